From an optimization exercise on the open Yosys and OpenROAD flow, aimed at small area; shortcuts taken in it are not production practice. RTL that was checked went through simulation tests only; none was proved equivalent to the original. The runs stand in the order in which they began. Some may have run side by side, so a run need not build on the results above it, and the first need not be the original design. The series may have gaps, and a smaller design here may also do less where the tests do not look. For runs 1 and 17, only the layout was checked, not whether the RTL still works. Power and IR drop assume default switching activity.

--- flow/run.sh ---
#!/bin/bash
# synth_recipe.tcl (not shown) runs the flow's synth.tcl, then flattens the netlist and writes it again
# the make line also repeats each setting of config.mk as NAME=value (left out here)
make -C /OpenROAD-flow-scripts/flow DESIGN_CONFIG=/design/flow/config.mk WORK_HOME=/design/flow/orfs CLKGATE_MAP_FILE= SYNTH_SCRIPT=/design/flow/synth_recipe.tcl finish
--- flow/config.mk ---
export PLATFORM = sky130hd
export DESIGN_NAME = tod_counter
export DESIGN_NICKNAME = tod_counter
export VERILOG_FILES = /design/flow/design.v
export SDC_FILE = /design/flow/constraint.sdc
export NUM_CORES = 4
export LEC_CHECK = 0
export CAP_MARGIN = 20
export CORE_MARGIN = 2
export CORE_UTILIZATION = 40
export SLEW_MARGIN = 20
--- flow/constraint.sdc ---
create_clock -name core_clock -period 12.0 [get_ports {clk}]
set_input_delay 2.4000 -clock core_clock [delete_from_list [all_inputs] [get_ports {clk}]]
set_output_delay 2.4000 -clock core_clock [all_outputs]
set_load 0.01 [all_outputs]
--- flow/design.v ---
module tod_counter (
    input             clk,
    input             rst_n,
    input             cmd_valid,
    output            cmd_ready,
    input      [31:0] cmd_w6,
    input      [31:0] cmd_w7,
    input      [31:0] cmd_w8,
    input      [31:0] cmd_w9,
    output reg        cpl_valid,
    output reg        cpl_ok,
    output reg [31:0] cpl_res0,
    output reg [31:0] cpl_res1,
    output     [31:0] tod_ns,
    output     [31:0] tod_frac,
    output     [29:0] tod_subsec,
    output     [31:0] tod_wraps,
    output     [63:0] tod_inc,
    output reg        pps,
    output reg        wrap
);
    localparam [63:0] INC_NOMINAL = 64'h0000_0002_0000_0000;
    localparam [63:0] INC_MIN     = 64'h0000_0001_FFBE_76C9;   
    localparam [63:0] INC_MAX     = 64'h0000_0002_0041_8937;   
    localparam [31:0] SECOND      = 32'd1_000_000_000;
    localparam [31:0] TWO64_MOD   = 32'd709_551_616;           
    localparam [2:0] KIND_SET  = 3'd0;
    localparam [2:0] KIND_STEP = 3'd1;
    localparam [2:0] KIND_RATE = 3'd2;
    localparam [2:0] S_IDLE  = 3'd0;
    localparam [2:0] S_CHECK = 3'd1;
    localparam [2:0] S_MOD   = 3'd2;
    localparam [2:0] S_FIX   = 3'd3;
    localparam [2:0] S_STEP  = 3'd4;
    reg [63:0] acc;
    reg [29:0] subsec;
    reg [31:0] wraps;
    reg [63:0] inc;
    assign tod_ns     = acc[63:32];
    assign tod_frac   = acc[31:0];
    assign tod_subsec = subsec;
    assign tod_wraps  = wraps;
    assign tod_inc    = inc;
    reg [2:0]  state;
    reg [31:0] c6, c7, c8, c9;
    reg [63:0] mod_sh;      
    reg [30:0] mod_r;       
    reg [6:0]  mod_cnt;
    reg [29:0] d_mod;       
    assign cmd_ready = (state == S_IDLE);
    wire [2:0]  kind = c6[2:0];
    wire        lock = c6[8];
    wire [63:0] c_inc = {c8, c7};
    wire rsv_w6   = |(c6 & ~32'h0000_0107);
    wire rsv_word = ((kind == 3'd2) && (c9 != 32'd0)) ||
                    ((kind == 3'd3) && (c9 != 32'd0)) ||
                    ((kind == 3'd4) && ((c7 | c8 | c9) != 32'd0));
    wire rsv_lock = lock && ((kind == 3'd3) || (kind == 3'd4));
    wire bad_rsv  = rsv_w6 || rsv_word || rsv_lock;
    wire bad_kind = (kind > KIND_RATE);
    wire bad_sub  = (kind == KIND_SET) && (c8 > 32'd999_999_999);
    wire bad_inc  = (kind == KIND_RATE) && ((c_inc < INC_MIN) || (c_inc > INC_MAX));
    wire [7:0] reason = bad_rsv  ? 8'd2 :
                        bad_kind ? 8'd1 :
                        (bad_sub || bad_inc) ? 8'd2 : 8'd0;
    wire [32:0] cnt_lo  = {1'b0, acc[31:0]} + {1'b0, inc[31:0]};
    wire [64:0] cnt_sum = {1'b0, acc} + {1'b0, inc};
    wire [31:0] cnt_sub = {2'b00, subsec} + inc[63:32] + {31'd0, cnt_lo[32]};
    wire        cnt_pps = (cnt_sub >= SECOND);
    wire [31:0] cnt_sub_wrapped = cnt_pps ? (cnt_sub - SECOND) : cnt_sub;
    wire [32:0] rate_lo  = {1'b0, acc[31:0]} + {1'b0, c7};
    wire [64:0] rate_sum = {1'b0, acc} + {1'b0, c_inc};
    wire [31:0] rate_sub = {2'b00, subsec} + c8 + {31'd0, rate_lo[32]};
    wire        rate_pps = (rate_sub >= SECOND);
    wire [31:0] rate_sub_wrapped = rate_pps ? (rate_sub - SECOND) : rate_sub;
    wire [63:0] step_acc = acc + inc + {c7, c9};
    wire [33:0] step_lo  = {2'b00, acc[31:0]} + {2'b00, inc[31:0]} + {2'b00, c9};
    wire [31:0] step_sub = {2'b00, subsec} + inc[63:32] + {30'd0, step_lo[33:32]} + {2'b00, d_mod};
    wire [31:0] step_sub1 = (step_sub >= SECOND) ? (step_sub - SECOND) : step_sub;
    wire [31:0] step_sub2 = (step_sub1 >= SECOND) ? (step_sub1 - SECOND) : step_sub1;
    wire [30:0] mod_next  = {mod_r[29:0], mod_sh[63]};
    wire [30:0] mod_red   = (mod_next >= SECOND[30:0]) ? (mod_next - SECOND[30:0]) : mod_next;
    wire [31:0] fix_neg   = {1'b0, mod_r} - TWO64_MOD;
    wire [31:0] fix_val   = fix_neg[31] ? (fix_neg + SECOND) : fix_neg;
    wire apply_set  = (state == S_CHECK) && (reason == 8'd0) && (kind == KIND_SET);
    wire apply_rate = (state == S_CHECK) && (reason == 8'd0) && (kind == KIND_RATE);
    wire apply_step = (state == S_STEP);
    always @(posedge clk) begin
        if (!rst_n) begin
            acc    <= 64'd0;
            subsec <= 30'd0;
            wraps  <= 32'd0;
            inc    <= INC_NOMINAL;
            pps    <= 1'b0;
            wrap   <= 1'b0;
        end else if (apply_set) begin
            acc    <= {c7, c9};
            subsec <= c8[29:0];
            pps    <= 1'b0;
            wrap   <= 1'b0;
        end else if (apply_step) begin
            acc    <= step_acc;
            subsec <= step_sub2[29:0];
            pps    <= 1'b0;
            wrap   <= 1'b0;
        end else if (apply_rate) begin
            inc    <= c_inc;
            acc    <= rate_sum[63:0];
            subsec <= rate_sub_wrapped[29:0];
            wraps  <= wraps + {31'd0, rate_sum[64]};
            pps    <= rate_pps;
            wrap   <= rate_sum[64];
        end else begin
            acc    <= cnt_sum[63:0];
            subsec <= cnt_sub_wrapped[29:0];
            wraps  <= wraps + {31'd0, cnt_sum[64]};
            pps    <= cnt_pps;
            wrap   <= cnt_sum[64];
        end
    end
    always @(posedge clk) begin
        if (!rst_n) begin
            state     <= S_IDLE;
            cpl_valid <= 1'b0;
        end else begin
            cpl_valid <= 1'b0;
            case (state)
                S_IDLE: begin
                    if (cmd_valid) begin
                        c6    <= cmd_w6;
                        c7    <= cmd_w7;
                        c8    <= cmd_w8;
                        c9    <= cmd_w9;
                        state <= S_CHECK;
                    end
                end
                S_CHECK: begin
                    if (reason != 8'd0) begin
                        cpl_valid <= 1'b1;
                        cpl_ok    <= 1'b0;
                        cpl_res0  <= {24'd0, reason};
                        cpl_res1  <= 32'd0;
                        state     <= S_IDLE;
                    end else if (kind == KIND_SET) begin
                        cpl_valid <= 1'b1;
                        cpl_ok    <= 1'b1;
                        cpl_res0  <= acc[63:32];
                        cpl_res1  <= c7;
                        state     <= S_IDLE;
                    end else if (kind == KIND_RATE) begin
                        cpl_valid <= 1'b1;
                        cpl_ok    <= 1'b1;
                        cpl_res0  <= rate_sum[63:32];
                        cpl_res1  <= 32'd0;
                        state     <= S_IDLE;
                    end else begin
                        mod_sh  <= {c8, c7};
                        mod_r   <= 31'd0;
                        mod_cnt <= 7'd0;
                        state   <= S_MOD;
                    end
                end
                S_MOD: begin
                    mod_r   <= mod_red;
                    mod_sh  <= {mod_sh[62:0], 1'b0};
                    mod_cnt <= mod_cnt + 7'd1;
                    if (mod_cnt == 7'd63)
                        state <= S_FIX;
                end
                S_FIX: begin
                    d_mod <= c8[31] ? fix_val[29:0] : mod_r[29:0];
                    state <= S_STEP;
                end
                S_STEP: begin
                    cpl_valid <= 1'b1;
                    cpl_ok    <= 1'b1;
                    cpl_res0  <= acc[63:32];
                    cpl_res1  <= step_acc[63:32];
                    state     <= S_IDLE;
                end
                default: state <= S_IDLE;
            endcase
        end
    end
endmodule
==> implementation parameters, run 1 <==
Parameter                              Value

Run status
  Outcome ... timing/DRC/antenna clean

GRT
  Antenna violations before repair ... 11
  Total routing resource utilization after global routing ... 28.7%
  GR Overflow Total ... 0
  Largest net degree at the start of global routing ... 67
  Global-route wire length before repair ... 235,000 um
  Number of global-route vias before repair ... 36,220

Logic synthesis
  Post-synthesis cell count ... 4,669
  Commonest cells in the netlist ... a21oi_1, nand2_1, nor2_1, edfxtp_1, ha_1
  Number of enable flip-flop cells after synthesis ... 325
  Average cell area after synthesis ... 9.04 um^2
  Top flip-flop cell by instance count after synthesis ... edfxtp_1
  Post-synth ARST share ... 0%
  Number of distinct library cells after synthesis ... 127
  Part of the Yosys area used for sequential elements ... 32.4%
  Area share of the largest cell type after synthesis ... 23.1%
  Number of warnings printed during yosys synthesis ... 1
  Combined area of all synthesized cells ... 42,200 um^2
  Synth top area cells ... edfxtp_1, ha_1, dfxtp_1, xnor2_1, a21oi_1
  Number of register bits inferred by synthesis ... 521
  Area leader, netlist ... edfxtp_1
  Leading cell type by number of instances after synthesis ... a21oi_1

Detailed routing
  Top layer reached by signal wires ... met5
  Via Count ... 39,131
  Length of routed met3 wiring ... 15,100 um
  Final antenna-violating net count ... 0
  Detailed-route vias per instance ... 6.07
  Final WL ... 161,000 um
  Routed wire length on met2 ... 69,000 um
  Starting DRT DRC Count ... 4,571
  Detailed-route DRC error count ... 0
  Met1 layer wirelength in the final routing ... 71,600 um
  Number of detailed-routing iterations run before antenna repair ... 5
  Average wire per cell in the routed design ... 24.9 um

Critical path
  Start point of the critical path ... acc[1]
  Kind of end point of the critical path ... flip-flop
  Crit path launch type ... flip-flop
  Most frequent cell on the critical path ... a21oi_1
  Worst reg2reg startpoint ... acc[1]
  Library cell contributing the largest single delay on the critical path ... a221oi_2
  Max FO, Critical Path ... 11
  Crit-path max cell delay ... 0.80 ns
  Worst Path Class, Setup ... reg -> reg
  Data arrival time at the worst-slack endpoint ... 11.77 ns
  Bufs and invs on worst path ... 2
  Critical path's top delay family ... compound AO/OA/AOI/OAI gates
  CP required ... 12.56 ns

Min path
  Launch point of the worst hold path ... mod_r[6]
  Tightest Hold Check Type ... reg -> reg

Clocking
  TritonCTS clock tree ... done
  Worst-skew pair later-pin latency ... 0.67 ns
  Post-CTS Resized ... 0
  Post-CTS Setup Bufs ... 0
  Clock buffer count from CTS ... 67
  Sink count of the clock tree ... 521
  Clk root buf ... clkbuf_16
  H-tree depth reported by CTS ... 3
  Clock-pin slew on the worst setup and hold paths ... 0.06 ns
  Number of buffers between clock root and the deepest sink ... 3
  Hold_buf cts ... 0

Layout
  Layout cell share with drive strength beyond 1 ... 7.23%
  Layout-stage area growth over the synthesis result ... 18.2%
  Count of placed standard cells in the final layout, fillers left out ... 6,444
  Post-route design area ... 49,900 um^2
  Final net count ... 5,524
  Fill cell instance count of the final layout ... 10,008

STA
  Max-slew violation count ... 0
  Relative slew margins ... 22.9%
  Pin slew with the least headroom to its limit ... 1.16 ns
  Count of endpoints failing setup in the final report ... 0
  Maximum clock frequency ... 0.0892 GHz
  Total count of hold-check failures in the final report ... 0
  Worst setup skew after layout ... 0.0531 ns
  Aggregate negative setup slack ... 0 ns
  Unrepaired setup endpoints after global routing ... false
  Min Clock Period, post-route ... 11.21 ns
  Share of the clock period used by the worst path ... 93.4%
  Worst path setup slack after routing ... 0.788 ns

Run
  Total of max-cap violations ... 0

Die
  Floorplan core area ... 105,000 um^2
  Std cell rows ... 119
  Effective utilization at floorplan ... 40.2%
  X dimension of the die ... 329 um
  Full die area ... 108,000 um^2
  I/O pins ... 390
  Vertical die dimension ... 329 um

Placed design
  Final GP Congestion ... 0.973
  Post-detail-place hpwl ... 123,000 um
  Placement-stage cell area ... 47,600 um^2
  # placed instances ... 6,321
  Port buffer count ... 389
  Post-Place Worst Slack ... 1.07 ns

Power
  Leakage component of the power ... 0.0201 uW
  Power density normalized to cell area ... 91.8 nW/um^2
  Maximum vdd drop ... 0.000146 V
  Power after layout ... 4580 uW
sequential cells by signal (all words and copies together), names as in the netlist, 3 cells and up:
register / count
acc: 64
inc: 64
mod_sh: 64
c6: 32
c7: 32
c8: 32
c9: 32
cpl_res0: 32
cpl_res1: 32
wraps: 32
mod_r: 31
d_mod: 30
subsec: 30
mod_cnt: 7
state: 3
cells by family after synthesis:
logic type / synth area share, %
multiplexers: 2.21
adder cells (fa/ha/maj): 12.9
buffers and inverters: 3.00
flip-flops: 32.4
AND/OR/NAND/NOR: 16.9
AO/OA/AOI/OAI: 23.9
XOR/XNOR: 8.72
per-stage QoR:
stage                     hold WS, ns  util, %
after floorplan                 0.442        -
after global placement          0.465     45.4
after detailed placement        0.477     45.4
after CTS                       0.492     47.5
after global routing            0.495     47.5
final                           0.484     47.5
layout make-up:
class                   count  area [um^2]  share of cell area (%)
diodes                      2         5.00                  0.0100
clock buffers              92         1840                    3.69
repair buffers            464         4450                    8.92
inverters                 111          419                   0.840
well taps                1391         1740                    3.49
multi-input cells        3835        27400                    54.8
clock inverters            28          419                   0.840
flip-flops and latches    521        13700                    27.4
worst reg2reg max path, delay by kind of cell (launching register included):
family	cells	cell delay [ns]
compound gates	18	6.14
fa+ha+maj	6	1.92
simple gates	6	1.65
xor+xnor	2	0.56
flops	1	0.48
buf+inv	2	0.38
final timing paths:
path                              endpoint  cells after the start  slack (ns)
worst max-delay path            subsec[20]                     34        0.79
worst min-delay path              d_mod[6]                      0        0.48
worst max register to register  subsec[20]                     34        0.79
worst min register to register    d_mod[6]                      0        0.48
cell usage in the layout, fill, tap and decap left out, types with 147 or more instances in the layout:
| cell type | n |
|---|---|
| clkdlybuf4s50_1 | 388 |
| nor2_1 | 353 |
| xnor2_1 | 263 |
| xor2_1 | 147 |
| o21ai_0 | 263 |
| ha_1 | 321 |
| dfxtp_1 | 196 |
| a21o_1 | 163 |
| nand2_1 | 388 |
| edfxtp_1 | 325 |
| a21oi_1 | 410 |
where the power goes:
part	internal, uW	switching [uW]
sequential	1930	42.0
combinational	195	286
clock	1280	857
total	3400	1180
layer usage:
layer	vias up	track usage, %
met1	18941	40.9
met5	-	0
met2	1754	43.2
li1	18203	-
met4	6	8.84
met3	227	6.28
==> run 2: changes to the inputs <==
==> flow/design.v (replaced) <==
module tod_counter (
    input             clk,
    input             rst_n,
    input             cmd_valid,
    output            cmd_ready,
    input      [31:0] cmd_w6,
    input      [31:0] cmd_w7,
    input      [31:0] cmd_w8,
    input      [31:0] cmd_w9,
    output reg        cpl_valid,
    output            cpl_ok,
    output     [31:0] cpl_res0,
    output     [31:0] cpl_res1,
    output     [31:0] tod_ns,
    output     [31:0] tod_frac,
    output     [29:0] tod_subsec,
    output     [31:0] tod_wraps,
    output     [63:0] tod_inc,
    output reg        pps,
    output reg        wrap
);
    localparam [30:0] SECOND = 31'd1_000_000_000;
    localparam [21:0] MOD5   = 22'd1_953_125;       
    localparam [20:0] MOD5M1 = 21'd1_953_124;       
    function [64:0] radd(input [63:0] a, input [63:0] b, input cin, input integer w);
        integer i;
        reg c;
        begin
            radd = 65'd0;
            c = cin;
            for (i = 0; i < 64; i = i + 1) begin
                if (i < w) begin
                    radd[i] = a[i] ^ b[i] ^ c;
                    c = (a[i] & b[i]) | (c & (a[i] ^ b[i]));
                end
            end
            radd[64] = c;
            for (i = 0; i < 64; i = i + 1)
                if (i == w) radd[i] = c;
        end
    endfunction
    reg [63:0] acc;
    reg [29:0] subsec;
    reg [31:0] wraps;
    reg [23:0] dinc;        
    reg [31:0] hold;        
    reg [3:0]  cnt;         
    reg        f_ok, f_rate, f_r2;
    wire       inc_s = dinc[23];
    assign tod_ns     = acc[63:32];
    assign tod_frac   = acc[31:0];
    assign tod_subsec = subsec;
    assign tod_wraps  = wraps;
    assign tod_inc    = {30'd0, ~inc_s, {9{inc_s}}, dinc};
    wire [2:0] kind = cmd_w6[2:0];
    wire       lock = cmd_w6[8];
    wire       w9z  = (cmd_w9 == 32'd0);
    wire       rsv_w6   = (|cmd_w6[31:9]) | (|cmd_w6[7:3]);
    wire       rsv_word = ((kind == 3'd2 || kind == 3'd3) && !w9z) ||
                          ((kind == 3'd4) && ((cmd_w7 | cmd_w8 | cmd_w9) != 32'd0));
    wire       rsv_lock = lock && (kind == 3'd3 || kind == 3'd4);
    wire       bad_rsv  = rsv_w6 | rsv_word | rsv_lock;
    wire       bad_kind = (kind > 3'd2);
    wire [64:0] gt_sub = radd({32'd0, cmd_w8}, {32'd0, ~32'd999_999_999}, 1'b0, 32);
    wire [64:0] ge_min = radd({32'd0, cmd_w7}, {32'd0, ~32'hFFBE_76C9}, 1'b1, 32);
    wire [64:0] gt_max = radd({32'd0, cmd_w7}, {32'd0, ~32'h0041_8937}, 1'b0, 32);
    wire       bad_sub  = (kind == 3'd0) && gt_sub[32];
    wire       inc_ok   = ((cmd_w8 == 32'd1) && ge_min[32]) ||
                          ((cmd_w8 == 32'd2) && !gt_max[32]);
    wire       bad_inc  = (kind == 3'd2) && !inc_ok;
    wire       bad      = bad_rsv | bad_kind | bad_sub | bad_inc;
    wire       r2       = bad_rsv | (!bad_kind & (bad_sub | bad_inc));
    wire       set_ok  = !bad && (kind == 3'd0);
    wire       step_ok = !bad && (kind == 3'd1);
    wire       rate_ok = !bad && (kind == 3'd2);
    wire       last    = (cnt == 4'd14);
    assign cmd_ready   = !step_ok | last;
    wire       accept     = rst_n & cmd_valid & cmd_ready;
    wire       apply_set  = cmd_valid & set_ok;
    wire       apply_rate = cmd_valid & rate_ok;
    wire       apply_step = cmd_valid & step_ok & last;
    wire       mod_busy   = cmd_valid & step_ok & !last;
    wire        d_s = cmd_w8[31];
    wire [55:0] dq  = {d_s, d_s, cmd_w8[30:0], cmd_w7[31:9]};
    wire [3:0]  chunk = dq[55 - 4*cnt -: 4];
    wire [20:0] r_in  = (cnt == 4'd0) ? (d_s ? MOD5M1 : 21'd0) : hold[20:0];
    function [20:0] mstep(input [20:0] r, input b);
        reg [64:0] d;
        begin
            d = radd({42'd0, r, b}, {42'd0, ~MOD5}, 1'b1, 22);
            mstep = d[22] ? d[20:0] : {r[19:0], b};
        end
    endfunction
    wire [20:0] r1 = mstep(r_in, chunk[3]);
    wire [20:0] r2m = mstep(r1, chunk[2]);
    wire [20:0] r3 = mstep(r2m, chunk[1]);
    wire [20:0] r4 = mstep(r3, chunk[0]);
    wire [29:0] step_x = {hold[20:0], cmd_w7[8:0]};
    wire [23:0] dinc_sel = apply_rate ? cmd_w7[23:0] : dinc;
    wire        sel_s    = dinc_sel[23];
    wire [63:0] inc_sel  = {30'd0, ~sel_s, {9{sel_s}}, dinc_sel};
    wire [64:0] base_lo = radd({32'd0, acc[31:0]}, {32'd0, inc_sel[31:0]}, 1'b0, 32);
    wire [64:0] base_hi = radd({32'd0, acc[63:32]}, {32'd0, inc_sel[63:32]}, base_lo[32], 32);
    wire        c1      = base_lo[32];
    wire        carry64 = base_hi[32];
    wire [31:0] add_lo  = apply_step ? cmd_w9 : 32'd0;
    wire [31:0] add_hi  = apply_step ? cmd_w7 : 32'd0;
    wire [64:0] sum_lo  = radd({32'd0, base_lo[31:0]}, {32'd0, add_lo}, 1'b0, 32);
    wire [64:0] sum_hi  = radd({32'd0, base_hi[31:0]}, {32'd0, add_hi}, sum_lo[32], 32);
    wire        c2      = sum_lo[32];
    wire [29:0] x_add   = apply_step ? step_x : 30'd0;
    wire [64:0] s_sum1  = radd({34'd0, subsec}, {34'd0, x_add}, c1, 30);
    wire [64:0] s_sum2  = radd({33'd0, s_sum1[30:0]}, {62'd0, ~sel_s, sel_s}, c2, 31);
    wire [30:0] s_sum   = s_sum2[30:0];
    wire [64:0] s_sub   = radd({33'd0, s_sum}, {33'd0, ~SECOND}, 1'b1, 31);
    wire        s_ge    = s_sub[31];
    wire [30:0] s_red1  = s_ge ? s_sub[30:0] : s_sum;
    wire        s_ge2   = (s_red1[30:2] == SECOND[30:2]);
    wire [29:0] s_red   = s_ge2 ? {28'd0, s_red1[1:0]} : s_red1[29:0];
    wire        plain   = !(apply_set | apply_step);
    wire [64:0] wraps_inc = radd({32'd0, wraps}, 64'd0, carry64, 32);
    always @(posedge clk) begin
        if (!rst_n) begin
            acc    <= 64'd0;
            subsec <= 30'd0;
            wraps  <= 32'd0;
            dinc   <= 24'd0;
            pps    <= 1'b0;
            wrap   <= 1'b0;
        end else begin
            acc    <= apply_set ? {cmd_w7, cmd_w9} : {sum_hi[31:0], sum_lo[31:0]};
            subsec <= apply_set ? cmd_w8[29:0] : s_red;
            if (plain)
                wraps <= wraps_inc[31:0];
            dinc   <= dinc_sel;
            pps    <= plain & s_ge;
            wrap   <= plain & carry64;
        end
    end
    always @(posedge clk) begin
        if (!rst_n) begin
            cnt       <= 4'd0;
            cpl_valid <= 1'b0;
        end else begin
            cnt       <= mod_busy ? cnt + 4'd1 : 4'd0;
            cpl_valid <= accept;
        end
        f_ok   <= !bad;
        f_rate <= (kind == 3'd2);
        f_r2   <= r2;
        hold   <= mod_busy ? {acc[63:53], r4} : acc[63:32];
    end
    assign cpl_ok   = f_ok;
    assign cpl_res0 = !f_ok  ? {30'd0, f_r2, !f_r2} :
                      f_rate ? acc[63:32] : hold;
    assign cpl_res1 = (f_ok & !f_rate) ? acc[63:32] : 32'd0;
endmodule
--- a/flow/config.mk
+++ b/flow/config.mk
@@ -5,6 +5,7 @@
 export SDC_FILE = /design/flow/constraint.sdc
 export NUM_CORES = 4
 export LEC_CHECK = 0
+export ABC_AREA = 1
 export CAP_MARGIN = 20
 export CORE_MARGIN = 2
 export CORE_UTILIZATION = 40
==> run 2 against run 1 <==
Against the previous run:
- clock power decreased by 72%
- via count shrank 57%
- now fails the layout checks on negative setup slack
- largest cell class unchanged
- utilization grew 16 points
- total power shrank 62%
- synthesized cell count decreased by 54%
- non-clock buffer count up 304
- final area down 49%
==> implementation parameters, run 2 <==
Parameter                              Value

Critical path
  Kind of end point of the critical path ... flip-flop
  Crit path launch type ... primary input
  Most frequent cell on the critical path ... fa_2
  Data arrival time at the worst-slack endpoint ... 27.24 ns (+15.47 ns)
  Worst Path Class, Setup ... in -> reg
  Bufs and invs on worst path ... 7 (+5)
  Library cell contributing the largest single delay on the critical path ... fa_2
  CP required ... 12.34 ns (-0.22 ns)
  Worst reg-to-reg setup slack ... -11.84 ns (-12.63 ns)
  Max FO, Critical Path ... 3 (-8)
  Start point of the critical path ... cmd_w6[2]
  Critical path's top delay family ... adder cells
  Crit-path max cell delay ... 0.44 ns (-0.36 ns)
  Worst reg2reg startpoint ... cnt[0]

Layout
  Most frequent cells in the layout ... buf_4, nand2_1, inv_1
  Flip-flop count of the largest register after layout ... 64
  Top reg by flops ... acc
  Fill cell instance count of the final layout ... 3,562 (-64%)
  Layout cell share with drive strength beyond 1 ... 33.9% (+27 points)
  Registers with the most flip-flops ... acc: 64 flops, hold: 32 flops, wraps: 32 flops
  Sequential cell area ... 3840 um^2 (-72%)
  Layout-stage area growth over the synthesis result ... 57.1%
  Count of placed standard cells in the final layout, fillers left out ... 3,380 (-48%)
  Area taken by multi-input logic gates ... 12,500 um^2 (-54%)
  Most frequent standard cell in the layout excluding fill and tap cells ... buf_4
  Final net count ... 3,284 (-41%)

Logic synthesis
  Number of warnings printed during yosys synthesis ... 1 (unchanged)
  Post-synth ARST share ... 0% (unchanged)
  Average cell area after synthesis ... 7.61 um^2 (-16%)
  Number of enable flip-flop cells after synthesis ... 0 (-100%)
  Part of the Yosys area used for sequential elements ... 23.5% (-8.9 points)
  Number of distinct library cells after synthesis ... 51 (-60%)
  Multiplexer share of the synthesized area ... 1.16% (-1.0 points)
  Combined area of all synthesized cells ... 16,300 um^2 (-61%)
  Area share of the largest cell type after synthesis ... 23.5% (+0.40 points)
  Dominant combinational cell family by area after synthesis ... adder cells
  Number of register bits inferred by synthesis ... 192 (-63%)
  Top flip-flop cell by instance count after synthesis ... dfxtp_1
  Synthesized-area fraction occupied by and/or/nand/nor cells ... 17.9% (+1.0 points)
  Synth top area cells ... dfxtp_1, fa_1, ha_1, inv_1, o21ai_0
  Area leader, netlist ... dfxtp_1
  Compound-cell area share of the yosys netlist ... 14.1% (-9.8 points)
  Leading cell type by number of instances after synthesis ... inv_1
  Xor and xnor area share after synthesis ... 0.536% (-8.2 points)
  Commonest cells in the netlist ... inv_1, nand2_1, nor2_1, o21ai_0, ha_1
  Adder and majority cell fraction of the synthesized area ... 30.6% (+18 points)
  Post-synthesis cell count ... 2,148 (-54%)

Placed design
  Post-detail-place hpwl ... 48,300 um (-61%)
  # placed instances ... 3,315 (-48%)
  Post-Place Worst Slack ... -16.25 ns (-17.31 ns)
  Port buffer count ... 359 (-7.7%)
  Final GP Congestion ... 0.910 (-6.5%)

STA
  Min Clock Period, post-route ... 26.90 ns (+15.69 ns)
  Max-slew violation count ... 0 (unchanged)
  Worst path setup slack after routing ... -14.90 ns (-15.69 ns)
  Pin slew with the least headroom to its limit ... 1.24 ns (+0.0866 ns)
  Worst setup skew after layout ... 0.0110 ns (-0.0422 ns)
  Unrepaired setup endpoints after global routing ... true
  Total count of hold-check failures in the final report ... 0 (unchanged)
  Aggregate negative setup slack ... -1142.26 ns (-1142.26 ns)
  Relative slew margins ... 17.1% (-5.8 points)
  Share of the clock period used by the worst path ... 224% (+130 points)
  Count of endpoints failing setup in the final report ... 128 (+128)
  Maximum clock frequency ... 0.0372 GHz (-58%)

GRT
  Largest net degree at the start of global routing ... 103 (+54%)
  Number of global-route vias before repair ... 16,486 (-54%)
  Total routing resource utilization after global routing ... 28.3% (-0.43 points)
  Antenna violations before repair ... 11 (unchanged)
  GR Overflow Total ... 0 (unchanged)
  Global-route wire length before repair ... 90,800 um (-61%)

Clocking
  Sink count of the clock tree ... 192 (-63%)
  H-tree depth reported by CTS ... 4 (+1)
  Clock buffer count from CTS ... 17 (-75%)
  Clk root buf ... clkbuf_16
  TritonCTS clock tree ... done
  Clock-pin slew on the worst setup and hold paths ... 0.08 ns (+0.02 ns)
  Worst-skew pair later-pin latency ... 0.47 ns (-0.20 ns)
  Hold_buf cts ... 0 (unchanged)
  Number of buffers between clock root and the deepest sink ... 2 (-1)

Die
  I/O pins ... 390 (unchanged)
  Floorplan core area ... 40,600 um^2 (-61%)
  Std cell rows ... 74 (-38%)
  Vertical die dimension ... 206 um (-37%)
  Effective utilization at floorplan ... 40.3% (+0.076 points)
  X dimension of the die ... 206 um (-37%)
  Full die area ... 42,500 um^2 (-61%)

Detailed routing
  Via Count ... 16,797 (-57%)
  Detailed-route vias per instance ... 4.97 (-18%)
  Final antenna-violating net count ... 0 (unchanged)
  Number of detailed-routing iterations run before antenna repair ... 7 (+2)
  Detailed-route DRC error count ... 0 (unchanged)
  Final WL ... 61,500 um (-62%)
  Starting DRT DRC Count ... 883 (-81%)
  Average wire per cell in the routed design ... 18.2 um (-27%)

Power
  Share of power burned in combinational logic ... 29.2% (+19 points)
  Switching power of the nets ... 553 uW (-53%)
  Leakage component of the power ... 0.0113 uW (-44%)
  Int Power ... 1210 uW (-64%)
  Seq pwr share ... 36.4% (-6.5 points)
  Maximum vdd drop ... 0.000101 V (-31%)
  Switching portion of total power ... 31.3% (+5.5 points)
  Share of power burned in the clock network ... 34.4% (-12 points)
  Power density normalized to cell area ... 68.7 nW/um^2 (-25%)

Run status
  Outcome ... failed layout checks
  Blocking Checks ... negative setup slack

Min path
  Launch point of the worst hold path ... acc[61]
  Tightest Hold Check Type ... reg -> reg

Run
  Total of max-cap violations ... 0 (unchanged)
-- run 2: cell count changes in the layout (fill, tap and decap cells not counted), sizes merged, moves of 89 or more --
cell,delta
clkdlybuf4s50,-157
a21o,-163
xnor2,-259
xor2,-146
nor2,-89
buf,+342
inv,+221
ha,-125
a21oi,-303
and3,-90
edfxtp,-325
-- run 2: cells by family after synthesis --
logic type,count (synthesis)
buffers and inverters,470
flip-flops,192
multiplexers,19
XOR/XNOR,10
AND/OR/NAND/NOR,700
other,1
AO/OA/AOI/OAI,433
adder cells (fa/ha/maj),323
-- run 2: per-layer routing --
metal / vias up / part of all wire, % / track usage [%]
met2: 498 / 49 / 48.0
met4: 12 / 3.7 / 11.0
li1: 8168 / - / -
met3: 102 / 5.7 / 5.41
met5: - / 0.12 / 0
met1: 8017 / 42 / 35.4
-- run 2: per-stage QoR --
stage / area (um^2) / util, % / power [uW] / hold WS (ns)
global placement: 23200 / 57.2 / 1040 / 0.413
detailed placement: 23200 / 57.2 / 1040 / 0.412
floorplan: 16800 / - / 855 / 0.409
global route: 25700 / 63.3 / 1850 / 0.413
finish: 25700 / 63.3 / 1760 / 0.408
CTS: 24000 / 59.2 / 1650 / 0.418
-- run 2: what timing repair did --
| item | in CTS | in global routing |
|---|---|---|
| gates cloned | 1 | 2 |
| setup buffers | 4 | 29 |
| resized for setup | 42 | 588 |
| pin swaps | 17 | 120 |
| setup endpoints to repair | 131 | 130 |
-- run 2: final cells by class --
type | instances | area share [%]
diodes | 5 | 0.0487
clock buffers | 20 | 1.74
clock inverters | 12 | 0.560
inverters | 333 | 5.10
multi-input cells | 1517 | 48.7
flip-flops and latches | 192 | 15.0
well taps | 532 | 2.59
repair buffers | 768 | 26.2
repair inverters | 1 | 0.0341
-- run 2: power groups by stage --
stage                     clock network [uW]  registers [uW]  logic [uW]
final                                    607             642         515
after global routing                     636             643         567
after CTS                                613             642         390
after detailed placement                   0             657         385
after global placement                     0             657         378
after floorplan                            0             657         197
-- run 2: final timing paths --
check	end	cells past startpoint
setup / recovery	acc[63]	85
hold / removal	hold[29]	0
setup reg to reg	acc[63]	76
hold reg to reg	hold[29]	0
==> run 3: changes to the inputs <==
==> flow/design.v (replaced) <==
module tod_counter (
    input             clk,
    input             rst_n,
    input             cmd_valid,
    output            cmd_ready,
    input      [31:0] cmd_w6,
    input      [31:0] cmd_w7,
    input      [31:0] cmd_w8,
    input      [31:0] cmd_w9,
    output reg        cpl_valid,
    output            cpl_ok,
    output     [31:0] cpl_res0,
    output     [31:0] cpl_res1,
    output     [31:0] tod_ns,
    output     [31:0] tod_frac,
    output     [29:0] tod_subsec,
    output     [31:0] tod_wraps,
    output     [63:0] tod_inc,
    output reg        pps,
    output reg        wrap
);
    localparam [20:0] MOD5   = 21'd1_953_125;       
    localparam [20:0] NEGTOP = 21'd1_690_981;       
    localparam [3:0] C_IDLE = 4'd0;
    localparam [3:0] C_TAKE = 4'd1;                 
    localparam [3:0] C_W    = 4'd13;                
    localparam [3:0] C_STEP = 4'd14;                
    function [64:0] radd(input [63:0] a, input [63:0] b, input cin, input integer w);
        integer i;
        reg c;
        begin
            radd = 65'd0;
            c = cin;
            for (i = 0; i < 64; i = i + 1) begin
                if (i < w) begin
                    radd[i] = a[i] ^ b[i] ^ c;
                    c = (a[i] & b[i]) | (c & (a[i] ^ b[i]));
                end
            end
            radd[64] = c;
            for (i = 0; i < 64; i = i + 1)
                if (i == w) radd[i] = c;
        end
    endfunction
    function [65:0] fadd(input [63:0] a, input [63:0] b);
        reg [63:0] g, p;
        reg [64:0] c;
        reg [15:0] bg, bp;
        reg        g01, p01, g23, p23;
        integer i, j, l, s;
        begin
            g = a & b;
            p = a ^ b;
            for (j = 0; j < 16; j = j + 1) begin
                g01 = g[4*j+1] | (p[4*j+1] & g[4*j]);
                p01 = p[4*j+1] & p[4*j];
                g23 = g[4*j+3] | (p[4*j+3] & g[4*j+2]);
                p23 = p[4*j+3] & p[4*j+2];
                bg[j] = g23 | (p23 & g01);
                bp[j] = p23 & p01;
            end
            for (l = 0; l < 4; l = l + 1)
                for (j = 0; j < 16; j = j + 1)
                    if ((j >> l) & 1) begin
                        s = ((j >> l) << l) - 1;
                        bg[j] = bg[j] | (bp[j] & bg[s]);
                        bp[j] = bp[j] & bp[s];
                    end
            for (j = 0; j < 16; j = j + 1) begin
                c[4*j] = (j == 0) ? 1'b0 : bg[j-1];
                for (i = 0; i < 3; i = i + 1)
                    c[4*j+i+1] = g[4*j+i] | (p[4*j+i] & c[4*j+i]);
            end
            c[64] = bg[15];
            fadd = {c[32], c[64], p ^ c[63:0]};
        end
    endfunction
    function [20:0] mred(input [21:0] x);
        reg [21:0] m;
        reg [22:0] br;
        integer i;
        begin
            m = {1'b0, MOD5};
            br[0] = 1'b0;
            for (i = 0; i < 22; i = i + 1)
                br[i+1] = m[i] ? (~x[i] | br[i]) : (~x[i] & br[i]);
            for (i = 0; i < 21; i = i + 1)
                mred[i] = x[i] ^ (~br[22] & (m[i] ^ br[i]));
        end
    endfunction
    reg [63:0] acc;
    reg [29:0] subsec;
    reg [31:0] wraps;
    reg [23:0] dinc;        
    reg [31:0] hold;        
    reg [3:0]  cnt;         
    reg        dec_set, dec_step, dec_rate, dec_bad, dec_r2;
    reg        kprev;       
    wire       inc_s = dinc[23];
    assign tod_ns     = acc[63:32];
    assign tod_frac   = acc[31:0];
    assign tod_subsec = subsec;
    assign tod_wraps  = wraps;
    assign tod_inc    = {30'd0, ~inc_s, {9{inc_s}}, dinc};
    wire [2:0] kind = cmd_w6[2:0];
    wire       lock = cmd_w6[8];
    wire       w9z  = (cmd_w9 == 32'd0);
    wire       rsv_w6   = (|cmd_w6[31:9]) | (|cmd_w6[7:3]);
    wire       rsv_word = ((kind == 3'd2 || kind == 3'd3) && !w9z) ||
                          ((kind == 3'd4) && ((cmd_w7 | cmd_w8 | cmd_w9) != 32'd0));
    wire       rsv_lock = lock && (kind == 3'd3 || kind == 3'd4);
    wire       bad_rsv  = rsv_w6 | rsv_word | rsv_lock;
    wire       bad_kind = kind[2] | (kind[1] & kind[0]);
    wire [64:0] gt_sub = radd({32'd0, cmd_w8}, {32'd0, ~32'd999_999_999}, 1'b0, 32);
    wire [64:0] ge_min = radd({32'd0, cmd_w7}, {32'd0, ~32'hFFBE_76C9}, 1'b1, 32);
    wire [64:0] gt_max = radd({32'd0, cmd_w7}, {32'd0, ~32'h0041_8937}, 1'b0, 32);
    wire       bad_sub  = (kind == 3'd0) && gt_sub[32];
    wire       inc_ok   = ((cmd_w8 == 32'd1) && ge_min[32]) ||
                          ((cmd_w8 == 32'd2) && !gt_max[32]);
    wire       bad_inc  = (kind == 3'd2) && !inc_ok;
    wire       bad      = bad_rsv | bad_kind | bad_sub | bad_inc;
    wire       r2       = bad_rsv | (!bad_kind & (bad_sub | bad_inc));
    wire       at_take = (cnt == C_TAKE);
    wire       at_w    = (cnt == C_W);
    wire       at_step = (cnt == C_STEP);
    assign cmd_ready   = (at_take & !dec_step) | at_step;
    wire       accept  = rst_n & cmd_ready;
    wire       a_set   = rst_n & at_take & dec_set;
    wire       a_rate  = rst_n & at_take & dec_rate;
    wire       a_step  = rst_n & at_step;
    wire       mod_on  = dec_step & (cnt != C_IDLE) & (cnt < C_W);
    wire       keep    = rst_n & !a_set;                
    wire       plain   = keep & !a_step;                
    wire        d_s   = cmd_w8[31];
    wire [64:0] r_st  = radd({46'd0, cmd_w8[30:13]}, {43'd0, d_s ? NEGTOP : 21'd0}, 1'b0, 21);
    wire [35:0] dq    = {cmd_w8[12:0], cmd_w7[31:9]};
    reg  [2:0]  chunk;
    always @(*) begin
        case (cnt)
            4'd1:    chunk = dq[35:33];
            4'd2:    chunk = dq[32:30];
            4'd3:    chunk = dq[29:27];
            4'd4:    chunk = dq[26:24];
            4'd5:    chunk = dq[23:21];
            4'd6:    chunk = dq[20:18];
            4'd7:    chunk = dq[17:15];
            4'd8:    chunk = dq[14:12];
            4'd9:    chunk = dq[11:9];
            4'd10:   chunk = dq[8:6];
            4'd11:   chunk = dq[5:3];
            default: chunk = dq[2:0];
        endcase
    end
    wire [64:0] w_sum = radd({43'd0, subsec[29:9]}, {43'd0, hold[20:0]}, 1'b0, 21);
    wire [20:0] r1    = mred({hold[20:0], chunk[2]});
    wire [20:0] r2m   = mred({r1, chunk[1]});
    wire [21:0] x3    = at_w ? w_sum[21:0] : {r2m, chunk[0]};
    wire [20:0] r3    = mred(x3);
    wire [23:0] dinc_sel = a_rate ? cmd_w7[23:0] : dinc;
    wire        sel_s    = dinc_sel[23];
    wire [63:0] inc_sel  = {30'd0, ~sel_s, {9{sel_s}}, dinc_sel};
    wire [63:0] op_a  = acc & {64{keep}};
    wire [63:0] op_b  = inc_sel & {64{keep}};
    wire [63:0] op_c  = {cmd_w7, cmd_w9} & {64{a_set | a_step}};
    wire [63:0] cs_s  = op_a ^ op_b ^ op_c;
    wire [63:0] cs_c  = (op_a & op_b) | (op_a & op_c) | (op_b & op_c);
    wire [65:0] acc_n = fadd(cs_s, {cs_c[62:0], 1'b0});
    wire        c_lo1  = cs_c[31];
    wire        c_lo2  = acc_n[65];
    wire        carry64 = acc_n[64];
    wire [1:0]  inc_hi = {~sel_s, sel_s} & {2{keep}};
    wire [8:0]  lo_e   = a_step ? cmd_w7[8:0] : (a_set ? cmd_w8[8:0] : 9'd0);
    wire [10:0] lo_pre = {2'd0, subsec[8:0] & {9{keep}}} + {2'd0, lo_e} +
                         {9'd0, inc_hi} + {10'd0, c_lo1};
    wire [10:0] lo_sum = lo_pre + {10'd0, c_lo2};
    wire [1:0]  k_hi   = lo_sum[10:9];
    wire [20:0] hi_w   = a_step ? hold[20:0] :
                         (a_set ? cmd_w8[29:9] : (subsec[29:9] & {21{keep}}));
    wire [2:0]  hi_j   = {1'b0, k_hi} + {2'd0, a_step & kprev};
    wire [20:0] hi_sum = hi_w + {18'd0, hi_j};
    wire        hi_ge  = (hi_sum[20:2] == MOD5[20:2]) && (hi_sum[1:0] != 2'd0);
    wire [20:0] hi_out = hi_ge ? {19'd0, hi_sum[1:0] - 2'd1} : hi_sum;
    reg  [31:0] wr_ones;
    integer wi;
    always @(*) begin
        wr_ones[0] = 1'b1;
        for (wi = 1; wi < 32; wi = wi + 1)
            wr_ones[wi] = wr_ones[wi-1] & wraps[wi-1];
    end
    wire [31:0] wraps_inc = wraps ^ (wr_ones & {32{carry64 & plain}});
    always @(posedge clk) begin
        acc    <= acc_n[63:0];
        subsec <= {hi_out, lo_sum[8:0]};
        wraps  <= wraps_inc & {32{rst_n}};
        dinc   <= dinc_sel & {24{rst_n}};
        pps    <= plain & hi_ge;
        wrap   <= plain & carry64;
        kprev  <= k_hi[0];
    end
    always @(posedge clk) begin
        if (!rst_n || accept || (cnt == C_IDLE && !cmd_valid))
            cnt <= C_IDLE;
        else
            cnt <= cnt + 4'd1;
        cpl_valid <= accept;
        if (cnt == C_IDLE) begin
            dec_set  <= !bad && (kind == 3'd0);
            dec_step <= !bad && (kind == 3'd1);
            dec_rate <= !bad && (kind == 3'd2);
            dec_bad  <= bad;
            dec_r2   <= r2;
        end
        if (cnt == C_IDLE)
            hold[20:0] <= r_st[20:0];
        else if (mod_on | at_w)
            hold[20:0] <= r3;
        else
            hold[20:0] <= acc[52:32];
        hold[31:21] <= acc[63:53];
    end
    assign cpl_ok   = !dec_bad;
    assign cpl_res0 = dec_bad  ? {30'd0, dec_r2, !dec_r2} :
                      dec_rate ? acc[63:32] : hold;
    assign cpl_res1 = (dec_bad | dec_rate) ? 32'd0 : acc[63:32];
endmodule
--- a/flow/config.mk
+++ b/flow/config.mk
@@ -5,7 +5,6 @@
 export SDC_FILE = /design/flow/constraint.sdc
 export NUM_CORES = 4
 export LEC_CHECK = 0
-export ABC_AREA = 1
 export CAP_MARGIN = 20
 export CORE_MARGIN = 2
 export CORE_UTILIZATION = 40
==> run 3 against run 2 <==
Against the previous run:
- now clean on timing, DRC and antenna
- clock skew grew 0.014 ns
- sequential share of layout area grew 2.8 points
- worst setup slack gained 16 ns
- count of clock-buffer cells in the layout shrank 1
- die area grew 7.2%
- non-clock buffer count shrank 368
- worst hold slack gained 0.0051 ns
- synthesized area grew 7.3%
- fmax grew 140%
- critical path depth shrank 43
==> implementation parameters, run 3 <==
Parameter                              Value

Detailed routing
  Via Count ... 16,414 (-2.3%)
  Starting DRT DRC Count ... 1,276 (+45%)
  Detailed-route DRC error count ... 0 (unchanged)
  Detailed-route vias per instance ... 5.54 (+11%)
  Final WL ... 65,700 um (+6.7%)
  Average wire per cell in the routed design ... 22.2 um (+22%)
  Final antenna-violating net count ... 0 (unchanged)
  Number of detailed-routing iterations run before antenna repair ... 5 (-2)

Power
  Power after layout ... 2450 uW (+39%)
  Power density normalized to cell area ... 111 nW/um^2 (+61%)
  Maximum vdd drop ... 0.0000968 V (-3.8%)
  Leakage component of the power ... 0.00960 uW (-15%)

Layout
  Top reg by flops ... acc
  Flip-flop count of the largest register after layout ... 64 (unchanged)
  Most frequent cells in the layout ... clkdlybuf4s50_1, dfxtp_1, inv_1
  Registers with the most flip-flops ... acc: 64 flops, hold: 32 flops, wraps: 32 flops
  Layout-stage area growth over the synthesis result ... 26.5%
  Post-Route Utilization ... 51.4% (-12 points)
  Final net count ... 2,739 (-17%)
  Fill cell instance count of the final layout ... 4,168 (+17%)
  Most frequent standard cell in the layout excluding fill and tap cells ... clkdlybuf4s50_1
  Layout cell share with drive strength beyond 1 ... 5.51% (-28 points)
  Count of placed standard cells in the final layout, fillers left out ... 2,965 (-12%)

Placed design
  Post-detail-place hpwl ... 52,900 um (+9.5%)
  # placed instances ... 2,931 (-12%)
  Port buffer count ... 359 (unchanged)
  Post-Place Worst Slack ... -0.000779 ns (+16.25 ns)
  Final GP Congestion ... 0.927 (+1.9%)

STA
  Tightest hold margin ... 0.413 ns (+0.00515 ns)
  Total count of hold-check failures in the final report ... 0 (unchanged)
  Relative slew margins ... 27.8% (+11 points)
  Worst setup skew after layout ... 0.0253 ns (+0.0144 ns)
  Max-slew violation count ... 0 (unchanged)
  Count of endpoints failing setup in the final report ... 0 (-100%)
  Share of the clock period used by the worst path ... 94.2% (-130 points)
  Unrepaired setup endpoints after global routing ... false
  Maximum clock frequency ... 0.0884 GHz (+140%)
  Pin slew with the least headroom to its limit ... 1.08 ns (-0.164 ns)
  Min Clock Period, post-route ... 11.31 ns (-15.59 ns)
  Worst path setup slack after routing ... 0.692 ns (+15.59 ns)

Clocking
  Hold_buf cts ... 0 (unchanged)
  Sink count of the clock tree ... 195 (+1.6%)
  Number of buffers between clock root and the deepest sink ... 2 (unchanged)
  Clock buffer count from CTS ... 17 (unchanged)
  TritonCTS clock tree ... done
  Post-CTS Resized ... 0 (-100%)
  Post-CTS Setup Bufs ... 0 (-4)
  Worst-skew pair later-pin latency ... 0.49 ns (+0.02 ns)
  Clk root buf ... clkbuf_16
  H-tree depth reported by CTS ... 4 (unchanged)
  Clock-pin slew on the worst setup and hold paths ... 0.07 ns (about the same)

Run status
  Outcome ... timing/DRC/antenna clean

Die
  Effective utilization at floorplan ... 40.6% (+0.32 points)
  Full die area ... 45,500 um^2 (+7.2%)
  Floorplan core area ... 43,200 um^2 (+6.5%)
  X dimension of the die ... 213 um (+3.5%)
  Std cell rows ... 76 (+2.7%)
  I/O pins ... 390 (unchanged)
  Vertical die dimension ... 213 um (+3.5%)

GRT
  Total routing resource utilization after global routing ... 28.8% (+0.51 points)
  Antenna violations before repair ... 3 (-8)
  Global-route wire length before repair ... 97,800 um (+7.6%)
  GR Overflow Total ... 0 (unchanged)
  Largest net degree at the start of global routing ... 82 (-20%)
  Number of global-route vias before repair ... 16,106 (-2.3%)

Critical path
  Most frequent cell on the critical path ... a21o_1
  Data arrival time at the worst-slack endpoint ... 11.71 ns (-15.53 ns)
  Crit path launch type ... primary input
  Critical path's top delay family ... compound AO/OA/AOI/OAI gates
  Bufs and invs on worst path ... 6 (-1)
  Worst reg2reg startpoint ... hold[0]
  Worst reg-to-reg setup slack ... 1.72 ns (+13.56 ns)
  Worst Path Class, Setup ... in -> reg
  Kind of end point of the critical path ... flip-flop
  Worst R2R End ... hold[1]
  Crit-path max cell delay ... 0.48 ns (+0.04 ns)
  CP required ... 12.40 ns (+0.06 ns)
  Worst Reg-to-Reg Cells ... 34 (-55%)
  Max FO, Critical Path ... 24 (+21)
  Library cell contributing the largest single delay on the critical path ... fa_1

Logic synthesis
  Commonest cells in the netlist ... dfxtp_1, inv_1, nor2_1, nand2_1, ha_1
  Number of warnings printed during yosys synthesis ... 1 (unchanged)
  Post-synth ARST share ... 0% (unchanged)
  Area share of the largest cell type after synthesis ... 21.7% (-1.8 points)
  Synth top area cells ... dfxtp_1, fa_1, ha_1, inv_1, and3_1
  Area leader, netlist ... dfxtp_1
  Leading cell type by number of instances after synthesis ... dfxtp_1
  Number of enable flip-flop cells after synthesis ... 5 (+5)
  Top flip-flop cell by instance count after synthesis ... dfxtp_1
  Average cell area after synthesis ... 8.50 um^2 (+12%)
  Number of register bits inferred by synthesis ... 195 (+1.6%)
  Combined area of all synthesized cells ... 17,500 um^2 (+7.3%)
  Number of distinct library cells after synthesis ... 106 (+110%)
  Part of the Yosys area used for sequential elements ... 22.5% (-0.97 points)
  Post-synthesis cell count ... 2,063 (-4.0%)

Run
  Total of max-cap violations ... 0 (unchanged)

Min path
  Cell depth of the worst hold path ... 0 (unchanged)
  Launch point of the worst hold path ... acc[56]
  End point of the most critical hold path ... hold[24]
  Tightest Hold Check Type ... reg -> reg
==> run 3: cell types whose count changed after synthesis, sizes merged, moves of 51 or more <==
cell / previous run / this run
xnor2: 8 / 59
nor2: 270 / 146
nor2b: 0 / 81
o21ai: 290 / 59
ha: 196 / 128
and2: 0 / 96
nand2: 314 / 140
inv: 330 / 161
and3: 3 / 96
==> run 3: worst max path at each step <==
stage,startpoint,to,cells after the start
2_1_floorplan,rst_n,subsec[27],47
4_1_cts,rst_n,subsec[10],38
5_1_grt,cmd_w7[2],subsec[10],42
6_report,rst_n,subsec[10],42
3_5_place_dp,rst_n,subsec[10],38
3_3_place_gp,rst_n,subsec[10],38
==> run 3: layout make-up <==
cell class	instances	area [um^2]	share of cell area [%]
Multi-Input combinational cell	1589	12400	55.8
Sequential cell	195	3950	17.8
Clock inverter	13	140	0.632
Timing Repair Buffer	400	3920	17.6
Inverter	162	608	2.74
Clock buffer	19	443	2.00
Tap cell	585	732	3.30
Antenna cell	2	5.00	0.0226
==> run 3: worst reg2reg max path: cells and delay by family (launching register included) <==
family          cells  cell delay (ns)
compound gates      3             0.41
simple gates        2             0.24
xor+xnor            1             0.15
mux                 1             0.48
fa+ha+maj          22             7.88
buf+inv             5             0.47
flops               1             0.49
==> run 3: routing by layer <==
metal	wire length (um)	vias up	track usage [%]	share of wire [%]
met5	12	-	0	0.018
met4	2130	2	10.9	3.2
met3	4360	86	4.60	6.6
met2	30500	634	47.1	46
met1	28600	7984	38.4	44
li1	-	7708	-	-
==> run 3: report_power, final <==
group          internal, uW  switching (uW)  leakage [uW]  total [uW]
clock                   300             299      0.000290         599
combinational           411             638       0.00772        1050
sequential              701             104       0.00159         805
==> run 3: cell families after synthesis <==
group / synth area share (%)
flops: 22.5
other cells: 0.0214
buf+inv: 7.68
simple gates: 23.9
compound gates: 15.3
mux: 2.92
fa+ha+maj: 22.3
xor+xnor: 5.29
==> run 3: metrics by stage <==
stage	instance area [um^2]	TNS [ns]
final	22200	0
after global placement	21600	0
after detailed placement	21600	-0.000779
after CTS	22200	0
after global routing	22200	0
after floorplan	17600	0
==> run 4: changes to the inputs <==
==> flow/flow/run.sh (new file) <==
#!/bin/bash
# The standard layout (bash standard.sh), with the port buffers that
# placement inserts made the smallest buffer cell instead of the default.
set -euo pipefail
export BUFFER_PORTS_ARGS="-buffer_cell sky130_fd_sc_hd__buf_1"
bash standard.sh > standard_flow.log 2>&1
==> flow/standard.sh (new file) <==
#!/bin/bash
# synth_recipe.tcl (not shown) runs the flow's synth.tcl, then flattens the netlist and writes it again
# the make line also repeats each setting of config.mk as NAME=value (left out here)
make -C /OpenROAD-flow-scripts/flow DESIGN_CONFIG=/design/flow/config.mk WORK_HOME=/design/flow/orfs CLKGATE_MAP_FILE= SYNTH_SCRIPT=/design/flow/synth_recipe.tcl "${@:-finish}"
removed: flow/run.sh
==> run 4 against run 3 <==
Against the previous run:
- die area is the same
- worst setup slack gained 0.13 ns
- synthesized area is the same
- largest power group unchanged
- final cell count shrank 0.27%
- non-clock buffer count shrank 9
- utilization shrank 5.3 points
- flip-flop and latch count is the same
- synthesized cell count is the same
- fmax grew 1.2%
- worst hold slack lost 0.00053 ns
- routed wire length shrank 2.8%
==> implementation parameters, run 4 <==
Parameter                              Value

Run status
  Outcome ... timing/DRC/antenna clean

Logic synthesis
  Number of warnings printed during yosys synthesis ... 1 (unchanged)
  Average cell area after synthesis ... 8.50 um^2 (unchanged)
  Top flip-flop cell by instance count after synthesis ... dfxtp_1
  Number of distinct library cells after synthesis ... 106 (unchanged)
  Area leader, netlist ... dfxtp_1
  Synth top area cells ... dfxtp_1, fa_1, ha_1, inv_1, and3_1
  Area share of the largest cell type after synthesis ... 21.7% (unchanged)
  Post-synthesis cell count ... 2,063 (unchanged)
  Leading cell type by number of instances after synthesis ... dfxtp_1
  Commonest cells in the netlist ... dfxtp_1, inv_1, nor2_1, nand2_1, ha_1
  Post-synth ARST share ... 0% (unchanged)
  Number of enable flip-flop cells after synthesis ... 5 (unchanged)
  Combined area of all synthesized cells ... 17,500 um^2 (unchanged)
  Part of the Yosys area used for sequential elements ... 22.5% (unchanged)
  Number of register bits inferred by synthesis ... 195 (unchanged)

STA
  Relative slew margins ... 32.4% (+4.6 points)
  Share of the clock period used by the worst path ... 93.1% (-1.1 points)
  Maximum clock frequency ... 0.0895 GHz (+1.2%)
  Worst path setup slack after routing ... 0.824 ns (+0.132 ns)
  Min Clock Period, post-route ... 11.18 ns (-0.132 ns)
  Pin slew with the least headroom to its limit ... 1.01 ns (-0.0687 ns)
  Max-slew violation count ... 0 (unchanged)
  Unrepaired setup endpoints after global routing ... false
  Worst setup skew after layout ... 0.0147 ns (-0.0107 ns)
  Count of endpoints failing setup in the final report ... 0 (unchanged)
  Aggregate negative setup slack ... 0 ns (unchanged)
  Total count of hold-check failures in the final report ... 0 (unchanged)

Die
  Floorplan core area ... 43,200 um^2 (unchanged)
  Effective utilization at floorplan ... 40.6% (unchanged)
  Full die area ... 45,500 um^2 (unchanged)
  Vertical die dimension ... 213 um (unchanged)
  Std cell rows ... 76 (unchanged)
  X dimension of the die ... 213 um (unchanged)
  I/O pins ... 390 (unchanged)

Min path
  Launch point of the worst hold path ... acc[59]
  End point of the most critical hold path ... hold[27]
  Cell depth of the worst hold path ... 0 (unchanged)
  Tightest Hold Check Type ... reg -> reg

Layout
  Most frequent standard cell in the layout excluding fill and tap cells ... buf_1
  Count of placed standard cells in the final layout, fillers left out ... 2,957 (-0.27%)
  Top reg by flops ... acc
  Most frequent cells in the layout ... buf_1, dfxtp_1, inv_1
  Flip-flop count of the largest register after layout ... 64 (unchanged)
  Post-Route Utilization ... 46.1% (-5.3 points)
  Registers with the most flip-flops ... acc: 64 flops, hold: 32 flops, wraps: 32 flops
  Layout-stage area growth over the synthesis result ... 13.5%
  Layout cell share with drive strength beyond 1 ... 5.32% (-0.19 points)
  Final net count ... 2,730 (-0.33%)

Critical path
  Crit-path max cell delay ... 0.52 ns (+0.04 ns)
  Data arrival time at the worst-slack endpoint ... 11.57 ns (-0.14 ns)
  Worst reg-to-reg setup slack ... 1.85 ns (+0.13 ns)
  Worst Reg-to-Reg Cells ... 34 (unchanged)
  Worst reg2reg startpoint ... hold[0]
  Most frequent cell on the critical path ... a21o_1
  Worst Path Class, Setup ... in -> reg
  Library cell contributing the largest single delay on the critical path ... fa_1
  Worst R2R End ... hold[1]
  CP required ... 12.40 ns (about the same)
  Kind of end point of the critical path ... flip-flop
  Max FO, Critical Path ... 24 (unchanged)
  Crit path launch type ... primary input

Detailed routing
  Average wire per cell in the routed design ... 21.6 um (-2.5%)
  Length of routed met3 wiring ... 4650 um (+6.6%)
  Starting DRT DRC Count ... 1,455 (+14%)
  Via Count ... 16,444 (+0.18%)
  Final WL ... 63,900 um (-2.8%)
  Final antenna-violating net count ... 0 (unchanged)
  Met1 layer wirelength in the final routing ... 27,800 um (-2.9%)
  Number of detailed-routing iterations run before antenna repair ... 8 (+3)
  Top layer reached by signal wires ... met5
  Detailed-route DRC error count ... 0 (unchanged)
  Routed wire length on met2 ... 29,300 um (-3.9%)
  Detailed-route vias per instance ... 5.56 (+0.45%)

GRT
  Antenna violations before repair ... 5 (+2)
  Number of global-route vias before repair ... 15,954 (-0.94%)
  Global-route wire length before repair ... 96,400 um (-1.4%)
  Largest net degree at the start of global routing ... 57 (-30%)
  Total routing resource utilization after global routing ... 28.2% (-0.63 points)
  GR Overflow Total ... 0 (unchanged)

Clocking
  Clock-pin slew on the worst setup and hold paths ... 0.08 ns (about the same)
  TritonCTS clock tree ... done
  Clock buffer count from CTS ... 17 (unchanged)
  Post-CTS Setup Bufs ... 0 (unchanged)
  H-tree depth reported by CTS ... 4 (unchanged)
  Worst-skew pair later-pin latency ... 0.48 ns (about the same)
  Hold_buf cts ... 0 (unchanged)
  Clk root buf ... clkbuf_16
  Sink count of the clock tree ... 195 (unchanged)
  Number of buffers between clock root and the deepest sink ... 2 (unchanged)
  Post-CTS Resized ... 0 (unchanged)

Placed design
  # placed instances ... 2,922 (-0.31%)
  Post-detail-place hpwl ... 51,700 um (-2.2%)
  Post-Place Worst Slack ... 0.0206 ns (+0.0213 ns)
  Final GP Congestion ... 0.973 (+4.9%)
  Port buffer count ... 359 (unchanged)

Power
  Maximum vdd drop ... 0.000100 V (+3.7%)
  Power after layout ... 2400 uW (-2.2%)
  Leakage component of the power ... 0.00870 uW (-9.4%)
  Power density normalized to cell area ... 121 nW/um^2 (+9.1%)

Run
  Total of max-cap violations ... 0 (unchanged)
-- run 4: cells by family after synthesis --
group,Yosys count,synth area share (%)
other cells,1,0.0214
simple gates,792,23.9
xor+xnor,102,5.29
buf+inv,308,7.68
flops,195,22.5
compound gates,371,15.3
mux,50,2.92
fa+ha+maj,244,22.3
-- run 4: how the worst max path moves through the flow --
stage	from	to	slack, ns	cells past startpoint
floorplan	rst_n	subsec[27]	0.37	47
global placement	rst_n	subsec[10]	0.26	43
detailed placement	rst_n	subsec[10]	0.02	42
CTS	rst_n	subsec[10]	0.49	42
global route	rst_n	subsec[10]	0.006	44
finish	rst_n	subsec[10]	0.82	44
-- run 4: critical path: cells and delay by family --
family | cells | cell delay, ns
fa+ha+maj | 6 | 2.42
simple gates | 11 | 2.13
mux | 1 | 0.21
buf+inv | 5 | 0.80
xor+xnor | 2 | 0.32
compound gates | 19 | 3.27
-- run 4: cell type report --
class | count | area, um^2
fillers | 4407 | 23300
multi-input cells | 1589 | 12400
flip-flops and latches | 195 | 3950
repair buffers | 391 | 1600
well taps | 585 | 732
inverters | 162 | 608
clock buffers | 18 | 429
clock inverters | 14 | 166
diodes | 3 | 7.51
-- run 4: report_power, final --
group          internal [uW]  switching, uW  leakage, uW
Clock                    314            296     0.000291
Combinational            346            643      0.00682
Sequential               701            101      0.00159
Total                   1360           1040      0.00870
-- run 4: metrics by stage --
step / instance area, um^2 / hold slack (ns)
2_1_floorplan: 17600 / 0.408
3_3_place_gp: 19300 / 0.418
3_5_place_dp: 19300 / 0.405
4_1_cts: 19900 / 0.423
5_1_grt: 19900 / 0.434
6_report: 19900 / 0.413
-- run 4: layer usage --
metal	vias up	global-route usage, %
met5	-	0
met3	109	5.27
met1	7945	38.0
met4	4	9.70
met2	704	45.3
li1	7682	-
==> run 5: changes to the inputs <==
--- a/flow/design.v
+++ b/flow/design.v
@@ -67,9 +67,11 @@
                         bp[j] = bp[j] & bp[s];
                     end
             for (j = 0; j < 16; j = j + 1) begin
-                c[4*j] = (j == 0) ? 1'b0 : bg[j-1];
-                for (i = 0; i < 3; i = i + 1)
-                    c[4*j+i+1] = g[4*j+i] | (p[4*j+i] & c[4*j+i]);
+                c[4*j]   = (j == 0) ? 1'b0 : bg[j-1];
+                c[4*j+1] = g[4*j] | (p[4*j] & c[4*j]);
+                c[4*j+2] = g[4*j+1] | (p[4*j+1] & g[4*j]) | (p[4*j+1] & p[4*j] & c[4*j]);
+                c[4*j+3] = g[4*j+2] | (p[4*j+2] & g[4*j+1]) | (p[4*j+2] & p[4*j+1] & g[4*j]) |
+                           (p[4*j+2] & p[4*j+1] & p[4*j] & c[4*j]);
             end
             c[64] = bg[15];
             fadd = {c[32], c[64], p ^ c[63:0]};
@@ -170,14 +172,28 @@
     wire        carry64 = acc_n[64];
     wire [1:0]  inc_hi = {~sel_s, sel_s} & {2{keep}};
     wire [8:0]  lo_e   = a_step ? cmd_w7[8:0] : (a_set ? cmd_w8[8:0] : 9'd0);
-    wire [10:0] lo_pre = {2'd0, subsec[8:0] & {9{keep}}} + {2'd0, lo_e} +
-                         {9'd0, inc_hi} + {10'd0, c_lo1};
-    wire [10:0] lo_sum = lo_pre + {10'd0, c_lo2};
+    wire [64:0] lo_p1  = radd({55'd0, subsec[8:0] & {9{keep}}}, {55'd0, lo_e}, c_lo1, 9);
+    wire [64:0] lo_pre = radd({54'd0, lo_p1[9:0]}, {62'd0, inc_hi}, 1'b0, 10);
+    reg  [10:0] lo_ones;
+    reg  [20:0] hi_ones;
+    integer oi;
+    always @(*) begin
+        lo_ones[0] = 1'b1;
+        for (oi = 1; oi < 11; oi = oi + 1)
+            lo_ones[oi] = lo_ones[oi-1] & lo_pre[oi-1];
+    end
+    wire [10:0] lo_sum = lo_pre[10:0] ^ (lo_ones & {11{c_lo2}});
     wire [1:0]  k_hi   = lo_sum[10:9];
     wire [20:0] hi_w   = a_step ? hold[20:0] :
                          (a_set ? cmd_w8[29:9] : (subsec[29:9] & {21{keep}}));
     wire [2:0]  hi_j   = {1'b0, k_hi} + {2'd0, a_step & kprev};
-    wire [20:0] hi_sum = hi_w + {18'd0, hi_j};
+    wire [2:0]  hi_lo  = {1'b0, hi_w[1:0]} + hi_j;
+    always @(*) begin
+        hi_ones[2] = 1'b1;
+        for (oi = 3; oi < 21; oi = oi + 1)
+            hi_ones[oi] = hi_ones[oi-1] & hi_w[oi-1];
+    end
+    wire [20:0] hi_sum = {hi_w[20:2] ^ (hi_ones[20:2] & {19{hi_lo[2]}}), hi_lo[1:0]};
     wire        hi_ge  = (hi_sum[20:2] == MOD5[20:2]) && (hi_sum[1:0] != 2'd0);
     wire [20:0] hi_out = hi_ge ? {19'd0, hi_sum[1:0] - 2'd1} : hi_sum;
     reg  [31:0] wr_ones;
==> run 5 against run 4 <==
Against the previous run:
- non-clock buffer count up 1
- count of clock-buffer cells in the layout rose by 1
- global-route usage is 0.78 points higher
==> implementation parameters, run 5 <==
Parameter                              Value

Layout
  Final net count ... 2,733 (+0.11%)
  Most frequent cells in the layout ... buf_1, dfxtp_1, nand2_1
  Post-Route Utilization ... 46.1% (about the same)
  Flip-flop count of the largest register after layout ... 64 (unchanged)
  Layout cell share with drive strength beyond 1 ... 5.13% (-0.19 points)
  Layout-stage area growth over the synthesis result ... 13.3%
  Fill cell instance count of the final layout ... 4,348 (-1.3%)
  Top reg by flops ... acc
  Registers with the most flip-flops ... acc: 64 flops, hold: 32 flops, wraps: 32 flops
  Most frequent standard cell in the layout excluding fill and tap cells ... buf_1

GRT
  Number of global-route vias before repair ... 15,856 (-0.61%)
  Antenna violations before repair ... 12 (+7)
  Global-route wire length before repair ... 96,500 um (+0.13%)
  GR Overflow Total ... 0 (unchanged)
  Total routing resource utilization after global routing ... 28.9% (+0.78 points)
  Largest net degree at the start of global routing ... 62 (+8.8%)

Critical path
  CP required ... 12.41 ns (about the same)
  Worst Reg-to-Reg Cells ... 38 (+12%)
  Worst Path Class, Setup ... in -> reg
  Max FO, Critical Path ... 13 (-46%)
  Most frequent cell on the critical path ... fa_1
  Crit path launch type ... primary input
  Crit-path max cell delay ... 0.46 ns (-0.06 ns)
  Kind of end point of the critical path ... flip-flop
  Data arrival time at the worst-slack endpoint ... 11.80 ns (+0.23 ns)
  Library cell contributing the largest single delay on the critical path ... fa_1

Clocking
  TritonCTS clock tree ... done
  Sink count of the clock tree ... 195 (unchanged)
  Post-CTS Setup Bufs ... 0 (unchanged)
  Number of buffers between clock root and the deepest sink ... 2 (unchanged)
  Clock-pin slew on the worst setup and hold paths ... 0.08 ns (about the same)
  H-tree depth reported by CTS ... 4 (unchanged)
  Clock buffer count from CTS ... 17 (unchanged)
  Clk root buf ... clkbuf_16
  Worst-skew pair later-pin latency ... 0.49 ns (about the same)

Logic synthesis
  Part of the Yosys area used for sequential elements ... 23.0% (+0.45 points)
  Number of enable flip-flop cells after synthesis ... 5 (unchanged)
  Number of warnings printed during yosys synthesis ... 1 (unchanged)
  Number of distinct library cells after synthesis ... 102 (-3.8%)
  Commonest cells in the netlist ... dfxtp_1, nand2_1, nor2_1, and2_1, ha_1
  Post-synth ARST share ... 0% (unchanged)
  Area share of the largest cell type after synthesis ... 22.1% (+0.44 points)
  Number of register bits inferred by synthesis ... 195 (unchanged)
  Top flip-flop cell by instance count after synthesis ... dfxtp_1
  Post-synthesis cell count ... 2,080 (+0.82%)
  Synth top area cells ... dfxtp_1, fa_1, ha_1, and2_1, nand2_1
  Combined area of all synthesized cells ... 17,200 um^2 (-2.0%)
  Area leader, netlist ... dfxtp_1
  Leading cell type by number of instances after synthesis ... dfxtp_1
  Average cell area after synthesis ... 8.26 um^2 (-2.8%)

Min path
  Cell depth of the worst hold path ... 0 (unchanged)
  Tightest Hold Check Type ... reg -> reg

STA
  Aggregate negative setup slack ... 0 ns (unchanged)
  Share of the clock period used by the worst path ... 94.9% (+1.8 points)
  Unrepaired setup endpoints after global routing ... false
  Worst setup skew after layout ... 0.0177 ns (+0.00304 ns)
  Total count of hold-check failures in the final report ... 0 (unchanged)
  Pin slew with the least headroom to its limit ... 1.03 ns (+0.0203 ns)
  Relative slew margins ... 31.0% (-1.4 points)
  Maximum clock frequency ... 0.0878 GHz (-1.9%)
  Min Clock Period, post-route ... 11.39 ns (+0.212 ns)
  Max-slew violation count ... 0 (unchanged)
  Count of endpoints failing setup in the final report ... 0 (unchanged)

Power
  Power after layout ... 2570 uW (+7.1%)
  Leakage component of the power ... 0.00855 uW (-1.7%)
  Power density normalized to cell area ... 132 nW/um^2 (+9.5%)
  Maximum vdd drop ... 0.0000828 V (-17%)

Detailed routing
  Final antenna-violating net count ... 0 (unchanged)
  Starting DRT DRC Count ... 1,529 (+5.1%)
  Final WL ... 65,300 um (+2.2%)
  Via Count ... 16,688 (+1.5%)
  Number of detailed-routing iterations run before antenna repair ... 5 (-3)
  Detailed-route vias per instance ... 5.67 (+2.0%)
  Average wire per cell in the routed design ... 22.2 um (+2.7%)
  Detailed-route DRC error count ... 0 (unchanged)

Run
  Total of max-cap violations ... 0 (unchanged)

Placed design
  Post-detail-place hpwl ... 51,900 um (+0.43%)
  Final GP Congestion ... 0.943 (-3.1%)
  Port buffer count ... 359 (unchanged)

Die
  I/O pins ... 390 (unchanged)
  Effective utilization at floorplan ... 40.7% (+0.087 points)
  Floorplan core area ... 42,200 um^2 (-2.2%)
  Vertical die dimension ... 211 um (-0.97%)
  Std cell rows ... 75 (-1.3%)
  Full die area ... 44,600 um^2 (-1.9%)
  X dimension of the die ... 211 um (-0.97%)

Run status
  Outcome ... timing/DRC/antenna clean
-- run 5: path summary, 6_finish.rpt --
check,startpoint,end,slack [ns]
hold / removal,acc[53],hold[21],0.41
setup / recovery,rst_n,subsec[10],0.61
hold reg to reg,acc[53],hold[21],0.41
setup reg to reg,cnt[3],subsec[10],1.55
-- run 5: layout make-up --
class | instances | area, um^2 | area share (%)
Multi-Input combinational cell | 1648 | 12200 | 62.5
Sequential cell | 195 | 3950 | 20.3
Timing Repair Buffer | 392 | 1600 | 8.20
Clock buffer | 19 | 433 | 2.22
Tap cell | 539 | 674 | 3.46
Clock inverter | 13 | 138 | 0.707
Antenna cell | 7 | 17.5 | 0.0900
Inverter | 130 | 495 | 2.54
-- run 5: stage by stage --
step / hold WS (ns) / std cells / worst slack, ns / instance area, um^2
2_1_floorplan: 0.408 / 2109 / 0.00116 / 17300
4_1_cts: 0.415 / 2936 / 0.490 / 19500
3_5_place_dp: 0.403 / 2904 / -0.00607 / 18900
5_1_grt: 0.433 / 2942 / 0.0105 / 19500
6_report: 0.413 / 2943 / 0.612 / 19500
3_3_place_gp: 0.399 / 2904 / 0.142 / 18900
-- run 5: worst max-delay path: cells and delay by family --
kind            cells  cell delay, ns
compound gates      2            0.30
simple gates       11            2.55
fa+ha+maj          14            5.21
xor+xnor            2            0.46
mux                 1            0.21
buf+inv             7            0.68
-- run 5: kinds of logic after synthesis --
logic type | Yosys count | synth area share [%]
and+or+nand+nor | 836 | 25.1
AOI/OAI and AO/OA | 403 | 16.2
buffers and inverters | 266 | 7.05
adders and majority gates | 218 | 19.8
DFF | 195 | 23.0
xor gates and xnor gates | 117 | 6.09
muxes | 44 | 2.63
other | 1 | 0.0218
-- run 5: where the power goes --
| part | switching, uW | internal, uW | total [uW] |
|---|---|---|---|
| sequential | 130 | 705 | 835 |
| clock | 300 | 294 | 594 |
| combinational | 737 | 405 | 1140 |
-- run 5: repair_timing --
| action | 4_1_cts | 5_1_grt |
|---|---|---|
| hold buffers | 0 | 0 |
| resized for setup | 0 | 1 |
| setup endpoints to repair | 0 | 13 |
-- run 5: routing by layer --
| metal | global-route usage, % | share of wire, % |
|---|---|---|
| met5 | 0 | 0.081 |
| met4 | 12.0 | 3.8 |
| met3 | 6.13 | 8.1 |
| met2 | 45.7 | 45 |
| met1 | 38.5 | 43 |
==> run 6: changes to the inputs <==
--- a/flow/config.mk
+++ b/flow/config.mk
@@ -8,4 +8,5 @@
 export CAP_MARGIN = 20
 export CORE_MARGIN = 2
 export CORE_UTILIZATION = 40
+export CTS_BUF_LIST = sky130_fd_sc_hd__clkbuf_8
 export SLEW_MARGIN = 20
==> run 6 against run 5 <==
Against the previous run:
- worst hold slack improved by 0.0035 ns
- via count increased by 0.41%
- routed wire length up 0.10%
- die area unchanged
- first-iteration DRC count increased by 2.7%
==> implementation parameters, run 6 <==
Parameter                              Value

Run status
  Outcome ... timing/DRC/antenna clean

Run
  Total of max-cap violations ... 0 (unchanged)

Die
  X dimension of the die ... 211 um (unchanged)
  Std cell rows ... 75 (unchanged)
  I/O pins ... 390 (unchanged)
  Floorplan core area ... 42,200 um^2 (unchanged)
  Vertical die dimension ... 211 um (unchanged)
  Effective utilization at floorplan ... 40.7% (unchanged)
  Full die area ... 44,600 um^2 (unchanged)

GRT
  Antenna violations before repair ... 11 (-1)
  Global-route wire length before repair ... 96,400 um (-0.13%)
  GR Overflow Total ... 0 (unchanged)
  Total routing resource utilization after global routing ... 28.9% (-0.084 points)
  Number of global-route vias before repair ... 15,833 (-0.15%)
  Largest net degree at the start of global routing ... 62 (unchanged)

STA
  Pin slew with the least headroom to its limit ... 1.05 ns (+0.0194 ns)
  Share of the clock period used by the worst path ... 94.5% (-0.43 points)
  Worst path setup slack after routing ... 0.664 ns (+0.0512 ns)
  Unrepaired setup endpoints after global routing ... false
  Max-slew violation count ... 0 (unchanged)
  Tightest hold margin ... 0.417 ns (+0.00352 ns)
  Relative slew margins ... 29.7% (-1.3 points)
  Worst setup skew after layout ... 0.0323 ns (+0.0146 ns)
  Count of endpoints failing setup in the final report ... 0 (unchanged)
  Maximum clock frequency ... 0.0882 GHz (+0.45%)
  Total count of hold-check failures in the final report ... 0 (unchanged)
  Min Clock Period, post-route ... 11.34 ns (-0.0512 ns)

Critical path
  Data arrival time at the worst-slack endpoint ... 11.82 ns (+0.02 ns)
  Library cell contributing the largest single delay on the critical path ... fa_1
  Crit-path max cell delay ... 0.46 ns (about the same)
  Crit path launch type ... primary input
  Most frequent cell on the critical path ... fa_1
  Max FO, Critical Path ... 13 (unchanged)
  Kind of end point of the critical path ... flip-flop
  Worst Reg-to-Reg Cells ... 38 (unchanged)
  Worst Path Class, Setup ... in -> reg
  CP required ... 12.48 ns (+0.07 ns)

Logic synthesis
  Compound-cell area share of the yosys netlist ... 16.2% (unchanged)
  Xor and xnor area share after synthesis ... 6.09% (unchanged)
  Post-synth ARST share ... 0% (unchanged)
  Dominant combinational cell family by area after synthesis ... simple AND/OR/NAND/NOR gates
  Multiplexer share of the synthesized area ... 2.63% (unchanged)
  Area share of the largest cell type after synthesis ... 22.1% (unchanged)
  Number of enable flip-flop cells after synthesis ... 5 (unchanged)
  Adder and majority cell fraction of the synthesized area ... 19.8% (unchanged)
  Leading cell type by number of instances after synthesis ... dfxtp_1
  Number of warnings printed during yosys synthesis ... 1 (unchanged)
  Number of register bits inferred by synthesis ... 195 (unchanged)
  Area leader, netlist ... dfxtp_1
  Top flip-flop cell by instance count after synthesis ... dfxtp_1
  Number of distinct library cells after synthesis ... 102 (unchanged)
  Combined area of all synthesized cells ... 17,200 um^2 (unchanged)
  Synth top area cells ... dfxtp_1, fa_1, ha_1, and2_1, nand2_1
  Part of the Yosys area used for sequential elements ... 23.0% (unchanged)
  Synthesized-area fraction occupied by and/or/nand/nor cells ... 25.1% (unchanged)
  Post-synthesis cell count ... 2,080 (unchanged)
  Commonest cells in the netlist ... dfxtp_1, nand2_1, nor2_1, and2_1, ha_1
  Average cell area after synthesis ... 8.26 um^2 (unchanged)

Clocking
  TritonCTS clock tree ... done
  H-tree depth reported by CTS ... 4 (unchanged)
  Post-CTS Setup Bufs ... 0 (unchanged)
  Clock-pin slew on the worst setup and hold paths ... 0.11 ns (+0.03 ns)
  Clock buffer count from CTS ... 17 (unchanged)
  Post-CTS Resized ... 0 (unchanged)
  Hold_buf cts ... 0 (unchanged)
  Clk root buf ... clkbuf_8
  Worst-skew pair later-pin latency ... 0.55 ns (+0.06 ns)
  Number of buffers between clock root and the deepest sink ... 2 (unchanged)
  Sink count of the clock tree ... 195 (unchanged)

Detailed routing
  Average wire per cell in the routed design ... 22.2 um (+0.10%)
  Final antenna-violating net count ... 0 (unchanged)
  Via Count ... 16,756 (+0.41%)
  Detailed-route vias per instance ... 5.69 (+0.41%)
  Number of detailed-routing iterations run before antenna repair ... 6 (+1)
  Final WL ... 65,400 um (+0.10%)
  Starting DRT DRC Count ... 1,570 (+2.7%)
  Detailed-route DRC error count ... 0 (unchanged)

Placed design
  # placed instances ... 2,904 (unchanged)
  Port buffer count ... 359 (unchanged)
  Final GP Congestion ... 0.943 (unchanged)
  Post-Place Worst Slack ... -0.00607 ns (unchanged)
  Post-detail-place hpwl ... 51,900 um (unchanged)

Layout
  Most frequent standard cell in the layout excluding fill and tap cells ... buf_1
  Top reg by flops ... acc
  Registers with the most flip-flops ... acc: 64 flops, hold: 32 flops, wraps: 32 flops
  Layout-stage area growth over the synthesis result ... 12.2%
  Post-Route Utilization ... 45.7% (-0.45 points)
  Most frequent cells in the layout ... buf_1, dfxtp_1, nand2_1
  Final net count ... 2,733 (unchanged)
  Fill cell instance count of the final layout ... 4,391 (+0.99%)
  Layout cell share with drive strength beyond 1 ... 5.13% (unchanged)
  Flip-flop count of the largest register after layout ... 64 (unchanged)
  Count of placed standard cells in the final layout, fillers left out ... 2,943 (unchanged)

Power
  Maximum vdd drop ... 0.0000837 V (+1.1%)
  Power density normalized to cell area ... 126 nW/um^2 (-4.5%)
  Power after layout ... 2430 uW (-5.4%)
  Leakage component of the power ... 0.00847 uW (-0.92%)

Min path
  Cell depth of the worst hold path ... 0 (unchanged)
  Tightest Hold Check Type ... reg -> reg
run 6: cell counts after synthesis:
Identical to the previous run, type by type.
run 6: kinds of logic (layout without fill, tap and decap cells):
group           after synthesis  in the layout
flops                       195            195
fa+ha+maj                   218            218
other cells                   1             37
mux                          44             44
simple gates                836            836
compound gates              403            403
buf+inv                     266            554
xor+xnor                    117            117
run 6: final cells by class:
| type | instances | area [um^2] | area share [%] |
|---|---|---|---|
| Clock inverter | 15 | 145 | 0.753 |
| Clock buffer | 17 | 234 | 1.21 |
| Timing Repair Buffer | 392 | 1600 | 8.28 |
| Inverter | 130 | 495 | 2.57 |
| Multi-Input combinational cell | 1648 | 12200 | 63.1 |
| Tap cell | 539 | 674 | 3.50 |
| Antenna cell | 7 | 17.5 | 0.0909 |
| Sequential cell | 195 | 3950 | 20.5 |
run 6: worst paths after layout:
path | from | end | slack [ns]
setup / recovery | rst_n | subsec[10] | 0.66
hold / removal | acc[53] | hold[21] | 0.42
setup reg to reg | cnt[3] | subsec[10] | 1.53
hold reg to reg | acc[53] | hold[21] | 0.42
run 6: metrics by stage:
step / area [um^2] / TNS (ns)
global route: 19300 / 0
floorplan: 17300 / 0
global placement: 18900 / 0
finish: 19300 / 0
detailed placement: 18900 / -0.00607
CTS: 19300 / 0
run 6: power breakdown:
group	internal (uW)	total, uW	switching (uW)	leakage, uW
sequential	705	835	130	0.00159
clock	170	453	283	0.000200
combinational	405	1140	738	0.00668
total	1280	2430	1150	0.00847
run 6: critical path: cells and delay by family:
family	cells	cell delay [ns]
compound gates	2	0.30
xor+xnor	2	0.46
fa+ha+maj	14	5.20
buf+inv	7	0.67
mux	1	0.21
simple gates	11	2.55
run 6: per-layer routing:
metal / wire, um / vias up / GRT usage, % / share of wire (%)
met5: 58 / - / 0 / 0.089
met4: 2470 / 8 / 11.6 / 3.8
met3: 5110 / 137 / 5.68 / 7.8
met2: 29200 / 728 / 45.7 / 45
met1: 28500 / 8071 / 38.7 / 44
li1: - / 7812 / - / -
==> run 7: changes to the inputs <==
==> flow/config.mk (replaced) <==
export PLATFORM = sky130hd
export DESIGN_NAME = tod_counter
export DESIGN_NICKNAME = tod_counter
export VERILOG_FILES = /design/flow/design.v
export SDC_FILE = /design/flow/constraint.sdc
export NUM_CORES = 4
export LEC_CHECK = 0
export ABC_AREA = 1
export CAP_MARGIN = 20
export CORE_MARGIN = 2
export CORE_UTILIZATION = 60
export SLEW_MARGIN = 20
==> run 7 against run 6 <==
Against the previous run:
- count of clock-buffer cells in the layout is the same
- clock skew down 0.018 ns
- worst setup slack gained 0.13 ns
- synthesized cell count grew 12%
- via count grew 0.60%
- critical path type unchanged
- critical endpoint is now subsec[29]
==> implementation parameters, run 7 <==
Parameter                              Value

Critical path
  Worst reg2reg startpoint ... cnt[2]
  Max FO, Critical Path ... 12 (-1)
  CP required ... 12.34 ns (-0.14 ns)
  Kind of end point of the critical path ... flip-flop
  Logic depth of the worst path, buffers included ... 57 (+54%)
  Critical path's top delay family ... adder cells
  Worst Reg-to-Reg Cells ... 58 (+53%)
  Crit path launch type ... primary input
  Worst R2R End ... subsec[29]
  Library cell contributing the largest single delay on the critical path ... fa_1
  Crit-path max cell delay ... 0.46 ns (about the same)
  Worst Path Class, Setup ... in -> reg
  Worst reg-to-reg setup slack ... 1.97 ns (+0.44 ns)
  Most frequent cell on the critical path ... inv_1
  Bufs and invs on worst path ... 23 (+16)
  Data arrival time at the worst-slack endpoint ... 11.54 ns (-0.28 ns)
  Start point of the critical path ... rst_n
  Critical path endpoint ... subsec[29]

Clocking
  Clk root buf ... clkbuf_16
  Number of buffers between clock root and the deepest sink ... 2 (unchanged)
  TritonCTS clock tree ... done
  Sink count of the clock tree ... 195 (unchanged)
  Hold_buf cts ... 0 (unchanged)
  Worst-skew pair later-pin latency ... 0.46 ns (-0.09 ns)
  H-tree depth reported by CTS ... 4 (unchanged)
  Clock buffer count from CTS ... 17 (unchanged)
  Clock-pin slew on the worst setup and hold paths ... 0.09 ns (-0.02 ns)

GRT
  Number of global-route vias before repair ... 15,865 (+0.20%)
  Global-route wire length before repair ... 83,800 um (-13%)
  Total routing resource utilization after global routing ... 37.7% (+8.8 points)
  GR Overflow Total ... 0 (unchanged)
  Antenna violations before repair ... 1 (-10)
  Largest net degree at the start of global routing ... 63 (+1.6%)

Layout
  Flip-flop count of the largest register after layout ... 64 (unchanged)
  Most frequent cells in the layout ... inv_1, buf_1, nand2_1
  Layout-stage area growth over the synthesis result ... 13.5%
  Area taken by multi-input logic gates ... 10,400 um^2 (-15%)
  Top reg by flops ... acc
  Registers with the most flip-flops ... acc: 64 flops, hold: 32 flops, wraps: 32 flops
  Layout cell share with drive strength beyond 1 ... 5.64% (+0.51 points)
  Most frequent standard cell in the layout excluding fill and tap cells ... inv_1
  Final net count ... 3,011 (+10%)
  Fill cell instance count of the final layout ... 2,461 (-44%)
  Sequential cell area ... 3950 um^2 (unchanged)

STA
  Worst path setup slack after routing ... 0.796 ns (+0.132 ns)
  Max-slew violation count ... 0 (unchanged)
  Total count of hold-check failures in the final report ... 0 (unchanged)
  Worst setup skew after layout ... 0.0139 ns (-0.0184 ns)
  Count of endpoints failing setup in the final report ... 0 (unchanged)
  Min Clock Period, post-route ... 11.20 ns (-0.132 ns)
  Pin slew with the least headroom to its limit ... 0.714 ns (-0.337 ns)
  Aggregate negative setup slack ... 0 ns (unchanged)
  Relative slew margins ... 52.1% (+22 points)
  Share of the clock period used by the worst path ... 93.4% (-1.1 points)
  Maximum clock frequency ... 0.0893 GHz (+1.2%)

Detailed routing
  Via Count ... 16,857 (+0.60%)
  Final antenna-violating net count ... 0 (unchanged)
  Detailed-route DRC error count ... 0 (unchanged)
  Average wire per cell in the routed design ... 18.1 um (-18%)
  Detailed-route vias per instance ... 5.59 (-1.9%)
  Number of detailed-routing iterations run before antenna repair ... 6 (unchanged)
  Starting DRT DRC Count ... 1,597 (+1.7%)
  Final WL ... 54,700 um (-16%)

Min path
  Tightest Hold Check Type ... reg -> reg
  Cell depth of the worst hold path ... 0 (unchanged)

Power
  Leakage component of the power ... 0.00884 uW (+4.3%)
  Share of power burned in the clock network ... 27.8% (+9.2 points)
  Switching power of the nets ... 945 uW (-18%)
  Int Power ... 1260 uW (-1.9%)
  Switching portion of total power ... 43.0% (-4.4 points)
  Seq pwr share ... 34.8% (+0.4 points)
  Share of power burned in combinational logic ... 37.5% (-9.5 points)
  Maximum vdd drop ... 0.0000853 V (+1.8%)
  Power density normalized to cell area ... 118 nW/um^2 (-6.1%)

Logic synthesis
  Area leader, netlist ... dfxtp_1
  Adder and majority cell fraction of the synthesized area ... 20.8% (+0.99 points)
  Number of enable flip-flop cells after synthesis ... 5 (unchanged)
  Number of register bits inferred by synthesis ... 195 (unchanged)
  Compound-cell area share of the yosys netlist ... 11.6% (-4.6 points)
  Xor and xnor area share after synthesis ... 4.17% (-1.9 points)
  Post-synth ARST share ... 0% (unchanged)
  Dominant combinational cell family by area after synthesis ... simple AND/OR/NAND/NOR gates
  Top flip-flop cell by instance count after synthesis ... dfxtp_1
  Multiplexer share of the synthesized area ... 0% (-2.6 points)
  Part of the Yosys area used for sequential elements ... 24.1% (+1.1 points)
  Synthesized-area fraction occupied by and/or/nand/nor cells ... 25.4% (+0.27 points)
  Combined area of all synthesized cells ... 16,400 um^2 (-4.8%)
  Post-synthesis cell count ... 2,335 (+12%)
  Area share of the largest cell type after synthesis ... 23.2% (+1.1 points)
  Commonest cells in the netlist ... inv_1, nand2_1, nor2_1, dfxtp_1, o21ai_0
  Leading cell type by number of instances after synthesis ... inv_1
  Synth top area cells ... dfxtp_1, fa_1, ha_1, inv_1, nand2_1
  Number of distinct library cells after synthesis ... 54 (-47%)
  Average cell area after synthesis ... 7.01 um^2 (-15%)
  Number of warnings printed during yosys synthesis ... 1 (unchanged)

Die
  Effective utilization at floorplan ... 60.9% (+20 points)
  X dimension of the die ... 169 um (-20%)
  Floorplan core area ... 26,900 um^2 (-36%)
  Full die area ... 28,600 um^2 (-36%)
  Vertical die dimension ... 169 um (-20%)
  Std cell rows ... 60 (-20%)
  I/O pins ... 390 (unchanged)

Placed design
  Post-detail-place hpwl ... 44,200 um (-15%)
  Port buffer count ... 359 (unchanged)
  Final GP Congestion ... 1.05 (+12%)
  Post-Place Worst Slack ... 0.00230 ns (+0.00836 ns)

Run status
  Outcome ... timing/DRC/antenna clean

Run
  Total of max-cap violations ... 0 (unchanged)
[run 7: cell count changes after synthesis, moves of 60 or more]
cell,change
o21ai_0,+60
nand2_1,+175
and3_1,-88
inv_1,+291
nor2_1,+178
and2_1,-128
[run 7: cell type report]
class                      instances  share of cell area, %
multi-input combinational       1627                   55.7
timing repair buffer             392                   8.74
clock buffer                      17                   2.29
antenna                            2                 0.0269
tap                              341                   2.30
clock inverter                    15                  0.983
inverter                         428                   8.66
sequential                       195                   21.3
timing repair inverter             1                 0.0269
[run 7: power by group through the flow]
stage | combinational (uW) | sequential [uW] | clock (uW)
5_1_grt | 924 | 769 | 638
3_5_place_dp | 801 | 778 | 0
4_1_cts | 807 | 763 | 614
2_1_floorplan | 617 | 768 | 0
6_report | 825 | 765 | 611
3_3_place_gp | 780 | 777 | 0
[run 7: timing repair]
action                     CTS  global route
setup endpoints to repair    0            16
setup buffers                0             3
gates resized for setup      0            29
[run 7: kinds of logic after synthesis]
| family | after synthesis |
|---|---|
| simple gates | 963 |
| xor+xnor | 78 |
| other cells | 1 |
| compound gates | 338 |
| flops | 195 |
| fa+ha+maj | 218 |
| buf+inv | 542 |
[run 7: worst min path at each step]
stage | end | start
floorplan | hold[21] | acc[53]
detailed placement | hold[22] | acc[54]
global placement | hold[27] | acc[59]
global route | hold[27] | acc[59]
finish | hold[22] | acc[54]
CTS | hold[22] | acc[54]
[run 7: metrics by stage]
step / utilization, % / hold slack, ns / cell area (um^2) / std cells / power, uW
global route: 69.2 / 0.378 / 18600 / 3017 / 2330
floorplan: - / 0.393 / 16500 / 2364 / 1380
CTS: 68.6 / 0.367 / 18400 / 3011 / 2180
finish: 69.2 / 0.366 / 18600 / 3018 / 2200
global placement: 66.4 / 0.354 / 17800 / 2979 / 1560
detailed placement: 66.4 / 0.355 / 17800 / 2979 / 1580
[run 7: per-layer routing]
metal / wire length [um] / vias to the layer above / part of all wire, % / track usage [%]
met5: 0 / - / 0 / 0
met4: 2420 / 0 / 4.4 / 16.4
met3: 5180 / 179 / 9.5 / 7.60
met2: 24300 / 896 / 44 / 59.9
met1: 22800 / 7778 / 42 / 50.0
li1: - / 8004 / - / -
==> run 8: changes to the inputs <==
--- a/flow/config.mk
+++ b/flow/config.mk
@@ -8,5 +8,5 @@
 export ABC_AREA = 1
 export CAP_MARGIN = 20
 export CORE_MARGIN = 2
-export CORE_UTILIZATION = 60
+export CORE_UTILIZATION = 40
 export SLEW_MARGIN = 20
==> run 8 against run 7 <==
Against the previous run:
- clock power is 3.6% lower
- synthesized area stayed put
- non-clock buffer count is 9 higher
- worst hold slack hardly changed
- final cell count is 6.5% higher
- final area is 1.2% higher
- sequential share of layout area is 0.26 points lower
- worst setup slack better by 0.0052 ns
- utilization is 23 points lower
- largest cell class unchanged
- highest routed layer is now met5
==> implementation parameters, run 8 <==
Parameter                              Value

Clocking
  Clk root buf ... clkbuf_16
  Post-CTS Setup Bufs ... 0 (unchanged)
  TritonCTS clock tree ... done
  Worst-skew pair later-pin latency ... 0.47 ns (about the same)
  H-tree depth reported by CTS ... 4 (unchanged)
  Clock-pin slew on the worst setup and hold paths ... 0.07 ns (-0.02 ns)
  Clock buffer count from CTS ... 17 (unchanged)
  Sink count of the clock tree ... 195 (unchanged)
  Number of buffers between clock root and the deepest sink ... 2 (unchanged)

Logic synthesis
  Compound-cell area share of the yosys netlist ... 11.6% (unchanged)
  Number of distinct library cells after synthesis ... 54 (unchanged)
  Xor and xnor area share after synthesis ... 4.17% (unchanged)
  Multiplexer share of the synthesized area ... 0% (unchanged)
  Post-synthesis cell count ... 2,335 (unchanged)
  Number of register bits inferred by synthesis ... 195 (unchanged)
  Top flip-flop cell by instance count after synthesis ... dfxtp_1
  Synthesized-area fraction occupied by and/or/nand/nor cells ... 25.4% (unchanged)
  Leading cell type by number of instances after synthesis ... inv_1
  Post-synth ARST share ... 0% (unchanged)
  Adder and majority cell fraction of the synthesized area ... 20.8% (unchanged)
  Synth top area cells ... dfxtp_1, fa_1, ha_1, inv_1, nand2_1
  Dominant combinational cell family by area after synthesis ... simple AND/OR/NAND/NOR gates
  Area leader, netlist ... dfxtp_1
  Combined area of all synthesized cells ... 16,400 um^2 (unchanged)
  Part of the Yosys area used for sequential elements ... 24.1% (unchanged)
  Number of enable flip-flop cells after synthesis ... 5 (unchanged)
  Average cell area after synthesis ... 7.01 um^2 (unchanged)
  Number of warnings printed during yosys synthesis ... 1 (unchanged)
  Area share of the largest cell type after synthesis ... 23.2% (unchanged)
  Commonest cells in the netlist ... inv_1, nand2_1, nor2_1, dfxtp_1, o21ai_0

Layout
  Most frequent standard cell in the layout excluding fill and tap cells ... inv_1
  Layout cell share with drive strength beyond 1 ... 5.56% (-0.089 points)
  Layout-stage area growth over the synthesis result ... 14.9%
  Most frequent cells in the layout ... inv_1, buf_1, nand2_1
  Number of diodes added for antenna fixing ... 0 (-2)
  Flip-flop count of the largest register after layout ... 64 (unchanged)
  Top reg by flops ... acc
  Count of placed standard cells in the final layout, fillers left out ... 3,214 (+6.5%)
  Final net count ... 3,019 (+0.27%)
  Registers with the most flip-flops ... acc: 64 flops, hold: 32 flops, wraps: 32 flops

Detailed routing
  Starting DRT DRC Count ... 1,244 (-22%)
  Number of detailed-routing iterations run before antenna repair ... 5 (-1)
  Detailed-route vias per instance ... 5.12 (-8.4%)
  Detailed-route DRC error count ... 0 (unchanged)
  Final WL ... 58,500 um (+7.0%)
  Average wire per cell in the routed design ... 18.2 um (+0.45%)
  Final antenna-violating net count ... 0 (unchanged)
  Via Count ... 16,451 (-2.4%)

Power
  Leakage component of the power ... 0.00885 uW (about the same)
  Switching power of the nets ... 913 uW (-3.4%)
  Maximum vdd drop ... 0.000121 V (+41%)
  Int Power ... 1280 uW (+1.6%)
  Share of power burned in combinational logic ... 38.0% (+0.5 points)
  Switching portion of total power ... 41.7% (-1.2 points)
  Power after layout ... 2190 uW (-0.52%)
  Seq pwr share ... 35.0% (+0.2 points)
  Share of power burned in the clock network ... 26.9% (-0.9 points)
  Power density normalized to cell area ... 116 nW/um^2 (-1.7%)

STA
  Share of the clock period used by the worst path ... 93.3% (about the same)
  Worst setup skew after layout ... 0.0161 ns (+0.00221 ns)
  Pin slew with the least headroom to its limit ... 1.12 ns (+0.408 ns)
  Total count of hold-check failures in the final report ... 0 (unchanged)
  Unrepaired setup endpoints after global routing ... false
  Min Clock Period, post-route ... 11.20 ns (-0.00520 ns)
  Max-slew violation count ... 0 (unchanged)
  Relative slew margins ... 25.2% (-27 points)
  Maximum clock frequency ... 0.0893 GHz (about the same)
  Count of endpoints failing setup in the final report ... 0 (unchanged)
  Aggregate negative setup slack ... 0 ns (unchanged)

Die
  Floorplan core area ... 40,600 um^2 (+51%)
  Std cell rows ... 74 (+23%)
  I/O pins ... 390 (unchanged)
  Effective utilization at floorplan ... 40.3% (-21 points)
  X dimension of the die ... 206 um (+22%)
  Full die area ... 42,600 um^2 (+49%)
  Vertical die dimension ... 206 um (+22%)

GRT
  Global-route wire length before repair ... 89,000 um (+6.1%)
  Number of global-route vias before repair ... 15,734 (-0.83%)
  Largest net degree at the start of global routing ... 64 (+1.6%)
  Antenna violations before repair ... 1 (unchanged)
  GR Overflow Total ... 0 (unchanged)
  Total routing resource utilization after global routing ... 27.6% (-10 points)

Critical path
  CP required ... 12.34 ns (about the same)
  Kind of end point of the critical path ... flip-flop
  Data arrival time at the worst-slack endpoint ... 11.54 ns (about the same)
  Most frequent cell on the critical path ... inv_1
  Crit path launch type ... primary input
  Library cell contributing the largest single delay on the critical path ... fa_1
  Crit-path max cell delay ... 0.47 ns (about the same)
  Worst Path Class, Setup ... in -> reg
  Max FO, Critical Path ... 28 (+16)

Run status
  Outcome ... timing/DRC/antenna clean

Placed design
  Final GP Congestion ... 0.963 (-8.7%)
  # placed instances ... 3,183 (+6.8%)
  Post-detail-place hpwl ... 48,600 um (+10%)
  Port buffer count ... 359 (unchanged)

Min path
  Tightest Hold Check Type ... reg -> reg

Run
  Total of max-cap violations ... 0 (unchanged)
run 8: critical path, delay by kind of cell:
family / cells / cell delay (ns)
xor gates and xnor gates: 2 / 0.32
adders and majority gates: 14 / 5.12
buffers and inverters: 22 / 1.93
and+or+nand+nor: 17 / 1.75
run 8: worst paths after layout:
check          start         end  slack [ns]  depth (start not counted)
min          acc[58]    hold[26]        0.37                          0
max            rst_n  subsec[29]        0.80                         55
min reg2reg  acc[58]    hold[26]        0.37                          0
max reg2reg   cnt[2]  subsec[29]        1.99                         58
run 8: per-layer routing:
layer	wire length [um]	track usage [%]	share of wire (%)	vias to the layer above
li1	-	-	-	8029
met1	25900	36.3	44	7728
met2	26600	44.7	45	577
met3	3710	4.89	6.3	115
met4	2230	11.7	3.8	2
met5	13	0	0.022	-
run 8: cells by family (layout without fill, tap and decap cells):
family | Yosys count | in the layout
XOR/XNOR | 78 | 78
other | 1 | 30
AO/OA/AOI/OAI | 338 | 338
buffers and inverters | 542 | 860
AND/OR/NAND/NOR | 963 | 963
adder cells (fa/ha/maj) | 218 | 218
flip-flops | 195 | 195
run 8: area by class of cell:
class / instances / area, um^2
fill: 4274 / 21800
clock inverter: 11 / 116
sequential: 195 / 3950
clock buffer: 20 / 467
multi-input combinational: 1627 / 10300
timing repair buffer: 401 / 1700
tap: 532 / 666
inverter: 428 / 1610
run 8: what timing repair did:
action	CTS	global route
resized for setup	0	17
hold buffers	0	0
endpoints found under the setup margin	0	15
endpoints found under the hold margin	0	0
run 8: metrics by stage:
stage / hold slack (ns) / util (%) / instance area [um^2] / setup WS, ns
floorplan: 0.393 / - / 16500 / 0.0798
global placement: 0.366 / 44.7 / 18200 / 0.202
detailed placement: 0.363 / 44.7 / 18200 / 0.0692
CTS: 0.375 / 46.2 / 18800 / 0.583
global route: 0.381 / 46.3 / 18800 / 0.0380
finish: 0.366 / 46.3 / 18800 / 0.801
run 8: power groups by stage:
stage	Sequential (uW)	Combinational [uW]	Clock [uW]
floorplan	768	617	0
global placement	781	807	0
detailed placement	782	821	0
CTS	767	825	607
global route	772	945	629
finish	767	832	589
==> run 9: changes to the inputs <==
--- a/flow/config.mk
+++ b/flow/config.mk
@@ -9,4 +9,6 @@
 export CAP_MARGIN = 20
 export CORE_MARGIN = 2
 export CORE_UTILIZATION = 40
+export CTS_BUF_LIST = sky130_fd_sc_hd__clkbuf_8
+export CTS_CLUSTER_SIZE = 12
 export SLEW_MARGIN = 20
==> run 9 against run 8 <==
Against the previous run:
- routed wire length fell by 0.13%
- total power fell by 6.6%
- worst hold slack improved by 0.0014 ns
- register-to-register slack got worse by 0.08 ns
- clock skew rose by 0.0059 ns
- final cell count barely moved
- via count fell by 0.13%
- die area did not move
- global-route usage fell by 0.081 points
==> implementation parameters, run 9 <==
Parameter                              Value

Logic synthesis
  Post-synthesis cell count ... 2,335 (unchanged)
  Leading cell type by number of instances after synthesis ... inv_1
  Part of the Yosys area used for sequential elements ... 24.1% (unchanged)
  Number of register bits inferred by synthesis ... 195 (unchanged)
  Top flip-flop cell by instance count after synthesis ... dfxtp_1
  Combined area of all synthesized cells ... 16,400 um^2 (unchanged)
  Average cell area after synthesis ... 7.01 um^2 (unchanged)
  Post-synth ARST share ... 0% (unchanged)
  Number of warnings printed during yosys synthesis ... 1 (unchanged)
  Area share of the largest cell type after synthesis ... 23.2% (unchanged)
  Commonest cells in the netlist ... inv_1, nand2_1, nor2_1, dfxtp_1, o21ai_0
  Number of distinct library cells after synthesis ... 54 (unchanged)
  Synth top area cells ... dfxtp_1, fa_1, ha_1, inv_1, nand2_1
  Area leader, netlist ... dfxtp_1
  Number of enable flip-flop cells after synthesis ... 5 (unchanged)

Detailed routing
  Via Count ... 16,430 (-0.13%)
  Starting DRT DRC Count ... 1,203 (-3.3%)
  Detailed-route vias per instance ... 5.11 (-0.16%)
  Final antenna-violating net count ... 0 (unchanged)
  Number of detailed-routing iterations run before antenna repair ... 6 (+1)
  Detailed-route DRC error count ... 0 (unchanged)
  Final WL ... 58,400 um (-0.13%)
  Average wire per cell in the routed design ... 18.2 um (-0.16%)

Critical path
  Data arrival time at the worst-slack endpoint ... 11.63 ns (+0.09 ns)
  Most frequent cell on the critical path ... inv_1
  Start point of the critical path ... rst_n
  Crit-path max cell delay ... 0.47 ns (about the same)
  Library cell contributing the largest single delay on the critical path ... fa_1
  Crit path launch type ... primary input
  Worst reg2reg startpoint ... cnt[2]
  Worst Path Class, Setup ... in -> reg
  Worst Reg-to-Reg Cells ... 58 (unchanged)
  CP required ... 12.40 ns (+0.06 ns)
  Critical path endpoint ... subsec[29]
  Kind of end point of the critical path ... flip-flop
  Max FO, Critical Path ... 28 (unchanged)
  Worst reg-to-reg setup slack ... 1.91 ns (-0.08 ns)
  Worst R2R End ... subsec[29]

STA
  Maximum clock frequency ... 0.0890 GHz (-0.29%)
  Worst setup skew after layout ... 0.0220 ns (+0.00587 ns)
  Relative slew margins ... 27.2% (+2.0 points)
  Count of endpoints failing setup in the final report ... 0 (unchanged)
  Pin slew with the least headroom to its limit ... 1.09 ns (-0.0307 ns)
  Unrepaired setup endpoints after global routing ... false
  Total count of hold-check failures in the final report ... 0 (unchanged)
  Share of the clock period used by the worst path ... 93.6% (+0.27 points)
  Tightest hold margin ... 0.367 ns (+0.00137 ns)
  Aggregate negative setup slack ... 0 ns (unchanged)
  Min Clock Period, post-route ... 11.23 ns (+0.0325 ns)
  Max-slew violation count ... 0 (unchanged)

Die
  I/O pins ... 390 (unchanged)
  Floorplan core area ... 40,600 um^2 (unchanged)
  Std cell rows ... 74 (unchanged)
  Vertical die dimension ... 206 um (unchanged)
  Full die area ... 42,600 um^2 (unchanged)
  Effective utilization at floorplan ... 40.3% (unchanged)
  X dimension of the die ... 206 um (unchanged)

Power
  Share of power burned in combinational logic ... 40.6% (+2.6 points)
  Power after layout ... 2050 uW (-6.6%)
  Int Power ... 1150 uW (-9.6%)
  Maximum vdd drop ... 0.0000799 V (-34%)
  Share of power burned in the clock network ... 21.9% (-5.0 points)
  Switching power of the nets ... 892 uW (-2.4%)
  Switching portion of total power ... 43.6% (+1.9 points)
  Power density normalized to cell area ... 110 nW/um^2 (-5.6%)
  Seq pwr share ... 37.5% (+2.5 points)
  Leakage component of the power ... 0.00876 uW (-0.97%)

GRT
  GR Overflow Total ... 0 (unchanged)
  Total routing resource utilization after global routing ... 27.6% (-0.081 points)
  Largest net degree at the start of global routing ... 64 (unchanged)
  Global-route wire length before repair ... 88,400 um (-0.60%)
  Number of global-route vias before repair ... 15,747 (+0.083%)
  Antenna violations before repair ... 1 (unchanged)

Placed design
  Port buffer count ... 359 (unchanged)
  Final GP Congestion ... 0.963 (unchanged)
  # placed instances ... 3,183 (unchanged)
  Post-detail-place hpwl ... 48,600 um (unchanged)
  Placement-stage cell area ... 18,200 um^2 (unchanged)

Clocking
  H-tree depth reported by CTS ... 4 (unchanged)
  Clock buffer count from CTS ... 17 (unchanged)
  Sink count of the clock tree ... 195 (unchanged)
  TritonCTS clock tree ... done
  Clk root buf ... clkbuf_8
  Number of buffers between clock root and the deepest sink ... 2 (unchanged)
  Clock-pin slew on the worst setup and hold paths ... 0.10 ns (+0.03 ns)
  Hold_buf cts ... 0 (unchanged)
  Worst-skew pair later-pin latency ... 0.53 ns (+0.06 ns)

Layout
  Layout-stage area growth over the synthesis result ... 13.7%
  Final net count ... 3,019 (unchanged)
  Flip-flop count of the largest register after layout ... 64 (unchanged)
  Count of placed standard cells in the final layout, fillers left out ... 3,215 (+0.031%)
  Most frequent standard cell in the layout excluding fill and tap cells ... inv_1
  Fill cell instance count of the final layout ... 4,290 (+0.37%)
  Most frequent cells in the layout ... inv_1, buf_1, nand2_1
  Registers with the most flip-flops ... acc: 64 flops, hold: 32 flops, wraps: 32 flops
  Top reg by flops ... acc
  Layout cell share with drive strength beyond 1 ... 5.52% (-0.037 points)
  Post-route design area ... 18,600 um^2 (-1.0%)

Min path
  Cell depth of the worst hold path ... 0 (unchanged)
  Tightest Hold Check Type ... reg -> reg

Run
  Total of max-cap violations ... 0 (unchanged)

Run status
  Outcome ... timing/DRC/antenna clean
==> run 9: cell count changes in the layout (fill, tap and decap cells not counted) <==
cell       change
buf_4          +1
buf_6          -1
clkbuf_16     -17
clkbuf_8      +17
diode_2        +1
fa_1           +1
fa_2           -1
==> run 9: stage by stage <==
stage | utilization (%) | worst slack [ns]
after CTS | 45.7 | 0.648
after global placement | 44.7 | 0.202
after detailed placement | 44.7 | 0.0692
after global routing | 45.8 | 0.0636
final | 45.8 | 0.769
after floorplan | - | 0.0798
==> run 9: how the worst min path moves through the flow <==
stage          slack (ns)  endpoint    start
2_1_floorplan        0.39  hold[21]  acc[53]
3_3_place_gp         0.37  hold[21]  acc[53]
3_5_place_dp         0.36  hold[26]  acc[58]
4_1_cts              0.38  hold[26]  acc[58]
5_1_grt              0.38  hold[26]  acc[58]
6_report             0.37  hold[26]  acc[58]
==> run 9: power by group through the flow <==
stage          logic (uW)  registers, uW  clock network [uW]
2_1_floorplan         617            768                   0
3_3_place_gp          807            781                   0
3_5_place_dp          821            782                   0
4_1_cts               825            767                 465
5_1_grt               944            772                 488
6_report              829            767                 448
==> run 9: cells by family after synthesis <==
group / synth area share, %
flip-flops: 24.1
XOR/XNOR: 4.17
buffers and inverters: 13.8
AO/OA/AOI/OAI: 11.6
adder cells (fa/ha/maj): 20.8
other: 0.0229
AND/OR/NAND/NOR: 25.4
==> run 9: layout make-up <==
class / instances / area, um^2 / share of cell area [%]
sequential: 195 / 3950 / 21.2
antenna: 1 / 2.50 / 0.0134
tap: 532 / 666 / 3.57
clock inverter: 11 / 116 / 0.625
timing repair buffer: 401 / 1690 / 9.09
multi-input combinational: 1627 / 10300 / 55.3
clock buffer: 20 / 275 / 1.48
inverter: 428 / 1610 / 8.65
==> run 9: per-layer routing <==
layer / part of all wire [%] / vias up / global-route usage, % / wire [um]
met1: 44 / 7658 / 35.5 / 25500
met5: 0.029 / - / 0 / 17
met4: 4.8 / 2 / 14.1 / 2800
met3: 7.1 / 135 / 5.90 / 4130
met2: 44 / 605 / 43.4 / 26000
li1: - / 8030 / - / -
==> run 9: critical path: cells and delay by family <==
family | cells | cell delay (ns)
xor gates and xnor gates | 2 | 0.32
adders and majority gates | 14 | 5.19
buffers and inverters | 22 | 1.93
and+or+nand+nor | 17 | 1.75
==> run 9: what timing repair did <==
action                                 CTS  global route
endpoints found under the hold margin    0             0
gates resized for setup                  0            15
setup buffers                            0             0
setup endpoints to repair                0            15
==> run 10: changes to the inputs <==
--- a/flow/design.v
+++ b/flow/design.v
@@ -77,6 +77,14 @@
             fadd = {c[32], c[64], p ^ c[63:0]};
         end
     endfunction
+    function gtk(input [31:0] x, input [31:0] k);
+        integer i;
+        begin
+            gtk = 1'b0;
+            for (i = 0; i < 32; i = i + 1)
+                gtk = k[i] ? (x[i] & gtk) : (x[i] | gtk);
+        end
+    endfunction
     function [20:0] mred(input [21:0] x);
         reg [21:0] m;
         reg [22:0] br;
@@ -113,12 +121,9 @@
     wire       rsv_lock = lock && (kind == 3'd3 || kind == 3'd4);
     wire       bad_rsv  = rsv_w6 | rsv_word | rsv_lock;
     wire       bad_kind = kind[2] | (kind[1] & kind[0]);
-    wire [64:0] gt_sub = radd({32'd0, cmd_w8}, {32'd0, ~32'd999_999_999}, 1'b0, 32);
-    wire [64:0] ge_min = radd({32'd0, cmd_w7}, {32'd0, ~32'hFFBE_76C9}, 1'b1, 32);
-    wire [64:0] gt_max = radd({32'd0, cmd_w7}, {32'd0, ~32'h0041_8937}, 1'b0, 32);
-    wire       bad_sub  = (kind == 3'd0) && gt_sub[32];
-    wire       inc_ok   = ((cmd_w8 == 32'd1) && ge_min[32]) ||
-                          ((cmd_w8 == 32'd2) && !gt_max[32]);
+    wire       bad_sub  = (kind == 3'd0) && gtk(cmd_w8, 32'd999_999_999);
+    wire       inc_ok   = ((cmd_w8 == 32'd1) && gtk(cmd_w7, 32'hFFBE_76C8)) ||
+                          ((cmd_w8 == 32'd2) && !gtk(cmd_w7, 32'h0041_8937));
     wire       bad_inc  = (kind == 3'd2) && !inc_ok;
     wire       bad      = bad_rsv | bad_kind | bad_sub | bad_inc;
     wire       r2       = bad_rsv | (!bad_kind & (bad_sub | bad_inc));
--- a/flow/config.mk
+++ b/flow/config.mk
@@ -9,6 +9,4 @@
 export CAP_MARGIN = 20
 export CORE_MARGIN = 2
 export CORE_UTILIZATION = 40
-export CTS_BUF_LIST = sky130_fd_sc_hd__clkbuf_8
-export CTS_CLUSTER_SIZE = 12
 export SLEW_MARGIN = 20
==> run 10 against run 9 <==
Against the previous run:
- count of clock-buffer cells in the layout is 3 lower
- worst setup slack worse by 0.095 ns
- largest cell class unchanged
- routed wire length is 1.3% higher
==> implementation parameters, run 10 <==
Parameter                              Value

Run
  Total of max-cap violations ... 0 (unchanged)

Detailed routing
  Final antenna-violating net count ... 0 (unchanged)
  Starting DRT DRC Count ... 1,180 (-1.9%)
  Average wire per cell in the routed design ... 18.5 um (+2.0%)
  Final WL ... 59,200 um (+1.3%)
  Detailed-route DRC error count ... 0 (unchanged)
  Via Count ... 16,458 (+0.17%)
  Detailed-route vias per instance ... 5.15 (+0.83%)
  Number of detailed-routing iterations run before antenna repair ... 5 (-1)

Layout
  Registers with the most flip-flops ... acc: 64 flops, hold: 32 flops, wraps: 32 flops
  Top reg by flops ... acc
  Most frequent standard cell in the layout excluding fill and tap cells ... inv_1
  Most frequent cells in the layout ... inv_1, buf_1, nor2_1
  Layout cell share with drive strength beyond 1 ... 5.00% (-0.52 points)
  Post-Route Utilization ... 46.2% (+0.39 points)
  Layout-stage area growth over the synthesis result ... 14.5%
  Final net count ... 2,996 (-0.76%)
  Flip-flop count of the largest register after layout ... 64 (unchanged)

Clocking
  Clock-pin slew on the worst setup and hold paths ... 0.08 ns (-0.02 ns)
  Post-CTS Setup Bufs ... 0 (unchanged)
  Clk root buf ... clkbuf_16
  TritonCTS clock tree ... done
  Clock buffer count from CTS ... 17 (unchanged)
  Number of buffers between clock root and the deepest sink ... 2 (unchanged)
  H-tree depth reported by CTS ... 4 (unchanged)
  Worst-skew pair later-pin latency ... 0.48 ns (-0.05 ns)
  Sink count of the clock tree ... 195 (unchanged)

Logic synthesis
  Compound-cell area share of the yosys netlist ... 12.1% (+0.45 points)
  Post-synthesis cell count ... 2,318 (-0.73%)
  Commonest cells in the netlist ... inv_1, nor2_1, nand2_1, dfxtp_1, o21ai_0
  Adder and majority cell fraction of the synthesized area ... 20.8% (about the same)
  Synth top area cells ... dfxtp_1, fa_1, ha_1, inv_1, nor2_1
  Area share of the largest cell type after synthesis ... 23.3% (about the same)
  Multiplexer share of the synthesized area ... 0.0612% (+0.061 points)
  Average cell area after synthesis ... 7.06 um^2 (+0.65%)
  Area leader, netlist ... dfxtp_1
  Part of the Yosys area used for sequential elements ... 24.2% (about the same)
  Post-synth ARST share ... 0% (unchanged)
  Number of enable flip-flop cells after synthesis ... 5 (unchanged)
  Number of warnings printed during yosys synthesis ... 1 (unchanged)
  Combined area of all synthesized cells ... 16,400 um^2 (about the same)
  Top flip-flop cell by instance count after synthesis ... dfxtp_1
  Synthesized-area fraction occupied by and/or/nand/nor cells ... 25.0% (-0.38 points)
  Number of register bits inferred by synthesis ... 195 (unchanged)
  Number of distinct library cells after synthesis ... 60 (+11%)
  Leading cell type by number of instances after synthesis ... inv_1
  Xor and xnor area share after synthesis ... 4.02% (-0.16 points)
  Dominant combinational cell family by area after synthesis ... simple AND/OR/NAND/NOR gates

Power
  Leakage component of the power ... 0.00885 uW (+1.0%)
  Int Power ... 1260 uW (+9.6%)
  Power density normalized to cell area ... 117 nW/um^2 (+6.4%)
  Switching power of the nets ... 925 uW (+3.8%)
  Share of power burned in the clock network ... 26.8% (+4.9 points)
  Switching portion of total power ... 42.3% (-1.3 points)
  Seq pwr share ... 34.9% (-2.6 points)
  Maximum vdd drop ... 0.000105 V (+31%)
  Share of power burned in combinational logic ... 38.3% (-2.3 points)

Critical path
  CP required ... 12.37 ns (-0.03 ns)
  Data arrival time at the worst-slack endpoint ... 11.70 ns (+0.07 ns)
  Most frequent cell on the critical path ... fa_1
  Crit-path max cell delay ... 0.49 ns (+0.02 ns)
  Library cell contributing the largest single delay on the critical path ... or4_1
  Kind of end point of the critical path ... flip-flop
  Crit path launch type ... primary input
  Worst Path Class, Setup ... in -> reg
  Bufs and invs on worst path ... 12 (-45%)
  Critical path's top delay family ... adder cells
  Max FO, Critical Path ... 29 (+3.6%)

Min path
  Tightest Hold Check Type ... reg -> reg

Die
  Effective utilization at floorplan ... 40.3% (+0.058 points)
  I/O pins ... 390 (unchanged)
  X dimension of the die ... 206 um (about the same)
  Std cell rows ... 74 (unchanged)
  Floorplan core area ... 40,600 um^2 (-0.23%)
  Vertical die dimension ... 206 um (about the same)
  Full die area ... 42,500 um^2 (about the same)

GRT
  Largest net degree at the start of global routing ... 63 (-1.6%)
  Number of global-route vias before repair ... 16,062 (+2.0%)
  GR Overflow Total ... 0 (unchanged)
  Total routing resource utilization after global routing ... 27.9% (+0.29 points)
  Global-route wire length before repair ... 89,100 um (+0.75%)
  Antenna violations before repair ... 8 (+7)

Placed design
  Port buffer count ... 359 (unchanged)
  Post-Place Worst Slack ... 0.228 ns (+0.159 ns)
  Final GP Congestion ... 0.966 (+0.33%)
  Post-detail-place hpwl ... 49,000 um (+0.66%)

STA
  Maximum clock frequency ... 0.0883 GHz (-0.83%)
  Count of endpoints failing setup in the final report ... 0 (unchanged)
  Pin slew with the least headroom to its limit ... 0.992 ns (-0.0991 ns)
  Max-slew violation count ... 0 (unchanged)
  Relative slew margins ... 33.2% (+6.1 points)
  Share of the clock period used by the worst path ... 94.4% (+0.79 points)
  Tightest hold margin ... 0.376 ns (+0.00897 ns)
  Aggregate negative setup slack ... 0 ns (unchanged)
  Total count of hold-check failures in the final report ... 0 (unchanged)
  Worst path setup slack after routing ... 0.674 ns (-0.0945 ns)
  Min Clock Period, post-route ... 11.33 ns (+0.0945 ns)
  Worst setup skew after layout ... 0.0129 ns (-0.00905 ns)
  Unrepaired setup endpoints after global routing ... false

Run status
  Outcome ... timing/DRC/antenna clean
## run 10: per-stage QoR
step                total power, uW  instance area, um^2  instances
floorplan                      1390                16500       2347
global placement               1590                18100       3159
detailed placement             1610                18100       3159
CTS                            2200                18700       3190
global route                   2340                18700       3193
finish                         2190                18700       3194
## run 10: worst paths after layout
kind           start        end  slack (ns)  cells past startpoint
min reg2reg  acc[54]   hold[22]        0.38                      0
max reg2reg   cnt[2]  subsec[9]        1.84                     43
max            rst_n  subsec[9]        0.67                     40
min          acc[54]   hold[22]        0.38                      0
## run 10: metal layers
layer | share of wire, % | vias up | wire length, um | track usage, %
met1 | 41 | 7766 | 24300 | 33.8
met5 | 0.088 | - | 52 | 0
met4 | 3.3 | 8 | 1970 | 10.3
met2 | 49 | 606 | 28800 | 48.3
met3 | 6.9 | 109 | 4080 | 5.91
li1 | - | 7969 | - | -
## run 10: repair_timing
action | CTS | global route
gates resized for setup | 0 | 2
hold buffers | 0 | 0
endpoints found under the setup margin | 0 | 14
## run 10: power by group through the flow
| stage | Combinational, uW | Sequential [uW] | Clock [uW] |
|---|---|---|---|
| finish | 839 | 764 | 586 |
| global placement | 812 | 779 | 0 |
| floorplan | 616 | 769 | 0 |
| detailed placement | 827 | 780 | 0 |
| CTS | 834 | 765 | 600 |
| global route | 950 | 771 | 621 |
## run 10: area by class of cell
| cell class | count | area [um^2] |
|---|---|---|
| Inverter | 428 | 1610 |
| Clock buffer | 17 | 425 |
| Timing Repair Buffer | 396 | 1650 |
| Fill cell | 4290 | 21800 |
| Multi-Input combinational cell | 1609 | 10300 |
| Antenna cell | 3 | 7.51 |
| Sequential cell | 195 | 3950 |
| Clock inverter | 14 | 149 |
| Tap cell | 532 | 666 |
## run 10: logic make-up (layout without fill, tap and decap cells)
family,count (synthesis),in the layout
adders and majority gates,218,218
DFF,195,195
and+or+nand+nor,932,932
muxes,1,1
AOI/OAI and AO/OA,353,353
xor gates and xnor gates,75,75
buffers and inverters,543,855
other,1,33
## run 10: worst reg2reg max path, delay by kind of cell (launching register included)
| family | cells | cell delay [ns] |
|---|---|---|
| xor+xnor | 3 | 0.46 |
| fa+ha+maj | 16 | 5.97 |
| flops | 1 | 0.36 |
| simple gates | 12 | 2.03 |
| buf+inv | 12 | 1.24 |
==> run 11: changes to the inputs <==
--- a/flow/config.mk
+++ b/flow/config.mk
@@ -9,4 +9,6 @@
 export CAP_MARGIN = 20
 export CORE_MARGIN = 2
 export CORE_UTILIZATION = 40
+export CTS_BUF_LIST = sky130_fd_sc_hd__clkbuf_8
+export CTS_CLUSTER_SIZE = 8
 export SLEW_MARGIN = 20
==> run 11 against run 10 <==
Against the previous run:
- worst setup slack improved by 0.036 ns
- worst hold slack improved by 0.0011 ns
- global-route usage barely moved
- sequential share of layout area rose by 0.23 points
- clock power fell by 24%
- largest cell class unchanged
- critical path type unchanged
- register-to-register slack got worse by 0.06 ns
- utilization fell by 0.49 points
- final cell count barely moved
- die area did not move
==> implementation parameters, run 11 <==
Parameter                              Value

GRT
  Number of global-route vias before repair ... 16,065 (+0.019%)
  Antenna violations before repair ... 8 (unchanged)
  Global-route wire length before repair ... 89,000 um (about the same)
  Largest net degree at the start of global routing ... 63 (unchanged)
  GR Overflow Total ... 0 (unchanged)
  Total routing resource utilization after global routing ... 27.8% (about the same)

Power
  Int Power ... 1140 uW (-9.7%)
  Share of power burned in combinational logic ... 40.9% (+2.6 points)
  Switching power of the nets ... 904 uW (-2.3%)
  Maximum vdd drop ... 0.0000720 V (-31%)
  Power after layout ... 2050 uW (-6.5%)
  Share of power burned in the clock network ... 21.7% (-5.1 points)
  Switching portion of total power ... 44.2% (+1.9 points)
  Seq pwr share ... 37.4% (+2.5 points)
  Power density normalized to cell area ... 110 nW/um^2 (-5.5%)
  Leakage component of the power ... 0.00876 uW (-1.0%)

Min path
  Tightest Hold Check Type ... reg -> reg
  Cell depth of the worst hold path ... 0 (unchanged)

STA
  Min Clock Period, post-route ... 11.29 ns (-0.0362 ns)
  Max-slew violation count ... 0 (unchanged)
  Unrepaired setup endpoints after global routing ... false
  Worst setup skew after layout ... 0.0197 ns (+0.00674 ns)
  Total count of hold-check failures in the final report ... 0 (unchanged)
  Pin slew with the least headroom to its limit ... 0.997 ns (+0.00484 ns)
  Relative slew margins ... 32.9% (-0.33 points)
  Share of the clock period used by the worst path ... 94.1% (-0.30 points)
  Count of endpoints failing setup in the final report ... 0 (unchanged)
  Worst path setup slack after routing ... 0.710 ns (+0.0362 ns)
  Maximum clock frequency ... 0.0886 GHz (+0.32%)
  Tightest hold margin ... 0.377 ns (+0.00109 ns)
  Aggregate negative setup slack ... 0 ns (unchanged)

Layout
  Area taken by multi-input logic gates ... 10,300 um^2 (unchanged)
  Layout-stage area growth over the synthesis result ... 13.3%
  Top reg by flops ... acc
  Fill cell instance count of the final layout ... 4,316 (+0.61%)
  Post-route design area ... 18,500 um^2 (-1.1%)
  Layout cell share with drive strength beyond 1 ... 5.00% (unchanged)
  Most frequent standard cell in the layout excluding fill and tap cells ... inv_1
  Sequential cell area ... 3950 um^2 (unchanged)
  Final net count ... 2,996 (unchanged)
  Registers with the most flip-flops ... acc: 64 flops, hold: 32 flops, wraps: 32 flops
  Flip-flop count of the largest register after layout ... 64 (unchanged)
  Most frequent cells in the layout ... inv_1, buf_1, nor2_1

Detailed routing
  Number of detailed-routing iterations run before antenna repair ... 5 (unchanged)
  Starting DRT DRC Count ... 1,152 (-2.4%)
  Detailed-route DRC error count ... 0 (unchanged)
  Via Count ... 16,394 (-0.39%)
  Final WL ... 59,000 um (-0.18%)
  Detailed-route vias per instance ... 5.13 (-0.36%)
  Average wire per cell in the routed design ... 18.5 um (-0.15%)
  Final antenna-violating net count ... 0 (unchanged)

Logic synthesis
  Leading cell type by number of instances after synthesis ... inv_1
  Post-synth ARST share ... 0% (unchanged)
  Number of distinct library cells after synthesis ... 60 (unchanged)
  Average cell area after synthesis ... 7.06 um^2 (unchanged)
  Number of register bits inferred by synthesis ... 195 (unchanged)
  Post-synthesis cell count ... 2,318 (unchanged)
  Synth top area cells ... dfxtp_1, fa_1, ha_1, inv_1, nor2_1
  Area leader, netlist ... dfxtp_1
  Top flip-flop cell by instance count after synthesis ... dfxtp_1
  Number of enable flip-flop cells after synthesis ... 5 (unchanged)
  Area share of the largest cell type after synthesis ... 23.3% (unchanged)
  Commonest cells in the netlist ... inv_1, nor2_1, nand2_1, dfxtp_1, o21ai_0
  Combined area of all synthesized cells ... 16,400 um^2 (unchanged)
  Number of warnings printed during yosys synthesis ... 1 (unchanged)
  Part of the Yosys area used for sequential elements ... 24.2% (unchanged)

Critical path
  Worst Reg-to-Reg Cells ... 43 (unchanged)
  Critical path's top delay family ... adder cells
  Max FO, Critical Path ... 29 (unchanged)
  CP required ... 12.43 ns (+0.06 ns)
  Library cell contributing the largest single delay on the critical path ... or4_1
  Crit path launch type ... primary input
  Worst Path Class, Setup ... in -> reg
  Crit-path max cell delay ... 0.49 ns (about the same)
  Data arrival time at the worst-slack endpoint ... 11.72 ns (+0.02 ns)
  Bufs and invs on worst path ... 12 (unchanged)
  Most frequent cell on the critical path ... fa_1
  Logic depth of the worst path, buffers included ... 40 (unchanged)
  Kind of end point of the critical path ... flip-flop

Clocking
  Hold_buf cts ... 0 (unchanged)
  Clock buffer count from CTS ... 17 (unchanged)
  Clk root buf ... clkbuf_8
  Worst-skew pair later-pin latency ... 0.54 ns (+0.06 ns)
  Clock-pin slew on the worst setup and hold paths ... 0.10 ns (+0.02 ns)
  H-tree depth reported by CTS ... 4 (unchanged)
  Number of buffers between clock root and the deepest sink ... 2 (unchanged)
  Sink count of the clock tree ... 195 (unchanged)
  TritonCTS clock tree ... done

Die
  Vertical die dimension ... 206 um (unchanged)
  X dimension of the die ... 206 um (unchanged)
  Floorplan core area ... 40,600 um^2 (unchanged)
  Full die area ... 42,500 um^2 (unchanged)
  Std cell rows ... 74 (unchanged)
  I/O pins ... 390 (unchanged)
  Effective utilization at floorplan ... 40.3% (unchanged)

Placed design
  Post-detail-place hpwl ... 49,000 um (unchanged)
  Placement-stage cell area ... 18,100 um^2 (unchanged)
  Post-Place Worst Slack ... 0.228 ns (unchanged)
  Final GP Congestion ... 0.966 (unchanged)
  Port buffer count ... 359 (unchanged)

Run status
  Outcome ... timing/DRC/antenna clean

Run
  Total of max-cap violations ... 0 (unchanged)
-- run 11: cell counts after synthesis --
Identical to the previous run, type by type.
-- run 11: per-layer routing --
layer	vias to the layer above	routed length (um)	global-route usage, %
li1	7953	-	-
met1	7731	24000	33.8
met2	600	28800	48.5
met3	102	4420	5.98
met4	8	1820	9.74
met5	-	55	0
-- run 11: path summary, 6_finish.rpt --
kind / slack, ns / to / startpoint
max: 0.71 / subsec[9] / rst_n
min reg2reg: 0.38 / hold[21] / acc[53]
min: 0.38 / hold[21] / acc[53]
max reg2reg: 1.78 / subsec[9] / cnt[2]
-- run 11: area by class of cell --
class | count | area share (%)
Multi-Input combinational cell | 1609 | 55.4
Sequential cell | 195 | 21.3
Timing Repair Buffer | 396 | 8.88
Inverter | 428 | 8.69
Tap cell | 532 | 3.59
Clock buffer | 17 | 1.26
Clock inverter | 14 | 0.803
Antenna cell | 2 | 0.0270
-- run 11: cells by family (layout without fill, tap and decap cells) --
group	Yosys count	count (layout)	synth area share, %
buf+inv	543	855	13.8
flops	195	195	24.2
xor+xnor	75	75	4.02
compound gates	353	353	12.1
simple gates	932	932	25.0
fa+ha+maj	218	218	20.8
other cells	1	32	0.0229
mux	1	1	0.0612
-- run 11: worst register-to-register path, delay by kind of cell (launching register included) --
| family | cells | cell delay, ns |
|---|---|---|
| xor+xnor | 3 | 0.46 |
| fa+ha+maj | 16 | 6.02 |
| buf+inv | 12 | 1.23 |
| flops | 1 | 0.38 |
| simple gates | 12 | 2.02 |
-- run 11: power groups by stage --
stage | clock network [uW] | registers (uW) | logic [uW]
after global routing | 481 | 771 | 951
after CTS | 456 | 765 | 834
final | 444 | 765 | 838
after floorplan | 0 | 769 | 616
after detailed placement | 0 | 780 | 827
after global placement | 0 | 779 | 812
-- run 11: per-stage QoR --
stage                     cells  util (%)
after global routing       3193      45.7
final                      3193      45.7
after floorplan            2347         -
after CTS                  3190      45.6
after global placement     3159      44.7
after detailed placement   3159      44.7
-- run 11: timing repair --
item / 4_1_cts / 5_1_grt
setup buffers: 0 / 0
gates resized for setup: 0 / 1
setup endpoints to repair: 0 / 12
==> run 12: changes to the inputs <==
--- a/flow/config.mk
+++ b/flow/config.mk
@@ -10,5 +10,6 @@
 export CORE_MARGIN = 2
 export CORE_UTILIZATION = 40
 export CTS_BUF_LIST = sky130_fd_sc_hd__clkbuf_8
-export CTS_CLUSTER_SIZE = 8
+export CTS_CLUSTER_DIAMETER = 25
+export CTS_CLUSTER_SIZE = 10
 export SLEW_MARGIN = 20
==> run 12 against run 11 <==
Against the previous run:
- largest power group unchanged
- synthesized cell count unchanged
- non-clock buffer count unchanged
- highest routed layer unchanged
- first-iteration DRC count stayed put
- largest cell class unchanged
==> implementation parameters, run 12 <==
Parameter                              Value

Run status
  Outcome ... timing/DRC/antenna clean

GRT
  Global routing met1 resource utilization ... 33.8% (unchanged)
  Busiest grt layer ... met2
  Total routing resource utilization after global routing ... 27.8% (unchanged)
  Global-route wire length before repair ... 89,000 um (unchanged)
  Number of global-route vias before repair ... 16,065 (unchanged)
  Met3 Use GR ... 5.98% (unchanged)
  Largest net degree at the start of global routing ... 63 (unchanged)
  GR Overflow Total ... 0 (unchanged)
  Antenna violations before repair ... 8 (unchanged)
  Met2 GRT Util ... 48.5% (unchanged)

Detailed routing
  Number of detailed-routing iterations run before antenna repair ... 5 (unchanged)
  Average wire per cell in the routed design ... 18.5 um (unchanged)
  Starting DRT DRC Count ... 1,152 (unchanged)
  Detailed-route DRC error count ... 0 (unchanged)
  Via Count ... 16,394 (unchanged)
  Final WL ... 59,000 um (unchanged)
  Detailed-route vias per instance ... 5.13 (unchanged)
  Final antenna-violating net count ... 0 (unchanged)

Logic synthesis
  Number of register bits inferred by synthesis ... 195 (unchanged)
  Number of distinct library cells after synthesis ... 60 (unchanged)
  Synth top area cells ... dfxtp_1, fa_1, ha_1, inv_1, nor2_1
  Post-synthesis cell count ... 2,318 (unchanged)
  Post-synth ARST share ... 0% (unchanged)
  Commonest cells in the netlist ... inv_1, nor2_1, nand2_1, dfxtp_1, o21ai_0
  Area leader, netlist ... dfxtp_1
  Number of enable flip-flop cells after synthesis ... 5 (unchanged)
  Number of warnings printed during yosys synthesis ... 1 (unchanged)
  Average cell area after synthesis ... 7.06 um^2 (unchanged)
  Top flip-flop cell by instance count after synthesis ... dfxtp_1
  Part of the Yosys area used for sequential elements ... 24.2% (unchanged)
  Combined area of all synthesized cells ... 16,400 um^2 (unchanged)
  Area share of the largest cell type after synthesis ... 23.3% (unchanged)
  Leading cell type by number of instances after synthesis ... inv_1

Placed design
  Post-Place Worst Slack ... 0.228 ns (unchanged)
  # placed instances ... 3,159 (unchanged)
  Placement-stage cell area ... 18,100 um^2 (unchanged)
  Port buffer count ... 359 (unchanged)
  Post-detail-place hpwl ... 49,000 um (unchanged)
  Final GP Congestion ... 0.966 (unchanged)

STA
  Pin slew with the least headroom to its limit ... 0.997 ns (unchanged)
  Maximum clock frequency ... 0.0886 GHz (unchanged)
  Total count of hold-check failures in the final report ... 0 (unchanged)
  Aggregate negative setup slack ... 0 ns (unchanged)
  Unrepaired setup endpoints after global routing ... false
  Max-slew violation count ... 0 (unchanged)
  Share of the clock period used by the worst path ... 94.1% (unchanged)
  Count of endpoints failing setup in the final report ... 0 (unchanged)
  Worst path setup slack after routing ... 0.710 ns (unchanged)
  Min Clock Period, post-route ... 11.29 ns (unchanged)
  Worst setup skew after layout ... 0.0197 ns (unchanged)
  Relative slew margins ... 32.9% (unchanged)

Power
  Int Power ... 1140 uW (unchanged)
  Switching portion of total power ... 44.2% (unchanged)
  Power density normalized to cell area ... 110 nW/um^2 (unchanged)
  Seq pwr share ... 37.4% (about the same)
  Share of power burned in the clock network ... 21.7% (about the same)
  Maximum vdd drop ... 0.0000720 V (unchanged)
  Switching power of the nets ... 904 uW (unchanged)
  Share of power burned in combinational logic ... 40.9% (about the same)
  Leakage component of the power ... 0.00876 uW (unchanged)

Clocking
  Post-CTS Setup Bufs ... 0 (unchanged)
  Clock buffer count from CTS ... 17 (unchanged)
  Worst-skew pair later-pin latency ... 0.54 ns (about the same)
  H-tree depth reported by CTS ... 4 (unchanged)
  Post-CTS Resized ... 0 (unchanged)
  Clk root buf ... clkbuf_8
  Hold_buf cts ... 0 (unchanged)
  TritonCTS clock tree ... done
  Clock-pin slew on the worst setup and hold paths ... 0.10 ns (about the same)
  Number of buffers between clock root and the deepest sink ... 2 (unchanged)
  Sink count of the clock tree ... 195 (unchanged)

Layout
  Top reg by flops ... acc
  Registers with the most flip-flops ... acc: 64 flops, hold: 32 flops, wraps: 32 flops
  Layout-stage area growth over the synthesis result ... 13.3% (unchanged)
  Final net count ... 2,996 (unchanged)
  Most frequent standard cell in the layout excluding fill and tap cells ... inv_1
  Count of placed standard cells in the final layout, fillers left out ... 3,193 (unchanged)
  Post-route design area ... 18,500 um^2 (unchanged)
  Layout cell share with drive strength beyond 1 ... 5.00% (unchanged)
  Fill cell instance count of the final layout ... 4,316 (unchanged)
  Flip-flop count of the largest register after layout ... 64 (unchanged)
  Most frequent cells in the layout ... inv_1, buf_1, nor2_1

Run
  Total of max-cap violations ... 0 (unchanged)

Critical path
  Logic depth of the worst path, buffers included ... 40 (unchanged)
  Kind of end point of the critical path ... flip-flop
  Max FO, Critical Path ... 29 (unchanged)
  Bufs and invs on worst path ... 12 (unchanged)
  Crit-path max cell delay ... 0.49 ns (about the same)
  Data arrival time at the worst-slack endpoint ... 11.72 ns (about the same)
  Critical path's top delay family ... adder cells
  Worst R2R End ... subsec[9]
  CP required ... 12.43 ns (about the same)
  Library cell contributing the largest single delay on the critical path ... or4_1
  Most frequent cell on the critical path ... fa_1
  Worst reg-to-reg setup slack ... 1.78 ns (about the same)
  Worst Path Class, Setup ... in -> reg
  Worst reg2reg startpoint ... cnt[2]
  Crit path launch type ... primary input
  Worst Reg-to-Reg Cells ... 43 (unchanged)
  Start point of the critical path ... rst_n
  Critical path endpoint ... subsec[9]

Die
  Vertical die dimension ... 206 um (unchanged)
  I/O pins ... 390 (unchanged)
  X dimension of the die ... 206 um (unchanged)
  Full die area ... 42,500 um^2 (unchanged)
  Std cell rows ... 74 (unchanged)
  Effective utilization at floorplan ... 40.3% (unchanged)
  Floorplan core area ... 40,600 um^2 (unchanged)

Min path
  Tightest Hold Check Type ... reg -> reg
==> run 12: cell counts after synthesis <==
No cell type changed its count.
==> run 12: how the worst min path moves through the flow <==
| stage | to | depth (start not counted) | slack (ns) | startpoint |
|---|---|---|---|---|
| after floorplan | hold[21] | 0 | 0.39 | acc[53] |
| after global placement | hold[21] | 0 | 0.36 | acc[53] |
| after detailed placement | hold[22] | 0 | 0.36 | acc[54] |
| after CTS | hold[21] | 0 | 0.38 | acc[53] |
| after global routing | hold[24] | 0 | 0.39 | acc[56] |
| final | hold[21] | 0 | 0.38 | acc[53] |
==> run 12: layer usage <==
metal / share of wire, % / vias up
li1: - / 7953
met2: 49 / 600
met3: 7.5 / 102
met1: 41 / 7731
met4: 3.1 / 8
met5: 0.093 / -
==> run 12: logic make-up (layout without fill, tap and decap cells) <==
kind of cell             after synthesis  after routing  share of synthesized area (%)
AO/OA/AOI/OAI                        353            353                           12.1
XOR/XNOR                              75             75                           4.02
buffers and inverters                543            855                           13.8
other                                  1             32                         0.0229
flip-flops                           195            195                           24.2
AND/OR/NAND/NOR                      932            932                           25.0
adder cells (fa/ha/maj)              218            218                           20.8
multiplexers                           1              1                         0.0612
==> run 12: power by group through the flow <==
stage	sequential, uW	combinational (uW)	clock (uW)
2_1_floorplan	769	616	0
3_3_place_gp	779	812	0
5_1_grt	771	951	481
6_report	765	838	444
3_5_place_dp	780	827	0
4_1_cts	765	834	456
==> run 12: final cells by class <==
| type | count | area (um^2) | share of cell area, % |
|---|---|---|---|
| Clock buffer | 17 | 234 | 1.26 |
| Sequential cell | 195 | 3950 | 21.3 |
| Inverter | 428 | 1610 | 8.69 |
| Multi-Input combinational cell | 1609 | 10300 | 55.4 |
| Timing Repair Buffer | 396 | 1650 | 8.88 |
| Tap cell | 532 | 666 | 3.59 |
| Clock inverter | 14 | 149 | 0.803 |
| Antenna cell | 2 | 5.00 | 0.0270 |
==> run 12: worst reg2reg max path, delay by kind of cell, from the launching register on <==
family / cells / cell delay [ns]
buffers and inverters: 12 / 1.23
xor gates and xnor gates: 3 / 0.46
DFF: 1 / 0.38
adders and majority gates: 16 / 6.02
and+or+nand+nor: 12 / 2.02
==> run 12: through the flow <==
stage / hold slack, ns / total power [uW] / util, %
CTS: 0.377 / 2050 / 45.6
floorplan: 0.393 / 1390 / -
detailed placement: 0.358 / 1610 / 44.7
global route: 0.390 / 2200 / 45.7
finish: 0.377 / 2050 / 45.7
global placement: 0.357 / 1590 / 44.7
==> run 13: changes to the inputs <==
--- a/flow/config.mk
+++ b/flow/config.mk
@@ -9,7 +9,5 @@
 export CAP_MARGIN = 20
 export CORE_MARGIN = 2
 export CORE_UTILIZATION = 40
-export CTS_BUF_LIST = sky130_fd_sc_hd__clkbuf_8
-export CTS_CLUSTER_DIAMETER = 25
-export CTS_CLUSTER_SIZE = 10
+export CTS_BUF_LIST = sky130_fd_sc_hd__clkbuf_8 sky130_fd_sc_hd__clkbuf_16
 export SLEW_MARGIN = 20
==> run 13 against run 12 <==
Against the previous run:
- count of clock-buffer cells in the layout stayed put
- largest power group unchanged
- still clean on timing, DRC and antenna
- clock skew is 0.0067 ns lower
- die area stayed put
- critical endpoint unchanged
- sequential power hardly changed
- first-iteration DRC count is 2.4% higher
==> implementation parameters, run 13 <==
Parameter                              Value

STA
  Relative slew margins ... 33.2% (+0.33 points)
  Aggregate negative setup slack ... 0 ns (unchanged)
  Unrepaired setup endpoints after global routing ... false
  Count of endpoints failing setup in the final report ... 0 (unchanged)
  Pin slew with the least headroom to its limit ... 0.992 ns (-0.00484 ns)
  Share of the clock period used by the worst path ... 94.4% (+0.30 points)
  Maximum clock frequency ... 0.0883 GHz (-0.32%)
  Worst setup skew after layout ... 0.0129 ns (-0.00674 ns)
  Min Clock Period, post-route ... 11.33 ns (+0.0362 ns)
  Total count of hold-check failures in the final report ... 0 (unchanged)
  Max-slew violation count ... 0 (unchanged)

Layout
  Layout cell share with drive strength beyond 1 ... 5.00% (unchanged)
  Top reg by flops ... acc
  Final net count ... 2,996 (unchanged)
  Post-route design area ... 18,700 um^2 (+1.1%)
  Most frequent cells in the layout ... inv_1, buf_1, nor2_1
  Flip-flop count of the largest register after layout ... 64 (unchanged)
  Fill cell instance count of the final layout ... 4,290 (-0.60%)
  Registers with the most flip-flops ... acc: 64 flops, hold: 32 flops, wraps: 32 flops
  Layout-stage area growth over the synthesis result ... 14.5%
  Most frequent standard cell in the layout excluding fill and tap cells ... inv_1

Logic synthesis
  Commonest cells in the netlist ... inv_1, nor2_1, nand2_1, dfxtp_1, o21ai_0
  Post-synth ARST share ... 0% (unchanged)
  Synth top area cells ... dfxtp_1, fa_1, ha_1, inv_1, nor2_1
  Area leader, netlist ... dfxtp_1
  Number of enable flip-flop cells after synthesis ... 5 (unchanged)
  Area share of the largest cell type after synthesis ... 23.3% (unchanged)
  Top flip-flop cell by instance count after synthesis ... dfxtp_1
  Number of distinct library cells after synthesis ... 60 (unchanged)
  Leading cell type by number of instances after synthesis ... inv_1
  Number of register bits inferred by synthesis ... 195 (unchanged)
  Post-synthesis cell count ... 2,318 (unchanged)
  Average cell area after synthesis ... 7.06 um^2 (unchanged)
  Combined area of all synthesized cells ... 16,400 um^2 (unchanged)
  Number of warnings printed during yosys synthesis ... 1 (unchanged)
  Part of the Yosys area used for sequential elements ... 24.2% (unchanged)

Die
  I/O pins ... 390 (unchanged)
  Std cell rows ... 74 (unchanged)
  Effective utilization at floorplan ... 40.3% (unchanged)
  Vertical die dimension ... 206 um (unchanged)
  Full die area ... 42,500 um^2 (unchanged)
  Floorplan core area ... 40,600 um^2 (unchanged)
  X dimension of the die ... 206 um (unchanged)

Detailed routing
  Final WL ... 59,200 um (+0.18%)
  Number of detailed-routing iterations run before antenna repair ... 5 (unchanged)
  Starting DRT DRC Count ... 1,180 (+2.4%)
  Final antenna-violating net count ... 0 (unchanged)
  Via Count ... 16,458 (+0.39%)
  Detailed-route DRC error count ... 0 (unchanged)
  Average wire per cell in the routed design ... 18.5 um (+0.15%)
  Detailed-route vias per instance ... 5.15 (+0.36%)

Critical path
  Critical path endpoint ... subsec[9]
  Library cell contributing the largest single delay on the critical path ... or4_1
  Kind of end point of the critical path ... flip-flop
  Worst R2R End ... subsec[9]
  Crit path launch type ... primary input
  Start point of the critical path ... rst_n
  Worst Reg-to-Reg Cells ... 43 (unchanged)
  Worst reg2reg startpoint ... cnt[2]
  Max FO, Critical Path ... 29 (unchanged)
  CP required ... 12.37 ns (-0.06 ns)
  Data arrival time at the worst-slack endpoint ... 11.70 ns (-0.02 ns)
  Most frequent cell on the critical path ... fa_1
  Worst reg-to-reg setup slack ... 1.84 ns (+0.06 ns)
  Worst Path Class, Setup ... in -> reg
  Crit-path max cell delay ... 0.49 ns (about the same)

Power
  Maximum vdd drop ... 0.000105 V (+45%)
  Leakage component of the power ... 0.00885 uW (+1.0%)
  Power density normalized to cell area ... 117 nW/um^2 (+5.9%)

GRT
  Global-route wire length before repair ... 89,100 um (about the same)
  GR Overflow Total ... 0 (unchanged)
  Number of global-route vias before repair ... 16,062 (-0.019%)
  Total routing resource utilization after global routing ... 27.9% (about the same)
  Antenna violations before repair ... 8 (unchanged)
  Largest net degree at the start of global routing ... 63 (unchanged)

Clocking
  Clock buffer count from CTS ... 17 (unchanged)
  TritonCTS clock tree ... done
  Clock-pin slew on the worst setup and hold paths ... 0.08 ns (-0.02 ns)
  Post-CTS Setup Bufs ... 0 (unchanged)
  Sink count of the clock tree ... 195 (unchanged)
  Clk root buf ... clkbuf_16
  Hold_buf cts ... 0 (unchanged)
  H-tree depth reported by CTS ... 4 (unchanged)
  Worst-skew pair later-pin latency ... 0.48 ns (-0.06 ns)
  Post-CTS Resized ... 0 (unchanged)
  Number of buffers between clock root and the deepest sink ... 2 (unchanged)

Min path
  Launch point of the worst hold path ... acc[54]
  Tightest Hold Check Type ... reg -> reg
  Cell depth of the worst hold path ... 0 (unchanged)

Run
  Total of max-cap violations ... 0 (unchanged)

Placed design
  Final GP Congestion ... 0.966 (unchanged)
  Port buffer count ... 359 (unchanged)
  Post-detail-place hpwl ... 49,000 um (unchanged)
  Placement-stage cell area ... 18,100 um^2 (unchanged)

Run status
  Outcome ... timing/DRC/antenna clean
==> run 13: cell counts after synthesis <==
No cell type changed its count.
==> run 13: power by group <==
group / switching, uW / total [uW] / leakage, uW / internal, uW
logic: 574 / 839 / 0.00697 / 265
registers: 57.5 / 764 / 0.00159 / 707
clock network: 294 / 586 / 0.000284 / 293
==> run 13: kinds of logic (layout without fill, tap and decap cells) <==
logic type / Yosys count / in the layout / share of synthesized area [%]
simple gates: 932 / 932 / 25.0
flops: 195 / 195 / 24.2
xor+xnor: 75 / 75 / 4.02
mux: 1 / 1 / 0.0612
buf+inv: 543 / 855 / 13.8
compound gates: 353 / 353 / 12.1
other cells: 1 / 33 / 0.0229
fa+ha+maj: 218 / 218 / 20.8
==> run 13: critical path, delay by kind of cell <==
| family | cells | cell delay (ns) |
|---|---|---|
| buf+inv | 12 | 1.51 |
| xor+xnor | 3 | 0.46 |
| fa+ha+maj | 15 | 5.53 |
| simple gates | 10 | 1.79 |
==> run 13: layer usage <==
layer	up-vias	share of wire, %	global-route usage, %
li1	7969	-	-
met4	8	3.3	10.3
met1	7766	41	33.8
met3	109	6.9	5.91
met2	606	49	48.3
met5	-	0.088	0
==> run 13: through the flow <==
step	setup slack [ns]	total power [uW]	util (%)	cells	hold WS [ns]
3_3_place_gp	0.346	1590	44.7	3159	0.357
5_1_grt	0.00375	2340	46.2	3193	0.385
6_report	0.674	2190	46.2	3194	0.376
4_1_cts	0.703	2200	46.1	3190	0.373
3_5_place_dp	0.228	1610	44.7	3159	0.358
2_1_floorplan	0.0780	1390	-	2347	0.393
==> run 13: final cells by class <==
| class | instances | area, um^2 | share of cell area, % |
|---|---|---|---|
| Multi-Input combinational cell | 1609 | 10300 | 54.8 |
| Sequential cell | 195 | 3950 | 21.1 |
| Timing Repair Buffer | 396 | 1650 | 8.80 |
| Inverter | 428 | 1610 | 8.59 |
| Tap cell | 532 | 666 | 3.55 |
| Clock buffer | 17 | 425 | 2.27 |
| Clock inverter | 14 | 149 | 0.795 |
| Antenna cell | 3 | 7.51 | 0.0401 |
==> run 13: how the worst min path moves through the flow <==
stage	endpoint	slack, ns
6_report	hold[22]	0.38
5_1_grt	hold[24]	0.38
4_1_cts	hold[21]	0.37
3_5_place_dp	hold[22]	0.36
3_3_place_gp	hold[21]	0.36
2_1_floorplan	hold[21]	0.39
==> run 14: changes to the inputs <==
--- a/flow/config.mk
+++ b/flow/config.mk
@@ -9,5 +9,6 @@
 export CAP_MARGIN = 20
 export CORE_MARGIN = 2
 export CORE_UTILIZATION = 40
-export CTS_BUF_LIST = sky130_fd_sc_hd__clkbuf_8 sky130_fd_sc_hd__clkbuf_16
+export CTS_BUF_LIST = sky130_fd_sc_hd__clkbuf_8
+export CTS_CLUSTER_SIZE = 12
 export SLEW_MARGIN = 20
==> run 14 against run 13 <==
Against the previous run:
- still clean
- synthesized cell count unchanged
- synthesized area unchanged
- final area down 1.1%
- die area unchanged
- worst setup slack better by 0.036 ns
- clock power down 24%
- critical path type unchanged
- critical endpoint unchanged
- largest power group unchanged
==> implementation parameters, run 14 <==
Parameter                              Value

Detailed routing
  Detailed-route DRC error count ... 0 (unchanged)
  Met1 layer wirelength in the final routing ... 24,000 um (-1.1%)
  Detailed-route vias per instance ... 5.13 (-0.36%)
  Top layer reached by signal wires ... met5
  Number of detailed-routing iterations run before antenna repair ... 5 (unchanged)
  Length of routed met3 wiring ... 4420 um (+8.3%)
  Routed wire length on met2 ... 28,800 um (-0.10%)
  Average wire per cell in the routed design ... 18.5 um (-0.15%)
  Via Count ... 16,394 (-0.39%)
  Final WL ... 59,000 um (-0.18%)
  Starting DRT DRC Count ... 1,152 (-2.4%)
  Final antenna-violating net count ... 0 (unchanged)

Die
  Effective utilization at floorplan ... 40.3% (unchanged)
  Std cell rows ... 74 (unchanged)
  Full die area ... 42,500 um^2 (unchanged)
  Floorplan core area ... 40,600 um^2 (unchanged)
  Vertical die dimension ... 206 um (unchanged)
  X dimension of the die ... 206 um (unchanged)
  I/O pins ... 390 (unchanged)

Clocking
  Clock-pin slew on the worst setup and hold paths ... 0.10 ns (+0.02 ns)
  Sink count of the clock tree ... 195 (unchanged)
  Number of buffers between clock root and the deepest sink ... 2 (unchanged)
  Worst-skew pair later-pin latency ... 0.54 ns (+0.06 ns)
  Clk root buf ... clkbuf_8
  H-tree depth reported by CTS ... 4 (unchanged)
  TritonCTS clock tree ... done
  Hold_buf cts ... 0 (unchanged)
  Clock buffer count from CTS ... 17 (unchanged)

Logic synthesis
  Synth top area cells ... dfxtp_1, fa_1, ha_1, inv_1, nor2_1
  Part of the Yosys area used for sequential elements ... 24.2% (unchanged)
  Combined area of all synthesized cells ... 16,400 um^2 (unchanged)
  Area share of the largest cell type after synthesis ... 23.3% (unchanged)
  Number of warnings printed during yosys synthesis ... 1 (unchanged)
  Top flip-flop cell by instance count after synthesis ... dfxtp_1
  Area leader, netlist ... dfxtp_1
  Post-synth ARST share ... 0% (unchanged)
  Number of distinct library cells after synthesis ... 60 (unchanged)
  Average cell area after synthesis ... 7.06 um^2 (unchanged)
  Number of enable flip-flop cells after synthesis ... 5 (unchanged)
  Leading cell type by number of instances after synthesis ... inv_1
  Commonest cells in the netlist ... inv_1, nor2_1, nand2_1, dfxtp_1, o21ai_0
  Post-synthesis cell count ... 2,318 (unchanged)
  Number of register bits inferred by synthesis ... 195 (unchanged)

Layout
  Most frequent cells in the layout ... inv_1, buf_1, nor2_1
  Post-route design area ... 18,500 um^2 (-1.1%)
  Most frequent standard cell in the layout excluding fill and tap cells ... inv_1
  Top reg by flops ... acc
  Final net count ... 2,996 (unchanged)
  Layout cell share with drive strength beyond 1 ... 5.00% (unchanged)
  Layout-stage area growth over the synthesis result ... 13.3%
  Count of placed standard cells in the final layout, fillers left out ... 3,193 (-0.031%)
  Registers with the most flip-flops ... acc: 64 flops, hold: 32 flops, wraps: 32 flops
  Flip-flop count of the largest register after layout ... 64 (unchanged)

Power
  Leakage component of the power ... 0.00876 uW (-1.0%)
  Switching power of the nets ... 904 uW (-2.3%)
  Switching portion of total power ... 44.2% (+1.9 points)
  Share of power burned in the clock network ... 21.7% (-5.1 points)
  Int Power ... 1140 uW (-9.7%)
  Seq pwr share ... 37.4% (+2.5 points)
  Share of power burned in combinational logic ... 40.9% (+2.6 points)
  Power after layout ... 2050 uW (-6.5%)
  Maximum vdd drop ... 0.0000720 V (-31%)
  Power density normalized to cell area ... 110 nW/um^2 (-5.5%)

STA
  Aggregate negative setup slack ... 0 ns (unchanged)
  Pin slew with the least headroom to its limit ... 0.997 ns (+0.00484 ns)
  Relative slew margins ... 32.9% (-0.33 points)
  Unrepaired setup endpoints after global routing ... false
  Max-slew violation count ... 0 (unchanged)
  Maximum clock frequency ... 0.0886 GHz (+0.32%)
  Share of the clock period used by the worst path ... 94.1% (-0.30 points)
  Worst setup skew after layout ... 0.0197 ns (+0.00674 ns)
  Min Clock Period, post-route ... 11.29 ns (-0.0362 ns)
  Total count of hold-check failures in the final report ... 0 (unchanged)
  Count of endpoints failing setup in the final report ... 0 (unchanged)
  Worst path setup slack after routing ... 0.710 ns (+0.0362 ns)

Placed design
  # placed instances ... 3,159 (unchanged)
  Final GP Congestion ... 0.966 (unchanged)
  Post-detail-place hpwl ... 49,000 um (unchanged)
  Port buffer count ... 359 (unchanged)
  Post-Place Worst Slack ... 0.228 ns (unchanged)
  Placement-stage cell area ... 18,100 um^2 (unchanged)

GRT
  Total routing resource utilization after global routing ... 27.8% (about the same)
  Largest net degree at the start of global routing ... 63 (unchanged)
  GR Overflow Total ... 0 (unchanged)
  Number of global-route vias before repair ... 16,065 (+0.019%)
  Antenna violations before repair ... 8 (unchanged)
  Global-route wire length before repair ... 89,000 um (about the same)

Run
  Total of max-cap violations ... 0 (unchanged)

Critical path
  Data arrival time at the worst-slack endpoint ... 11.72 ns (+0.02 ns)
  Kind of end point of the critical path ... flip-flop
  Library cell contributing the largest single delay on the critical path ... or4_1
  Worst Path Class, Setup ... in -> reg
  Most frequent cell on the critical path ... fa_1
  Crit-path max cell delay ... 0.49 ns (about the same)
  CP required ... 12.43 ns (+0.06 ns)
  Crit path launch type ... primary input
  Max FO, Critical Path ... 29 (unchanged)

Min path
  Tightest Hold Check Type ... reg -> reg

Run status
  Outcome ... timing/DRC/antenna clean
run 14: cells by family (layout without fill, tap and decap cells):
| group | after synthesis | count (layout) | synth area share (%) |
|---|---|---|---|
| compound gates | 353 | 353 | 12.1 |
| xor+xnor | 75 | 75 | 4.02 |
| fa+ha+maj | 218 | 218 | 20.8 |
| buf+inv | 543 | 855 | 13.8 |
| flops | 195 | 195 | 24.2 |
| mux | 1 | 1 | 0.0612 |
| other cells | 1 | 32 | 0.0229 |
| simple gates | 932 | 932 | 25.0 |
run 14: per-layer routing:
metal | vias to the layer above | GRT usage [%]
li1 | 7953 | -
met1 | 7731 | 33.8
met2 | 600 | 48.5
met3 | 102 | 5.98
met4 | 8 | 9.74
met5 | - | 0
run 14: layout make-up:
type,count,area (um^2)
repair buffers,396,1650
flip-flops and latches,195,3950
well taps,532,666
diodes,2,5.00
multi-input cells,1609,10300
inverters,428,1610
clock inverters,14,149
fillers,4316,22000
clock buffers,17,234
run 14: timing repair:
| action | CTS | global route |
|---|---|---|
| setup buffers | 0 | 0 |
| gates resized for setup | 0 | 1 |
| endpoints found under the hold margin | 0 | 0 |
| endpoints found under the setup margin | 0 | 12 |
run 14: critical path: cells and delay by family:
family,cells,cell delay (ns)
buf+inv,12,1.49
xor+xnor,3,0.45
simple gates,10,1.78
fa+ha+maj,15,5.56
run 14: through the flow:
stage,hold WS [ns],util (%)
floorplan,0.393,-
global placement,0.357,44.7
detailed placement,0.358,44.7
CTS,0.377,45.6
global route,0.390,45.7
finish,0.377,45.7
run 14: power by group through the flow:
stage	sequential (uW)	clock (uW)	combinational, uW
floorplan	769	0	616
global placement	779	0	812
detailed placement	780	0	827
CTS	765	456	834
global route	771	481	951
finish	765	444	838
run 14: worst paths after layout:
kind | from | end | slack, ns | cells after the start
max | rst_n | subsec[9] | 0.71 | 40
min | acc[53] | hold[21] | 0.38 | 0
max reg2reg | cnt[2] | subsec[9] | 1.78 | 43
min reg2reg | acc[53] | hold[21] | 0.38 | 0
==> run 15: changes to the inputs <==
==> flow/flow/run.sh (replaced) <==
#!/bin/bash
# The standard layout (bash standard.sh), with two changes to how it is
# made: the port buffers that placement inserts are the smallest buffer
# cell, and the buffers that synthesis (abc) inserted are removed at
# floorplan, leaving placement's repair to buffer what needs it.
set -euo pipefail
export BUFFER_PORTS_ARGS="-buffer_cell sky130_fd_sc_hd__buf_1"
export REMOVE_ABC_BUFFERS=1
bash standard.sh > standard_flow.log 2>&1
==> run 15 against run 14 <==
Against the previous run:
- still clean
- sequential share of layout area hardly changed
- global-route usage is 0.11 points lower
- register-to-register slack better by 0.22 ns
- critical path depth is 2 higher
==> implementation parameters, run 15 <==
Parameter                              Value

Placed design
  Port buffer count ... 359 (unchanged)
  Post-Place Worst Slack ... 0.208 ns (-0.0199 ns)
  Final GP Congestion ... 0.961 (-0.56%)
  Post-detail-place hpwl ... 48,400 um (-1.1%)

Layout
  Layout cell share with drive strength beyond 1 ... 5.01% (about the same)
  Area taken by multi-input logic gates ... 10,300 um^2 (about the same)
  Final net count ... 2,994 (-0.067%)
  Sequential cell area ... 3950 um^2 (unchanged)
  Top reg by flops ... acc
  Most frequent standard cell in the layout excluding fill and tap cells ... inv_1
  Registers with the most flip-flops ... acc: 64 flops, hold: 32 flops, wraps: 32 flops
  Fill cell instance count of the final layout ... 4,329 (+0.30%)
  Layout-stage area growth over the synthesis result ... 13.1%
  Flip-flop count of the largest register after layout ... 64 (unchanged)
  Most frequent cells in the layout ... inv_1, buf_1, nor2_1

STA
  Min Clock Period, post-route ... 11.10 ns (-0.193 ns)
  Share of the clock period used by the worst path ... 92.5% (-1.6 points)
  Worst path setup slack after routing ... 0.903 ns (+0.193 ns)
  Maximum clock frequency ... 0.0901 GHz (+1.7%)
  Aggregate negative setup slack ... 0 ns (unchanged)
  Max-slew violation count ... 0 (unchanged)
  Relative slew margins ... 34.7% (+1.8 points)
  Unrepaired setup endpoints after global routing ... false
  Count of endpoints failing setup in the final report ... 0 (unchanged)
  Worst setup skew after layout ... 0.0258 ns (+0.00610 ns)
  Total count of hold-check failures in the final report ... 0 (unchanged)
  Pin slew with the least headroom to its limit ... 0.978 ns (-0.0188 ns)

Min path
  Tightest Hold Check Type ... reg -> reg

Die
  Effective utilization at floorplan ... 40.3% (unchanged)
  Floorplan core area ... 40,600 um^2 (unchanged)
  Vertical die dimension ... 206 um (unchanged)
  Std cell rows ... 74 (unchanged)
  I/O pins ... 390 (unchanged)
  Full die area ... 42,500 um^2 (unchanged)
  X dimension of the die ... 206 um (unchanged)

Critical path
  Worst reg-to-reg setup slack ... 2.00 ns (+0.22 ns)
  Bufs and invs on worst path ... 12 (unchanged)
  Crit-path max cell delay ... 0.51 ns (+0.02 ns)
  Kind of end point of the critical path ... flip-flop
  Crit path launch type ... primary input
  Data arrival time at the worst-slack endpoint ... 11.53 ns (-0.19 ns)
  Critical path's top delay family ... adder cells
  Worst Path Class, Setup ... in -> reg
  Library cell contributing the largest single delay on the critical path ... or4_1
  Max FO, Critical Path ... 9 (-69%)
  CP required ... 12.43 ns (about the same)
  Most frequent cell on the critical path ... fa_1

Logic synthesis
  Post-synthesis cell count ... 2,318 (unchanged)
  Combined area of all synthesized cells ... 16,400 um^2 (unchanged)
  Average cell area after synthesis ... 7.06 um^2 (unchanged)
  Part of the Yosys area used for sequential elements ... 24.2% (unchanged)
  Area leader, netlist ... dfxtp_1
  Post-synth ARST share ... 0% (unchanged)
  Number of register bits inferred by synthesis ... 195 (unchanged)
  Number of warnings printed during yosys synthesis ... 1 (unchanged)
  Leading cell type by number of instances after synthesis ... inv_1
  Number of enable flip-flop cells after synthesis ... 5 (unchanged)
  Area share of the largest cell type after synthesis ... 23.3% (unchanged)
  Top flip-flop cell by instance count after synthesis ... dfxtp_1
  Number of distinct library cells after synthesis ... 60 (unchanged)
  Commonest cells in the netlist ... inv_1, nor2_1, nand2_1, dfxtp_1, o21ai_0
  Synth top area cells ... dfxtp_1, fa_1, ha_1, inv_1, nor2_1

Clocking
  Clk root buf ... clkbuf_8
  Sink count of the clock tree ... 195 (unchanged)
  Number of buffers between clock root and the deepest sink ... 2 (unchanged)
  Clock-pin slew on the worst setup and hold paths ... 0.11 ns (about the same)
  Worst-skew pair later-pin latency ... 0.54 ns (about the same)
  Post-CTS Resized ... 0 (unchanged)
  Hold_buf cts ... 0 (unchanged)
  Post-CTS Setup Bufs ... 0 (unchanged)
  H-tree depth reported by CTS ... 4 (unchanged)
  TritonCTS clock tree ... done
  Clock buffer count from CTS ... 17 (unchanged)

GRT
  Global-route wire length before repair ... 88,900 um (about the same)
  Total routing resource utilization after global routing ... 27.7% (-0.11 points)
  Largest net degree at the start of global routing ... 63 (unchanged)
  Antenna violations before repair ... 15 (+7)
  GR Overflow Total ... 0 (unchanged)
  Number of global-route vias before repair ... 15,842 (-1.4%)

Detailed routing
  Final antenna-violating net count ... 0 (unchanged)
  Number of detailed-routing iterations run before antenna repair ... 5 (unchanged)
  Detailed-route vias per instance ... 5.12 (-0.35%)
  Average wire per cell in the routed design ... 18.6 um (+0.37%)
  Starting DRT DRC Count ... 911 (-21%)
  Via Count ... 16,341 (-0.32%)
  Detailed-route DRC error count ... 0 (unchanged)
  Final WL ... 59,300 um (+0.40%)

Power
  Leakage component of the power ... 0.00873 uW (-0.40%)
  Power density normalized to cell area ... 110 nW/um^2 (-0.49%)
  Maximum vdd drop ... 0.0000691 V (-4.0%)

Run
  Total of max-cap violations ... 0 (unchanged)

Run status
  Outcome ... timing/DRC/antenna clean
## run 15: cell counts after synthesis
Identical to the previous run, type by type.
## run 15: report_power, final
part	switching [uW]	leakage (uW)	internal, uW	total [uW]
clock	278	0.000179	155	433
combinational	572	0.00695	266	837
sequential	55.8	0.00159	707	763
total	906	0.00873	1130	2030
## run 15: through the flow
stage          cell area, um^2  hold WS, ns  utilization, %  total power (uW)  instances
2_1_floorplan            15800        0.393               -              1350       2232
3_3_place_gp             18100        0.364            44.6              1590       3158
3_5_place_dp             18100        0.364            44.6              1600       3158
4_1_cts                  18500        0.381            45.6              2040       3189
5_1_grt                  18500        0.394            45.6              2180       3193
6_report                 18500        0.381            45.6              2030       3194
## run 15: final timing paths
check / start / to / cells past startpoint
worst max-delay path: rst_n / subsec[9] / 42
worst min-delay path: acc[56] / hold[24] / 0
worst max register to register: cnt[1] / subsec[9] / 43
worst min register to register: acc[56] / hold[24] / 0
## run 15: layer usage
layer	vias up	part of all wire (%)	routed length, um	GRT usage (%)
met5	-	0.23	137	0
met4	20	3.1	1820	10.3
met3	120	7.1	4210	6.32
met2	543	46	27400	45.5
met1	7704	43	25700	35.6
li1	7954	-	-	-
## run 15: area by class of cell
class | count | share of cell area, %
antenna | 5 | 0.0676
clock buffer | 18 | 1.34
clock inverter | 13 | 0.642
inverter | 428 | 8.70
multi-input combinational | 1609 | 55.6
sequential | 195 | 21.4
tap | 532 | 3.60
timing repair buffer | 394 | 8.70
## run 15: logic make-up after synthesis
kind of cell / Yosys count / share of synthesized area, %
flops: 195 / 24.2
simple gates: 932 / 25.0
mux: 1 / 0.0612
xor+xnor: 75 / 4.02
fa+ha+maj: 218 / 20.8
buf+inv: 543 / 13.8
other cells: 1 / 0.0229
compound gates: 353 / 12.1
==> run 16: changes to the inputs <==
--- a/flow/design.v
+++ b/flow/design.v
@@ -61,8 +61,15 @@
             end
             for (l = 0; l < 4; l = l + 1)
                 for (j = 0; j < 16; j = j + 1)
-                    if ((j >> l) & 1) begin
-                        s = ((j >> l) << l) - 1;
+                    if (((j + 1) % (2 << l)) == 0) begin
+                        s = j - (1 << l);
+                        bg[j] = bg[j] | (bp[j] & bg[s]);
+                        bp[j] = bp[j] & bp[s];
+                    end
+            for (l = 2; l >= 0; l = l - 1)
+                for (j = 0; j < 16; j = j + 1)
+                    if (j >= (3 << l) - 1 && ((j + 1 - (3 << l)) % (2 << l)) == 0) begin
+                        s = j - (1 << l);
                         bg[j] = bg[j] | (bp[j] & bg[s]);
                         bp[j] = bp[j] & bp[s];
                     end
@@ -135,7 +142,6 @@
     wire       a_set   = rst_n & at_take & dec_set;
     wire       a_rate  = rst_n & at_take & dec_rate;
     wire       a_step  = rst_n & at_step;
-    wire       mod_on  = dec_step & (cnt != C_IDLE) & (cnt < C_W);
     wire       keep    = rst_n & !a_set;                
     wire       plain   = keep & !a_step;                
     wire        d_s   = cmd_w8[31];
@@ -233,10 +239,10 @@
         end
         if (cnt == C_IDLE)
             hold[20:0] <= r_st[20:0];
-        else if (mod_on | at_w)
+        else if (cmd_ready)
+            hold[20:0] <= acc[52:32];
+        else
             hold[20:0] <= r3;
-        else
-            hold[20:0] <= acc[52:32];
         hold[31:21] <= acc[63:53];
     end
     assign cpl_ok   = !dec_bad;
==> flow/flow/run.sh (replaced) <==
#!/bin/bash
# The standard layout (bash standard.sh), with the port buffers that
# placement inserts made the smallest buffer cell instead of the default.
set -euo pipefail
export BUFFER_PORTS_ARGS="-buffer_cell sky130_fd_sc_hd__buf_1"
bash standard.sh > standard_flow.log 2>&1
--- a/flow/config.mk
+++ b/flow/config.mk
@@ -9,6 +9,4 @@
 export CAP_MARGIN = 20
 export CORE_MARGIN = 2
 export CORE_UTILIZATION = 40
-export CTS_BUF_LIST = sky130_fd_sc_hd__clkbuf_8
-export CTS_CLUSTER_SIZE = 12
 export SLEW_MARGIN = 20
==> run 16 against run 15 <==
Against the previous run:
- still clean on timing, DRC and antenna
- fmax decreased by 1.3%
- global-route usage shrank 0.64 points
- clock power grew 43%
- worst hold slack got worse by 0.0012 ns
- synthesized area decreased by 0.19%
- register-to-register slack got worse by 0.08 ns
==> implementation parameters, run 16 <==
Parameter                              Value

Die
  Full die area ... 42,500 um^2 (-0.19%)
  Floorplan core area ... 40,600 um^2 (unchanged)
  I/O pins ... 390 (unchanged)
  X dimension of the die ... 206 um (about the same)
  Vertical die dimension ... 206 um (about the same)
  Std cell rows ... 74 (unchanged)
  Effective utilization at floorplan ... 40.3% (-0.077 points)

Clocking
  H-tree depth reported by CTS ... 4 (unchanged)
  Worst-skew pair later-pin latency ... 0.47 ns (-0.07 ns)
  Clk root buf ... clkbuf_16
  TritonCTS clock tree ... done
  Hold_buf cts ... 0 (unchanged)
  Number of buffers between clock root and the deepest sink ... 2 (unchanged)
  Clock-pin slew on the worst setup and hold paths ... 0.08 ns (-0.03 ns)
  Sink count of the clock tree ... 195 (unchanged)
  Clock buffer count from CTS ... 17 (unchanged)

Layout
  Flip-flop count of the largest register after layout ... 64 (unchanged)
  Most frequent standard cell in the layout excluding fill and tap cells ... nor2_1
  Fill cell instance count of the final layout ... 4,267 (-1.4%)
  Layout-stage area growth over the synthesis result ... 14.1%
  Registers with the most flip-flops ... acc: 64 flops, hold: 32 flops, wraps: 32 flops
  Layout cell share with drive strength beyond 1 ... 5.07% (+0.067 points)
  Count of placed standard cells in the final layout, fillers left out ... 3,163 (-0.97%)
  Final net count ... 2,957 (-1.2%)
  Most frequent cells in the layout ... nor2_1, inv_1, buf_1
  Top reg by flops ... acc
  Post-Route Utilization ... 45.9% (+0.30 points)

Detailed routing
  Final WL ... 57,300 um (-3.4%)
  Starting DRT DRC Count ... 903 (-0.88%)
  Average wire per cell in the routed design ... 18.1 um (-2.4%)
  Number of detailed-routing iterations run before antenna repair ... 5 (unchanged)
  Detailed-route DRC error count ... 0 (unchanged)
  Final antenna-violating net count ... 0 (unchanged)
  Via Count ... 16,209 (-0.81%)
  Detailed-route vias per instance ... 5.12 (+0.16%)

Logic synthesis
  Number of enable flip-flop cells after synthesis ... 5 (unchanged)
  Top flip-flop cell by instance count after synthesis ... dfxtp_1
  Part of the Yosys area used for sequential elements ... 24.2% (+0.046 points)
  Number of register bits inferred by synthesis ... 195 (unchanged)
  Commonest cells in the netlist ... nor2_1, inv_1, nand2_1, dfxtp_1, a21oi_1
  Number of warnings printed during yosys synthesis ... 1 (unchanged)
  Number of distinct library cells after synthesis ... 57 (-5.0%)
  Combined area of all synthesized cells ... 16,300 um^2 (-0.19%)
  Synth top area cells ... dfxtp_1, fa_1, ha_1, nor2_1, inv_1
  Post-synth ARST share ... 0% (unchanged)
  Leading cell type by number of instances after synthesis ... nor2_1
  Area leader, netlist ... dfxtp_1
  Average cell area after synthesis ... 7.12 um^2 (+0.90%)
  Area share of the largest cell type after synthesis ... 23.3% (+0.045 points)
  Post-synthesis cell count ... 2,293 (-1.1%)

Run status
  Outcome ... timing/DRC/antenna clean

Power
  Leakage component of the power ... 0.00874 uW (+0.18%)
  Seq pwr share ... 27.5% (-10 points)
  Int Power ... 1520 uW (+35%)
  Maximum vdd drop ... 0.0000976 V (+41%)
  Switching power of the nets ... 1430 uW (+57%)
  Share of power burned in the clock network ... 21.1% (-0.2 points)
  Power density normalized to cell area ... 158 nW/um^2 (+44%)
  Share of power burned in combinational logic ... 51.4% (+10 points)
  Switching portion of total power ... 48.4% (+3.9 points)

STA
  Count of endpoints failing setup in the final report ... 0 (unchanged)
  Min Clock Period, post-route ... 11.24 ns (+0.145 ns)
  Maximum clock frequency ... 0.0890 GHz (-1.3%)
  Worst path setup slack after routing ... 0.758 ns (-0.145 ns)
  Total count of hold-check failures in the final report ... 0 (unchanged)
  Worst setup skew after layout ... 0.0151 ns (-0.0107 ns)
  Relative slew margins ... 34.8% (+0.10 points)
  Pin slew with the least headroom to its limit ... 0.965 ns (-0.0131 ns)
  Max-slew violation count ... 0 (unchanged)
  Share of the clock period used by the worst path ... 93.7% (+1.2 points)
  Tightest hold margin ... 0.380 ns (-0.00116 ns)

GRT
  Antenna violations before repair ... 18 (+3)
  Number of global-route vias before repair ... 15,734 (-0.68%)
  Total routing resource utilization after global routing ... 27.1% (-0.64 points)
  Global-route wire length before repair ... 87,300 um (-1.8%)
  GR Overflow Total ... 0 (unchanged)
  Largest net degree at the start of global routing ... 63 (unchanged)

Placed design
  Post-detail-place hpwl ... 47,500 um (-1.8%)
  Final GP Congestion ... 0.967 (+0.63%)
  Post-Place Worst Slack ... 0.213 ns (+0.00565 ns)
  # placed instances ... 3,120 (-1.2%)
  Port buffer count ... 359 (unchanged)

Critical path
  Library cell contributing the largest single delay on the critical path ... fa_1
  Worst R2R End ... hold[1]
  Critical path endpoint ... subsec[10]
  Kind of end point of the critical path ... flip-flop
  Worst reg2reg startpoint ... subsec[9]
  Worst Reg-to-Reg Cells ... 34 (-21%)
  Most frequent cell on the critical path ... fa_1
  Max FO, Critical Path ... 14 (+5)
  Worst Path Class, Setup ... in -> reg
  Crit-path max cell delay ... 0.55 ns (+0.04 ns)
  Data arrival time at the worst-slack endpoint ... 11.64 ns (+0.11 ns)
  Crit path launch type ... primary input
  CP required ... 12.40 ns (-0.03 ns)
  Start point of the critical path ... rst_n
  Worst reg-to-reg setup slack ... 1.92 ns (-0.08 ns)

Min path
  Tightest Hold Check Type ... reg -> reg
  Launch point of the worst hold path ... acc[57]

Run
  Total of max-cap violations ... 0 (unchanged)
run 16: cell count changes after synthesis, moves of 8 or more:
cell / change
a21oi_1: +28
nor2_1: +58
nor4_1: -14
o21ai_0: -28
nand3_1: +13
nand2_1: -40
a221oi_1: -10
o22ai_1: +8
nand2_4: +8
inv_1: -52
run 16: stage by stage:
step | instance area [um^2] | TNS, ns | power [uW]
after floorplan | 16400 | 0 | 2000
after global placement | 17900 | 0 | 2280
after detailed placement | 17900 | 0 | 2310
after CTS | 18600 | 0 | 2940
after global routing | 18600 | -0.0242 | 3180
final | 18600 | 0 | 2940
run 16: worst min path at each step:
| stage | endpoint | slack [ns] | depth (start not counted) |
|---|---|---|---|
| detailed placement | hold[30] | 0.37 | 0 |
| floorplan | hold[21] | 0.39 | 0 |
| global placement | hold[30] | 0.37 | 0 |
| finish | hold[25] | 0.38 | 0 |
| CTS | hold[30] | 0.38 | 0 |
| global route | hold[22] | 0.38 | 0 |
run 16: worst max-delay path: cells and delay by family:
kind,cells,cell delay [ns]
AOI/OAI and AO/OA,1,0.12
xor gates and xnor gates,1,0.15
adders and majority gates,14,5.44
buffers and inverters,11,1.32
muxes,1,0.20
and+or+nand+nor,13,2.00
run 16: area by class of cell:
type	instances	area [um^2]	area share [%]
clock buffers	18	439	2.36
flip-flops and latches	195	3950	21.2
diodes	9	22.5	0.121
inverters	376	1410	7.58
repair buffers	385	1560	8.37
multi-input cells	1634	10400	55.8
clock inverters	14	183	0.981
well taps	532	666	3.57
run 16: cells by family (layout without fill, tap and decap cells):
logic type                 count (synthesis)  in the layout  share of synthesized area [%]
adders and majority gates                217            217                           20.8
DFF                                      195            195                           24.2
other                                      1             39                         0.0230
and+or+nand+nor                          963            963                           26.1
xor gates and xnor gates                  78             78                           4.18
AOI/OAI and AO/OA                        345            345                           11.6
muxes                                      1              1                         0.0613
buffers and inverters                    493            793                           13.0
run 16: repair_timing:
item,in CTS,in global routing
setup buffers,0,1
resized for setup,0,7
endpoints found under the setup margin,0,15
run 16: per-layer routing:
metal / up-vias / global-route usage (%) / routed length, um
li1: 7919 / - / -
met1: 7646 / 33.7 / 24200
met2: 523 / 45.6 / 26900
met3: 103 / 7.28 / 4530
met4: 18 / 8.44 / 1600
met5: - / 0 / 120
run 16: power groups by stage:
stage                     Combinational (uW)  Clock [uW]  Sequential [uW]
after floorplan                         1210           0              793
after global placement                  1460           0              823
after detailed placement                1490           0              824
after CTS                               1500         631              809
after global routing                    1710         654              816
final                                   1510         621              810
==> run 17: changes to the inputs <==
--- a/flow/design.v
+++ b/flow/design.v
@@ -177,7 +177,47 @@
     wire [63:0] op_c  = {cmd_w7, cmd_w9} & {64{a_set | a_step}};
     wire [63:0] cs_s  = op_a ^ op_b ^ op_c;
     wire [63:0] cs_c  = (op_a & op_b) | (op_a & op_c) | (op_b & op_c);
-    wire [65:0] acc_n = fadd(cs_s, {cs_c[62:0], 1'b0});
+    wire [63:0] fa_a = cs_s;
+    wire [63:0] fa_b = {cs_c[62:0], 1'b0};
+    wire [63:0] fa_g = fa_a & fa_b;
+    wire [63:0] fa_p = fa_a ^ fa_b;
+    wire [63:0] fa_rg, fa_rp;
+    wire [64:0] fa_c;
+    genvar gj, gi;
+    generate
+        for (gj = 0; gj < 8; gj = gj + 1) begin : blk
+            assign fa_rg[8*gj] = fa_g[8*gj];
+            assign fa_rp[8*gj] = fa_p[8*gj];
+            for (gi = 1; gi < 8; gi = gi + 1) begin : run
+                assign fa_rg[8*gj+gi] = fa_g[8*gj+gi] | (fa_p[8*gj+gi] & fa_rg[8*gj+gi-1]);
+                assign fa_rp[8*gj+gi] = fa_p[8*gj+gi] & fa_rp[8*gj+gi-1];
+            end
+        end
+    endgenerate
+    wire [7:0] bg0 = {fa_rg[63], fa_rg[55], fa_rg[47], fa_rg[39], fa_rg[31], fa_rg[23], fa_rg[15], fa_rg[7]};
+    wire [7:0] bp0 = {fa_rp[63], fa_rp[55], fa_rp[47], fa_rp[39], fa_rp[31], fa_rp[23], fa_rp[15], fa_rp[7]};
+    wire g10 = bg0[1] | (bp0[1] & bg0[0]),  p10 = bp0[1] & bp0[0];
+    wire g32 = bg0[3] | (bp0[3] & bg0[2]),  p32 = bp0[3] & bp0[2];
+    wire g54 = bg0[5] | (bp0[5] & bg0[4]),  p54 = bp0[5] & bp0[4];
+    wire g76 = bg0[7] | (bp0[7] & bg0[6]),  p76 = bp0[7] & bp0[6];
+    wire g30 = g32 | (p32 & g10),           p30 = p32 & p10;
+    wire g74 = g76 | (p76 & g54),           p74 = p76 & p54;
+    wire g70 = g74 | (p74 & g30);
+    wire g20 = bg0[2] | (bp0[2] & g10);
+    wire g50 = g54 | (p54 & g30);
+    wire g40 = bg0[4] | (bp0[4] & g30);
+    wire g60 = bg0[6] | (bp0[6] & g50);
+    wire [7:0] bcin = {g60, g50, g40, g30, g20, g10, bg0[0], 1'b0};
+    generate
+        for (gj = 0; gj < 8; gj = gj + 1) begin : car
+            assign fa_c[8*gj] = bcin[gj];
+            for (gi = 1; gi < 8; gi = gi + 1) begin : in
+                assign fa_c[8*gj+gi] = fa_rg[8*gj+gi-1] | (fa_rp[8*gj+gi-1] & bcin[gj]);
+            end
+        end
+    endgenerate
+    assign fa_c[64] = g70;
+    wire [65:0] acc_n = {fa_c[32], fa_c[64], fa_p ^ fa_c[63:0]};
     wire        c_lo1  = cs_c[31];
     wire        c_lo2  = acc_n[65];
     wire        carry64 = acc_n[64];
==> run 17 against run 16 <==
Against the previous run:
- final area rose by 0.88%
- critical path depth grew 33
- largest power group unchanged
- utilization is 1.3 points higher
- worst setup slack improved by 0.12 ns
- global-route usage grew 1.2 points
- fmax increased by 1.1%
- clock skew grew 0.0063 ns
- routed wire length up 3.7%
- count of clock-buffer cells in the layout rose by 2
- synthesized cell count increased by 0.92%
- sequential power about the same
==> implementation parameters, run 17 <==
Parameter                              Value

Min path
  Cell depth of the worst hold path ... 0 (unchanged)
  Tightest Hold Check Type ... reg -> reg

Logic synthesis
  Number of enable flip-flop cells after synthesis ... 5 (unchanged)
  Top flip-flop cell by instance count after synthesis ... dfxtp_1
  Post-synth ARST share ... 0% (unchanged)
  Post-synthesis cell count ... 2,314 (+0.92%)
  Commonest cells in the netlist ... nor2_1, inv_1, nand2_1, dfxtp_1, a21oi_1
  Number of register bits inferred by synthesis ... 195 (unchanged)
  Area share of the largest cell type after synthesis ... 23.5% (+0.24 points)
  Leading cell type by number of instances after synthesis ... nor2_1
  Combined area of all synthesized cells ... 16,200 um^2 (-1.0%)
  Part of the Yosys area used for sequential elements ... 24.5% (+0.25 points)
  Number of warnings printed during yosys synthesis ... 1 (unchanged)
  Number of distinct library cells after synthesis ... 61 (+7.0%)
  Synth top area cells ... dfxtp_1, fa_1, nor2_1, inv_1, ha_1
  Area leader, netlist ... dfxtp_1
  Average cell area after synthesis ... 6.99 um^2 (-1.9%)

Placed design
  Port buffer count ... 359 (unchanged)
  Final GP Congestion ... 0.991 (+2.5%)
  Post-detail-place hpwl ... 49,100 um (+3.4%)
  # placed instances ... 3,175 (+1.8%)

STA
  Max-slew violation count ... 0 (unchanged)
  Total count of hold-check failures in the final report ... 0 (unchanged)
  Aggregate negative setup slack ... 0 ns (unchanged)
  Count of endpoints failing setup in the final report ... 0 (unchanged)
  Tightest hold margin ... 0.371 ns (-0.00857 ns)
  Pin slew with the least headroom to its limit ... 1.02 ns (+0.0569 ns)
  Worst setup skew after layout ... 0.0214 ns (+0.00629 ns)
  Share of the clock period used by the worst path ... 92.7% (-1.0 points)
  Relative slew margins ... 31.8% (-3.0 points)
  Min Clock Period, post-route ... 11.12 ns (-0.121 ns)
  Maximum clock frequency ... 0.0899 GHz (+1.1%)

GRT
  Number of global-route vias before repair ... 15,701 (-0.21%)
  Antenna violations before repair ... 4 (-14)
  Largest net degree at the start of global routing ... 63 (unchanged)
  Total routing resource utilization after global routing ... 28.3% (+1.2 points)
  GR Overflow Total ... 0 (unchanged)
  Global-route wire length before repair ... 90,000 um (+3.0%)

Power
  Leakage component of the power ... 0.00881 uW (+0.76%)
  Maximum vdd drop ... 0.000117 V (+20%)
  Power density normalized to cell area ... 158 nW/um^2 (-0.11%)
  Power after layout ... 2970 uW (+0.77%)

Clocking
  Clk root buf ... clkbuf_16
  Worst-skew pair later-pin latency ... 0.47 ns (about the same)
  Clock-pin slew on the worst setup and hold paths ... 0.07 ns (about the same)
  Number of buffers between clock root and the deepest sink ... 2 (unchanged)
  Clock buffer count from CTS ... 17 (unchanged)
  H-tree depth reported by CTS ... 4 (unchanged)
  Sink count of the clock tree ... 195 (unchanged)
  Hold_buf cts ... 0 (unchanged)
  TritonCTS clock tree ... done

Run
  Total of max-cap violations ... 0 (unchanged)

Critical path
  Crit-path max cell delay ... 0.43 ns (-0.12 ns)
  Most frequent cell on the critical path ... inv_1
  Data arrival time at the worst-slack endpoint ... 11.47 ns (-0.17 ns)
  Worst Reg-to-Reg Cells ... 74 (+120%)
  Library cell contributing the largest single delay on the critical path ... fa_1
  Crit path launch type ... primary input
  Kind of end point of the critical path ... flip-flop
  CP required ... 12.35 ns (-0.05 ns)
  Worst Path Class, Setup ... in -> reg
  Max FO, Critical Path ... 7 (-7)

Detailed routing
  Detailed-route DRC error count ... 0 (unchanged)
  Starting DRT DRC Count ... 1,234 (+37%)
  Number of detailed-routing iterations run before antenna repair ... 6 (+1)
  Final antenna-violating net count ... 0 (unchanged)
  Detailed-route vias per instance ... 5.08 (-0.78%)
  Via Count ... 16,322 (+0.70%)
  Final WL ... 59,400 um (+3.7%)
  Average wire per cell in the routed design ... 18.5 um (+2.2%)

Layout
  Most frequent standard cell in the layout excluding fill and tap cells ... nor2_1
  Final net count ... 3,009 (+1.8%)
  Top reg by flops ... acc
  Layout cell share with drive strength beyond 1 ... 6.86% (+1.8 points)
  Layout-stage area growth over the synthesis result ... 16.2%
  Fill cell instance count of the final layout ... 4,219 (-1.1%)
  Registers with the most flip-flops ... acc: 64 flops, hold: 32 flops, wraps: 32 flops
  Flip-flop count of the largest register after layout ... 64 (unchanged)
  Count of placed standard cells in the final layout, fillers left out ... 3,210 (+1.5%)
  Most frequent cells in the layout ... nor2_1, inv_1, buf_1

Die
  Vertical die dimension ... 205 um (-0.49%)
  Effective utilization at floorplan ... 40.6% (+0.33 points)
  Floorplan core area ... 39,800 um^2 (-1.8%)
  I/O pins ... 390 (unchanged)
  Std cell rows ... 73 (-1.4%)
  X dimension of the die ... 205 um (-0.49%)
  Full die area ... 42,000 um^2 (-0.98%)

Run status
  Outcome ... timing/DRC/antenna clean
-- run 17: changes by cell type in the layout (fill, tap and decap cells not counted), sizes merged, moves of 4 or more --
cell / delta
ha: -6
nand3: -24
nor4: +12
nand2: -4
nand4: -8
nor3b: -4
o21a: +6
nor2: +29
o211ai: -4
buf: +36
inv: +36
diode: -5
o21bai: +5
-- run 17: cell type report --
class | instances | area (um^2) | share of cell area (%)
clock buffer | 20 | 468 | 2.49
sequential | 195 | 3950 | 21.0
antenna | 4 | 10.0 | 0.0533
timing repair buffer | 421 | 1830 | 9.72
multi-input combinational | 1620 | 10200 | 54.4
clock inverter | 10 | 98.8 | 0.526
tap | 525 | 657 | 3.50
inverter | 415 | 1560 | 8.30
-- run 17: final timing paths --
path              slack [ns]         to  startpoint
setup / recovery        0.88  subsec[9]       rst_n
hold / removal          0.37   hold[23]     acc[55]
setup reg to reg        1.95  subsec[9]      cnt[0]
hold reg to reg         0.37   hold[23]     acc[55]
-- run 17: what timing repair did --
item / in CTS / in global routing
resized for setup: 0 / 17
setup endpoints to repair: 0 / 15
setup buffers: 0 / 1
-- run 17: metal layers --
metal,global-route usage (%),share of wire [%],vias up
li1,-,-,7962
met1,35.5,42,7619
met2,46.4,47,607
met3,5.35,6.5,134
met4,14.5,5.2,0
met5,0,0,-
-- run 17: critical path: cells and delay by family --
family / cells / cell delay [ns]
XOR/XNOR: 2 / 0.20
AND/OR/NAND/NOR: 35 / 3.08
adder cells (fa/ha/maj): 10 / 3.39
buffers and inverters: 21 / 1.46
AO/OA/AOI/OAI: 6 / 0.91
-- run 17: power by group --
group          switching [uW]  total [uW]  internal, uW
combinational            1060        1570           516
sequential               89.0         809           720
clock                     279         583           304
-- run 17: stage by stage --
step | cell area (um^2) | worst slack [ns] | utilization (%)
global placement | 18200 | 0.138 | 45.6
floorplan | 16300 | 0.0359 | -
global route | 18800 | -0.0174 | 47.2
CTS | 18700 | 0.498 | 47.0
detailed placement | 18200 | 0.0312 | 45.6
finish | 18800 | 0.879 | 47.2
-- run 17: cell families after synthesis --
kind of cell | synth area share (%)
and+or+nand+nor | 25.6
AOI/OAI and AO/OA | 11.9
other | 0.0232
muxes | 0.0619
adders and majority gates | 20.2
buffers and inverters | 13.6
DFF | 24.5
xor gates and xnor gates | 4.23

==> port drivers added, routing unchanged <==
No port has a modelled driver above. Below, the same layouts with a new extraction and two added sets of constraints. Step 1 sets driving cells, clkbuf_16 on the clock port and buf_2 on the other inputs (assumed; they add their load-dependent delay and slew). Step 2 moves the port delays by t, midway between the first and last clock arrival at a register: inputs arrive t later, outputs are due t later. That takes back most of the time a late clock gives input paths. a / b / c = ideal ports / drivers / drivers and shift; a / b = the first two.
run | t (ns) | slack for setup (ns) | clock arrival spread, ns | worst register clock-pin slew, ns
run 1 | 0.722 | 0.788 / 0.788 / 0.788 | 0.053 / 0.053 | 0.07 / 0.07
run 2 | 0.524 | -14.901 / -14.890 / -15.413 | 0.011 / 0.011 | 0.08 / 0.08
run 3 | 0.529 | 0.692 / 0.718 / 0.189 | 0.025 / 0.026 | 0.09 / 0.09
run 4 | 0.522 | 0.824 / 0.850 / 0.328 | 0.015 / 0.015 | 0.08 / 0.08
run 5 | 0.532 | 0.612 / 0.601 / 0.069 | 0.018 / 0.018 | 0.09 / 0.09
run 6 | 0.586 | 0.664 / 0.645 / 0.059 | 0.033 / 0.032 | 0.13 / 0.13
run 7 | 0.500 | 0.796 / 0.825 / 0.325 | 0.014 / 0.014 | 0.09 / 0.09
run 8 | 0.522 | 0.801 / 0.841 / 0.319 | 0.017 / 0.017 | 0.08 / 0.08
run 9 | 0.568 | 0.769 / 0.801 / 0.233 | 0.023 / 0.024 | 0.11 / 0.11
run 10 | 0.533 | 0.674 / 0.696 / 0.163 | 0.013 / 0.014 | 0.08 / 0.08
run 11 | 0.585 | 0.710 / 0.729 / 0.144 | 0.020 / 0.020 | 0.12 / 0.12
run 12 | 0.585 | 0.710 / 0.729 / 0.144 | 0.020 / 0.020 | 0.12 / 0.12
run 13 | 0.533 | 0.674 / 0.696 / 0.163 | 0.013 / 0.014 | 0.08 / 0.08
run 14 | 0.585 | 0.710 / 0.729 / 0.144 | 0.020 / 0.020 | 0.12 / 0.12
run 15 | 0.574 | 0.903 / 0.927 / 0.353 | 0.026 / 0.026 | 0.12 / 0.12
run 16 | 0.524 | 0.758 / 0.793 / 0.268 | 0.015 / 0.015 | 0.09 / 0.09
run 17 | 0.519 | 0.879 / 0.915 / 0.396 | 0.022 / 0.022 | 0.08 / 0.08
For run 6, which loses most, drivers alone change the setup slack by -0.019 ns; drivers and shift together by -0.605 ns.
